What follows belongs to an exercise in optimizing a design on an open flow for small area, a short achievable clock period and few clock cycles per item; a production flow would make more cautious choices. At most, simulation tests tie the RTL to the original design; equivalence was not proved. Runs are listed by start time; runs that overlapped did not see each other's results, and the first one shown may already differ from the original design. Not every run is shown, and edits may drop behaviour that the tests do not exercise. No functional check of the RTL was part of runs 1 to 4 and 6 to 8. Power is estimated from default activity; no workload was simulated.

**flow/config.mk**
```make
export PLATFORM = sky130hd
export DESIGN_NAME = symcode_dec
export DESIGN_NICKNAME = symcode_dec
export VERILOG_FILES = /design/flow/design.v
export SDC_FILE = /design/flow/constraint.sdc
export NUM_CORES = 8
export LEC_CHECK = 0
export CAP_MARGIN = 20
export CORE_MARGIN = 2
export CORE_UTILIZATION = 25
export PLACE_DENSITY = 0.35
export SLEW_MARGIN = 20
```
**flow/constraint.sdc**
```tcl
create_clock -name core_clock -period 20.0 [get_ports {clk}]
set_input_delay 4.0000 -clock core_clock [delete_from_list [all_inputs] [get_ports {clk}]]
set_output_delay 4.0000 -clock core_clock [all_outputs]
set_load 0.01 [all_outputs]
```
**flow/design.v**
```verilog
module symcode_dec (
    input  wire         clk,
    input  wire         rst,
    input  wire         in_valid,
    output wire         in_ready,
    input  wire [639:0] in_word,
    input  wire         in_erase,
    input  wire [3:0]   in_erase_dev,
    output wire         out_valid,
    output wire [511:0] out_data,
    output wire [1:0]   out_status,
    output wire [4:0]   out_nerr
);
    localparam [2:0] S_IDLE = 3'd0, S_SYN = 3'd1, S_ERA = 3'd2, S_BM = 3'd3,
                     S_OMG  = 3'd4, S_CHI = 3'd5, S_DONE = 3'd6;
    localparam [1:0] ST_CLEAN = 2'd0, ST_CORRECTED = 2'd1, ST_POISON = 2'd2,
                     ST_UNCORRECTABLE = 2'd3;
    function [7:0] gf_mul(input [7:0] a, input [7:0] b);
        integer i;
        reg [7:0] p, aa;
        begin
            p  = 8'd0;
            aa = a;
            for (i = 0; i < 8; i = i + 1) begin
                if (b[i]) p = p ^ aa;
                aa = {aa[6:0], 1'b0} ^ (aa[7] ? 8'h1d : 8'h00);
            end
            gf_mul = p;
        end
    endfunction
    function [7:0] gf_alpha(input integer n);
        integer i;
        reg [7:0] p;
        begin
            p = 8'd1;
            for (i = 0; i < (n % 255); i = i + 1)
                p = {p[6:0], 1'b0} ^ (p[7] ? 8'h1d : 8'h00);
            gf_alpha = p;
        end
    endfunction
    function [7:0] gf_inv(input [7:0] a);
        integer i;
        reg [7:0] sq, r;
        begin
            sq = a;
            r  = 8'd1;
            for (i = 1; i < 8; i = i + 1) begin
                sq = gf_mul(sq, sq);
                r  = gf_mul(r, sq);
            end
            gf_inv = r;
        end
    endfunction
    reg [2:0]  state;
    reg [6:0]  cnt;             
    reg [7:0]  cw   [0:79];     
    reg [7:0]  syn  [0:15];     
    reg [7:0]  lam  [0:16];     
    reg [7:0]  bb   [0:16];     
    reg [7:0]  omg  [0:15];     
    reg [7:0]  gam;             
    reg [4:0]  len;             
    reg        erase;
    reg [3:0]  erase_dev;
    reg [7:0]  apow;            
    reg [4:0]  nf;              
    reg [7:0]  nroots;          
    reg [4:0]  nerr;            
    reg        p64, p72;        
    assign in_ready  = (state == S_IDLE);
    assign out_valid = (state == S_DONE);
    genvar g;
    generate
        for (g = 0; g < 64; g = g + 1) begin : g_out
            assign out_data[8*g +: 8] = cw[g];
        end
    endgenerate
    wire too_many    = ({len, 1'b0} > (6'd16 + {1'b0, nf}));
    wire bad_roots   = (nroots != {3'd0, len});
    wire uncorrect   = too_many | bad_roots;
    wire poison      = (nerr == 5'd2) & p64 & p72;
    assign out_status = uncorrect     ? ST_UNCORRECTABLE :
                        poison        ? ST_POISON :
                        (nerr != 5'd0) ? ST_CORRECTED : ST_CLEAN;
    assign out_nerr   = nerr;
    wire [3:0] conv_k = cnt[3:0];
    reg  [7:0] conv;
    integer ci;
    always @(*) begin
        conv = 8'd0;
        for (ci = 0; ci < 16; ci = ci + 1)
            if (ci <= conv_k)
                conv = conv ^ gf_mul(lam[ci], syn[conv_k - ci]);
    end
    reg [7:0] lam_sum, odd_sum, omg_sum;
    integer si;
    always @(*) begin
        lam_sum = 8'd0;
        odd_sum = 8'd0;
        omg_sum = 8'd0;
        for (si = 0; si < 17; si = si + 1) begin
            lam_sum = lam_sum ^ lam[si];
            if (si % 2 == 1) odd_sum = odd_sum ^ lam[si];
        end
        for (si = 0; si < 16; si = si + 1)
            omg_sum = omg_sum ^ omg[si];
    end
    wire [7:0] err_val = gf_mul(omg_sum, gf_inv(odd_sum));
    wire [7:0] chien_step [0:16];
    generate
        for (g = 0; g < 17; g = g + 1) begin : g_step
            assign chien_step[g] = gf_alpha(255 - g);
        end
    endgenerate
    function [7:0] dev_first_pow(input [3:0] d);
        begin
            case (d)
                4'd0: dev_first_pow = gf_alpha(79);
                4'd1: dev_first_pow = gf_alpha(71);
                4'd2: dev_first_pow = gf_alpha(63);
                4'd3: dev_first_pow = gf_alpha(55);
                4'd4: dev_first_pow = gf_alpha(47);
                4'd5: dev_first_pow = gf_alpha(39);
                4'd6: dev_first_pow = gf_alpha(31);
                4'd7: dev_first_pow = gf_alpha(23);
                4'd8: dev_first_pow = gf_alpha(15);
                default: dev_first_pow = gf_alpha(7);
            endcase
        end
    endfunction
    localparam [7:0] ALPHA_INV = 8'h8e;  
    integer i;
    always @(posedge clk) begin
        if (rst) begin
            state <= S_IDLE;
            cnt   <= 7'd0;
        end else begin
            case (state)
                S_IDLE: begin
                    if (in_valid) begin
                        for (i = 0; i < 80; i = i + 1)
                            cw[i] <= in_word[8*i +: 8];
                        for (i = 0; i < 16; i = i + 1)
                            syn[i] <= 8'd0;
                        erase     <= in_erase;
                        erase_dev <= in_erase_dev;
                        cnt       <= 7'd0;
                        state     <= S_SYN;
                    end
                end
                S_SYN: begin
                    for (i = 0; i < 16; i = i + 1)
                        syn[i] <= gf_mul(syn[i], gf_alpha(i)) ^ cw[cnt];
                    if (cnt == 7'd79) begin
                        cnt   <= 7'd0;
                        state <= S_ERA;
                        lam[0] <= 8'd1;
                        for (i = 1; i < 17; i = i + 1)
                            lam[i] <= 8'd0;
                        apow <= dev_first_pow(erase_dev);
                        nf   <= erase ? 5'd8 : 5'd0;
                    end else begin
                        cnt <= cnt + 7'd1;
                    end
                end
                S_ERA: begin
                    if (erase) begin
                        lam[0] <= lam[0];
                        for (i = 1; i < 17; i = i + 1)
                            lam[i] <= lam[i] ^ gf_mul(apow, lam[i-1]);
                    end
                    apow <= gf_mul(apow, ALPHA_INV);
                    if (cnt == 7'd7) begin
                        state <= S_BM;
                        cnt   <= {2'd0, nf};
                        len   <= nf;
                        gam   <= 8'd1;
                    end else begin
                        cnt <= cnt + 7'd1;
                    end
                end
                S_BM: begin
                    if (cnt == {2'd0, nf}) begin
                        for (i = 0; i < 17; i = i + 1)
                            bb[i] <= lam[i];
                    end
                    lam[0] <= gf_mul(gam, lam[0]);
                    for (i = 1; i < 17; i = i + 1)
                        lam[i] <= gf_mul(gam, lam[i]) ^
                                  gf_mul(conv, (cnt == {2'd0, nf}) ? lam[i-1] : bb[i-1]);
                    if (conv != 8'd0 && {len, 1'b0} <= ({2'd0, cnt[4:0]} + {2'd0, nf})) begin
                        if (cnt != {2'd0, nf})
                            for (i = 0; i < 17; i = i + 1)
                                bb[i] <= lam[i];
                        len <= cnt[4:0] + 5'd1 + nf - len;
                        gam <= conv;
                    end else begin
                        bb[0] <= 8'd0;
                        for (i = 1; i < 17; i = i + 1)
                            bb[i] <= (cnt == {2'd0, nf}) ? lam[i-1] : bb[i-1];
                    end
                    if (cnt == 7'd15) begin
                        cnt   <= 7'd0;
                        state <= S_OMG;
                    end else begin
                        cnt <= cnt + 7'd1;
                    end
                end
                S_OMG: begin
                    omg[cnt[3:0]] <= conv;
                    if (cnt == 7'd15) begin
                        cnt    <= 7'd79;
                        nroots <= 8'd0;
                        nerr   <= 5'd0;
                        p64    <= 1'b0;
                        p72    <= 1'b0;
                        state  <= S_CHI;
                    end else begin
                        cnt <= cnt + 7'd1;
                    end
                end
                S_CHI: begin
                    if (lam_sum == 8'd0) begin
                        nroots <= nroots + 8'd1;
                        if (err_val != 8'd0) begin
                            nerr    <= nerr + 5'd1;
                            cw[cnt] <= cw[cnt] ^ err_val;
                            if (cnt == 7'd64 && err_val == 8'hff) p64 <= 1'b1;
                            if (cnt == 7'd72 && err_val == 8'hff) p72 <= 1'b1;
                        end
                    end
                    for (i = 0; i < 17; i = i + 1)
                        lam[i] <= gf_mul(lam[i], chien_step[i]);
                    for (i = 0; i < 16; i = i + 1)
                        omg[i] <= gf_mul(omg[i], chien_step[i]);
                    if (cnt == 7'd0) begin
                        state <= S_DONE;
                    end else begin
                        cnt <= cnt - 7'd1;
                    end
                end
                S_DONE: begin
                    state <= S_IDLE;
                end
                default: state <= S_IDLE;
            endcase
        end
    end
endmodule
```
**flow/run.sh**
```bash
#!/bin/bash
# synth_recipe.tcl (not shown) runs the flow's synth.tcl, then flattens the netlist and writes it again
# the make line also repeats each setting of config.mk as NAME=value (left out here)
make -C /OpenROAD-flow-scripts/flow DESIGN_CONFIG=/design/flow/config.mk WORK_HOME=/design/flow/orfs CLKGATE_MAP_FILE= SYNTH_SCRIPT=/design/flow/synth_recipe.tcl finish
```
==> results.cfg, run 1 <==
[timing]
final-hold-violation-count = 0
setup-tns-final_ps = 0
grt_setup_unrepaired = no
slew_viol_final = 0
worstMarginPinSlew_ps = 1335
fin_crit_ps = 18950
fin_crit_sh_pct = 94.73
fmax_mhz = 52.78
clock_skew_ps = 135.6
worst_slack_ps = 1054
slew_headroom_pct = 10.33
setup_viol = 0

[routing]
wl_per_cell_um = 38.24
drtIter0Drc = 25540
viasPerCell = 5.549
wirelength_um = 1193000
ant_nets = 0
vias = 173200
drc = 0
dr.pass1.iters = 10

[synthesis]
async_flop_share_pct = 0
synth_area_mm2 = 0.1803
syn-num-nets = 21520
ys.flop_type = edfxtp_1
synth_seq_cells = 1611
ys_types = 112
yosys_warnings = 4
synth-edff-count = 1586
syn_area_per_cell_um2 = 8.661
synth_cells = 20820
yosysSeqAreaShare_pct = 26.69

[finish]
area_growth_syn_to_layout_pct = 19.39
fin_nets = 22090
drive_gt1_share_pct = 14.12
final_common_cell = xnor2_1
final-instance-count-excl-fill = 31210
layout_common_cells = xnor2_1 (4548), nand2_1 (3033), nor2_1 (2243)

[clock_network]
cts.path.max_buffers = 4
clk_pin_slew_ps = 60
numCtsBuffers = 218
clkLatencyLatePin_ps = 1100
cts_tree = done
root_buffer = clkbuf_16
post_cts_buffers = 0
htree_levels = 4
cts.sinks = 1611
postCtsHoldBufs = 0

[critical_path]
crit_arrival_ps = 19590
cp-end-kind = register
rrSetupSlack_ps = 1050
critPathRequiredTime_ps = 20640
crit_path_start_kind = register
crit_top_cell = xnor3_1
cp_max_fo = 22
critPathMaxStageDelay_ps = 610
crit_type = reg2reg
slowest_stage = nor4_4

[worst_hold_path]
min_path_type = reg2reg

[global_routing]
grt-ovfl-total = 0
grt_first_pass_wirelength_um = 1569000
first_global_vias = 158200
antenna_found_initial = 307
grt_usage_pct = 31.33
grt_max_degree = 122

[die]
num_rows = 311
fp.dieH_um = 853.3
ios = 1169
die-area_mm2 = 0.7282
initial_core_util_pct = 25.12
fp.coreArea_mm2 = 0.7179
fp.dieW_um = 853.3

[placement]
dp_hpwl_um = 862100
detailedPlace.worstSlack_ps = 221.9
place_congestion = 0.9703
dp.cells = 30720
port_buffers = 1168

[outcome]
status = timing/DRC/antenna clean

[job]
maxCapViolations = 0
per-layer routing:
layer | GRT usage (%) | share of wire [%] | wire, µm | up-vias
li1 | - | - | - | 72380
met1 | 44.75 | 44 | 529300 | 88050
met2 | 45.08 | 41 | 487800 | 10590
met3 | 8.499 | 10 | 124700 | 2057
met4 | 10.76 | 4.3 | 50960 | 98
met5 | 0.03934 | 0.055 | 651 | -
through the flow:
stage	util [%]	cell area (µm²)	hold slack, ps
floorplan	-	180300	426.7
global placement	28.86	207200	486.0
detailed placement	28.87	207300	490.9
CTS	29.91	214700	501.3
global route	29.97	215200	532.8
finish	29.99	215300	497.8
final cells by class:
type                    instances  area [µm²]
clock buffers                 258        5700
diodes                         86       215.2
fillers                     75600      502600
multi-input cells           17010      125800
flip-flops and latches       1611       48150
well taps                    9546       11940
clock inverters               145        1778
repair buffers               2345       20920
inverters                     208       788.3
worst max-delay path: cells and delay by family (launching register included):
| family | cells | cell delay [ps] |
|---|---|---|
| XOR/XNOR | 32 | 11020 |
| AND/OR/NAND/NOR | 14 | 3020 |
| buffers and inverters | 8 | 1830 |
| AO/OA/AOI/OAI | 6 | 1550 |
| flip-flops | 1 | 440 |
| adder cells (fa/ha/maj) | 1 | 320 |
| multiplexers | 1 | 200 |
cell usage after synthesis (157+ instances only):
cell      count  area share, %
a221oi_1    157           0.76
xor2_1      849            4.1
a21oi_1     811            2.3
mux2i_1     301            1.7
mux2_4      552            4.6
nand2_1    3048            6.3
nand3_1     248           0.69
nor2_1     2261            4.7
o22ai_1     189           0.66
xnor2_1    4637             23
a22oi_1     554            2.3
mux4_2      337            4.2
o21ai_0     917            2.5
edfxtp_1   1586             26
buf_1       410           0.85
clkbuf_1   1468            3.1
timing repair:
| item | in CTS | in global routing |
|---|---|---|
| setup endpoints to repair | 0 | 1296 |
| gates resized for setup | 0 | 24 |
| hold endpoints to repair | 0 | 0 |
state kept, by name, indices dropped and copies added, names as in the netlist, named ones only:
signal	count
nroots	8
lam	136
erase	1
erase_dev	4
cw	1024
bb	128
p64	1
gam	8
nerr	5
syn	128
omg	128
nf	1
apow	8
p72	1
state	3
cnt	7
len	5
final timing paths:
kind | to | startpoint | depth (start not counted)
min reg2reg | apow[7] | register | 2
max reg2reg | cw[89][3] | lam[1][4] | 62
max | cw[89][3] | lam[1][4] | 62
min | apow[7] | register | 2
cells by family (layout without fill, tap and decap cells):
family | count (synthesis) | count (layout) | share of synthesized area (%)
adders and majority gates | 50 | 50 | 0.3552
other | 0 | 86 | 0
AOI/OAI and AO/OA | 3383 | 3383 | 12.03
muxes | 1361 | 1361 | 11.54
DFF | 1611 | 1611 | 26.69
xor gates and xnor gates | 5696 | 5696 | 29.13
and+or+nand+nor | 6517 | 6517 | 15.49
buffers and inverters | 2204 | 2956 | 4.762
Power of run 1 is left out: the tool's default activity adds up to more than one toggle a clock period on the data nets, which glitch-free logic cannot reach.
==> run 2, diff against run 1 <==
==> flow/design.v (replaced) <==
module symcode_dec (
    input  wire         clk,
    input  wire         rst,
    input  wire         in_valid,
    output wire         in_ready,
    input  wire [639:0] in_word,
    input  wire         in_erase,
    input  wire [3:0]   in_erase_dev,
    output wire         out_valid,
    output wire [511:0] out_data,
    output wire [1:0]   out_status,
    output wire [4:0]   out_nerr
);
    localparam integer SYN_M = 10;             
    localparam integer SYN_T = 80 / SYN_M;     
    localparam integer NL    = 13;             
    localparam integer NW    = 12;             
    localparam integer CH    = 8;              
    function [7:0] gf_mul(input [7:0] a, input [7:0] b);
        integer i;
        reg [7:0] p, aa;
        begin
            p  = 8'd0;
            aa = a;
            for (i = 0; i < 8; i = i + 1) begin
                if (b[i]) p = p ^ aa;
                aa = {aa[6:0], 1'b0} ^ (aa[7] ? 8'h1d : 8'h00);
            end
            gf_mul = p;
        end
    endfunction
    function [7:0] gf_alpha(input integer n);
        integer i;
        reg [7:0] p;
        begin
            p = 8'd1;
            for (i = 0; i < (n % 255); i = i + 1)
                p = {p[6:0], 1'b0} ^ (p[7] ? 8'h1d : 8'h00);
            gf_alpha = p;
        end
    endfunction
    function [7:0] gf_inv(input [7:0] a);
        begin
            case (a)
                8'h00: gf_inv = 8'h00;
                8'h01: gf_inv = 8'h01;
                8'h02: gf_inv = 8'h8e;
                8'h03: gf_inv = 8'hf4;
                8'h04: gf_inv = 8'h47;
                8'h05: gf_inv = 8'ha7;
                8'h06: gf_inv = 8'h7a;
                8'h07: gf_inv = 8'hba;
                8'h08: gf_inv = 8'had;
                8'h09: gf_inv = 8'h9d;
                8'h0a: gf_inv = 8'hdd;
                8'h0b: gf_inv = 8'h98;
                8'h0c: gf_inv = 8'h3d;
                8'h0d: gf_inv = 8'haa;
                8'h0e: gf_inv = 8'h5d;
                8'h0f: gf_inv = 8'h96;
                8'h10: gf_inv = 8'hd8;
                8'h11: gf_inv = 8'h72;
                8'h12: gf_inv = 8'hc0;
                8'h13: gf_inv = 8'h58;
                8'h14: gf_inv = 8'he0;
                8'h15: gf_inv = 8'h3e;
                8'h16: gf_inv = 8'h4c;
                8'h17: gf_inv = 8'h66;
                8'h18: gf_inv = 8'h90;
                8'h19: gf_inv = 8'hde;
                8'h1a: gf_inv = 8'h55;
                8'h1b: gf_inv = 8'h80;
                8'h1c: gf_inv = 8'ha0;
                8'h1d: gf_inv = 8'h83;
                8'h1e: gf_inv = 8'h4b;
                8'h1f: gf_inv = 8'h2a;
                8'h20: gf_inv = 8'h6c;
                8'h21: gf_inv = 8'hed;
                8'h22: gf_inv = 8'h39;
                8'h23: gf_inv = 8'h51;
                8'h24: gf_inv = 8'h60;
                8'h25: gf_inv = 8'h56;
                8'h26: gf_inv = 8'h2c;
                8'h27: gf_inv = 8'h8a;
                8'h28: gf_inv = 8'h70;
                8'h29: gf_inv = 8'hd0;
                8'h2a: gf_inv = 8'h1f;
                8'h2b: gf_inv = 8'h4a;
                8'h2c: gf_inv = 8'h26;
                8'h2d: gf_inv = 8'h8b;
                8'h2e: gf_inv = 8'h33;
                8'h2f: gf_inv = 8'h6e;
                8'h30: gf_inv = 8'h48;
                8'h31: gf_inv = 8'h89;
                8'h32: gf_inv = 8'h6f;
                8'h33: gf_inv = 8'h2e;
                8'h34: gf_inv = 8'ha4;
                8'h35: gf_inv = 8'hc3;
                8'h36: gf_inv = 8'h40;
                8'h37: gf_inv = 8'h5e;
                8'h38: gf_inv = 8'h50;
                8'h39: gf_inv = 8'h22;
                8'h3a: gf_inv = 8'hcf;
                8'h3b: gf_inv = 8'ha9;
                8'h3c: gf_inv = 8'hab;
                8'h3d: gf_inv = 8'h0c;
                8'h3e: gf_inv = 8'h15;
                8'h3f: gf_inv = 8'he1;
                8'h40: gf_inv = 8'h36;
                8'h41: gf_inv = 8'h5f;
                8'h42: gf_inv = 8'hf8;
                8'h43: gf_inv = 8'hd5;
                8'h44: gf_inv = 8'h92;
                8'h45: gf_inv = 8'h4e;
                8'h46: gf_inv = 8'ha6;
                8'h47: gf_inv = 8'h04;
                8'h48: gf_inv = 8'h30;
                8'h49: gf_inv = 8'h88;
                8'h4a: gf_inv = 8'h2b;
                8'h4b: gf_inv = 8'h1e;
                8'h4c: gf_inv = 8'h16;
                8'h4d: gf_inv = 8'h67;
                8'h4e: gf_inv = 8'h45;
                8'h4f: gf_inv = 8'h93;
                8'h50: gf_inv = 8'h38;
                8'h51: gf_inv = 8'h23;
                8'h52: gf_inv = 8'h68;
                8'h53: gf_inv = 8'h8c;
                8'h54: gf_inv = 8'h81;
                8'h55: gf_inv = 8'h1a;
                8'h56: gf_inv = 8'h25;
                8'h57: gf_inv = 8'h61;
                8'h58: gf_inv = 8'h13;
                8'h59: gf_inv = 8'hc1;
                8'h5a: gf_inv = 8'hcb;
                8'h5b: gf_inv = 8'h63;
                8'h5c: gf_inv = 8'h97;
                8'h5d: gf_inv = 8'h0e;
                8'h5e: gf_inv = 8'h37;
                8'h5f: gf_inv = 8'h41;
                8'h60: gf_inv = 8'h24;
                8'h61: gf_inv = 8'h57;
                8'h62: gf_inv = 8'hca;
                8'h63: gf_inv = 8'h5b;
                8'h64: gf_inv = 8'hb9;
                8'h65: gf_inv = 8'hc4;
                8'h66: gf_inv = 8'h17;
                8'h67: gf_inv = 8'h4d;
                8'h68: gf_inv = 8'h52;
                8'h69: gf_inv = 8'h8d;
                8'h6a: gf_inv = 8'hef;
                8'h6b: gf_inv = 8'hb3;
                8'h6c: gf_inv = 8'h20;
                8'h6d: gf_inv = 8'hec;
                8'h6e: gf_inv = 8'h2f;
                8'h6f: gf_inv = 8'h32;
                8'h70: gf_inv = 8'h28;
                8'h71: gf_inv = 8'hd1;
                8'h72: gf_inv = 8'h11;
                8'h73: gf_inv = 8'hd9;
                8'h74: gf_inv = 8'he9;
                8'h75: gf_inv = 8'hfb;
                8'h76: gf_inv = 8'hda;
                8'h77: gf_inv = 8'h79;
                8'h78: gf_inv = 8'hdb;
                8'h79: gf_inv = 8'h77;
                8'h7a: gf_inv = 8'h06;
                8'h7b: gf_inv = 8'hbb;
                8'h7c: gf_inv = 8'h84;
                8'h7d: gf_inv = 8'hcd;
                8'h7e: gf_inv = 8'hfe;
                8'h7f: gf_inv = 8'hfc;
                8'h80: gf_inv = 8'h1b;
                8'h81: gf_inv = 8'h54;
                8'h82: gf_inv = 8'ha1;
                8'h83: gf_inv = 8'h1d;
                8'h84: gf_inv = 8'h7c;
                8'h85: gf_inv = 8'hcc;
                8'h86: gf_inv = 8'he4;
                8'h87: gf_inv = 8'hb0;
                8'h88: gf_inv = 8'h49;
                8'h89: gf_inv = 8'h31;
                8'h8a: gf_inv = 8'h27;
                8'h8b: gf_inv = 8'h2d;
                8'h8c: gf_inv = 8'h53;
                8'h8d: gf_inv = 8'h69;
                8'h8e: gf_inv = 8'h02;
                8'h8f: gf_inv = 8'hf5;
                8'h90: gf_inv = 8'h18;
                8'h91: gf_inv = 8'hdf;
                8'h92: gf_inv = 8'h44;
                8'h93: gf_inv = 8'h4f;
                8'h94: gf_inv = 8'h9b;
                8'h95: gf_inv = 8'hbc;
                8'h96: gf_inv = 8'h0f;
                8'h97: gf_inv = 8'h5c;
                8'h98: gf_inv = 8'h0b;
                8'h99: gf_inv = 8'hdc;
                8'h9a: gf_inv = 8'hbd;
                8'h9b: gf_inv = 8'h94;
                8'h9c: gf_inv = 8'hac;
                8'h9d: gf_inv = 8'h09;
                8'h9e: gf_inv = 8'hc7;
                8'h9f: gf_inv = 8'ha2;
                8'ha0: gf_inv = 8'h1c;
                8'ha1: gf_inv = 8'h82;
                8'ha2: gf_inv = 8'h9f;
                8'ha3: gf_inv = 8'hc6;
                8'ha4: gf_inv = 8'h34;
                8'ha5: gf_inv = 8'hc2;
                8'ha6: gf_inv = 8'h46;
                8'ha7: gf_inv = 8'h05;
                8'ha8: gf_inv = 8'hce;
                8'ha9: gf_inv = 8'h3b;
                8'haa: gf_inv = 8'h0d;
                8'hab: gf_inv = 8'h3c;
                8'hac: gf_inv = 8'h9c;
                8'had: gf_inv = 8'h08;
                8'hae: gf_inv = 8'hbe;
                8'haf: gf_inv = 8'hb7;
                8'hb0: gf_inv = 8'h87;
                8'hb1: gf_inv = 8'he5;
                8'hb2: gf_inv = 8'hee;
                8'hb3: gf_inv = 8'h6b;
                8'hb4: gf_inv = 8'heb;
                8'hb5: gf_inv = 8'hf2;
                8'hb6: gf_inv = 8'hbf;
                8'hb7: gf_inv = 8'haf;
                8'hb8: gf_inv = 8'hc5;
                8'hb9: gf_inv = 8'h64;
                8'hba: gf_inv = 8'h07;
                8'hbb: gf_inv = 8'h7b;
                8'hbc: gf_inv = 8'h95;
                8'hbd: gf_inv = 8'h9a;
                8'hbe: gf_inv = 8'hae;
                8'hbf: gf_inv = 8'hb6;
                8'hc0: gf_inv = 8'h12;
                8'hc1: gf_inv = 8'h59;
                8'hc2: gf_inv = 8'ha5;
                8'hc3: gf_inv = 8'h35;
                8'hc4: gf_inv = 8'h65;
                8'hc5: gf_inv = 8'hb8;
                8'hc6: gf_inv = 8'ha3;
                8'hc7: gf_inv = 8'h9e;
                8'hc8: gf_inv = 8'hd2;
                8'hc9: gf_inv = 8'hf7;
                8'hca: gf_inv = 8'h62;
                8'hcb: gf_inv = 8'h5a;
                8'hcc: gf_inv = 8'h85;
                8'hcd: gf_inv = 8'h7d;
                8'hce: gf_inv = 8'ha8;
                8'hcf: gf_inv = 8'h3a;
                8'hd0: gf_inv = 8'h29;
                8'hd1: gf_inv = 8'h71;
                8'hd2: gf_inv = 8'hc8;
                8'hd3: gf_inv = 8'hf6;
                8'hd4: gf_inv = 8'hf9;
                8'hd5: gf_inv = 8'h43;
                8'hd6: gf_inv = 8'hd7;
                8'hd7: gf_inv = 8'hd6;
                8'hd8: gf_inv = 8'h10;
                8'hd9: gf_inv = 8'h73;
                8'hda: gf_inv = 8'h76;
                8'hdb: gf_inv = 8'h78;
                8'hdc: gf_inv = 8'h99;
                8'hdd: gf_inv = 8'h0a;
                8'hde: gf_inv = 8'h19;
                8'hdf: gf_inv = 8'h91;
                8'he0: gf_inv = 8'h14;
                8'he1: gf_inv = 8'h3f;
                8'he2: gf_inv = 8'he6;
                8'he3: gf_inv = 8'hf0;
                8'he4: gf_inv = 8'h86;
                8'he5: gf_inv = 8'hb1;
                8'he6: gf_inv = 8'he2;
                8'he7: gf_inv = 8'hf1;
                8'he8: gf_inv = 8'hfa;
                8'he9: gf_inv = 8'h74;
                8'hea: gf_inv = 8'hf3;
                8'heb: gf_inv = 8'hb4;
                8'hec: gf_inv = 8'h6d;
                8'hed: gf_inv = 8'h21;
                8'hee: gf_inv = 8'hb2;
                8'hef: gf_inv = 8'h6a;
                8'hf0: gf_inv = 8'he3;
                8'hf1: gf_inv = 8'he7;
                8'hf2: gf_inv = 8'hb5;
                8'hf3: gf_inv = 8'hea;
                8'hf4: gf_inv = 8'h03;
                8'hf5: gf_inv = 8'h8f;
                8'hf6: gf_inv = 8'hd3;
                8'hf7: gf_inv = 8'hc9;
                8'hf8: gf_inv = 8'h42;
                8'hf9: gf_inv = 8'hd4;
                8'hfa: gf_inv = 8'he8;
                8'hfb: gf_inv = 8'h75;
                8'hfc: gf_inv = 8'h7f;
                8'hfd: gf_inv = 8'hff;
                8'hfe: gf_inv = 8'h7e;
                8'hff: gf_inv = 8'hfd;
                default: gf_inv = 8'h00;
            endcase
        end
    endfunction
    function [71:0] gamma_poly(input [3:0] d);
        begin
            case (d)
                4'd0: gamma_poly = 72'h71aef1be0ce5cc8301;
                4'd1: gamma_poly = 72'h60da66036c4dce1601;
                4'd2: gamma_poly = 72'h4578782c2b76e2f501;
                4'd3: gamma_poly = 72'hd5ea601c6eaff00901;
                4'd4: gamma_poly = 72'hb6458be639caa1ef01;
                4'd5: gamma_poly = 72'h3091573bec8c23a601;
                4'd6: gamma_poly = 72'hacbd15fddf03c00e01;
                4'd7: gamma_poly = 72'he428b66a6902264101;
                4'd8: gamma_poly = 72'h5badc10106f78ec401;
                default: gamma_poly = 72'h18c8adef36510bff01;
            endcase
        end
    endfunction
    genvar g, h;
    integer i;
    reg        a_busy, b_busy, c_busy;
    reg  [3:0] a_cnt;
    reg        in_ready_r;
    reg        b_clean, b_omg, b_too, b_omlast, b_hold;
    reg        c_out;
    wire a_last   = (a_cnt == SYN_T - 1);
    wire c_leave  = c_busy & c_out;
    wire take_c   = ~c_busy | c_leave;
    wire b_done   = b_busy & (b_clean | (b_omg & (b_too | b_omlast)));
    wire move_b   = b_done & take_c;
    wire take_b   = ~b_busy | move_b;
    wire move_a   = a_busy & a_last & take_b;
    wire accept   = in_ready_r & in_valid;
    assign in_ready = in_ready_r;
    reg [639:0] a_word;
    reg [127:0] a_syn;           
    reg         a_erase;
    reg  [3:0]  a_dev;
    wire [639:0] a_rot = {a_word[8*SYN_M-1:0], a_word[639:8*SYN_M]};
    reg [127:0] a_syn_nx;
    integer sk, si;
    always @(*) begin
        for (sk = 0; sk < 16; sk = sk + 1) begin
            a_syn_nx[8*sk +: 8] = gf_mul(a_syn[8*sk +: 8], gf_alpha(sk * SYN_M));
            for (si = 0; si < SYN_M; si = si + 1)
                a_syn_nx[8*sk +: 8] = a_syn_nx[8*sk +: 8] ^
                    gf_mul(a_word[8*si +: 8], gf_alpha(sk * (SYN_M - 1 - si)));
        end
    end
    always @(posedge clk) begin
        if (in_ready_r) begin
            a_word  <= in_word;
            a_syn   <= 128'd0;
            a_erase <= in_erase;
            a_dev   <= in_erase_dev;
        end else if (a_busy & ~a_last) begin
            a_word <= a_rot;
            a_syn  <= a_syn_nx;
        end
    end
    reg [511:0]    b_data;
    reg [127:0]    b_ring;       
    reg [8*NL-1:0] b_lam;
    reg [8*NL-1:0] b_bb;         
    reg [7:0]      b_gam;
    reg [4:0]      b_len;
    reg [3:0]      b_k;
    reg [2:0]      b_q;          
    reg            b_erase;
    wire [71:0] a_gamma = gamma_poly(a_dev);
    reg [127:0] ring_init;
    always @(*) begin
        for (sk = 0; sk < 16; sk = sk + 1)
            ring_init[8*sk +: 8] = a_erase ? a_syn_nx[8*((24 - sk) % 16) +: 8]
                                           : a_syn_nx[8*((16 - sk) % 16) +: 8];
    end
    wire [4:0] b_f = b_erase ? 5'd8 : 5'd0;
    wire [8*NL-1:0] pa, pb;
    generate
        for (g = 0; g < NL; g = g + 1) begin : g_conv
            wire       ma = ~b_omg | (g <= 2 * b_q);
            wire       mb = (g <= 2 * b_q + 1);
            wire [7:0] ra = b_ring[8*g +: 8] & {8{ma}};
            wire [7:0] rb = b_ring[8*((g + 15) % 16) +: 8] & {8{mb}};
            assign pa[8*g +: 8] = gf_mul(b_lam[8*g +: 8], ra);
            assign pb[8*g +: 8] = gf_mul(b_lam[8*g +: 8], b_omg ? rb : b_gam);
        end
    endgenerate
    reg [7:0] delta, omg_odd;
    always @(*) begin
        delta   = 8'd0;
        omg_odd = 8'd0;
        for (i = 0; i < NL; i = i + 1) begin
            delta   = delta ^ pa[8*i +: 8];
            omg_odd = omg_odd ^ pb[8*i +: 8];
        end
    end
    wire       bm_upd  = (delta != 8'd0) &&
                         ({b_len, 1'b0} <= ({2'd0, b_k} + {1'b0, b_f}));
    wire [4:0] len_upd = {1'b0, b_k} + 5'd1 + b_f - b_len;
    wire [4:0] len_nx  = bm_upd ? len_upd : b_len;
    wire       bm_last = (b_k == 4'd15);
    reg [8*NL-1:0] bb_nx;
    always @(*) begin
        bb_nx = b_bb;
        if (b_busy & ~b_omg) begin
            if (bm_upd) bb_nx = b_lam;
            else        bb_nx = {b_bb[8*NL-9:0], 8'd0};
        end else if (b_busy & ~b_hold) begin
            for (i = 0; i < NW; i = i + 1) begin
                if (i == 2 * b_q)     bb_nx[8*i +: 8] = delta;
                if (i == 2 * b_q + 1) bb_nx[8*i +: 8] = omg_odd;
            end
        end
    end
    always @(posedge clk) begin
        if (move_a) begin
            b_data  <= a_rot[511:0];
            b_ring  <= ring_init;
            b_gam   <= 8'd1;
            b_erase <= a_erase;
            b_len   <= a_erase ? 5'd8 : 5'd0;
            b_k     <= a_erase ? 4'd8 : 4'd0;
            b_q     <= 3'd0;
            for (i = 0; i < NL; i = i + 1) begin
                b_lam[8*i +: 8] <= (i <= 8) ? (a_erase ? a_gamma[8*i +: 8] : ((i == 0) ? 8'd1 : 8'd0)) : 8'd0;
                b_bb[8*i +: 8]  <= (i <= 8) ? (a_erase ? a_gamma[8*i +: 8] : ((i == 0) ? 8'd1 : 8'd0)) : 8'd0;
            end
        end else if (b_busy & ~b_omg) begin
            b_lam[7:0] <= pb[7:0];
            for (i = 1; i < NL; i = i + 1)
                b_lam[8*i +: 8] <= pb[8*i +: 8] ^ gf_mul(delta, b_bb[8*(i-1) +: 8]);
            if (bm_upd) b_gam <= delta;
            b_bb   <= bb_nx;
            b_len  <= len_nx;
            b_k    <= b_k + 4'd1;
            b_ring <= {b_ring[119:0], b_ring[127:120]};
        end else if (b_busy & ~b_hold) begin
            b_bb   <= bb_nx;
            b_q    <= b_q + 3'd1;
            b_ring <= {b_ring[111:0], b_ring[127:112]};
        end
    end
    reg [511:0]    c_data;
    reg [8*NL-1:0] c_lam;        
    reg [8*NW-1:0] c_omg;
    reg [4:0]      c_len;
    reg [3:0]      c_t;
    reg [6:0]      c_nroots;
    reg [4:0]      c_nerr;
    reg            c_p64, c_p72;
    reg [1:0]      st_r;
    reg [4:0]      nerr_r;
    assign out_valid  = c_out;
    assign out_data   = c_data;
    assign out_status = st_r;
    assign out_nerr   = nerr_r;
    wire [CH-1:0] root;
    wire [CH-1:0] chg;
    wire [8*CH-1:0] eval;
    generate
        for (h = 0; h < CH; h = h + 1) begin : g_lane
            reg [7:0] ls, os, ws;
            integer j;
            always @(*) begin
                ls = 8'd0;
                os = 8'd0;
                ws = 8'd0;
                for (j = 0; j < NL; j = j + 1) begin
                    ls = ls ^ gf_mul(c_lam[8*j +: 8], gf_alpha(255 * 13 - h * j));
                    if (j % 2 == 1)
                        os = os ^ gf_mul(c_lam[8*j +: 8], gf_alpha(255 * 13 - h * j));
                end
                for (j = 0; j < NW; j = j + 1)
                    ws = ws ^ gf_mul(c_omg[8*j +: 8], gf_alpha(255 * 13 - h * j));
            end
            assign root[h] = (ls == 8'd0);
            assign eval[8*h +: 8] = gf_mul(ws, gf_inv(os));
            assign chg[h] = root[h] & (eval[8*h +: 8] != 8'd0);
        end
    endgenerate
    reg [3:0] nr_add, ne_add;
    always @(*) begin
        nr_add = 4'd0;
        ne_add = 4'd0;
        for (i = 0; i < CH; i = i + 1) begin
            nr_add = nr_add + {3'd0, root[i]};
            ne_add = ne_add + {3'd0, chg[i]};
        end
    end
    wire [6:0] nroots_nx = c_nroots + {3'd0, nr_add};
    wire [4:0] nerr_nx   = c_nerr + {1'b0, ne_add};
    wire       p64_nx    = c_p64 | ((c_t == 4'd1) & root[7] & (eval[63:56] == 8'hff));
    wire       p72_nx    = c_p72 | ((c_t == 4'd0) & root[7] & (eval[63:56] == 8'hff));
    wire       scan_end  = (nroots_nx == {2'd0, c_len}) | (c_t == 4'd9);
    wire       bad_roots = (nroots_nx != {2'd0, c_len});
    wire       poison    = (nerr_nx == 5'd2) & p64_nx & p72_nx;
    always @(posedge clk) begin
        if (move_b) begin
            c_data   <= b_data;
            c_lam    <= b_lam;
            for (i = 0; i < NW; i = i + 1)
                c_omg[8*i +: 8] <= (i < b_len) ? bb_nx[8*i +: 8] : 8'd0;
            c_len    <= b_len;
            c_t      <= 4'd0;
            c_nroots <= 7'd0;
            c_nerr   <= 5'd0;
            c_p64    <= 1'b0;
            c_p72    <= 1'b0;
            st_r     <= b_clean ? 2'd0 : 2'd3;
            nerr_r   <= 5'd0;
        end else if (c_busy & ~c_out) begin
            for (i = 0; i < NL; i = i + 1)
                c_lam[8*i +: 8] <= gf_mul(c_lam[8*i +: 8], gf_alpha(255 * 13 - CH * i));
            for (i = 0; i < NW; i = i + 1)
                c_omg[8*i +: 8] <= gf_mul(c_omg[8*i +: 8], gf_alpha(255 * 13 - CH * i));
            for (i = 0; i < 64; i = i + 1)
                if ((c_t == (79 - i) / CH) && root[(79 - i) % CH])
                    c_data[8*i +: 8] <= c_data[8*i +: 8] ^ eval[8*((79 - i) % CH) +: 8];
            c_t      <= c_t + 4'd1;
            c_nroots <= nroots_nx;
            c_nerr   <= nerr_nx;
            c_p64    <= p64_nx;
            c_p72    <= p72_nx;
            st_r     <= bad_roots ? 2'd3 : poison ? 2'd2 : (nerr_nx != 5'd0) ? 2'd1 : 2'd0;
            nerr_r   <= nerr_nx;
        end
    end
    wire       a_busy_n = accept | (a_busy & ~move_a);
    wire [3:0] a_cnt_n  = accept ? 4'd0 : (a_busy & ~a_last) ? a_cnt + 4'd1 : a_cnt;
    wire       a_last_n = (a_cnt_n == SYN_T - 1);
    wire       b_busy_n   = move_a | (b_busy & ~move_b);
    wire       b_clean_n  = move_a ? (a_syn_nx == 128'd0) : b_clean;
    wire       b_omg_n    = move_a ? 1'b0 : (b_busy & ~b_omg & bm_last) ? 1'b1 : b_omg;
    wire       b_too_n    = move_a ? 1'b0 :
                            (b_busy & ~b_omg & bm_last) ? ({len_nx, 1'b0} > (6'd16 + {1'b0, b_f})) : b_too;
    wire       b_omlast_n = move_a ? 1'b0 :
                            (b_busy & ~b_omg & bm_last) ? (len_nx <= 5'd2) :
                            (b_busy & b_omg & ~b_hold) ? ({1'b0, b_q} + 4'd2 >= {1'b0, b_len[4:1]} + {4'd0, b_len[0]}) : b_omlast;
    wire       b_hold_n   = move_a ? 1'b0 : (b_done & ~move_b) ? 1'b1 : b_hold;
    wire       c_busy_n = move_b | (c_busy & ~c_leave);
    wire       c_out_n  = move_b ? (b_clean | b_too) : (c_busy & ~c_out) ? scan_end : 1'b0;
    wire take_c_n = ~c_busy_n | c_out_n;
    wire b_done_n = b_busy_n & (b_clean_n | (b_omg_n & (b_too_n | b_omlast_n)));
    wire take_b_n = ~b_busy_n | (b_done_n & take_c_n);
    wire take_a_n = ~a_busy_n | (a_last_n & take_b_n);
    always @(posedge clk) begin
        if (rst) begin
            a_busy     <= 1'b0;
            b_busy     <= 1'b0;
            c_busy     <= 1'b0;
            c_out      <= 1'b0;
            a_cnt      <= 4'd0;
            in_ready_r <= 1'b1;
            b_clean    <= 1'b0;
            b_omg      <= 1'b0;
            b_too      <= 1'b0;
            b_omlast   <= 1'b0;
            b_hold     <= 1'b0;
        end else begin
            a_busy     <= a_busy_n;
            b_busy     <= b_busy_n;
            c_busy     <= c_busy_n;
            c_out      <= c_out_n;
            a_cnt      <= a_cnt_n;
            in_ready_r <= take_a_n;
            b_clean    <= b_clean_n;
            b_omg      <= b_omg_n;
            b_too      <= b_too_n;
            b_omlast   <= b_omlast_n;
            b_hold     <= b_hold_n;
        end
    end
endmodule
==> run 2 against run 1 <==
  * The layout now fails its checks (max-capacitance violations)
  * Synthesized area grew 32%
  * Fmax grew 39%
  * Clock skew grew 30 ps
  * Non-clock buffer count grew 262
  * Worst hold slack lost 69 ps
  * Via count grew 29%
  * Register-to-register slack gained 5300 ps
==> results.cfg, run 2 <==
[clock_network]
clkLatencyLatePin_ps = 1070
cts_resized = 0
root_buffer = clkbuf_16
cts.path.max_buffers = 4
cts.sinks = 2446
numCtsBuffers = 325
cts_tree = done
htree_levels = 5
clk_pin_slew_ps = 60
post_cts_buffers = 0
postCtsHoldBufs = 0

[job]
maxCapViolations = 1

[synthesis]
yosys_warnings = 1
ys.flop_type = edfxtp_1
synth_cells = 26480
yosys.cell_count.top_type = xnor2_1
synth_common_cells = xnor2_1 (6533), nand2_1 (3133), nor2_1 (2225), edfxtp_1 (2158), xor2_1 (1909)
synth_seq_cells = 2446
synth_top_area_cell = edfxtp_1
syn_area_per_cell_um2 = 8.972
yosysTopAreaCellShare_pct = 27.28
ys_top_cells_by_area = edfxtp_1 (27%), xnor2_1 (24%), xor2_1 (7.0%)
synth-edff-count = 2158
ys_types = 110
syn-num-nets = 27320
yosysSeqAreaShare_pct = 29.70
async_flop_share_pct = 0
synth_area_mm2 = 0.2376

[die]
num_rows = 358
initial_core_util_pct = 25.04
fp.coreArea_mm2 = 0.9487
ios = 1169
die-area_mm2 = 0.9581
fp.dieH_um = 978.9
fp.dieW_um = 978.9

[routing]
vias = 222500
dr.pass1.iters = 8
viasPerCell = 5.514
drc = 0
wl_per_cell_um = 45.02
ant_nets = 0
wirelength_um = 1817000
drtIter0Drc = 32880

[timing]
clock_skew_ps = 166.1
slew_headroom_pct = 1.121
setup_viol = 0
fmax_mhz = 73.41
fin_crit_sh_pct = 68.11
final-hold-violation-count = 0
grt_setup_unrepaired = no
fin_crit_ps = 13620
worstMarginPinSlew_ps = 1468
setup-tns-final_ps = 0
slew_viol_final = 0

[finish]
drive_gt1_share_pct = 12.04
final_common_cell = xnor2_1
area_growth_syn_to_layout_pct = 18.82
reg_top3 = a_word x640, b_data x512, c_data x512
fin_nets = 28200
layout_common_cells = xnor2_1 (6243), nand2_1 (3126), nor2_1 (2223)
largest_register_ffs = 640
largest_register = a_word

[placement]
dp_hpwl_um = 1428000
place_congestion = 1.009
port_buffers = 1168

[critical_path]
slowest_stage = a2111oi_2
rrSetupSlack_ps = 6380
crit_arrival_ps = 14420
crit_path_start_kind = register
cp_max_fo = 18
crit_type = reg2reg
cp-end-kind = register
critPathMaxStageDelay_ps = 810
reg2reg_depth = 38
r2r-start = c_lam[93]
rr_endpoint = st_r[1]
critPathRequiredTime_ps = 20800

[global_routing]
grt_usage_pct = 36.29
grt_max_degree = 149
antenna_found_initial = 452
grt_first_pass_wirelength_um = 2288000
grt-ovfl-total = 0
first_global_vias = 204000

[outcome]
status = failed layout checks
so.violations = max-capacitance violations

[worst_hold_path]
min_to = b_data[174]
min_path_type = reg2reg
hold_depth = 0
hold_path_startpoint = a_word[254]
run 2: cell types whose count changed in the layout (fill, tap and decap cells not counted), moves of 318 or more:
cell,previous run,this run
a21oi_1,803,1434
a22oi_1,554,170
edfxtp_1,1586,2158
mux2_2,146,702
mux2_4,552,0
nand3_1,248,566
xnor2_1,4548,6243
xor2_1,822,1825
run 2: area by class of cell:
cell class | count | area (µm²)
clock buffer | 430 | 8773
sequential | 2446 | 70580
inverter | 236 | 919.6
fill | 100600 | 666400
timing repair buffer | 2607 | 22590
antenna | 133 | 332.8
multi-input combinational | 21750 | 161800
tap | 12600 | 15770
clock inverter | 159 | 1518
run 2: per-stage QoR:
| stage | worst slack, ps | hold WS (ps) | std cells | util (%) | area (µm²) |
|---|---|---|---|---|---|
| 2_1_floorplan | 1972 | 422.2 | 26480 | - | 237600 |
| 3_3_place_gp | 5244 | 424.3 | 39630 | 28.57 | 271100 |
| 3_5_place_dp | 6432 | 432.0 | 39630 | 28.63 | 271600 |
| 4_1_cts | 6397 | 419.8 | 40220 | 29.71 | 281900 |
| 5_1_grt | 6011 | 435.3 | 40260 | 29.73 | 282100 |
| 6_report | 6379 | 428.8 | 40360 | 29.76 | 282300 |
run 2: kinds of logic (layout without fill, tap and decap cells):
kind of cell | Yosys count | in the layout | synth area share [%]
AO/OA/AOI/OAI | 4776 | 4776 | 12.66
XOR/XNOR | 8979 | 8979 | 36.01
adder cells (fa/ha/maj) | 190 | 190 | 1.039
buffers and inverters | 2288 | 3432 | 4.011
flip-flops | 2446 | 2446 | 29.70
multiplexers | 959 | 959 | 4.594
other | 0 | 133 | 0
AND/OR/NAND/NOR | 6842 | 6842 | 11.99
run 2: layer usage:
metal  global-route usage, %  wire, µm  share of wire, %
met5                       0       806             0.044
met4                   17.78    109700               6.0
met3                   7.768    158400               8.7
met2                   55.13    782700                43
met1                   48.77    765300                42
run 2: worst max path at each step:
stage / end / startpoint
floorplan: a_word[0] / in_ready_r
global placement: st_r[1] / c_lam[93]
detailed placement: st_r[1] / c_lam[93]
CTS: st_r[1] / c_lam[93]
global route: st_r[1] / c_lam[93]
finish: st_r[1] / c_lam[93]
run 2: critical path, delay by kind of cell, from the launching register on:
kind | cells | cell delay [ps]
muxes | 2 | 720
and+or+nand+nor | 4 | 900
adders and majority gates | 6 | 2800
buffers and inverters | 10 | 2230
DFF | 1 | 770
AOI/OAI and AO/OA | 9 | 3140
xor gates and xnor gates | 7 | 2830
Power of run 2 is left out for the same reason.
==> run 3, diff against run 2 <==
==> flow/design.v (replaced) <==
module symcode_dec (
    input  wire         clk,
    input  wire         rst,
    input  wire         in_valid,
    output wire         in_ready,
    input  wire [639:0] in_word,
    input  wire         in_erase,
    input  wire [3:0]   in_erase_dev,
    output wire         out_valid,
    output wire [511:0] out_data,
    output wire [1:0]   out_status,
    output wire [4:0]   out_nerr
);
    localparam integer SYN_M = 10;             
    localparam integer SYN_T = 80 / SYN_M;     
    localparam integer NL    = 13;             
    localparam integer NS    = 16;             
    localparam integer NW    = 12;             
    localparam integer CH    = 8;              
    localparam integer NG    = 80 / CH;        
    function [7:0] gf_mul(input [7:0] a, input [7:0] b);
        integer i;
        reg [7:0] p, aa;
        begin
            p  = 8'd0;
            aa = a;
            for (i = 0; i < 8; i = i + 1) begin
                if (b[i]) p = p ^ aa;
                aa = {aa[6:0], 1'b0} ^ (aa[7] ? 8'h1d : 8'h00);
            end
            gf_mul = p;
        end
    endfunction
    function [7:0] gf_alpha(input integer n);
        integer i;
        reg [7:0] p;
        begin
            p = 8'd1;
            for (i = 0; i < (n % 255); i = i + 1)
                p = {p[6:0], 1'b0} ^ (p[7] ? 8'h1d : 8'h00);
            gf_alpha = p;
        end
    endfunction
    function [7:0] to_cf(input [7:0] a);
        to_cf = {a[5], a[2] ^ a[5] ^ a[6], a[1] ^ a[3] ^ a[4], a[4] ^ a[7], a[1] ^ a[6], a[7], a[1] ^ a[4] ^ a[7], a[0] ^ a[1] ^ a[3] ^ a[5]};
    endfunction
    function [7:0] from_cf(input [7:0] a);
        from_cf = {a[2], a[1] ^ a[3] ^ a[4], a[7], a[2] ^ a[4], a[1] ^ a[2] ^ a[5], a[1] ^ a[3] ^ a[4] ^ a[6] ^ a[7], a[1] ^ a[4], a[0] ^ a[2] ^ a[4] ^ a[5] ^ a[7]};
    endfunction
    function [3:0] gf16_mul(input [3:0] a, input [3:0] b);
        reg [6:0] p;
        begin
            p = ({7{b[0]}} & {3'd0, a}) ^ ({7{b[1]}} & {2'd0, a, 1'b0}) ^
                ({7{b[2]}} & {1'd0, a, 2'd0}) ^ ({7{b[3]}} & {a, 3'd0});
            gf16_mul = p[3:0] ^ {p[6:4], 1'b0} ^ {1'b0, p[6:4]};
        end
    endfunction
    function [3:0] gf16_inv(input [3:0] a);
        begin
            case (a)
                4'd0: gf16_inv = 4'd0;
                4'd1: gf16_inv = 4'd1;
                4'd2: gf16_inv = 4'd9;
                4'd3: gf16_inv = 4'd14;
                4'd4: gf16_inv = 4'd13;
                4'd5: gf16_inv = 4'd11;
                4'd6: gf16_inv = 4'd7;
                4'd7: gf16_inv = 4'd6;
                4'd8: gf16_inv = 4'd15;
                4'd9: gf16_inv = 4'd2;
                4'd10: gf16_inv = 4'd12;
                4'd11: gf16_inv = 4'd5;
                4'd12: gf16_inv = 4'd10;
                4'd13: gf16_inv = 4'd4;
                4'd14: gf16_inv = 4'd3;
                4'd15: gf16_inv = 4'd8;
                default: gf16_inv = 4'd0;
            endcase
        end
    endfunction
    function [7:0] cf_inv(input [7:0] c);
        reg [3:0] di;
        begin
            di = gf16_inv(gf16_mul(gf16_mul(c[7:4], c[7:4]), 4'd15) ^ gf16_mul(c[7:4], c[3:0]) ^ gf16_mul(c[3:0], c[3:0]));
            cf_inv = {gf16_mul(c[7:4], di), gf16_mul(c[7:4] ^ c[3:0], di)};
        end
    endfunction
    function [7:0] cf_mul(input [7:0] a, input [7:0] b);
        reg [3:0] hh, ll, mm;
        begin
            hh = gf16_mul(a[7:4], b[7:4]);
            ll = gf16_mul(a[3:0], b[3:0]);
            mm = gf16_mul(a[7:4] ^ a[3:0], b[7:4] ^ b[3:0]);
            cf_mul = {mm ^ ll, gf16_mul(hh, 4'd15) ^ ll};
        end
    endfunction
    function [7:0] dev_first_pow(input [3:0] d);
        begin
            case (d)
                4'd0: dev_first_pow = gf_alpha(79);
                4'd1: dev_first_pow = gf_alpha(71);
                4'd2: dev_first_pow = gf_alpha(63);
                4'd3: dev_first_pow = gf_alpha(55);
                4'd4: dev_first_pow = gf_alpha(47);
                4'd5: dev_first_pow = gf_alpha(39);
                4'd6: dev_first_pow = gf_alpha(31);
                4'd7: dev_first_pow = gf_alpha(23);
                4'd8: dev_first_pow = gf_alpha(15);
                default: dev_first_pow = gf_alpha(7);
            endcase
        end
    endfunction
    genvar g, h;
    integer i;
    reg        a_busy, b_busy, c_busy;
    reg  [3:0] a_cnt;
    reg        in_ready_r;
    reg        b_first, b_clean, b_fin;
    reg        c_out;
    reg  [8*NS-1:0] b_del;
    wire b_zero    = (b_del == {8*NS{1'b0}});        
    wire b_isclean = b_first ? b_zero : b_clean;
    reg  [3:0] b_k;
    wire b_step    = b_busy & ~b_fin;
    wire b_last    = b_step & (b_k == 4'd15);          
    wire b_done    = b_busy & (b_isclean | b_fin | b_last);
    wire a_last  = (a_cnt == SYN_T - 1);
    wire c_leave = c_busy & c_out;
    wire take_c  = ~c_busy | c_leave;
    wire move_b  = b_done & take_c;
    wire take_b  = ~b_busy | move_b;
    wire move_a  = a_busy & a_last & take_b;
    wire accept  = in_ready_r & in_valid;
    assign in_ready = in_ready_r;
    reg [639:0] a_word;
    reg [127:0] a_syn;           
    reg         a_erase;
    reg  [3:0]  a_dev;
    wire [639:0] a_rot = {a_word[8*SYN_M-1:0], a_word[639:8*SYN_M]};
    reg [127:0] a_syn_nx;
    integer sk, si;
    always @(*) begin
        for (sk = 0; sk < 16; sk = sk + 1) begin
            a_syn_nx[8*sk +: 8] = gf_mul(a_syn[8*sk +: 8], gf_alpha(sk * SYN_M));
            for (si = 0; si < SYN_M; si = si + 1)
                a_syn_nx[8*sk +: 8] = a_syn_nx[8*sk +: 8] ^
                    gf_mul(a_word[8*si +: 8], gf_alpha(sk * (SYN_M - 1 - si)));
        end
    end
    always @(posedge clk) begin
        if (in_ready_r) begin
            a_word  <= in_word;
            a_syn   <= 128'd0;
            a_erase <= in_erase;
            a_dev   <= in_erase_dev;
        end else if (a_busy & ~a_last) begin
            a_word <= a_rot;
            a_syn  <= a_syn_nx;
        end
    end
    reg [511:0]    b_data;
    reg [8*NS-1:0] b_the;        
    reg [8*NL-1:0] b_lam;
    reg [8*NL-1:0] b_bb;
    reg [7:0]      b_gam;
    reg [7:0]      b_x;          
    reg [4:0]      b_len;
    reg            b_erase;
    wire       b_eph   = b_erase & ~b_k[3];        
    wire [7:0] delta   = b_eph ? b_x : b_del[7:0];
    wire [4:0] b_f     = b_erase ? 5'd8 : 5'd0;
    wire       bm_upd  = ~b_eph && (delta != 8'd0) &&
                         ({b_len, 1'b0} <= ({2'd0, b_k} + {1'b0, b_f}));
    wire [4:0] len_upd = {1'b0, b_k} + 5'd1 + b_f - b_len;
    reg [8*NL-1:0] lam_nx, bb_nx;
    reg [8*NS-1:0] del_nx, the_nx;
    always @(*) begin
        for (i = 0; i < NL; i = i + 1)
            lam_nx[8*i +: 8] = gf_mul(b_lam[8*i +: 8], b_gam) ^
                               ((i == 0) ? 8'd0 : gf_mul(b_bb[8*(i-1) +: 8], delta));
        for (i = 0; i < NS; i = i + 1)
            del_nx[8*i +: 8] = gf_mul(b_del[8*((i + 1) % NS) +: 8], b_gam) ^
                               gf_mul(b_the[8*i +: 8] & {8{(i != 15 - b_k)}}, delta);
        for (i = 0; i < NS; i = i + 1)
            the_nx[8*i +: 8] = b_eph  ? del_nx[8*i +: 8] :
                               bm_upd ? b_del[8*((i + 1) % NS) +: 8] :
                                        (b_the[8*i +: 8] & {8{(i != 15 - b_k)}});
        bb_nx = b_eph  ? lam_nx :
                bm_upd ? b_lam : {b_bb[8*NL-9:0], 8'd0};
    end
    wire [8*NL-1:0] lam_n = b_step ? lam_nx : b_lam;
    wire [8*NS-1:0] del_n = b_step ? del_nx : b_del;
    wire [4:0]      len_n = (b_step & bm_upd) ? len_upd : b_len;
    always @(posedge clk) begin
        if (move_a) begin
            b_data  <= a_rot[511:0];
            b_del   <= a_syn_nx;
            b_the   <= a_syn_nx;
            b_lam   <= {{8*NL-8{1'b0}}, 8'd1};
            b_bb    <= {{8*NL-8{1'b0}}, 8'd1};
            b_gam   <= 8'd1;
            b_x     <= dev_first_pow(a_dev);
            b_erase <= a_erase;
            b_len   <= a_erase ? 5'd8 : 5'd0;
            b_k     <= 4'd0;
        end else if (b_step) begin
            b_lam <= lam_nx;
            b_bb  <= bb_nx;
            b_del <= del_nx;
            b_the <= the_nx;
            if (bm_upd) b_gam <= delta;
            b_len <= len_n;
            b_x   <= gf_mul(b_x, gf_alpha(254));
            b_k   <= b_k + 4'd1;
        end
    end
    reg [511:0]    c_data;
    reg [8*NL-1:0] c_lam;        
    reg [8*NW-1:0] c_omg;        
    reg [4:0]      c_len;
    reg [3:0]      c_t1;         
    reg [6:0]      c_nroots;
    reg [4:0]      c_nerr;
    reg            c_p64, c_p72, c_s2last;
    reg [1:0]      st_r;
    reg [4:0]      nerr_r;
    reg            s2_v, s3_v;
    reg  [3:0]     s2_t, s3_t;
    reg  [CH-1:0]  s2_root, s3_root;
    reg  [8*CH-1:0] s2_os, s2_ws, s3_inv, s3_ws;     
    assign out_valid  = c_out;
    assign out_data   = c_data;
    assign out_status = st_r;
    assign out_nerr   = nerr_r;
    wire c_scan = c_busy & ~c_out;
    wire c_fin  = (c_nroots == {2'd0, c_len}) | c_s2last;
    wire [CH-1:0]   e1_root;
    wire [8*CH-1:0] e1_os, e1_ws;
    generate
        for (h = 0; h < CH; h = h + 1) begin : g_lane
            reg [7:0] ls, os, ws;
            integer j;
            always @(*) begin
                ls = 8'd0;
                os = 8'd0;
                ws = 8'd0;
                for (j = 0; j < NL; j = j + 1) begin
                    ls = ls ^ gf_mul(c_lam[8*j +: 8], gf_alpha(255 * 13 - h * j));
                    if (j % 2 == 1)
                        os = os ^ gf_mul(c_lam[8*j +: 8], gf_alpha(255 * 13 - h * j));
                end
                for (j = 0; j < NW; j = j + 1)
                    ws = ws ^ gf_mul(c_omg[8*j +: 8], gf_alpha(255 * 13 - h * j));
            end
            assign e1_root[h]        = (ls == 8'd0);
            assign e1_os[8*h +: 8]   = to_cf(os);
            assign e1_ws[8*h +: 8]   = to_cf(ws);
        end
    endgenerate
    wire [CH-1:0]   e2_chg;
    wire [8*CH-1:0] e2_inv;
    generate
        for (h = 0; h < CH; h = h + 1) begin : g_div
            assign e2_inv[8*h +: 8] = cf_inv(s2_os[8*h +: 8]);
            assign e2_chg[h] = s2_root[h] & (s2_os[8*h +: 8] != 8'd0) & (s2_ws[8*h +: 8] != 8'd0);
        end
    endgenerate
    wire e2_ff = s2_root[7] & (s2_os[63:56] != 8'd0) &
                 (s2_ws[63:56] == to_cf(gf_mul(from_cf(s2_os[63:56]), 8'hff)));
    reg [3:0] nr_add, ne_add;
    always @(*) begin
        nr_add = 4'd0;
        ne_add = 4'd0;
        for (i = 0; i < CH; i = i + 1) begin
            nr_add = nr_add + {3'd0, s2_root[i]};
            ne_add = ne_add + {3'd0, e2_chg[i]};
        end
    end
    wire [8*CH-1:0] e3_val;
    generate
        for (h = 0; h < CH; h = h + 1) begin : g_val
            assign e3_val[8*h +: 8] = from_cf(cf_mul(s3_ws[8*h +: 8], s3_inv[8*h +: 8]));
        end
    endgenerate
    wire c_too = ({len_n, 1'b0} > (6'd16 + {1'b0, b_f}));
    always @(posedge clk) begin
        s2_v    <= ~move_b & c_scan & (c_t1 < NG);
        s2_t    <= c_t1;
        s2_root <= e1_root;
        s2_os   <= e1_os;
        s2_ws   <= e1_ws;
        s3_v    <= ~move_b & s2_v;
        s3_t    <= s2_t;
        s3_root <= s2_root;
        s3_inv  <= e2_inv;
        s3_ws   <= s2_ws;
        if (move_b) begin
            c_data   <= b_data;
            c_lam    <= lam_n;
            c_omg    <= del_n[8*NW-1:0];
            c_len    <= len_n;
            c_t1     <= 4'd0;
            c_nroots <= 7'd0;
            c_nerr   <= 5'd0;
            c_p64    <= 1'b0;
            c_p72    <= 1'b0;
            c_s2last <= 1'b0;
            st_r     <= b_isclean ? 2'd0 : 2'd3;
            nerr_r   <= 5'd0;
        end else if (c_scan) begin
            for (i = 0; i < NL; i = i + 1)
                c_lam[8*i +: 8] <= gf_mul(c_lam[8*i +: 8], gf_alpha(255 * 13 - CH * i));
            for (i = 0; i < NW; i = i + 1)
                c_omg[8*i +: 8] <= gf_mul(c_omg[8*i +: 8], gf_alpha(255 * 13 - CH * i));
            if (c_t1 < NG) c_t1 <= c_t1 + 4'd1;
            if (s2_v) begin
                c_nroots <= c_nroots + {3'd0, nr_add};
                c_nerr   <= c_nerr + {1'b0, ne_add};
                if (s2_t == 4'd1 && e2_ff) c_p64 <= 1'b1;
                if (s2_t == 4'd0 && e2_ff) c_p72 <= 1'b1;
                if (s2_t == NG - 1) c_s2last <= 1'b1;
            end
            if (s3_v)
                for (i = 0; i < 64; i = i + 1)
                    if ((s3_t == (79 - i) / CH) && s3_root[(79 - i) % CH])
                        c_data[8*i +: 8] <= c_data[8*i +: 8] ^ e3_val[8*((79 - i) % CH) +: 8];
            st_r   <= (c_nroots != {2'd0, c_len}) ? 2'd3 :
                      ((c_nerr == 5'd2) & c_p64 & c_p72) ? 2'd2 :
                      (c_nerr != 5'd0) ? 2'd1 : 2'd0;
            nerr_r <= c_nerr;
        end
    end
    wire       a_busy_n  = accept | (a_busy & ~move_a);
    wire [3:0] a_cnt_n   = accept ? 4'd0 : (a_busy & ~a_last) ? a_cnt + 4'd1 : a_cnt;
    wire       a_last_n  = (a_cnt_n == SYN_T - 1);
    wire       b_busy_n  = move_a | (b_busy & ~move_b);
    wire       b_clean_n = b_first ? b_zero : b_clean;
    wire       b_fin_n   = ~move_a & (b_fin | b_last);
    wire [3:0] b_k_n     = b_step ? b_k + 4'd1 : b_k;
    wire       b_last_n  = b_busy_n & ~b_fin_n & (b_k_n == 4'd15);
    wire       c_busy_n  = move_b | (c_busy & ~c_leave);
    wire       c_out_n   = move_b ? (b_isclean | c_too) : (c_scan & c_fin);
    wire take_c_n = ~c_busy_n | c_out_n;
    wire b_done_n = b_busy_n & ~move_a & (b_clean_n | b_fin_n | b_last_n);
    wire take_b_n = ~b_busy_n | (b_done_n & take_c_n);
    wire take_a_n = ~a_busy_n | (a_last_n & take_b_n);
    always @(posedge clk) begin
        if (rst) begin
            a_busy     <= 1'b0;
            b_busy     <= 1'b0;
            c_busy     <= 1'b0;
            c_out      <= 1'b0;
            a_cnt      <= 4'd0;
            in_ready_r <= 1'b1;
            b_first    <= 1'b0;
            b_clean    <= 1'b0;
            b_fin      <= 1'b0;
        end else begin
            a_busy     <= a_busy_n;
            b_busy     <= b_busy_n;
            c_busy     <= c_busy_n;
            c_out      <= c_out_n;
            a_cnt      <= a_cnt_n;
            in_ready_r <= take_a_n;
            b_first    <= move_a;
            b_clean    <= b_clean_n;
            b_fin      <= b_fin_n;
        end
    end
endmodule
==> run 3 against run 2 <==
  * Non-clock buffer count is 449 lower
  * Now clean on timing, DRC and antenna
  * Global-route usage down 6.6 points
  * Largest cell class unchanged
  * Critical endpoint is now b_data[264]
  * Highest routed layer unchanged
  * Routed wire length is 13% lower
  * Clock skew rose by 26 ps
==> results.cfg, run 3 <==
[global_routing]
antenna_found_initial = 401
grt-ovfl-total = 0
first_global_vias = 193000
grt_max_degree = 144
grt_first_pass_wirelength_um = 2022000
grt_usage_pct = 29.64

[die]
fp.dieH_um = 1010
ios = 1169
num_rows = 369
fp.coreArea_mm2 = 1.009
die-area_mm2 = 1.020
initial_core_util_pct = 25.07
fp.dieW_um = 1010

[critical_path]
crit_path_start_kind = register
cp_max_fo = 127
crit_type = reg2reg
crit_arrival_ps = 10350
cp-end-kind = register
critPathRequiredTime_ps = 20690

[synthesis]
synth_cells = 26770
synth_common_cells = xnor2_1 (7916), nand2_1 (3815), xor2_1 (2553), edfxtp_1 (2050), nor2_1 (1759)
ys_top_cells_by_area = xnor2_1 (27%), edfxtp_1 (24%), xor2_1 (8.8%)
synth_seq_cells = 2812
synth_top_area_cell = xnor2_1
async_flop_share_pct = 0
ys_types = 83
syn_area_per_cell_um2 = 9.451
yosys_warnings = 2
yosysTopAreaCellShare_pct = 27.41
yosysSeqAreaShare_pct = 30.36
ys.flop_type = edfxtp_1
synth_area_mm2 = 0.2530
syn-num-nets = 27560
synth-edff-count = 2050
yosys.cell_count.top_type = xnor2_1

[pwr]
p_clk_share_pct = 13.5
power.density_mw_per_mm2 = 177.6
vdd_ir_drop_max_v = 0.0004229
leakage_nw = 104.0
seqPwrFrac_pct = 14.7
switching_share_pct = 55.81
pwr-share-comb_pct = 71.8
switching_power_mw = 29.35
internal_power_mw = 23.24

[routing]
viasPerCell = 5.051
dr.pass1.iters = 5
vias = 207300
drc = 0
wl_per_cell_um = 38.44
ant_nets = 0
drtIter0Drc = 26450
wirelength_um = 1578000

[timing]
fin_crit_sh_pct = 48.32
fmax_mhz = 103.5
clock_skew_ps = 192.0
setup-tns-final_ps = 0
grt_setup_unrepaired = no
worst_slack_ps = 10340
slew_viol_final = 0
setup_viol = 0
worstMarginPinSlew_ps = 1367
final-hold-violation-count = 0
slew_headroom_pct = 8.227
fin_crit_ps = 9664

[job]
maxCapViolations = 0

[placement]
place_congestion = 1.020
detailedPlace.worstSlack_ps = 10460
port_buffers = 1168
dp_hpwl_um = 1216000
dp.cells = 40220
place_area_mm2 = 0.2833

[clock_network]
post_cts_buffers = 0
cts_tree = done
postCtsHoldBufs = 0
numCtsBuffers = 388
cts.sinks = 2812
cts.path.max_buffers = 5
root_buffer = clkbuf_16
clk_pin_slew_ps = 60
clkLatencyLatePin_ps = 1110
cts_resized = 0
htree_levels = 5

[finish]
largest_register = a_word
drive_gt1_share_pct = 9.987
area_growth_syn_to_layout_pct = 17.01
post-route-cell-area_mm2 = 0.2960
largest_register_ffs = 640
fillCellCount = 106100
final_common_cell = xnor2_1
final-instance-count-excl-fill = 41040
final-seq-area_mm2 = 0.07685
reg_top3 = a_word x640, b_data x512, c_data x512
layout_common_cells = xnor2_1 (7791), nand2_1 (3810), xor2_1 (2528)
multiInputGateArea_mm2 = 0.1696
fin_nets = 28050

[worst_hold_path]
min_path_type = reg2reg

[outcome]
status = timing/DRC/antenna clean
## run 3: cells by family after synthesis
family / Yosys count / synth area share, %
adder cells (fa/ha/maj): 142 / 0.7379
multiplexers: 1126 / 4.829
AO/OA/AOI/OAI: 2554 / 6.158
flip-flops: 2812 / 30.36
AND/OR/NAND/NOR: 6535 / 10.44
buffers and inverters: 2241 / 3.478
XOR/XNOR: 11360 / 43.99
## run 3: stage by stage
stage	total power [mW]	hold slack, ps	util [%]
2_1_floorplan	25.75	330.8	-
6_report	52.59	293.6	29.33
3_3_place_gp	44.89	342.8	28.04
3_5_place_dp	44.87	340.4	28.07
5_1_grt	52.95	316.3	29.31
4_1_cts	52.14	304.4	29.29
## run 3: metal layers
metal | vias to the layer above | share of wire, % | track usage [%]
li1 | 88690 | - | -
met1 | 106600 | 44 | 40.99
met2 | 9772 | 43 | 44.99
met3 | 2160 | 7.5 | 5.653
met4 | 78 | 5.1 | 12.83
met5 | - | 0.034 | 0
## run 3: power by group through the flow
stage	sequential (mW)	clock, mW	combinational, mW
2_1_floorplan	7.07	0	18.7
3_3_place_gp	7.81	0	37.1
3_5_place_dp	7.82	0	37.0
4_1_cts	7.71	7.20	37.2
5_1_grt	7.78	7.38	37.8
6_report	7.74	7.09	37.8
## run 3: final cells by class
| type | count | area share [%] |
|---|---|---|
| antenna | 142 | 0.1200 |
| multi-input combinational | 21720 | 57.30 |
| sequential | 2812 | 25.96 |
| clock buffer | 506 | 3.580 |
| timing repair buffer | 2158 | 6.595 |
| clock inverter | 173 | 0.5491 |
| inverter | 182 | 0.2447 |
| tap | 13360 | 5.645 |
## run 3: path summary, 6_finish.rpt
path	start	end	slack [ps]	cells past startpoint
worst min-delay path	s2_ws[38]	s3_ws[38]	290	0
worst max register to register	b_del[52]	b_data[264]	10340	13
worst max-delay path	b_del[52]	b_data[264]	10340	13
worst min register to register	s2_ws[38]	s3_ws[38]	290	0
## run 3: worst max-delay path: stages, from the launching register on
cell	delay, ps
dfxtp_1	600
nor4_1	980
nand4_1	590
nor4_1	420
a41oi_2	580
nand2_1	470
nand3_4	490
a21o_4	590
inv_8	250
buf_12	520
buf_4	810
buf_4	840
buf_4	780
buf_4	880
==> run 4, diff against run 3 <==
--- a/flow/design.v
+++ b/flow/design.v
@@ -119,5 +119,5 @@
     reg        c_out;
+    reg        move_a, move_b;       
     reg  [8*NS-1:0] b_del;
     wire b_zero    = (b_del == {8*NS{1'b0}});        
-    wire b_isclean = b_first ? b_zero : b_clean;
     reg  [3:0] b_k;
@@ -125,9 +125,4 @@
     wire b_last    = b_step & (b_k == 4'd15);          
-    wire b_done    = b_busy & (b_isclean | b_fin | b_last);
     wire a_last  = (a_cnt == SYN_T - 1);
     wire c_leave = c_busy & c_out;
-    wire take_c  = ~c_busy | c_leave;
-    wire move_b  = b_done & take_c;
-    wire take_b  = ~b_busy | move_b;
-    wire move_a  = a_busy & a_last & take_b;
     wire accept  = in_ready_r & in_valid;
@@ -235,3 +230,5 @@
     wire c_scan = c_busy & ~c_out;
-    wire c_fin  = (c_nroots == {2'd0, c_len}) | c_s2last;
+    reg  [4:0] c_f;
+    wire c_too  = ({c_len, 1'b0} > (6'd16 + {1'b0, c_f}));
+    wire c_fin  = (c_nroots == {2'd0, c_len}) | c_s2last | c_too;
     wire [CH-1:0]   e1_root;
@@ -284,3 +281,2 @@
     endgenerate
-    wire c_too = ({len_n, 1'b0} > (6'd16 + {1'b0, b_f}));
     always @(posedge clk) begin
@@ -301,2 +297,3 @@
             c_len    <= len_n;
+            c_f      <= b_f;
             c_t1     <= 4'd0;
@@ -307,3 +304,3 @@
             c_s2last <= 1'b0;
-            st_r     <= b_isclean ? 2'd0 : 2'd3;
+            st_r     <= b_clean ? 2'd0 : 2'd3;
             nerr_r   <= 5'd0;
@@ -326,3 +323,3 @@
                         c_data[8*i +: 8] <= c_data[8*i +: 8] ^ e3_val[8*((79 - i) % CH) +: 8];
-            st_r   <= (c_nroots != {2'd0, c_len}) ? 2'd3 :
+            st_r   <= (c_too | (c_nroots != {2'd0, c_len})) ? 2'd3 :
                       ((c_nerr == 5'd2) & c_p64 & c_p72) ? 2'd2 :
@@ -334,3 +331,3 @@
     wire [3:0] a_cnt_n   = accept ? 4'd0 : (a_busy & ~a_last) ? a_cnt + 4'd1 : a_cnt;
-    wire       a_last_n  = (a_cnt_n == SYN_T - 1);
+    wire       a_last_n  = a_busy_n & (a_cnt_n == SYN_T - 1);
     wire       b_busy_n  = move_a | (b_busy & ~move_b);
@@ -339,9 +336,11 @@
     wire [3:0] b_k_n     = b_step ? b_k + 4'd1 : b_k;
-    wire       b_last_n  = b_busy_n & ~b_fin_n & (b_k_n == 4'd15);
+    wire       b_last_n  = ~b_fin_n & (b_k_n == 4'd15);
+    wire       b_done_n  = b_busy_n & ~move_a & (b_clean_n | b_fin_n | b_last_n);
     wire       c_busy_n  = move_b | (c_busy & ~c_leave);
-    wire       c_out_n   = move_b ? (b_isclean | c_too) : (c_scan & c_fin);
+    wire       c_out_n   = move_b ? b_clean : (c_scan & c_fin);
     wire take_c_n = ~c_busy_n | c_out_n;
-    wire b_done_n = b_busy_n & ~move_a & (b_clean_n | b_fin_n | b_last_n);
-    wire take_b_n = ~b_busy_n | (b_done_n & take_c_n);
-    wire take_a_n = ~a_busy_n | (a_last_n & take_b_n);
+    wire move_b_n = b_done_n & take_c_n;
+    wire take_b_n = ~b_busy_n | move_b_n;
+    wire move_a_n = a_last_n & take_b_n;
+    wire take_a_n = ~a_busy_n | move_a_n;
     always @(posedge clk) begin
@@ -354,2 +353,4 @@
             in_ready_r <= 1'b1;
+            move_a     <= 1'b0;
+            move_b     <= 1'b0;
             b_first    <= 1'b0;
@@ -364,2 +365,4 @@
             in_ready_r <= take_a_n;
+            move_a     <= move_a_n;
+            move_b     <= move_b_n;
             b_first    <= move_a;
--- a/flow/config.mk
+++ b/flow/config.mk
@@ -7,6 +7,6 @@
 export LEC_CHECK = 0
-export CAP_MARGIN = 20
+export CAP_MARGIN = 30
 export CORE_MARGIN = 2
-export CORE_UTILIZATION = 25
-export PLACE_DENSITY = 0.35
+export CORE_UTILIZATION = 45
+export PLACE_DENSITY = 0.6
 export SLEW_MARGIN = 20
==> run 4 against run 3 <==
  * Cell count down 14%
  * Worst setup slack better by 2700 ps
  * Flip-flop and latch count grew 3
  * Largest cell class unchanged
==> results.cfg, run 4 <==
[outcome]
status = timing/DRC/antenna clean

[critical_path]
crit_arrival_ps = 7830
cp_max_fo = 77
crit_path_start_kind = register
critPathRequiredTime_ps = 20870
r2r-start = b_k[3]
cp_top_family = buffers and inverters
critPathMaxStageDelay_ps = 830
crit_top_cell = buf_4
cp_num_buf_inv = 6
crit_chain = buf_4, inv_1, ha_4, buf_4, mux2_8, buf_4, nor4_1, nand3_1, o211ai_1, buf_4, buf_4, and3_1, a211oi_1, a211o_1, nand2_1
cp-end-kind = register
slowest_stage = buf_4
rrSetupSlack_ps = 13040
reg2reg_depth = 15
rr_endpoint = b_the[56]
crit_type = reg2reg

[timing]
grt_setup_unrepaired = no
fmax_mhz = 143.7
clock_skew_ps = 118.3
fin_crit_sh_pct = 34.81
slew_headroom_pct = 13.76
slew_viol_final = 0
worstMarginPinSlew_ps = 1284
setup_viol = 0
setup-tns-final_ps = 0
final-hold-violation-count = 0
fin_crit_ps = 6961

[die]
num_rows = 274
fp.dieH_um = 751.5
die-area_mm2 = 0.5648
ios = 1169
fp.dieW_um = 751.5
initial_core_util_pct = 45.16
fp.coreArea_mm2 = 0.5568

[finish]
fillCellCount = 51110
final_common_cell = xnor2_1
drive_gt1_share_pct = 10.24
reg_top3 = a_word x640, b_data x512, c_data x512
final-instance-count-excl-fill = 35490
largest_register_ffs = 640
largest_register = a_word
layout_common_cells = xnor2_1 (7900), nand2_1 (4101), xor2_1 (2528)
fin_nets = 28220
multiInputGateArea_mm2 = 0.1683
area_growth_syn_to_layout_pct = 14.78
final-seq-area_mm2 = 0.07693

[routing]
vias = 222100
drtIter0Drc = 40610
viasPerCell = 6.260
ant_nets = 0
drc = 0
wl_per_cell_um = 42.87
wirelength_um = 1521000
dr.pass1.iters = 9

[synthesis]
syn_area_per_cell_um2 = 9.363
yosysSeqAreaShare_pct = 30.58
ys_top_cells_by_area = xnor2_1 (28%), edfxtp_1 (24%), xor2_1 (9.0%)
yosysTopAreaCellShare_pct = 28.15
syn-num-nets = 27650
ys.flop_type = edfxtp_1
synth_common_cells = xnor2_1 (8081), nand2_1 (4110), xor2_1 (2571), edfxtp_1 (2051), nor2_1 (1605)
synth_comb_area_leader = XOR/XNOR gates
ys_types = 83
yosys.cell_count.top_type = xnor2_1
yosys_warnings = 2
muxShareOfSynthArea_pct = 4.900
synth_seq_cells = 2815
synth_top_area_cell = xnor2_1
synth_adder_area_share_pct = 0.7424
yosys.area_share.simple_pct = 10.48
synth_area_mm2 = 0.2515
synth_compound_area_share_pct = 6.151
synth-edff-count = 2051
async_flop_share_pct = 0
synth_xor_area_share_pct = 43.61
synth_cells = 26860

[worst_hold_path]
min_to = s3_ws[14]
min_path_type = reg2reg
hold_path_startpoint = s2_ws[14]
hold_depth = 0

[global_routing]
first_global_vias = 196600
grt_max_degree = 212
grt-ovfl-total = 0
grt_usage_pct = 51.64
grt_first_pass_wirelength_um = 1945000
antenna_found_initial = 291

[job]
maxCapViolations = 0

[clock_network]
cts.sinks = 2815
root_buffer = clkbuf_16
cts_tree = done
numCtsBuffers = 337
clk_pin_slew_ps = 60
htree_levels = 5
cts.path.max_buffers = 4
cts_resized = 0
post_cts_buffers = 0
clkLatencyLatePin_ps = 1130
postCtsHoldBufs = 0

[placement]
dp.cells = 34490
port_buffers = 1168
place_congestion = 1.114
dp_hpwl_um = 1172000
run 4: cell types whose count changed in the layout (fill, tap and decap cells not counted), sizes merged, moves of 102 or more:
cell,delta
nand2,+295
diode,+175
o21ai,+171
nor2,-154
xnor2,+154
a21oi,-140
xnor3,-110
buf,+102
run 4: final cells by class:
type / count / area share (%)
Multi-Input combinational cell: 21810 / 58.32
Sequential cell: 2815 / 26.65
Timing Repair Buffer: 2270 / 7.319
Tap cell: 7452 / 3.231
Clock buffer: 436 / 3.203
Clock inverter: 190 / 0.7240
Antenna cell: 317 / 0.2749
Inverter: 200 / 0.2718
run 4: stage by stage:
step	util, %	hold slack, ps	setup WS (ps)	instance area (µm²)
6_report	51.84	345.4	13040	288600
2_1_floorplan	-	322.7	2057	251500
4_1_cts	51.56	346.7	13380	287000
5_1_grt	51.75	358.3	13080	288100
3_3_place_gp	49.19	337.3	13630	273900
3_5_place_dp	49.52	340.1	13570	275700
run 4: worst max path at each step:
stage	slack (ps)	cells after the start	to	from
after floorplan	2060	5	a_word[0]	in_ready_r
after global placement	13630	15	b_the[123]	b_k[3]
after detailed placement	13570	15	b_the[59]	b_k[3]
after CTS	13380	1	out_data[415]	c_data[415]
after global routing	13080	16	b_the[70]	b_k[3]
final	13040	15	b_the[56]	b_k[3]
run 4: logic make-up after synthesis:
group | Yosys count
xor gates and xnor gates | 11390
muxes | 1133
buffers and inverters | 2236
AOI/OAI and AO/OA | 2565
DFF | 2815
adders and majority gates | 142
and+or+nand+nor | 6576
run 4: per-layer routing:
metal	global-route usage (%)	vias to the layer above	share of wire (%)
met5	4.210	-	0.29
met2	68.69	19470	39
li1	-	89010	-
met3	25.42	4306	16
met1	63.12	109200	36
met4	38.78	169	9.2
Power of run 4 is not shown: the default activity estimate is doubtful for this run.
==> run 5, diff against run 4 <==
--- a/flow/design.v
+++ b/flow/design.v
@@ -145,3 +145,3 @@
     always @(posedge clk) begin
-        if (in_ready_r) begin
+        if (~a_busy | move_a) begin
             a_word  <= in_word;
@@ -159,3 +159,3 @@
     reg [8*NL-1:0] b_bb;
-    reg [7:0]      b_gam;
+    reg [7:0]      b_binv;       
     reg [7:0]      b_x;          
@@ -163,8 +163,9 @@
     reg            b_erase;
-    wire       b_eph   = b_erase & ~b_k[3];        
-    wire [7:0] delta   = b_eph ? b_x : b_del[7:0];
+    reg            b_eph;        
+    reg            b_canupd;     
+    wire [7:0] delta   = b_del[7:0];
     wire [4:0] b_f     = b_erase ? 5'd8 : 5'd0;
-    wire       bm_upd  = ~b_eph && (delta != 8'd0) &&
-                         ({b_len, 1'b0} <= ({2'd0, b_k} + {1'b0, b_f}));
+    wire       bm_upd  = b_canupd & (delta != 8'd0);
     wire [4:0] len_upd = {1'b0, b_k} + 5'd1 + b_f - b_len;
+    wire [7:0] coef    = b_eph ? b_x : gf_mul(b_binv, delta);
     reg [8*NL-1:0] lam_nx, bb_nx;
@@ -173,7 +174,7 @@
         for (i = 0; i < NL; i = i + 1)
-            lam_nx[8*i +: 8] = gf_mul(b_lam[8*i +: 8], b_gam) ^
-                               ((i == 0) ? 8'd0 : gf_mul(b_bb[8*(i-1) +: 8], delta));
+            lam_nx[8*i +: 8] = b_lam[8*i +: 8] ^
+                               ((i == 0) ? 8'd0 : gf_mul(b_bb[8*(i-1) +: 8], coef));
         for (i = 0; i < NS; i = i + 1)
-            del_nx[8*i +: 8] = gf_mul(b_del[8*((i + 1) % NS) +: 8], b_gam) ^
-                               gf_mul(b_the[8*i +: 8] & {8{(i != 15 - b_k)}}, delta);
+            del_nx[8*i +: 8] = b_del[8*((i + 1) % NS) +: 8] ^
+                               gf_mul(b_the[8*i +: 8] & {8{(i != 15 - b_k)}}, coef);
         for (i = 0; i < NS; i = i + 1)
@@ -190,21 +191,26 @@
         if (move_a) begin
-            b_data  <= a_rot[511:0];
-            b_del   <= a_syn_nx;
-            b_the   <= a_syn_nx;
-            b_lam   <= {{8*NL-8{1'b0}}, 8'd1};
-            b_bb    <= {{8*NL-8{1'b0}}, 8'd1};
-            b_gam   <= 8'd1;
-            b_x     <= dev_first_pow(a_dev);
-            b_erase <= a_erase;
-            b_len   <= a_erase ? 5'd8 : 5'd0;
-            b_k     <= 4'd0;
+            b_data   <= a_rot[511:0];
+            b_del    <= a_syn_nx;
+            b_the    <= a_syn_nx;
+            b_lam    <= {{8*NL-8{1'b0}}, 8'd1};
+            b_bb     <= {{8*NL-8{1'b0}}, 8'd1};
+            b_binv   <= 8'd1;
+            b_x      <= dev_first_pow(a_dev);
+            b_erase  <= a_erase;
+            b_eph    <= a_erase;
+            b_canupd <= ~a_erase;
+            b_len    <= a_erase ? 5'd8 : 5'd0;
+            b_k      <= 4'd0;
         end else if (b_step) begin
-            b_lam <= lam_nx;
-            b_bb  <= bb_nx;
-            b_del <= del_nx;
-            b_the <= the_nx;
-            if (bm_upd) b_gam <= delta;
-            b_len <= len_n;
-            b_x   <= gf_mul(b_x, gf_alpha(254));
-            b_k   <= b_k + 4'd1;
+            b_lam    <= lam_nx;
+            b_bb     <= bb_nx;
+            b_del    <= del_nx;
+            b_the    <= the_nx;
+            if (bm_upd) b_binv <= from_cf(cf_inv(to_cf(delta)));
+            b_len    <= len_n;
+            b_x      <= gf_mul(b_x, gf_alpha(254));
+            b_k      <= b_k + 4'd1;
+            b_eph    <= b_erase & (b_k < 4'd7);
+            b_canupd <= ~(b_erase & (b_k < 4'd7)) &
+                        ({len_n, 1'b0} <= ({2'd0, b_k} + 6'd1 + {1'b0, b_f}));
         end
@@ -225,6 +231,16 @@
     reg  [8*CH-1:0] s2_os, s2_ws, s3_inv, s3_ws;     
-    assign out_valid  = c_out;
-    assign out_data   = c_data;
-    assign out_status = st_r;
-    assign out_nerr   = nerr_r;
+    reg [511:0] o_data;
+    reg [1:0]   o_status;
+    reg [4:0]   o_nerr;
+    reg         o_valid;
+    always @(posedge clk) begin
+        o_data   <= c_data;
+        o_status <= st_r;
+        o_nerr   <= nerr_r;
+        o_valid  <= ~rst & c_out;
+    end
+    assign out_valid  = o_valid;
+    assign out_data   = o_data;
+    assign out_status = o_status;
+    assign out_nerr   = o_nerr;
     wire c_scan = c_busy & ~c_out;
==> run 5 against run 4 <==
  * Cell count down 8.8%
  * Worst hold slack worse by 70 ps
  * Global-route usage decreased by 2.5 points
  * Flip-flop and latch count grew 499
  * Synthesized cell count is 9.5% lower
  * Non-clock buffer count down 151
  * Via count is 12% lower
  * Routed wire length shrank 15%
  * Critical path depth rose by 2
==> results.cfg, run 5 <==
[timing]
slew_viol_final = 0
setup_viol = 0
fin_crit_ps = 7133
fin_crit_sh_pct = 35.66
worstMarginPinSlew_ps = 1277
fmax_mhz = 140.2
slew_headroom_pct = 14.60
worst_slack_ps = 12870
grt_setup_unrepaired = no
setup-tns-final_ps = 0
final-hold-violation-count = 0
clock_skew_ps = 138.4

[routing]
drtIter0Drc = 34150
wirelength_um = 1295000
wl_per_cell_um = 40.04
viasPerCell = 6.042
ant_nets = 0
vias = 195500
drc = 0
dr.pass1.iters = 9

[critical_path]
cp_max_fo = 40
r2r-start = b_binv[7]
crit_path_start_kind = register
crit_type = reg2reg
critPathRequiredTime_ps = 20760
crit_arrival_ps = 7890
cp-end-kind = register
crit_top_cell = buf_4
critPathMaxStageDelay_ps = 720
slowest_stage = dfxtp_1
crit_chain = xor2_1, xor2_1, nand2_1, xnor3_1, xnor2_1, buf_4, o21ai_4, buf_4, buf_4, buf_4, nor2_1, a2111oi_0, xnor2_1, nand2_1, xnor2_1, nor2_1, o22ai_1
startpoint = b_binv[7]

[finish]
layout_common_cells = xnor2_1 (6805), nand2_1 (5063), xor2_1 (2137)
fillCellCount = 45730
drive_gt1_share_pct = 7.718
area_growth_syn_to_layout_pct = 16.85
largest_register_ffs = 640
largest_register = a_word
fin_nets = 26050
final_common_cell = xnor2_1

[die]
fp.coreArea_mm2 = 0.4978
fp.dieW_um = 710.9
die-area_mm2 = 0.5054
ios = 1169
num_rows = 259
fp.dieH_um = 710.9
initial_core_util_pct = 45.18

[placement]
dp_hpwl_um = 1001000
port_buffers = 1168
detailedPlace.worstSlack_ps = 13140
place_congestion = 1.149

[global_routing]
first_global_vias = 175100
grt-ovfl-total = 0
grt_usage_pct = 49.16
grt_max_degree = 220
antenna_found_initial = 231
grt_first_pass_wirelength_um = 1669000

[clock_network]
cts.sinks = 3314
root_buffer = clkbuf_16
clkLatencyLatePin_ps = 1120
htree_levels = 5
postCtsHoldBufs = 0
post_cts_buffers = 0
cts_tree = done
cts_resized = 0
cts.path.max_buffers = 4
numCtsBuffers = 372
clk_pin_slew_ps = 70

[synthesis]
yosys_warnings = 2
async_flop_share_pct = 0
yosys.cell_count.top_type = xnor2_1
synth_area_mm2 = 0.2249
synth_seq_cells = 3314
yosysTopAreaCellShare_pct = 27.31
syn_area_per_cell_um2 = 9.251
ys_top_cells_by_area = edfxtp_1 (27%), xnor2_1 (27%), dfxtp_1 (11%)
synth-edff-count = 2045
synth_top_area_cell = edfxtp_1
yosysSeqAreaShare_pct = 38.61
ys.flop_type = edfxtp_1
synth_common_cells = xnor2_1 (6981), nand2_1 (5070), xor2_1 (2199), edfxtp_1 (2045), clkbuf_1 (1293)
ys_types = 92
synth_cells = 24310
syn-num-nets = 25110

[worst_hold_path]
hold_path_startpoint = c_data[215]
min_path_type = reg2reg

[job]
maxCapViolations = 0

[outcome]
status = timing/DRC/antenna clean
-- run 5: changes by cell type after synthesis, moves of 372 or more --
cell and change:
nand2_1 +960, xor2_1 -372, nor2_1 -398, xnor2_1 -1100
mux2_2 -679, xnor3_1 -377, dfxtp_1 +505
-- run 5: area by class of cell --
| class | instances | area [µm²] | share of cell area, % |
|---|---|---|---|
| Tap cell | 6655 | 8327 | 3.169 |
| Clock buffer | 486 | 10450 | 3.975 |
| Sequential cell | 3314 | 86820 | 33.04 |
| Multi-Input combinational cell | 19310 | 134200 | 51.07 |
| Timing Repair Buffer | 2119 | 19370 | 7.371 |
| Antenna cell | 126 | 315.3 | 0.1200 |
| Clock inverter | 211 | 2750 | 1.047 |
| Inverter | 135 | 539.3 | 0.2052 |
-- run 5: cells by family (layout without fill, tap and decap cells) --
family | count (synthesis) | after routing | synth area share (%)
muxes | 273 | 273 | 1.257
and+or+nand+nor | 7031 | 7031 | 12.41
AOI/OAI and AO/OA | 2492 | 2492 | 6.485
adders and majority gates | 152 | 152 | 0.8858
other | 0 | 126 | 0
xor gates and xnor gates | 9363 | 9363 | 37.53
DFF | 3314 | 3314 | 38.61
buffers and inverters | 1684 | 2951 | 2.825
-- run 5: metrics by stage --
stage               cell area [µm²]  hold slack (ps)  util, %  std cells
finish                       262800            275.9    52.79      32360
global route                 262600            300.4    52.76      32290
CTS                          262000            277.3    52.64      32200
detailed placement           248800            338.2    49.99      31500
global placement             247800            336.2    49.79      31400
floorplan                    224900            323.3        -      24310
-- run 5: final timing paths --
path,endpoint,slack (ps),cells after the start
worst max-delay path,c_omg[82],12870,17
worst min-delay path,o_data[215],280,0
worst max register to register,c_omg[82],12870,17
worst min register to register,o_data[215],280,0
-- run 5: critical path: cells and delay by family, from the launching register on --
kind	cells	cell delay [ps]
compound gates	3	1340
xor+xnor	6	1730
buf+inv	4	2150
flops	1	720
simple gates	4	680
-- run 5: per-layer routing --
layer  part of all wire, %  up-vias  wire, µm  GRT usage [%]
met4                   9.0       98    116700          35.97
met5                 0.084        -      1085         0.6693
li1                      -    80670         -              -
met1                    37    95760    482600          62.41
met3                    15     3323    193900          20.93
met2                    39    15640    501100          65.96
Testbench counts for the RTL of run 5, summed over its fixed seeds: cycles 31,839, words 2,400.
Power of run 5 is not shown: the default activity estimate is doubtful for this run.
==> run 6, diff against run 5 <==
--- a/flow/design.v
+++ b/flow/design.v
@@ -118,4 +118,3 @@
     reg        b_first, b_clean, b_fin;
-    reg        c_out;
-    reg        move_a, move_b;       
+    wire       move_a, move_b;       
     reg  [8*NS-1:0] b_del;
@@ -126,3 +125,2 @@
     wire a_last  = (a_cnt == SYN_T - 1);
-    wire c_leave = c_busy & c_out;
     wire accept  = in_ready_r & in_valid;
@@ -164,8 +162,7 @@
     reg            b_eph;        
-    reg            b_canupd;     
+    reg  [7:0]     coef;
+    reg            bm_upd;       
     wire [7:0] delta   = b_del[7:0];
     wire [4:0] b_f     = b_erase ? 5'd8 : 5'd0;
-    wire       bm_upd  = b_canupd & (delta != 8'd0);
     wire [4:0] len_upd = {1'b0, b_k} + 5'd1 + b_f - b_len;
-    wire [7:0] coef    = b_eph ? b_x : gf_mul(b_binv, delta);
     reg [8*NL-1:0] lam_nx, bb_nx;
@@ -189,2 +186,9 @@
     wire [4:0]      len_n = (b_step & bm_upd) ? len_upd : b_len;
+    wire       eph_nx    = b_erase & (b_k < 4'd7);
+    wire [7:0] x_nx      = gf_mul(b_x, gf_alpha(254));
+    wire [7:0] binv_nx   = bm_upd ? from_cf(cf_inv(to_cf(delta))) : b_binv;
+    wire       canupd_nx = ~eph_nx & ({len_n, 1'b0} <= ({2'd0, b_k} + 6'd1 + {1'b0, b_f}));
+    wire [7:0] coef_nx   = eph_nx ? x_nx : gf_mul(del_nx[7:0], binv_nx);
+    wire       upd_nx    = canupd_nx & (del_nx[7:0] != 8'd0);
+    wire [7:0] x_init    = dev_first_pow(a_dev);
     always @(posedge clk) begin
@@ -197,6 +201,7 @@
             b_binv   <= 8'd1;
-            b_x      <= dev_first_pow(a_dev);
+            b_x      <= x_init;
             b_erase  <= a_erase;
             b_eph    <= a_erase;
-            b_canupd <= ~a_erase;
+            coef     <= a_erase ? x_init : a_syn_nx[7:0];
+            bm_upd   <= ~a_erase & (a_syn_nx[7:0] != 8'd0);
             b_len    <= a_erase ? 5'd8 : 5'd0;
@@ -208,9 +213,9 @@
             b_the    <= the_nx;
-            if (bm_upd) b_binv <= from_cf(cf_inv(to_cf(delta)));
+            b_binv   <= binv_nx;
             b_len    <= len_n;
-            b_x      <= gf_mul(b_x, gf_alpha(254));
+            b_x      <= x_nx;
             b_k      <= b_k + 4'd1;
-            b_eph    <= b_erase & (b_k < 4'd7);
-            b_canupd <= ~(b_erase & (b_k < 4'd7)) &
-                        ({len_n, 1'b0} <= ({2'd0, b_k} + 6'd1 + {1'b0, b_f}));
+            b_eph    <= eph_nx;
+            coef     <= coef_nx;
+            bm_upd   <= upd_nx;
         end
@@ -221,31 +226,16 @@
     reg [4:0]      c_len;
+    reg [4:0]      c_f;
+    reg            c_clean;
     reg [3:0]      c_t1;         
-    reg [6:0]      c_nroots;
+    reg [6:0]      c_nroots;     
     reg [4:0]      c_nerr;
-    reg            c_p64, c_p72, c_s2last;
-    reg [1:0]      st_r;
-    reg [4:0]      nerr_r;
-    reg            s2_v, s3_v;
-    reg  [3:0]     s2_t, s3_t;
-    reg  [CH-1:0]  s2_root, s3_root;
-    reg  [8*CH-1:0] s2_os, s2_ws, s3_inv, s3_ws;     
-    reg [511:0] o_data;
-    reg [1:0]   o_status;
-    reg [4:0]   o_nerr;
-    reg         o_valid;
-    always @(posedge clk) begin
-        o_data   <= c_data;
-        o_status <= st_r;
-        o_nerr   <= nerr_r;
-        o_valid  <= ~rst & c_out;
-    end
-    assign out_valid  = o_valid;
-    assign out_data   = o_data;
-    assign out_status = o_status;
-    assign out_nerr   = o_nerr;
-    wire c_scan = c_busy & ~c_out;
-    reg  [4:0] c_f;
+    reg            c_p64, c_p72, c_all;
+    reg             s2_v;
+    reg  [3:0]      s2_t;
+    reg  [CH-1:0]   s2_root;
+    reg  [8*CH-1:0] s2_os, s2_ws;        
     wire c_too  = ({c_len, 1'b0} > (6'd16 + {1'b0, c_f}));
-    wire c_fin  = (c_nroots == {2'd0, c_len}) | c_s2last | c_too;
-    wire [CH-1:0]   e1_root;
+    wire c_done = c_busy & (c_clean | c_too | (c_nroots == {2'd0, c_len}) | c_all);
+    wire c_ev   = c_busy & ~c_done & (c_t1 < NG);
+    wire [CH-1:0]   e1_root, e1_chg;
     wire [8*CH-1:0] e1_os, e1_ws;
@@ -267,17 +257,12 @@
             end
-            assign e1_root[h]        = (ls == 8'd0);
-            assign e1_os[8*h +: 8]   = to_cf(os);
-            assign e1_ws[8*h +: 8]   = to_cf(ws);
+            assign e1_root[h]      = (ls == 8'd0);
+            assign e1_os[8*h +: 8] = to_cf(os);
+            assign e1_ws[8*h +: 8] = to_cf(ws);
+            assign e1_chg[h]       = e1_root[h] & (os != 8'd0) & (ws != 8'd0);
         end
     endgenerate
-    wire [CH-1:0]   e2_chg;
-    wire [8*CH-1:0] e2_inv;
-    generate
-        for (h = 0; h < CH; h = h + 1) begin : g_div
-            assign e2_inv[8*h +: 8] = cf_inv(s2_os[8*h +: 8]);
-            assign e2_chg[h] = s2_root[h] & (s2_os[8*h +: 8] != 8'd0) & (s2_ws[8*h +: 8] != 8'd0);
-        end
-    endgenerate
-    wire e2_ff = s2_root[7] & (s2_os[63:56] != 8'd0) &
-                 (s2_ws[63:56] == to_cf(gf_mul(from_cf(s2_os[63:56]), 8'hff)));
+    localparam integer H64 = (79 - 64) % CH, T64 = (79 - 64) / CH;
+    localparam integer H72 = (79 - 72) % CH, T72 = (79 - 72) / CH;
+    wire e1_ff64 = e1_chg[H64] & (e1_ws[8*H64 +: 8] == to_cf(gf_mul(from_cf(e1_os[8*H64 +: 8]), 8'hff)));
+    wire e1_ff72 = e1_chg[H72] & (e1_ws[8*H72 +: 8] == to_cf(gf_mul(from_cf(e1_os[8*H72 +: 8]), 8'hff)));
     reg [3:0] nr_add, ne_add;
@@ -287,14 +272,35 @@
         for (i = 0; i < CH; i = i + 1) begin
-            nr_add = nr_add + {3'd0, s2_root[i]};
-            ne_add = ne_add + {3'd0, e2_chg[i]};
+            nr_add = nr_add + {3'd0, e1_root[i]};
+            ne_add = ne_add + {3'd0, e1_chg[i]};
         end
     end
-    wire [8*CH-1:0] e3_val;
-    generate
-        for (h = 0; h < CH; h = h + 1) begin : g_val
-            assign e3_val[8*h +: 8] = from_cf(cf_mul(s3_ws[8*h +: 8], s3_inv[8*h +: 8]));
-        end
-    endgenerate
+    wire [6:0] nroots_nx = c_nroots + (c_ev ? {3'd0, nr_add} : 7'd0);
+    wire       all_nx    = c_all | (c_ev & (c_t1 == NG - 1));
+    reg [511:0] c_corr;
+    always @(*) begin
+        c_corr = c_data;
+        for (i = 0; i < 64; i = i + 1)
+            if (s2_v && (s2_t == (79 - i) / CH) && s2_root[(79 - i) % CH])
+                c_corr[8*i +: 8] = c_data[8*i +: 8] ^
+                    from_cf(cf_mul(s2_ws[8*((79 - i) % CH) +: 8], cf_inv(s2_os[8*((79 - i) % CH) +: 8])));
+    end
+    reg [511:0] o_data;
+    reg [1:0]   o_status;
+    reg [4:0]   o_nerr;
+    reg         o_valid;
+    always @(posedge clk) begin
+        o_data   <= c_corr;
+        o_status <= c_clean ? 2'd0 :
+                    (c_too | (c_nroots != {2'd0, c_len})) ? 2'd3 :
+                    ((c_nerr == 5'd2) & c_p64 & c_p72) ? 2'd2 :
+                    (c_nerr != 5'd0) ? 2'd1 : 2'd0;
+        o_nerr   <= c_nerr;
+        o_valid  <= ~rst & c_done;
+    end
+    assign out_valid  = o_valid;
+    assign out_data   = o_data;
+    assign out_status = o_status;
+    assign out_nerr   = o_nerr;
     always @(posedge clk) begin
-        s2_v    <= ~move_b & c_scan & (c_t1 < NG);
+        s2_v    <= c_ev;
         s2_t    <= c_t1;
@@ -303,7 +309,2 @@
         s2_ws   <= e1_ws;
-        s3_v    <= ~move_b & s2_v;
-        s3_t    <= s2_t;
-        s3_root <= s2_root;
-        s3_inv  <= e2_inv;
-        s3_ws   <= s2_ws;
         if (move_b) begin
@@ -314,2 +315,3 @@
             c_f      <= b_f;
+            c_clean  <= b_clean;
             c_t1     <= 4'd0;
@@ -319,6 +321,5 @@
             c_p72    <= 1'b0;
-            c_s2last <= 1'b0;
-            st_r     <= b_clean ? 2'd0 : 2'd3;
-            nerr_r   <= 5'd0;
-        end else if (c_scan) begin
+            c_all    <= 1'b0;
+        end else if (c_busy) begin
+            c_data <= c_corr;
             for (i = 0; i < NL; i = i + 1)
@@ -328,19 +329,16 @@
             if (c_t1 < NG) c_t1 <= c_t1 + 4'd1;
-            if (s2_v) begin
-                c_nroots <= c_nroots + {3'd0, nr_add};
-                c_nerr   <= c_nerr + {1'b0, ne_add};
-                if (s2_t == 4'd1 && e2_ff) c_p64 <= 1'b1;
-                if (s2_t == 4'd0 && e2_ff) c_p72 <= 1'b1;
-                if (s2_t == NG - 1) c_s2last <= 1'b1;
+            c_nroots <= nroots_nx;
+            c_all    <= all_nx;
+            if (c_ev) begin
+                c_nerr <= c_nerr + {1'b0, ne_add};
+                if (c_t1 == T64 && e1_ff64) c_p64 <= 1'b1;
+                if (c_t1 == T72 && e1_ff72) c_p72 <= 1'b1;
             end
-            if (s3_v)
-                for (i = 0; i < 64; i = i + 1)
-                    if ((s3_t == (79 - i) / CH) && s3_root[(79 - i) % CH])
-                        c_data[8*i +: 8] <= c_data[8*i +: 8] ^ e3_val[8*((79 - i) % CH) +: 8];
-            st_r   <= (c_too | (c_nroots != {2'd0, c_len})) ? 2'd3 :
-                      ((c_nerr == 5'd2) & c_p64 & c_p72) ? 2'd2 :
-                      (c_nerr != 5'd0) ? 2'd1 : 2'd0;
-            nerr_r <= c_nerr;
         end
     end
+    wire b_done  = b_busy & ~b_first & (b_clean | b_fin | b_last);
+    wire take_c  = ~c_busy | c_done;
+    assign move_b = b_done & take_c;
+    wire take_b  = ~b_busy | move_b;
+    assign move_a = a_busy & a_last & take_b;
     wire       a_busy_n  = accept | (a_busy & ~move_a);
@@ -354,9 +352,7 @@
     wire       b_done_n  = b_busy_n & ~move_a & (b_clean_n | b_fin_n | b_last_n);
-    wire       c_busy_n  = move_b | (c_busy & ~c_leave);
-    wire       c_out_n   = move_b ? b_clean : (c_scan & c_fin);
-    wire take_c_n = ~c_busy_n | c_out_n;
-    wire move_b_n = b_done_n & take_c_n;
-    wire take_b_n = ~b_busy_n | move_b_n;
-    wire move_a_n = a_last_n & take_b_n;
-    wire take_a_n = ~a_busy_n | move_a_n;
+    wire       c_busy_n  = move_b | (c_busy & ~c_done);
+    wire       c_done_n  = move_b & b_clean;
+    wire take_c_n = ~c_busy_n | c_done_n;
+    wire take_b_n = ~b_busy_n | (b_done_n & take_c_n);
+    wire take_a_n = ~a_busy_n | (a_last_n & take_b_n);
     always @(posedge clk) begin
@@ -366,7 +362,4 @@
             c_busy     <= 1'b0;
-            c_out      <= 1'b0;
             a_cnt      <= 4'd0;
             in_ready_r <= 1'b1;
-            move_a     <= 1'b0;
-            move_b     <= 1'b0;
             b_first    <= 1'b0;
@@ -378,7 +371,4 @@
             c_busy     <= c_busy_n;
-            c_out      <= c_out_n;
             a_cnt      <= a_cnt_n;
             in_ready_r <= take_a_n;
-            move_a     <= move_a_n;
-            move_b     <= move_b_n;
             b_first    <= move_a;
==> flow/flow/run.sh (new file) <==
#!/bin/bash
# Layout flow: the standard ORFS flow (standard.sh, unchanged synthesis,
# floorplan, placement, CTS, routing), with timing repair asked to leave
# SETUP_SLACK_MARGIN ns of setup slack, so that the layout is optimised for
# a shorter achieved period than the 20 ns clock requires. The full make
# output goes to flow_make.log in this folder.
set -euo pipefail
bash standard.sh SETUP_SLACK_MARGIN=14 finish > flow_make.log 2>&1
==> flow/standard.sh (new file) <==
#!/bin/bash
# synth_recipe.tcl (not shown) runs the flow's synth.tcl, then flattens the netlist and writes it again
# the make line also repeats each setting of config.mk as NAME=value (left out here)
make -C /OpenROAD-flow-scripts/flow DESIGN_CONFIG=/design/flow/config.mk WORK_HOME=/design/flow/orfs CLKGATE_MAP_FILE= SYNTH_SCRIPT=/design/flow/synth_recipe.tcl "${@:-finish}"
removed: flow/run.sh
==> run 6 against run 5 <==
  * Non-clock buffer count is 1222 higher
  * Worst setup slack better by 370 ps
  * Largest cell class unchanged
  * Highest routed layer unchanged
  * Still clean on timing, DRC and antenna
  * Routed wire length is 3.1% lower
==> results.cfg, run 6 <==
[routing]
ant_nets = 0
dr.pass1.iters = 8
wl_per_cell_um = 37.93
vias = 197300
wirelength_um = 1255000
drc = 0
drtIter0Drc = 30090
viasPerCell = 5.963

[synthesis]
ys.flop_type = edfxtp_1
synth_cells = 23580
synth_top_area_cell = edfxtp_1
yosysTopAreaCellShare_pct = 27.07
syn_area_per_cell_um2 = 9.652
synth_seq_cells = 3172
synth_area_mm2 = 0.2276
syn-num-nets = 24390
synth_common_cells = xnor2_1 (6593), nand2_1 (2635), xor2_1 (2593), nor2_1 (2413), edfxtp_1 (2052)
synth-edff-count = 2052
ys_types = 98
ys_top_cells_by_area = edfxtp_1 (27%), xnor2_1 (25%), xor2_1 (10%)
yosysSeqAreaShare_pct = 36.92
async_flop_share_pct = 0
yosys_warnings = 2
yosys.cell_count.top_type = xnor2_1

[finish]
final_common_cell = xnor2_1
layout_common_cells = xnor2_1 (5833), nand2_1 (2594), xor2_1 (2154)
drive_gt1_share_pct = 22.85
final-instance-count-excl-fill = 33090
fillCellCount = 42910
largest_register = a_word
fin_nets = 26710
final-seq-area_mm2 = 0.08465
area_growth_syn_to_layout_pct = 28.52
largest_register_ffs = 640
multiInputGateArea_mm2 = 0.1548
fin_util_pct = 57.99

[critical_path]
cp-end-kind = register
crit_chain = buf_4, xor2_4, buf_4, xnor2_1, xnor2_2, xnor2_1, xnor2_1, xor2_1, nand3_2, a21oi_4, nor3b_2, fa_1, fa_1, fa_1, fa_1, fa_1, a21o_1, a21oi_1, or3_1, a21oi_1
reg2reg_depth = 20
crit_arrival_ps = 7560
crit_type = reg2reg
startpoint = c_lam[62]
cp-endpoint = c_nerr[4]
critPathMaxStageDelay_ps = 570
slowest_stage = xnor2_1
crit_path_start_kind = register
r2r-start = c_lam[62]
cp_max_fo = 4
critPathRequiredTime_ps = 20790
rr_endpoint = c_nerr[4]
rrSetupSlack_ps = 13240
crit_top_cell = fa_1

[timing]
worstMarginPinSlew_ps = 1311
fin_crit_ps = 6761
fmax_mhz = 147.9
setup_viol = 0
final-hold-violation-count = 0
grt_setup_unrepaired = yes
clock_skew_ps = 203.9
setup-tns-final_ps = 0
worst_slack_ps = 13240
fin_crit_sh_pct = 33.80
slew_viol_final = 0
slew_headroom_pct = 12.58

[die]
num_rows = 261
ios = 1169
die-area_mm2 = 0.5116
fp.dieH_um = 715.3
fp.coreArea_mm2 = 0.5045
initial_core_util_pct = 45.12
fp.dieW_um = 715.3

[clock_network]
root_buffer = clkbuf_16
htree_levels = 5
cts_tree = done
numCtsBuffers = 359
cts.sinks = 3172
clkLatencyLatePin_ps = 1140
postCtsHoldBufs = 0
clk_pin_slew_ps = 60
cts.path.max_buffers = 4

[global_routing]
first_global_vias = 179900
grt_first_pass_wirelength_um = 1625000
grt-ovfl-total = 0
grt_max_degree = 190
grt_usage_pct = 46.83
antenna_found_initial = 274

[job]
maxCapViolations = 0

[placement]
dp.cells = 30960
port_buffers = 1168
detailedPlace.worstSlack_ps = 11260
dp_hpwl_um = 944200
place_congestion = 1.100

[outcome]
status = timing/DRC/antenna clean

[worst_hold_path]
hold_depth = 1
min_path_type = reg2reg
hold_path_startpoint = c_data[214]
==> run 6: changes by cell type in the layout (fill, tap and decap cells not counted), sizes merged, moves of 390 or more <==
| cell | previous run | this run |
|---|---|---|
| nand2 | 5070 | 2638 |
| buf | 945 | 2155 |
| nor2 | 1209 | 2414 |
| mux2 | 45 | 997 |
| xnor2 | 6994 | 6601 |
| xor2 | 2211 | 2601 |
==> run 6: critical path, delay by kind of cell (launching register included) <==
family          cells  cell delay (ps)
fa+ha+maj           5             2370
xor+xnor            6             1950
compound gates      4              670
simple gates        3              600
flops               1              520
buf+inv             2              400
==> run 6: worst min path at each step <==
stage                        endpoint
after floorplan             o_nerr[4]
final                     o_data[214]
after detailed placement    o_nerr[4]
after global placement      o_nerr[4]
after CTS                   o_nerr[4]
after global routing        o_nerr[4]
==> run 6: area by class of cell <==
type	instances	area share, %
repair buffers	3341	10.57
inverters	156	0.2224
clock inverters	174	0.8434
clock buffers	500	3.492
diodes	175	0.1497
flip-flops and latches	3172	28.94
multi-input cells	18870	52.92
well taps	6706	2.868
==> run 6: logic make-up (layout without fill, tap and decap cells) <==
| logic type | Yosys count | in the layout | synth area share, % |
|---|---|---|---|
| adders and majority gates | 162 | 162 | 0.9300 |
| and+or+nand+nor | 5894 | 5896 | 10.55 |
| buffers and inverters | 1555 | 4171 | 2.587 |
| xor gates and xnor gates | 9400 | 9403 | 37.45 |
| muxes | 1214 | 1216 | 5.920 |
| DFF | 3172 | 3172 | 36.92 |
| other | 0 | 175 | 0 |
| AOI/OAI and AO/OA | 2187 | 2190 | 5.649 |
==> run 6: repair_timing <==
action / 4_1_cts / 5_1_grt
gates cloned: 14 / 1
gates resized for setup: 2173 / 1373
setup buffers: 797 / 445
setup endpoints to repair: 3430 / 1331
pin swaps: 505 / 663
==> run 6: per-layer routing <==
metal | track usage (%) | share of wire (%) | up-vias
li1 | - | - | 81780
met1 | 59.57 | 37 | 97350
met2 | 66.82 | 41 | 14680
met3 | 16.47 | 13 | 3371
met4 | 31.18 | 8.3 | 147
met5 | 0 | 0.12 | -
==> run 6: stage by stage <==
step / hold WS (ps) / area (µm²)
final: 372.7 / 292600
after global routing: 387.1 / 292300
after CTS: 369.3 / 280900
after detailed placement: 372.1 / 251900
after global placement: 367.2 / 250400
after floorplan: 356.2 / 227700
Power of run 6 is not shown: the default activity estimate is doubtful for this run.
==> run 7, diff against run 6 <==
--- a/flow/design.v
+++ b/flow/design.v
@@ -80,2 +80,5 @@
     endfunction
+    function [3:0] cf_norm(input [7:0] c);
+        cf_norm = gf16_mul(gf16_mul(c[7:4], c[7:4]), 4'd15) ^ gf16_mul(c[7:4], c[3:0]) ^ gf16_mul(c[3:0], c[3:0]);
+    endfunction
     function [7:0] cf_inv(input [7:0] c);
@@ -97,15 +100,12 @@
     function [7:0] dev_first_pow(input [3:0] d);
+        reg [3:0] dd;
+        reg [7:0] p;
         begin
-            case (d)
-                4'd0: dev_first_pow = gf_alpha(79);
-                4'd1: dev_first_pow = gf_alpha(71);
-                4'd2: dev_first_pow = gf_alpha(63);
-                4'd3: dev_first_pow = gf_alpha(55);
-                4'd4: dev_first_pow = gf_alpha(47);
-                4'd5: dev_first_pow = gf_alpha(39);
-                4'd6: dev_first_pow = gf_alpha(31);
-                4'd7: dev_first_pow = gf_alpha(23);
-                4'd8: dev_first_pow = gf_alpha(15);
-                default: dev_first_pow = gf_alpha(7);
-            endcase
+            dd = (d > 4'd9) ? 4'd9 : d;
+            p  = gf_alpha(79);
+            if (dd[0]) p = gf_mul(p, gf_alpha(255 - 8));
+            if (dd[1]) p = gf_mul(p, gf_alpha(255 - 16));
+            if (dd[2]) p = gf_mul(p, gf_alpha(255 - 32));
+            if (dd[3]) p = gf_mul(p, gf_alpha(255 - 64));
+            dev_first_pow = p;
         end
@@ -114,12 +114,9 @@
     integer i;
-    reg        a_busy, b_busy, c_busy;
+    reg        a_busy, c_busy;
     reg  [3:0] a_cnt;
     reg        in_ready_r;
-    reg        b_first, b_clean, b_fin;
+    reg        wa, wc;               
     wire       move_a, move_b;       
-    reg  [8*NS-1:0] b_del;
-    wire b_zero    = (b_del == {8*NS{1'b0}});        
-    reg  [3:0] b_k;
-    wire b_step    = b_busy & ~b_fin;
-    wire b_last    = b_step & (b_k == 4'd15);          
+    wire [1:0] load_b  = {move_a & wa, move_a & ~wa};
+    wire [1:0] leave_b = {move_b & wc, move_b & ~wc};
     wire a_last  = (a_cnt == SYN_T - 1);
@@ -153,71 +150,119 @@
     end
-    reg [511:0]    b_data;
-    reg [8*NS-1:0] b_the;        
-    reg [8*NL-1:0] b_lam;
-    reg [8*NL-1:0] b_bb;
-    reg [7:0]      b_binv;       
-    reg [7:0]      b_x;          
-    reg [4:0]      b_len;
-    reg            b_erase;
-    reg            b_eph;        
-    reg  [7:0]     coef;
-    reg            bm_upd;       
-    wire [7:0] delta   = b_del[7:0];
-    wire [4:0] b_f     = b_erase ? 5'd8 : 5'd0;
-    wire [4:0] len_upd = {1'b0, b_k} + 5'd1 + b_f - b_len;
-    reg [8*NL-1:0] lam_nx, bb_nx;
-    reg [8*NS-1:0] del_nx, the_nx;
-    always @(*) begin
-        for (i = 0; i < NL; i = i + 1)
-            lam_nx[8*i +: 8] = b_lam[8*i +: 8] ^
-                               ((i == 0) ? 8'd0 : gf_mul(b_bb[8*(i-1) +: 8], coef));
-        for (i = 0; i < NS; i = i + 1)
-            del_nx[8*i +: 8] = b_del[8*((i + 1) % NS) +: 8] ^
-                               gf_mul(b_the[8*i +: 8] & {8{(i != 15 - b_k)}}, coef);
-        for (i = 0; i < NS; i = i + 1)
-            the_nx[8*i +: 8] = b_eph  ? del_nx[8*i +: 8] :
-                               bm_upd ? b_del[8*((i + 1) % NS) +: 8] :
-                                        (b_the[8*i +: 8] & {8{(i != 15 - b_k)}});
-        bb_nx = b_eph  ? lam_nx :
-                bm_upd ? b_lam : {b_bb[8*NL-9:0], 8'd0};
-    end
-    wire [8*NL-1:0] lam_n = b_step ? lam_nx : b_lam;
-    wire [8*NS-1:0] del_n = b_step ? del_nx : b_del;
-    wire [4:0]      len_n = (b_step & bm_upd) ? len_upd : b_len;
-    wire       eph_nx    = b_erase & (b_k < 4'd7);
-    wire [7:0] x_nx      = gf_mul(b_x, gf_alpha(254));
-    wire [7:0] binv_nx   = bm_upd ? from_cf(cf_inv(to_cf(delta))) : b_binv;
-    wire       canupd_nx = ~eph_nx & ({len_n, 1'b0} <= ({2'd0, b_k} + 6'd1 + {1'b0, b_f}));
-    wire [7:0] coef_nx   = eph_nx ? x_nx : gf_mul(del_nx[7:0], binv_nx);
-    wire       upd_nx    = canupd_nx & (del_nx[7:0] != 8'd0);
-    wire [7:0] x_init    = dev_first_pow(a_dev);
-    always @(posedge clk) begin
-        if (move_a) begin
-            b_data   <= a_rot[511:0];
-            b_del    <= a_syn_nx;
-            b_the    <= a_syn_nx;
-            b_lam    <= {{8*NL-8{1'b0}}, 8'd1};
-            b_bb     <= {{8*NL-8{1'b0}}, 8'd1};
-            b_binv   <= 8'd1;
-            b_x      <= x_init;
-            b_erase  <= a_erase;
-            b_eph    <= a_erase;
-            coef     <= a_erase ? x_init : a_syn_nx[7:0];
-            bm_upd   <= ~a_erase & (a_syn_nx[7:0] != 8'd0);
-            b_len    <= a_erase ? 5'd8 : 5'd0;
-            b_k      <= 4'd0;
-        end else if (b_step) begin
-            b_lam    <= lam_nx;
-            b_bb     <= bb_nx;
-            b_del    <= del_nx;
-            b_the    <= the_nx;
-            b_binv   <= binv_nx;
-            b_len    <= len_n;
-            b_x      <= x_nx;
-            b_k      <= b_k + 4'd1;
-            b_eph    <= eph_nx;
-            coef     <= coef_nx;
-            bm_upd   <= upd_nx;
+    wire [1:0]      bu_busy, bu_done, bu_busy_n, bu_done_n, bu_clean;
+    wire [511:0]    bu_data [0:1];
+    wire [8*NL-1:0] bu_lam  [0:1];
+    wire [8*NW-1:0] bu_omg  [0:1];
+    wire [4:0]      bu_len  [0:1];
+    wire [4:0]      bu_f    [0:1];
+    wire [7:0]      x_init = dev_first_pow(a_dev);
+    genvar u;
+    generate
+    for (u = 0; u < 2; u = u + 1) begin : g_bu
+        integer i;
+        reg            b_busy, b_first, b_clean, b_fin;
+        reg  [8*NS-1:0] b_del;
+        reg  [3:0]     b_k;
+        wire b_zero    = (b_del == {8*NS{1'b0}});        
+        wire b_step    = b_busy & ~b_fin;
+        wire b_last    = b_step & (b_k == 4'd15);          
+        reg [511:0]    b_data;
+        reg [8*NS-1:0] b_the;        
+        reg [8*NL-1:0] b_lam;
+        reg [8*NL-1:0] b_bb;
+        reg [7:0]      b_binv;       
+        reg [7:0]      b_x;          
+        reg [4:0]      b_len;
+        reg            b_erase;
+        reg            b_eph;        
+        reg  [7:0]     coef;
+        reg            bm_upd;       
+        wire [7:0] delta   = b_del[7:0];
+        wire [4:0] b_f     = b_erase ? 5'd8 : 5'd0;
+        wire [4:0] len_upd = {1'b0, b_k} + 5'd1 + b_f - b_len;
+        reg [8*NL-1:0] lam_nx, bb_nx;
+        reg [8*NS-1:0] del_nx, the_nx;
+        always @(*) begin
+            for (i = 0; i < NL; i = i + 1)
+                lam_nx[8*i +: 8] = b_lam[8*i +: 8] ^
+                                   ((i == 0) ? 8'd0 : gf_mul(b_bb[8*(i-1) +: 8], coef));
+            for (i = 0; i < NS; i = i + 1)
+                del_nx[8*i +: 8] = b_del[8*((i + 1) % NS) +: 8] ^
+                                   gf_mul(b_the[8*i +: 8] & {8{(i != 15 - b_k)}}, coef);
+            for (i = 0; i < NS; i = i + 1)
+                the_nx[8*i +: 8] = b_eph  ? del_nx[8*i +: 8] :
+                                   bm_upd ? b_del[8*((i + 1) % NS) +: 8] :
+                                            (b_the[8*i +: 8] & {8{(i != 15 - b_k)}});
+            bb_nx = b_eph  ? lam_nx :
+                    bm_upd ? b_lam : {b_bb[8*NL-9:0], 8'd0};
+        end
+        wire [8*NL-1:0] lam_n = b_step ? lam_nx : b_lam;
+        wire [8*NS-1:0] del_n = b_step ? del_nx : b_del;
+        wire [4:0]      len_n = (b_step & bm_upd) ? len_upd : b_len;
+        wire       eph_nx    = b_erase & (b_k < 4'd7);
+        wire [7:0] x_nx      = gf_mul(b_x, gf_alpha(254));
+        wire [7:0] binv_nx   = bm_upd ? from_cf(cf_inv(to_cf(delta))) : b_binv;
+        wire       canupd_nx = ~eph_nx & ({len_n, 1'b0} <= ({2'd0, b_k} + 6'd1 + {1'b0, b_f}));
+        wire [7:0] coef_nx   = eph_nx ? x_nx : gf_mul(del_nx[7:0], binv_nx);
+        wire       upd_nx    = canupd_nx & (del_nx[7:0] != 8'd0);
+        always @(posedge clk) begin
+            if (load_b[u]) begin
+                b_data   <= a_rot[511:0];
+                b_del    <= a_syn_nx;
+                b_the    <= a_syn_nx;
+                b_lam    <= {{8*NL-8{1'b0}}, 8'd1};
+                b_bb     <= {{8*NL-8{1'b0}}, 8'd1};
+                b_binv   <= 8'd1;
+                b_x      <= x_init;
+                b_erase  <= a_erase;
+                b_eph    <= a_erase;
+                coef     <= a_erase ? x_init : a_syn_nx[7:0];
+                bm_upd   <= ~a_erase & (a_syn_nx[7:0] != 8'd0);
+                b_len    <= a_erase ? 5'd8 : 5'd0;
+                b_k      <= 4'd0;
+            end else if (b_step) begin
+                b_lam    <= lam_nx;
+                b_bb     <= bb_nx;
+                b_del    <= del_nx;
+                b_the    <= the_nx;
+                b_binv   <= binv_nx;
+                b_len    <= len_n;
+                b_x      <= x_nx;
+                b_k      <= b_k + 4'd1;
+                b_eph    <= eph_nx;
+                coef     <= coef_nx;
+                bm_upd   <= upd_nx;
+            end
+        end
+        wire done      = b_busy & ~b_first & (b_clean | b_fin | b_last);
+        wire busy_n    = load_b[u] | (b_busy & ~leave_b[u]);
+        wire clean_n   = b_first ? b_zero : b_clean;
+        wire fin_n     = ~load_b[u] & (b_fin | b_last);
+        wire [3:0] k_n = b_step ? b_k + 4'd1 : b_k;
+        wire last_n    = ~fin_n & (k_n == 4'd15);
+        wire done_n    = busy_n & ~load_b[u] & (clean_n | fin_n | last_n);
+        always @(posedge clk) begin
+            if (rst) begin
+                b_busy  <= 1'b0;
+                b_first <= 1'b0;
+                b_clean <= 1'b0;
+                b_fin   <= 1'b0;
+            end else begin
+                b_busy  <= busy_n;
+                b_first <= load_b[u];
+                b_clean <= clean_n;
+                b_fin   <= fin_n;
+            end
         end
+        assign bu_busy[u]   = b_busy;
+        assign bu_done[u]   = done;
+        assign bu_busy_n[u] = busy_n;
+        assign bu_done_n[u] = done_n;
+        assign bu_clean[u]  = b_clean;
+        assign bu_data[u]   = b_data;
+        assign bu_lam[u]    = lam_n;
+        assign bu_omg[u]    = del_n[8*NW-1:0];
+        assign bu_len[u]    = len_n;
+        assign bu_f[u]      = b_f;
     end
+    endgenerate
     reg [511:0]    c_data;
@@ -234,4 +279,5 @@
     reg  [3:0]      s2_t;
-    reg  [CH-1:0]   s2_root;
-    reg  [8*CH-1:0] s2_os, s2_ws;        
+    reg  [CH-1:0]   s2_root, s2_nz;
+    reg  [4*CH-1:0] s2_d;
+    reg  [8*CH-1:0] s2_p;
     wire c_too  = ({c_len, 1'b0} > (6'd16 + {1'b0, c_f}));
@@ -239,4 +285,5 @@
     wire c_ev   = c_busy & ~c_done & (c_t1 < NG);
-    wire [CH-1:0]   e1_root, e1_chg;
-    wire [8*CH-1:0] e1_os, e1_ws;
+    wire [CH-1:0]   e1_root, e1_nz;
+    wire [4*CH-1:0] e1_d;
+    wire [8*CH-1:0] e1_p;
     generate
@@ -257,6 +304,7 @@
             end
-            assign e1_root[h]      = (ls == 8'd0);
-            assign e1_os[8*h +: 8] = to_cf(os);
-            assign e1_ws[8*h +: 8] = to_cf(ws);
-            assign e1_chg[h]       = e1_root[h] & (os != 8'd0) & (ws != 8'd0);
+            wire [7:0] osc = to_cf(os);
+            assign e1_root[h]     = (ls == 8'd0);
+            assign e1_nz[h]       = (os != 8'd0) & (ws != 8'd0);
+            assign e1_d[4*h +: 4] = cf_norm(osc);
+            assign e1_p[8*h +: 8] = cf_mul(to_cf(ws), {osc[7:4], osc[7:4] ^ osc[3:0]});
         end
@@ -265,15 +313,33 @@
     localparam integer H72 = (79 - 72) % CH, T72 = (79 - 72) / CH;
-    wire e1_ff64 = e1_chg[H64] & (e1_ws[8*H64 +: 8] == to_cf(gf_mul(from_cf(e1_os[8*H64 +: 8]), 8'hff)));
-    wire e1_ff72 = e1_chg[H72] & (e1_ws[8*H72 +: 8] == to_cf(gf_mul(from_cf(e1_os[8*H72 +: 8]), 8'hff)));
-    reg [3:0] nr_add, ne_add;
-    always @(*) begin
-        nr_add = 4'd0;
-        ne_add = 4'd0;
-        for (i = 0; i < CH; i = i + 1) begin
-            nr_add = nr_add + {3'd0, e1_root[i]};
-            ne_add = ne_add + {3'd0, e1_chg[i]};
+    function [3:0] popcount(input [CH-1:0] v);
+        integer n;
+        reg [1:0] p2 [0:7];
+        reg [2:0] p4 [0:3];
+        reg [3:0] p8 [0:1];
+        begin
+            for (n = 0; n < 8; n = n + 1)
+                p2[n] = ((2 * n) < CH ? {1'b0, v[(2 * n) % CH]} : 2'd0) +
+                        ((2 * n + 1) < CH ? {1'b0, v[(2 * n + 1) % CH]} : 2'd0);
+            for (n = 0; n < 4; n = n + 1) p4[n] = {1'b0, p2[2 * n]} + {1'b0, p2[2 * n + 1]};
+            for (n = 0; n < 2; n = n + 1) p8[n] = {1'b0, p4[2 * n]} + {1'b0, p4[2 * n + 1]};
+            popcount = p8[0] + p8[1];
         end
-    end
+    endfunction
+    wire [3:0] nr_add    = popcount(e1_root);
     wire [6:0] nroots_nx = c_nroots + (c_ev ? {3'd0, nr_add} : 7'd0);
     wire       all_nx    = c_all | (c_ev & (c_t1 == NG - 1));
+    wire [CH-1:0]   s2_chg;
+    wire [8*CH-1:0] e2_val;
+    generate
+        for (h = 0; h < CH; h = h + 1) begin : g_val
+            wire [3:0] di = gf16_inv(s2_d[4*h +: 4]);
+            assign e2_val[8*h +: 8] = from_cf({gf16_mul(s2_p[8*h+4 +: 4], di), gf16_mul(s2_p[8*h +: 4], di)});
+            assign s2_chg[h] = s2_v & s2_root[h] & s2_nz[h];
+        end
+    endgenerate
+    wire e2_ff64 = s2_chg[H64] & (s2_t == T64) & (e2_val[8*H64 +: 8] == 8'hff);
+    wire e2_ff72 = s2_chg[H72] & (s2_t == T72) & (e2_val[8*H72 +: 8] == 8'hff);
+    wire [4:0] nerr_nx = c_nerr + {1'b0, popcount(s2_chg)};
+    wire       p64_nx  = c_p64 | e2_ff64;
+    wire       p72_nx  = c_p72 | e2_ff72;
     reg [511:0] c_corr;
@@ -283,4 +349,3 @@
             if (s2_v && (s2_t == (79 - i) / CH) && s2_root[(79 - i) % CH])
-                c_corr[8*i +: 8] = c_data[8*i +: 8] ^
-                    from_cf(cf_mul(s2_ws[8*((79 - i) % CH) +: 8], cf_inv(s2_os[8*((79 - i) % CH) +: 8])));
+                c_corr[8*i +: 8] = c_data[8*i +: 8] ^ e2_val[8*((79 - i) % CH) +: 8];
     end
@@ -294,5 +359,5 @@
                     (c_too | (c_nroots != {2'd0, c_len})) ? 2'd3 :
-                    ((c_nerr == 5'd2) & c_p64 & c_p72) ? 2'd2 :
-                    (c_nerr != 5'd0) ? 2'd1 : 2'd0;
-        o_nerr   <= c_nerr;
+                    ((nerr_nx == 5'd2) & p64_nx & p72_nx) ? 2'd2 :
+                    (nerr_nx != 5'd0) ? 2'd1 : 2'd0;
+        o_nerr   <= nerr_nx;
         o_valid  <= ~rst & c_done;
@@ -307,11 +372,12 @@
         s2_root <= e1_root;
-        s2_os   <= e1_os;
-        s2_ws   <= e1_ws;
+        s2_nz   <= e1_nz;
+        s2_d    <= e1_d;
+        s2_p    <= e1_p;
         if (move_b) begin
-            c_data   <= b_data;
-            c_lam    <= lam_n;
-            c_omg    <= del_n[8*NW-1:0];
-            c_len    <= len_n;
-            c_f      <= b_f;
-            c_clean  <= b_clean;
+            c_data   <= bu_data[wc];
+            c_lam    <= bu_lam[wc];
+            c_omg    <= bu_omg[wc];
+            c_len    <= bu_len[wc];
+            c_f      <= bu_f[wc];
+            c_clean  <= bu_clean[wc];
             c_t1     <= 4'd0;
@@ -331,13 +397,10 @@
             c_all    <= all_nx;
-            if (c_ev) begin
-                c_nerr <= c_nerr + {1'b0, ne_add};
-                if (c_t1 == T64 && e1_ff64) c_p64 <= 1'b1;
-                if (c_t1 == T72 && e1_ff72) c_p72 <= 1'b1;
-            end
+            c_nerr   <= nerr_nx;
+            c_p64    <= p64_nx;
+            c_p72    <= p72_nx;
         end
     end
-    wire b_done  = b_busy & ~b_first & (b_clean | b_fin | b_last);
     wire take_c  = ~c_busy | c_done;
-    assign move_b = b_done & take_c;
-    wire take_b  = ~b_busy | move_b;
+    assign move_b = bu_done[wc] & take_c;
+    wire take_b  = ~bu_busy[wa] | (move_b & (wc == wa));
     assign move_a = a_busy & a_last & take_b;
@@ -346,12 +409,8 @@
     wire       a_last_n  = a_busy_n & (a_cnt_n == SYN_T - 1);
-    wire       b_busy_n  = move_a | (b_busy & ~move_b);
-    wire       b_clean_n = b_first ? b_zero : b_clean;
-    wire       b_fin_n   = ~move_a & (b_fin | b_last);
-    wire [3:0] b_k_n     = b_step ? b_k + 4'd1 : b_k;
-    wire       b_last_n  = ~b_fin_n & (b_k_n == 4'd15);
-    wire       b_done_n  = b_busy_n & ~move_a & (b_clean_n | b_fin_n | b_last_n);
+    wire       wa_n      = wa ^ move_a;
+    wire       wc_n      = wc ^ move_b;
     wire       c_busy_n  = move_b | (c_busy & ~c_done);
-    wire       c_done_n  = move_b & b_clean;
+    wire       c_done_n  = move_b & bu_clean[wc];
     wire take_c_n = ~c_busy_n | c_done_n;
-    wire take_b_n = ~b_busy_n | (b_done_n & take_c_n);
+    wire take_b_n = ~bu_busy_n[wa_n] | (bu_done_n[wa_n] & (wc_n == wa_n) & take_c_n);
     wire take_a_n = ~a_busy_n | (a_last_n & take_b_n);
@@ -360,3 +419,2 @@
             a_busy     <= 1'b0;
-            b_busy     <= 1'b0;
             c_busy     <= 1'b0;
@@ -364,8 +422,6 @@
             in_ready_r <= 1'b1;
-            b_first    <= 1'b0;
-            b_clean    <= 1'b0;
-            b_fin      <= 1'b0;
+            wa         <= 1'b0;
+            wc         <= 1'b0;
         end else begin
             a_busy     <= a_busy_n;
-            b_busy     <= b_busy_n;
             c_busy     <= c_busy_n;
@@ -373,5 +429,4 @@
             in_ready_r <= take_a_n;
-            b_first    <= move_a;
-            b_clean    <= b_clean_n;
-            b_fin      <= b_fin_n;
+            wa         <= wa_n;
+            wc         <= wc_n;
         end
==> run 7 against run 6 <==
  * Via count rose by 40%
  * Clock-buffer cell count grew 124
  * Clock skew shrank 31 ps
  * Fmax is 2.2% higher
  * Critical endpoint is now c_nroots[5]
  * Die area grew 34%
  * Largest cell class unchanged
==> results.cfg, run 7 <==
[outcome]
status = timing/DRC/antenna clean

[die]
fp.coreArea_mm2 = 0.6768
fp.dieH_um = 828.2
die-area_mm2 = 0.6860
initial_core_util_pct = 45.17
fp.dieW_um = 828.2
ios = 1169
num_rows = 302

[timing]
fin_crit_ps = 6616
grt_setup_unrepaired = yes
final-hold-violation-count = 0
fmax_mhz = 151.2
worstMarginPinSlew_ps = 1354
setup_viol = 0
clock_skew_ps = 172.8
slew_headroom_pct = 9.218
fin_crit_sh_pct = 33.08
slew_viol_final = 0
setup-tns-final_ps = 0

[routing]
wirelength_um = 1695000
wl_per_cell_um = 37.03
ant_nets = 0
vias = 275900
drtIter0Drc = 45200
viasPerCell = 6.026
dr.pass1.iters = 9
drc = 0

[critical_path]
crit_chain = buf_4, xor2_1, xnor2_2, xnor2_1, xnor2_1, xnor2_1, xnor2_1, xor2_4, xnor2_1, nor3_1, nand3_1, fa_1, inv_2, ha_4, fa_2, and2_4, ha_4, a21o_1, a21oi_2, nor2b_1, o211ai_1, xor2_1, nor2_1
crit_path_start_kind = register
crit_type = reg2reg
crit_top_cell = xnor2_1
cp_max_fo = 9
slowest_stage = fa_1
critPathMaxStageDelay_ps = 630
critPathRequiredTime_ps = 20930
cp-end-kind = register
cp_top_family = XOR/XNOR gates
crit_arrival_ps = 7540
cp_num_buf_inv = 2

[clock_network]
htree_levels = 5
numCtsBuffers = 463
cts.path.max_buffers = 4
cts.sinks = 4135
clk_pin_slew_ps = 70
cts_tree = done
root_buffer = clkbuf_16
clkLatencyLatePin_ps = 1230

[global_routing]
grt_first_pass_wirelength_um = 2226000
grt_max_degree = 210
grt-ovfl-total = 0
grt_usage_pct = 47.16
antenna_found_initial = 386
first_global_vias = 246300

[finish]
fillCellCount = 62380
final_common_cell = xnor2_1
fin_nets = 36960
area_growth_syn_to_layout_pct = 18.56
drive_gt1_share_pct = 11.27
largest_register_ffs = 1024
layout_common_cells = xnor2_1 (7904), nand2_1 (6698), nor2_1 (3079)
largest_register = g_bu.b_data
reg_top3 = g_bu.b_data x1024, a_word x640

[synthesis]
syn_area_per_cell_um2 = 8.747
ys_top_cells_by_area = edfxtp_1 (27%), xnor2_1 (24%), dfxtp_1 (9.1%)
ys.flop_type = edfxtp_1
synth_area_mm2 = 0.3057
synth_top_area_cell = edfxtp_1
yosysSeqAreaShare_pct = 36.08
yosys_warnings = 9
ys_types = 108
syn-num-nets = 35810
synth-edff-count = 2748
yosysTopAreaCellShare_pct = 26.99
synth_seq_cells = 4135
synth_common_cells = xnor2_1 (8539), nand2_1 (6707), xor2_1 (3130), nor2_1 (3118), edfxtp_1 (2748)
async_flop_share_pct = 0
yosys.cell_count.top_type = xnor2_1
synth_cells = 34950

[placement]
port_buffers = 1168
place_congestion = 1.096
dp_hpwl_um = 1298000

[worst_hold_path]
min_path_type = reg2reg

[job]
maxCapViolations = 0
run 7: cell types whose count changed after synthesis, moves of 638 or more:
cell	before	now
nand2_1	2635	6707
xnor2_1	6593	8539
a21oi_1	704	1741
mux2_2	995	102
nor2_1	2413	3118
edfxtp_1	2052	2748
o21ai_0	754	1402
mux2i_1	211	849
run 7: logic make-up after synthesis:
kind of cell | synth area share (%)
DFF | 36.08
adders and majority gates | 0.9012
and+or+nand+nor | 14.20
buffers and inverters | 3.247
xor gates and xnor gates | 34.19
AOI/OAI and AO/OA | 8.158
muxes | 3.227
run 7: cell type report:
class / count / area (µm²) / area share [%]
Multi-Input combinational cell: 28230 / 195600 / 53.98
Sequential cell: 4135 / 110700 / 30.55
Timing Repair Buffer: 3008 / 27160 / 7.495
Clock buffer: 624 / 13010 / 3.591
Tap cell: 8968 / 11220 / 3.096
Antenna cell: 300 / 750.7 / 0.2071
Timing Repair inverter: 2 / 13.76 / 0.003797
Inverter: 263 / 1070 / 0.2952
Clock inverter: 258 / 2826 / 0.7798
run 7: worst paths after layout:
check	cells after the start	slack, ps	startpoint	endpoint
hold reg to reg	1	370	c_data[64]	o_data[64]
hold / removal	1	370	c_data[64]	o_data[64]
setup / recovery	23	13380	c_lam[41]	c_nroots[5]
setup reg to reg	23	13380	c_lam[41]	c_nroots[5]
run 7: repair_timing:
action                                  in CTS  in global routing
gates resized for setup                   1409                288
hold buffers                                 0                  0
endpoints found under the setup margin    2580                642
gates cloned                                 6                  1
pin swaps                                  212                138
setup buffers                              471                151
run 7: metrics by stage:
| step | utilization (%) | setup WS (ps) | cells | hold WS [ps] | instance area [µm²] |
|---|---|---|---|---|---|
| floorplan | - | 11690 | 34950 | 393.4 | 307700 |
| global placement | 49.04 | 11690 | 43790 | 424.2 | 331900 |
| detailed placement | 49.30 | 11810 | 43930 | 427.8 | 333700 |
| CTS | 52.91 | 13440 | 45290 | 369.9 | 358100 |
| global route | 53.49 | 13200 | 45610 | 397.5 | 362000 |
| finish | 53.56 | 13380 | 45790 | 368.4 | 362400 |
run 7: per-layer routing:
| layer | share of wire, % | wire length, µm | track usage, % |
|---|---|---|---|
| met2 | 40 | 686400 | 66.36 |
| met4 | 9.5 | 161300 | 36.56 |
| met3 | 13 | 219000 | 13.97 |
| met1 | 37 | 627700 | 60.42 |
| met5 | 0.049 | 823 | 0 |
Power of run 7 is left out: the tool's default activity adds up to more than one toggle a clock period on the data nets, which glitch-free logic cannot reach.
==> run 8, diff against run 7 <==
--- a/flow/design.v
+++ b/flow/design.v
@@ -114,9 +114,12 @@
     integer i;
-    reg        a_busy, c_busy;
+    reg        a_busy, b_busy, c_busy;
     reg  [3:0] a_cnt;
     reg        in_ready_r;
-    reg        wa, wc;               
+    reg        b_first, b_clean, b_fin;
     wire       move_a, move_b;       
-    wire [1:0] load_b  = {move_a & wa, move_a & ~wa};
-    wire [1:0] leave_b = {move_b & wc, move_b & ~wc};
+    reg  [8*NS-1:0] b_del;
+    wire b_zero    = (b_del == {8*NS{1'b0}});        
+    reg  [3:0] b_k;
+    wire b_step    = b_busy & ~b_fin;
+    wire b_last    = b_step & (b_k == 4'd15);          
     wire a_last  = (a_cnt == SYN_T - 1);
@@ -150,119 +153,71 @@
     end
-    wire [1:0]      bu_busy, bu_done, bu_busy_n, bu_done_n, bu_clean;
-    wire [511:0]    bu_data [0:1];
-    wire [8*NL-1:0] bu_lam  [0:1];
-    wire [8*NW-1:0] bu_omg  [0:1];
-    wire [4:0]      bu_len  [0:1];
-    wire [4:0]      bu_f    [0:1];
-    wire [7:0]      x_init = dev_first_pow(a_dev);
-    genvar u;
-    generate
-    for (u = 0; u < 2; u = u + 1) begin : g_bu
-        integer i;
-        reg            b_busy, b_first, b_clean, b_fin;
-        reg  [8*NS-1:0] b_del;
-        reg  [3:0]     b_k;
-        wire b_zero    = (b_del == {8*NS{1'b0}});        
-        wire b_step    = b_busy & ~b_fin;
-        wire b_last    = b_step & (b_k == 4'd15);          
-        reg [511:0]    b_data;
-        reg [8*NS-1:0] b_the;        
-        reg [8*NL-1:0] b_lam;
-        reg [8*NL-1:0] b_bb;
-        reg [7:0]      b_binv;       
-        reg [7:0]      b_x;          
-        reg [4:0]      b_len;
-        reg            b_erase;
-        reg            b_eph;        
-        reg  [7:0]     coef;
-        reg            bm_upd;       
-        wire [7:0] delta   = b_del[7:0];
-        wire [4:0] b_f     = b_erase ? 5'd8 : 5'd0;
-        wire [4:0] len_upd = {1'b0, b_k} + 5'd1 + b_f - b_len;
-        reg [8*NL-1:0] lam_nx, bb_nx;
-        reg [8*NS-1:0] del_nx, the_nx;
-        always @(*) begin
-            for (i = 0; i < NL; i = i + 1)
-                lam_nx[8*i +: 8] = b_lam[8*i +: 8] ^
-                                   ((i == 0) ? 8'd0 : gf_mul(b_bb[8*(i-1) +: 8], coef));
-            for (i = 0; i < NS; i = i + 1)
-                del_nx[8*i +: 8] = b_del[8*((i + 1) % NS) +: 8] ^
-                                   gf_mul(b_the[8*i +: 8] & {8{(i != 15 - b_k)}}, coef);
-            for (i = 0; i < NS; i = i + 1)
-                the_nx[8*i +: 8] = b_eph  ? del_nx[8*i +: 8] :
-                                   bm_upd ? b_del[8*((i + 1) % NS) +: 8] :
-                                            (b_the[8*i +: 8] & {8{(i != 15 - b_k)}});
-            bb_nx = b_eph  ? lam_nx :
-                    bm_upd ? b_lam : {b_bb[8*NL-9:0], 8'd0};
-        end
-        wire [8*NL-1:0] lam_n = b_step ? lam_nx : b_lam;
-        wire [8*NS-1:0] del_n = b_step ? del_nx : b_del;
-        wire [4:0]      len_n = (b_step & bm_upd) ? len_upd : b_len;
-        wire       eph_nx    = b_erase & (b_k < 4'd7);
-        wire [7:0] x_nx      = gf_mul(b_x, gf_alpha(254));
-        wire [7:0] binv_nx   = bm_upd ? from_cf(cf_inv(to_cf(delta))) : b_binv;
-        wire       canupd_nx = ~eph_nx & ({len_n, 1'b0} <= ({2'd0, b_k} + 6'd1 + {1'b0, b_f}));
-        wire [7:0] coef_nx   = eph_nx ? x_nx : gf_mul(del_nx[7:0], binv_nx);
-        wire       upd_nx    = canupd_nx & (del_nx[7:0] != 8'd0);
-        always @(posedge clk) begin
-            if (load_b[u]) begin
-                b_data   <= a_rot[511:0];
-                b_del    <= a_syn_nx;
-                b_the    <= a_syn_nx;
-                b_lam    <= {{8*NL-8{1'b0}}, 8'd1};
-                b_bb     <= {{8*NL-8{1'b0}}, 8'd1};
-                b_binv   <= 8'd1;
-                b_x      <= x_init;
-                b_erase  <= a_erase;
-                b_eph    <= a_erase;
-                coef     <= a_erase ? x_init : a_syn_nx[7:0];
-                bm_upd   <= ~a_erase & (a_syn_nx[7:0] != 8'd0);
-                b_len    <= a_erase ? 5'd8 : 5'd0;
-                b_k      <= 4'd0;
-            end else if (b_step) begin
-                b_lam    <= lam_nx;
-                b_bb     <= bb_nx;
-                b_del    <= del_nx;
-                b_the    <= the_nx;
-                b_binv   <= binv_nx;
-                b_len    <= len_n;
-                b_x      <= x_nx;
-                b_k      <= b_k + 4'd1;
-                b_eph    <= eph_nx;
-                coef     <= coef_nx;
-                bm_upd   <= upd_nx;
-            end
-        end
-        wire done      = b_busy & ~b_first & (b_clean | b_fin | b_last);
-        wire busy_n    = load_b[u] | (b_busy & ~leave_b[u]);
-        wire clean_n   = b_first ? b_zero : b_clean;
-        wire fin_n     = ~load_b[u] & (b_fin | b_last);
-        wire [3:0] k_n = b_step ? b_k + 4'd1 : b_k;
-        wire last_n    = ~fin_n & (k_n == 4'd15);
-        wire done_n    = busy_n & ~load_b[u] & (clean_n | fin_n | last_n);
-        always @(posedge clk) begin
-            if (rst) begin
-                b_busy  <= 1'b0;
-                b_first <= 1'b0;
-                b_clean <= 1'b0;
-                b_fin   <= 1'b0;
-            end else begin
-                b_busy  <= busy_n;
-                b_first <= load_b[u];
-                b_clean <= clean_n;
-                b_fin   <= fin_n;
-            end
+    reg [511:0]    b_data;
+    reg [8*NS-1:0] b_the;        
+    reg [8*NL-1:0] b_lam;
+    reg [8*NL-1:0] b_bb;
+    reg [7:0]      b_binv;       
+    reg [7:0]      b_x;          
+    reg [4:0]      b_len;
+    reg            b_erase;
+    reg            b_eph;        
+    reg  [7:0]     coef;
+    reg            bm_upd;       
+    wire [7:0] delta   = b_del[7:0];
+    wire [4:0] b_f     = b_erase ? 5'd8 : 5'd0;
+    wire [4:0] len_upd = {1'b0, b_k} + 5'd1 + b_f - b_len;
+    reg [8*NL-1:0] lam_nx, bb_nx;
+    reg [8*NS-1:0] del_nx, the_nx;
+    always @(*) begin
+        for (i = 0; i < NL; i = i + 1)
+            lam_nx[8*i +: 8] = b_lam[8*i +: 8] ^
+                               ((i == 0) ? 8'd0 : gf_mul(b_bb[8*(i-1) +: 8], coef));
+        for (i = 0; i < NS; i = i + 1)
+            del_nx[8*i +: 8] = b_del[8*((i + 1) % NS) +: 8] ^
+                               gf_mul(b_the[8*i +: 8] & {8{(i != 15 - b_k)}}, coef);
+        for (i = 0; i < NS; i = i + 1)
+            the_nx[8*i +: 8] = b_eph  ? del_nx[8*i +: 8] :
+                               bm_upd ? b_del[8*((i + 1) % NS) +: 8] :
+                                        (b_the[8*i +: 8] & {8{(i != 15 - b_k)}});
+        bb_nx = b_eph  ? lam_nx :
+                bm_upd ? b_lam : {b_bb[8*NL-9:0], 8'd0};
+    end
+    wire [8*NL-1:0] lam_n = b_step ? lam_nx : b_lam;
+    wire [8*NS-1:0] del_n = b_step ? del_nx : b_del;
+    wire [4:0]      len_n = (b_step & bm_upd) ? len_upd : b_len;
+    wire       eph_nx    = b_erase & (b_k < 4'd7);
+    wire [7:0] x_nx      = gf_mul(b_x, gf_alpha(254));
+    wire [7:0] binv_nx   = bm_upd ? from_cf(cf_inv(to_cf(delta))) : b_binv;
+    wire       canupd_nx = ~eph_nx & ({len_n, 1'b0} <= ({2'd0, b_k} + 6'd1 + {1'b0, b_f}));
+    wire [7:0] coef_nx   = eph_nx ? x_nx : gf_mul(del_nx[7:0], binv_nx);
+    wire       upd_nx    = canupd_nx & (del_nx[7:0] != 8'd0);
+    wire [7:0] x_init    = dev_first_pow(a_dev);
+    always @(posedge clk) begin
+        if (move_a) begin
+            b_data   <= a_rot[511:0];
+            b_del    <= a_syn_nx;
+            b_the    <= a_syn_nx;
+            b_lam    <= {{8*NL-8{1'b0}}, 8'd1};
+            b_bb     <= {{8*NL-8{1'b0}}, 8'd1};
+            b_binv   <= 8'd1;
+            b_x      <= x_init;
+            b_erase  <= a_erase;
+            b_eph    <= a_erase;
+            coef     <= a_erase ? x_init : a_syn_nx[7:0];
+            bm_upd   <= ~a_erase & (a_syn_nx[7:0] != 8'd0);
+            b_len    <= a_erase ? 5'd8 : 5'd0;
+            b_k      <= 4'd0;
+        end else if (b_step) begin
+            b_lam    <= lam_nx;
+            b_bb     <= bb_nx;
+            b_del    <= del_nx;
+            b_the    <= the_nx;
+            b_binv   <= binv_nx;
+            b_len    <= len_n;
+            b_x      <= x_nx;
+            b_k      <= b_k + 4'd1;
+            b_eph    <= eph_nx;
+            coef     <= coef_nx;
+            bm_upd   <= upd_nx;
         end
-        assign bu_busy[u]   = b_busy;
-        assign bu_done[u]   = done;
-        assign bu_busy_n[u] = busy_n;
-        assign bu_done_n[u] = done_n;
-        assign bu_clean[u]  = b_clean;
-        assign bu_data[u]   = b_data;
-        assign bu_lam[u]    = lam_n;
-        assign bu_omg[u]    = del_n[8*NW-1:0];
-        assign bu_len[u]    = len_n;
-        assign bu_f[u]      = b_f;
     end
-    endgenerate
     reg [511:0]    c_data;
@@ -376,8 +331,8 @@
         if (move_b) begin
-            c_data   <= bu_data[wc];
-            c_lam    <= bu_lam[wc];
-            c_omg    <= bu_omg[wc];
-            c_len    <= bu_len[wc];
-            c_f      <= bu_f[wc];
-            c_clean  <= bu_clean[wc];
+            c_data   <= b_data;
+            c_lam    <= lam_n;
+            c_omg    <= del_n[8*NW-1:0];
+            c_len    <= len_n;
+            c_f      <= b_f;
+            c_clean  <= b_clean;
             c_t1     <= 4'd0;
@@ -402,5 +357,6 @@
     end
+    wire b_done  = b_busy & ~b_first & (b_clean | b_fin | b_last);
     wire take_c  = ~c_busy | c_done;
-    assign move_b = bu_done[wc] & take_c;
-    wire take_b  = ~bu_busy[wa] | (move_b & (wc == wa));
+    assign move_b = b_done & take_c;
+    wire take_b  = ~b_busy | move_b;
     assign move_a = a_busy & a_last & take_b;
@@ -409,8 +365,12 @@
     wire       a_last_n  = a_busy_n & (a_cnt_n == SYN_T - 1);
-    wire       wa_n      = wa ^ move_a;
-    wire       wc_n      = wc ^ move_b;
+    wire       b_busy_n  = move_a | (b_busy & ~move_b);
+    wire       b_clean_n = b_first ? b_zero : b_clean;
+    wire       b_fin_n   = ~move_a & (b_fin | b_last);
+    wire [3:0] b_k_n     = b_step ? b_k + 4'd1 : b_k;
+    wire       b_last_n  = ~b_fin_n & (b_k_n == 4'd15);
+    wire       b_done_n  = b_busy_n & ~move_a & (b_clean_n | b_fin_n | b_last_n);
     wire       c_busy_n  = move_b | (c_busy & ~c_done);
-    wire       c_done_n  = move_b & bu_clean[wc];
+    wire       c_done_n  = move_b & b_clean;
     wire take_c_n = ~c_busy_n | c_done_n;
-    wire take_b_n = ~bu_busy_n[wa_n] | (bu_done_n[wa_n] & (wc_n == wa_n) & take_c_n);
+    wire take_b_n = ~b_busy_n | (b_done_n & take_c_n);
     wire take_a_n = ~a_busy_n | (a_last_n & take_b_n);
@@ -419,2 +379,3 @@
             a_busy     <= 1'b0;
+            b_busy     <= 1'b0;
             c_busy     <= 1'b0;
@@ -422,6 +383,8 @@
             in_ready_r <= 1'b1;
-            wa         <= 1'b0;
-            wc         <= 1'b0;
+            b_first    <= 1'b0;
+            b_clean    <= 1'b0;
+            b_fin      <= 1'b0;
         end else begin
             a_busy     <= a_busy_n;
+            b_busy     <= b_busy_n;
             c_busy     <= c_busy_n;
@@ -429,4 +392,5 @@
             in_ready_r <= take_a_n;
-            wa         <= wa_n;
-            wc         <= wc_n;
+            b_first    <= move_a;
+            b_clean    <= b_clean_n;
+            b_fin      <= b_fin_n;
         end
==> run 8 against run 7 <==
  * Still clean
  * Design area fell by 25%
  * Core utilization rose by 1.2 points
  * Worst setup slack got worse by 28 ps
  * First-iteration DRC count fell by 27%
  * Synthesized cell count fell by 31%
  * Flip-flop and latch count fell by 995
  * Largest cell class unchanged
==> results.cfg, run 8 <==
[outcome]
status = timing/DRC/antenna clean

[clock_network]
clkLatencyLatePin_ps = 1110
numCtsBuffers = 353
clk_pin_slew_ps = 70
cts_tree = done
cts.path.max_buffers = 4
htree_levels = 5
cts.sinks = 3140
root_buffer = clkbuf_16

[critical_path]
rr_endpoint = c_nroots[5]
cp-end-kind = register
cp_max_fo = 8
crit_path_start_kind = register
reg2reg_depth = 23
critPathRequiredTime_ps = 20890
cp-endpoint = c_nroots[5]
rrSetupSlack_ps = 13360
crit_arrival_ps = 7530
crit_type = reg2reg
r2r-start = c_lam[52]
startpoint = c_lam[52]

[placement]
place_congestion = 1.112
place_area_mm2 = 0.2485
port_buffers = 1168
dp_hpwl_um = 968300
detailedPlace.worstSlack_ps = 11750

[die]
fp.coreArea_mm2 = 0.4965
fp.dieW_um = 709.5
initial_core_util_pct = 45.11
fp.dieH_um = 709.5
ios = 1169
die-area_mm2 = 0.5033
num_rows = 259

[synthesis]
synth_cells = 24180
yosysTopAreaCellShare_pct = 27.51
yosys_warnings = 8
yosysSeqAreaShare_pct = 37.24
ys_types = 94
async_flop_share_pct = 0
synth-edff-count = 2052
synth_common_cells = xnor2_1 (6892), nor2_1 (3378), nand2_1 (2720), xor2_1 (2507), edfxtp_1 (2052)
synth_seq_cells = 3140
syn_area_per_cell_um2 = 9.264
ys_top_cells_by_area = edfxtp_1 (28%), xnor2_1 (27%), xor2_1 (9.8%)
synth_area_mm2 = 0.2239
ys.flop_type = edfxtp_1
syn-num-nets = 25000
yosys.cell_count.top_type = xnor2_1
synth_top_area_cell = edfxtp_1

[timing]
final-hold-violation-count = 0
worstMarginPinSlew_ps = 1325
worst_slack_ps = 13360
setup-tns-final_ps = 0
setup_viol = 0
fmax_mhz = 150.5
slew_headroom_pct = 11.38
grt_setup_unrepaired = yes
slew_viol_final = 0
clock_skew_ps = 168.4
fin_crit_ps = 6644
fin_crit_sh_pct = 33.22

[finish]
drive_gt1_share_pct = 14.24
fin_nets = 26590
largest_register_ffs = 640
area_growth_syn_to_layout_pct = 21.47
post-route-cell-area_mm2 = 0.2720
layout_common_cells = xnor2_1 (6334), nor2_1 (3364), nand2_1 (2713)
fin_util_pct = 54.79
largest_register = a_word
final_common_cell = xnor2_1

[routing]
wirelength_um = 1255000
ant_nets = 0
dr.pass1.iters = 9
drtIter0Drc = 32940
wl_per_cell_um = 37.98
drc = 0
viasPerCell = 5.906
vias = 195200

[worst_hold_path]
min_path_type = reg2reg

[global_routing]
grt_first_pass_wirelength_um = 1615000
grt_usage_pct = 47.84
grt_max_degree = 173
first_global_vias = 173900
antenna_found_initial = 331
grt-ovfl-total = 0

[job]
maxCapViolations = 0
-- run 8: changes by cell type in the layout (fill, tap and decap cells not counted), moves of 571 or more --
| cell | before | now |
|---|---|---|
| edfxtp_1 | 2748 | 2052 |
| nand2_1 | 6698 | 2713 |
| xor2_1 | 2905 | 2302 |
| o21ai_0 | 1387 | 746 |
| xnor2_1 | 7904 | 6334 |
| mux2i_1 | 846 | 170 |
| mux2_2 | 101 | 672 |
| a21oi_1 | 1707 | 730 |
-- run 8: repair_timing --
action | 4_1_cts | 5_1_grt
setup buffers | 400 | 91
hold buffers | 0 | 0
pin swaps | 152 | 137
gates resized for setup | 968 | 281
endpoints found under the setup margin | 2246 | 779
cloned | 2 | 1
-- run 8: area by class of cell --
| cell class | instances | area (µm²) |
|---|---|---|
| Inverter | 210 | 830.8 |
| Timing Repair Buffer | 2647 | 23890 |
| Clock inverter | 162 | 1978 |
| Multi-Input combinational cell | 19410 | 142700 |
| Sequential cell | 3140 | 83630 |
| Antenna cell | 331 | 828.3 |
| Clock buffer | 500 | 9867 |
| Fill cell | 44940 | 224400 |
| Tap cell | 6655 | 8327 |
-- run 8: worst min-delay path by stage --
stage | from | endpoint | depth (start not counted)
floorplan | c_t1[2] | s2_t[2] | 0
global placement | c_t1[0] | s2_t[0] | 0
detailed placement | c_t1[0] | s2_t[0] | 0
CTS | c_data[139] | o_data[139] | 1
global route | c_data[139] | o_data[139] | 1
finish | c_data[109] | o_data[109] | 1
-- run 8: through the flow --
| stage | hold slack (ps) | cells |
|---|---|---|
| after global routing | 385.2 | 32870 |
| after global placement | 419.7 | 31390 |
| after CTS | 373.6 | 32590 |
| final | 359.6 | 33060 |
| after detailed placement | 420.6 | 31520 |
| after floorplan | 393.7 | 24180 |
-- run 8: logic make-up after synthesis --
| kind of cell | after synthesis | synth area share, % |
|---|---|---|
| flip-flops | 3140 | 37.24 |
| AO/OA/AOI/OAI | 2142 | 5.539 |
| adder cells (fa/ha/maj) | 179 | 1.038 |
| AND/OR/NAND/NOR | 6797 | 12.07 |
| buffers and inverters | 1625 | 2.744 |
| XOR/XNOR | 9440 | 37.16 |
| multiplexers | 852 | 4.209 |
-- run 8: worst max-delay path: stages, from the launching register on --
cell and delay (ps):
edfxtp_1 500, buf_4 260, xnor2_2 490, xor2_1 590, xor2_1 240, xnor2_1 310
xnor2_1 180, xnor2_1 550, xnor2_1 220, nor4_1 220, nand4_1 240, fa_2 720
inv_2 70, ha_4 160, inv_2 50, fa_2 450, nor2_4 170, ha_4 220
a21o_1 170, a21oi_2 170, nor2b_1 70, o211ai_1 190, xor2_1 170, nor2_1 60
-- run 8: metal layers --
layer  part of all wire [%]  track usage, %
met3                     14           19.09
met4                    8.6           34.33
met1                     37           60.29
met5                  0.070               0
met2                     40           65.95
Power of run 8 is not shown: the default activity estimate is doubtful for this run.
==> run 9, diff against run 8 <==
--- a/flow/design.v
+++ b/flow/design.v
@@ -114,12 +114,9 @@
     integer i;
-    reg        a_busy, b_busy, c_busy;
+    reg        a_busy, c_busy;
     reg  [3:0] a_cnt;
     reg        in_ready_r;
-    reg        b_first, b_clean, b_fin;
+    reg        wa, wc;               
     wire       move_a, move_b;       
-    reg  [8*NS-1:0] b_del;
-    wire b_zero    = (b_del == {8*NS{1'b0}});        
-    reg  [3:0] b_k;
-    wire b_step    = b_busy & ~b_fin;
-    wire b_last    = b_step & (b_k == 4'd15);          
+    wire [1:0] load_b  = {move_a & wa, move_a & ~wa};
+    wire [1:0] leave_b = {move_b & wc, move_b & ~wc};
     wire a_last  = (a_cnt == SYN_T - 1);
@@ -153,71 +150,119 @@
     end
-    reg [511:0]    b_data;
-    reg [8*NS-1:0] b_the;        
-    reg [8*NL-1:0] b_lam;
-    reg [8*NL-1:0] b_bb;
-    reg [7:0]      b_binv;       
-    reg [7:0]      b_x;          
-    reg [4:0]      b_len;
-    reg            b_erase;
-    reg            b_eph;        
-    reg  [7:0]     coef;
-    reg            bm_upd;       
-    wire [7:0] delta   = b_del[7:0];
-    wire [4:0] b_f     = b_erase ? 5'd8 : 5'd0;
-    wire [4:0] len_upd = {1'b0, b_k} + 5'd1 + b_f - b_len;
-    reg [8*NL-1:0] lam_nx, bb_nx;
-    reg [8*NS-1:0] del_nx, the_nx;
-    always @(*) begin
-        for (i = 0; i < NL; i = i + 1)
-            lam_nx[8*i +: 8] = b_lam[8*i +: 8] ^
-                               ((i == 0) ? 8'd0 : gf_mul(b_bb[8*(i-1) +: 8], coef));
-        for (i = 0; i < NS; i = i + 1)
-            del_nx[8*i +: 8] = b_del[8*((i + 1) % NS) +: 8] ^
-                               gf_mul(b_the[8*i +: 8] & {8{(i != 15 - b_k)}}, coef);
-        for (i = 0; i < NS; i = i + 1)
-            the_nx[8*i +: 8] = b_eph  ? del_nx[8*i +: 8] :
-                               bm_upd ? b_del[8*((i + 1) % NS) +: 8] :
-                                        (b_the[8*i +: 8] & {8{(i != 15 - b_k)}});
-        bb_nx = b_eph  ? lam_nx :
-                bm_upd ? b_lam : {b_bb[8*NL-9:0], 8'd0};
-    end
-    wire [8*NL-1:0] lam_n = b_step ? lam_nx : b_lam;
-    wire [8*NS-1:0] del_n = b_step ? del_nx : b_del;
-    wire [4:0]      len_n = (b_step & bm_upd) ? len_upd : b_len;
-    wire       eph_nx    = b_erase & (b_k < 4'd7);
-    wire [7:0] x_nx      = gf_mul(b_x, gf_alpha(254));
-    wire [7:0] binv_nx   = bm_upd ? from_cf(cf_inv(to_cf(delta))) : b_binv;
-    wire       canupd_nx = ~eph_nx & ({len_n, 1'b0} <= ({2'd0, b_k} + 6'd1 + {1'b0, b_f}));
-    wire [7:0] coef_nx   = eph_nx ? x_nx : gf_mul(del_nx[7:0], binv_nx);
-    wire       upd_nx    = canupd_nx & (del_nx[7:0] != 8'd0);
-    wire [7:0] x_init    = dev_first_pow(a_dev);
-    always @(posedge clk) begin
-        if (move_a) begin
-            b_data   <= a_rot[511:0];
-            b_del    <= a_syn_nx;
-            b_the    <= a_syn_nx;
-            b_lam    <= {{8*NL-8{1'b0}}, 8'd1};
-            b_bb     <= {{8*NL-8{1'b0}}, 8'd1};
-            b_binv   <= 8'd1;
-            b_x      <= x_init;
-            b_erase  <= a_erase;
-            b_eph    <= a_erase;
-            coef     <= a_erase ? x_init : a_syn_nx[7:0];
-            bm_upd   <= ~a_erase & (a_syn_nx[7:0] != 8'd0);
-            b_len    <= a_erase ? 5'd8 : 5'd0;
-            b_k      <= 4'd0;
-        end else if (b_step) begin
-            b_lam    <= lam_nx;
-            b_bb     <= bb_nx;
-            b_del    <= del_nx;
-            b_the    <= the_nx;
-            b_binv   <= binv_nx;
-            b_len    <= len_n;
-            b_x      <= x_nx;
-            b_k      <= b_k + 4'd1;
-            b_eph    <= eph_nx;
-            coef     <= coef_nx;
-            bm_upd   <= upd_nx;
+    wire [1:0]      bu_busy, bu_done, bu_busy_n, bu_done_n, bu_clean;
+    wire [511:0]    bu_data [0:1];
+    wire [8*NL-1:0] bu_lam  [0:1];
+    wire [8*NW-1:0] bu_omg  [0:1];
+    wire [4:0]      bu_len  [0:1];
+    wire [4:0]      bu_f    [0:1];
+    wire [7:0]      x_init = dev_first_pow(a_dev);
+    genvar u;
+    generate
+    for (u = 0; u < 2; u = u + 1) begin : g_bu
+        integer i;
+        reg            b_busy, b_first, b_clean, b_fin;
+        reg  [8*NS-1:0] b_del;
+        reg  [3:0]     b_k;
+        wire b_zero    = (b_del == {8*NS{1'b0}});        
+        wire b_step    = b_busy & ~b_fin;
+        wire b_last    = b_step & (b_k == 4'd15);          
+        reg [511:0]    b_data;
+        reg [8*NS-1:0] b_the;        
+        reg [8*NL-1:0] b_lam;
+        reg [8*NL-1:0] b_bb;
+        reg [7:0]      b_binv;       
+        reg [7:0]      b_x;          
+        reg [4:0]      b_len;
+        reg            b_erase;
+        reg            b_eph;        
+        reg  [7:0]     coef;
+        reg            bm_upd;       
+        wire [7:0] delta   = b_del[7:0];
+        wire [4:0] b_f     = b_erase ? 5'd8 : 5'd0;
+        wire [4:0] len_upd = {1'b0, b_k} + 5'd1 + b_f - b_len;
+        reg [8*NL-1:0] lam_nx, bb_nx;
+        reg [8*NS-1:0] del_nx, the_nx;
+        always @(*) begin
+            for (i = 0; i < NL; i = i + 1)
+                lam_nx[8*i +: 8] = b_lam[8*i +: 8] ^
+                                   ((i == 0) ? 8'd0 : gf_mul(b_bb[8*(i-1) +: 8], coef));
+            for (i = 0; i < NS; i = i + 1)
+                del_nx[8*i +: 8] = b_del[8*((i + 1) % NS) +: 8] ^
+                                   gf_mul(b_the[8*i +: 8] & {8{(i != 15 - b_k)}}, coef);
+            for (i = 0; i < NS; i = i + 1)
+                the_nx[8*i +: 8] = b_eph  ? del_nx[8*i +: 8] :
+                                   bm_upd ? b_del[8*((i + 1) % NS) +: 8] :
+                                            (b_the[8*i +: 8] & {8{(i != 15 - b_k)}});
+            bb_nx = b_eph  ? lam_nx :
+                    bm_upd ? b_lam : {b_bb[8*NL-9:0], 8'd0};
+        end
+        wire [8*NL-1:0] lam_n = b_step ? lam_nx : b_lam;
+        wire [8*NS-1:0] del_n = b_step ? del_nx : b_del;
+        wire [4:0]      len_n = (b_step & bm_upd) ? len_upd : b_len;
+        wire       eph_nx    = b_erase & (b_k < 4'd7);
+        wire [7:0] x_nx      = gf_mul(b_x, gf_alpha(254));
+        wire [7:0] binv_nx   = bm_upd ? from_cf(cf_inv(to_cf(delta))) : b_binv;
+        wire       canupd_nx = ~eph_nx & ({len_n, 1'b0} <= ({2'd0, b_k} + 6'd1 + {1'b0, b_f}));
+        wire [7:0] coef_nx   = eph_nx ? x_nx : gf_mul(del_nx[7:0], binv_nx);
+        wire       upd_nx    = canupd_nx & (del_nx[7:0] != 8'd0);
+        always @(posedge clk) begin
+            if (load_b[u]) begin
+                b_data   <= a_rot[511:0];
+                b_del    <= a_syn_nx;
+                b_the    <= a_syn_nx;
+                b_lam    <= {{8*NL-8{1'b0}}, 8'd1};
+                b_bb     <= {{8*NL-8{1'b0}}, 8'd1};
+                b_binv   <= 8'd1;
+                b_x      <= x_init;
+                b_erase  <= a_erase;
+                b_eph    <= a_erase;
+                coef     <= a_erase ? x_init : a_syn_nx[7:0];
+                bm_upd   <= ~a_erase & (a_syn_nx[7:0] != 8'd0);
+                b_len    <= a_erase ? 5'd8 : 5'd0;
+                b_k      <= 4'd0;
+            end else if (b_step) begin
+                b_lam    <= lam_nx;
+                b_bb     <= bb_nx;
+                b_del    <= del_nx;
+                b_the    <= the_nx;
+                b_binv   <= binv_nx;
+                b_len    <= len_n;
+                b_x      <= x_nx;
+                b_k      <= b_k + 4'd1;
+                b_eph    <= eph_nx;
+                coef     <= coef_nx;
+                bm_upd   <= upd_nx;
+            end
         end
+        wire done      = b_busy & ~b_first & (b_clean | b_fin | b_last);
+        wire busy_n    = load_b[u] | (b_busy & ~leave_b[u]);
+        wire clean_n   = b_first ? b_zero : b_clean;
+        wire fin_n     = ~load_b[u] & (b_fin | b_last);
+        wire [3:0] k_n = b_step ? b_k + 4'd1 : b_k;
+        wire last_n    = ~fin_n & (k_n == 4'd15);
+        wire done_n    = busy_n & ~load_b[u] & (clean_n | fin_n | last_n);
+        always @(posedge clk) begin
+            if (rst) begin
+                b_busy  <= 1'b0;
+                b_first <= 1'b0;
+                b_clean <= 1'b0;
+                b_fin   <= 1'b0;
+            end else begin
+                b_busy  <= busy_n;
+                b_first <= load_b[u];
+                b_clean <= clean_n;
+                b_fin   <= fin_n;
+            end
+        end
+        assign bu_busy[u]   = b_busy;
+        assign bu_done[u]   = done;
+        assign bu_busy_n[u] = busy_n;
+        assign bu_done_n[u] = done_n;
+        assign bu_clean[u]  = b_clean;
+        assign bu_data[u]   = b_data;
+        assign bu_lam[u]    = lam_n;
+        assign bu_omg[u]    = del_n[8*NW-1:0];
+        assign bu_len[u]    = len_n;
+        assign bu_f[u]      = b_f;
     end
+    endgenerate
     reg [511:0]    c_data;
@@ -229,3 +274,3 @@
     reg [3:0]      c_t1;         
-    reg [6:0]      c_nroots;     
+    reg [12:0]     c_need;       
     reg [4:0]      c_nerr;
@@ -238,3 +283,3 @@
     wire c_too  = ({c_len, 1'b0} > (6'd16 + {1'b0, c_f}));
-    wire c_done = c_busy & (c_clean | c_too | (c_nroots == {2'd0, c_len}) | c_all);
+    wire c_done = c_busy & (c_clean | c_too | ~c_need[0] | c_all);
     wire c_ev   = c_busy & ~c_done & (c_t1 < NG);
@@ -282,4 +327,8 @@
     endfunction
-    wire [3:0] nr_add    = popcount(e1_root);
-    wire [6:0] nroots_nx = c_nroots + (c_ev ? {3'd0, nr_add} : 7'd0);
+    reg [12:0] need_nx;
+    always @(*) begin
+        need_nx = c_need;
+        for (i = 0; i < CH; i = i + 1)
+            if (c_ev & e1_root[i]) need_nx = {1'b0, need_nx[12:1]};
+    end
     wire       all_nx    = c_all | (c_ev & (c_t1 == NG - 1));
@@ -313,3 +362,3 @@
         o_status <= c_clean ? 2'd0 :
-                    (c_too | (c_nroots != {2'd0, c_len})) ? 2'd3 :
+                    (c_too | c_need[0]) ? 2'd3 :
                     ((nerr_nx == 5'd2) & p64_nx & p72_nx) ? 2'd2 :
@@ -331,10 +380,11 @@
         if (move_b) begin
-            c_data   <= b_data;
-            c_lam    <= lam_n;
-            c_omg    <= del_n[8*NW-1:0];
-            c_len    <= len_n;
-            c_f      <= b_f;
-            c_clean  <= b_clean;
+            c_data   <= bu_data[wc];
+            c_lam    <= bu_lam[wc];
+            c_omg    <= bu_omg[wc];
+            c_len    <= bu_len[wc];
+            c_f      <= bu_f[wc];
+            c_clean  <= bu_clean[wc];
             c_t1     <= 4'd0;
-            c_nroots <= 7'd0;
+            for (i = 0; i < 13; i = i + 1)
+                c_need[i] <= (bu_len[wc] > i);
             c_nerr   <= 5'd0;
@@ -343,3 +393,3 @@
             c_all    <= 1'b0;
-        end else if (c_busy) begin
+        end else begin
             c_data <= c_corr;
@@ -350,3 +400,3 @@
             if (c_t1 < NG) c_t1 <= c_t1 + 4'd1;
-            c_nroots <= nroots_nx;
+            c_need   <= need_nx;
             c_all    <= all_nx;
@@ -357,6 +407,5 @@
     end
-    wire b_done  = b_busy & ~b_first & (b_clean | b_fin | b_last);
     wire take_c  = ~c_busy | c_done;
-    assign move_b = b_done & take_c;
-    wire take_b  = ~b_busy | move_b;
+    assign move_b = bu_done[wc] & take_c;
+    wire take_b  = ~bu_busy[wa] | (move_b & (wc == wa));
     assign move_a = a_busy & a_last & take_b;
@@ -365,12 +414,8 @@
     wire       a_last_n  = a_busy_n & (a_cnt_n == SYN_T - 1);
-    wire       b_busy_n  = move_a | (b_busy & ~move_b);
-    wire       b_clean_n = b_first ? b_zero : b_clean;
-    wire       b_fin_n   = ~move_a & (b_fin | b_last);
-    wire [3:0] b_k_n     = b_step ? b_k + 4'd1 : b_k;
-    wire       b_last_n  = ~b_fin_n & (b_k_n == 4'd15);
-    wire       b_done_n  = b_busy_n & ~move_a & (b_clean_n | b_fin_n | b_last_n);
+    wire       wa_n      = wa ^ move_a;
+    wire       wc_n      = wc ^ move_b;
     wire       c_busy_n  = move_b | (c_busy & ~c_done);
-    wire       c_done_n  = move_b & b_clean;
+    wire       c_done_n  = move_b & bu_clean[wc];
     wire take_c_n = ~c_busy_n | c_done_n;
-    wire take_b_n = ~b_busy_n | (b_done_n & take_c_n);
+    wire take_b_n = ~bu_busy_n[wa_n] | (bu_done_n[wa_n] & (wc_n == wa_n) & take_c_n);
     wire take_a_n = ~a_busy_n | (a_last_n & take_b_n);
@@ -379,3 +424,2 @@
             a_busy     <= 1'b0;
-            b_busy     <= 1'b0;
             c_busy     <= 1'b0;
@@ -383,8 +427,6 @@
             in_ready_r <= 1'b1;
-            b_first    <= 1'b0;
-            b_clean    <= 1'b0;
-            b_fin      <= 1'b0;
+            wa         <= 1'b0;
+            wc         <= 1'b0;
         end else begin
             a_busy     <= a_busy_n;
-            b_busy     <= b_busy_n;
             c_busy     <= c_busy_n;
@@ -392,5 +434,4 @@
             in_ready_r <= take_a_n;
-            b_first    <= move_a;
-            b_clean    <= b_clean_n;
-            b_fin      <= b_fin_n;
+            wa         <= wa_n;
+            wc         <= wc_n;
         end
==> run 9 against run 8 <==
  * Worst setup slack gained 570 ps
  * Core utilization decreased by 2.5 points
  * Register-to-register slack gained 570 ps
  * Largest cell class unchanged
  * Clock skew up 5.7 ps
  * Highest routed layer unchanged
  * Critical path depth fell by 6
==> results.cfg, run 9 <==
[outcome]
status = timing/DRC/antenna clean

[global_routing]
antenna_found_initial = 252
grt_max_degree = 213
grt-ovfl-total = 0
grt_first_pass_wirelength_um = 2115000
grt_usage_pct = 45.68
first_global_vias = 240400

[finish]
layout_common_cells = xnor2_1 (8041), nand2_1 (6629), nor2_1 (2933)
largest_register = g_bu.b_data
fin_util_pct = 52.31
final_common_cell = xnor2_1
reg_top3 = g_bu.b_data x1024, a_word x640
largest_register_ffs = 1024
area_growth_syn_to_layout_pct = 16.09
final-instance-count-excl-fill = 45220
fin_nets = 36470
drive_gt1_share_pct = 9.556

[timing]
final-hold-violation-count = 0
fin_crit_sh_pct = 30.35
setup_viol = 0
slew_viol_final = 0
clock_skew_ps = 174.1
grt_setup_unrepaired = yes
setup-tns-final_ps = 0
worstMarginPinSlew_ps = 1243
fmax_mhz = 164.8
fin_crit_ps = 6069
slew_headroom_pct = 14.77

[clock_network]
root_buffer = clkbuf_16
postCtsHoldBufs = 0
cts.sinks = 4141
cts_tree = done
clk_pin_slew_ps = 70
clkLatencyLatePin_ps = 1210
cts.path.max_buffers = 4
htree_levels = 5
numCtsBuffers = 462

[synthesis]
syn-num-nets = 35750
synth_comb_area_leader = XOR/XNOR gates
synth_adder_area_share_pct = 0.8551
ys_types = 107
ys.flop_type = dfxtp_1
synth_seq_cells = 4141
yosysSeqAreaShare_pct = 34.46
synth_xor_area_share_pct = 35.05
ys_top_cells_by_area = xnor2_1 (25%), edfxtp_1 (21%), dfxtp_1 (14%)
yosys_warnings = 6
synth-edff-count = 2053
yosysTopAreaCellShare_pct = 24.66
yosys.cell_count.top_type = xnor2_1
synth_compound_area_share_pct = 8.291
synth_area_mm2 = 0.3002
synth_cells = 34900
synth_top_area_cell = xnor2_1
yosys.area_share.simple_pct = 14.57
syn_area_per_cell_um2 = 8.603
synth_common_cells = xnor2_1 (8453), nand2_1 (6723), xor2_1 (3049), nor2_1 (2959), dfxtp_1 (2088)
async_flop_share_pct = 0
muxShareOfSynthArea_pct = 3.476

[critical_path]
reg2reg_depth = 17
r2r-start = c_omg[43]
crit_path_start_kind = register
crit_top_cell = xnor2_1
rrSetupSlack_ps = 13930
cp-end-kind = register
slowest_stage = dfxtp_1
critPathMaxStageDelay_ps = 980
cp-endpoint = s2_p[13]
critPathRequiredTime_ps = 20930
crit_chain = xor2_1, xnor2_2, buf_4, xnor2_1, xnor2_1, xnor2_1, xnor2_1, xnor2_2, ha_1, xnor2_1, xnor2_2, xor2_1, nand2_1, xnor3_1, xnor2_1, xnor2_1, xnor2_1
crit_type = reg2reg
crit_arrival_ps = 7000
rr_endpoint = s2_p[13]
startpoint = c_omg[43]
cp_max_fo = 9

[routing]
drc = 0
ant_nets = 0
wl_per_cell_um = 35.67
wirelength_um = 1613000
viasPerCell = 5.900
vias = 266800
dr.pass1.iters = 8
drtIter0Drc = 39630

[die]
num_rows = 300
initial_core_util_pct = 45.06
die-area_mm2 = 0.6737
fp.coreArea_mm2 = 0.6663
ios = 1169
fp.dieW_um = 820.8
fp.dieH_um = 820.8

[placement]
port_buffers = 1168
dp_hpwl_um = 1239000
dp.cells = 43850
place_congestion = 1.111

[worst_hold_path]
min_path_type = reg2reg

[job]
maxCapViolations = 0
[run 9: changes by cell type in the layout (fill, tap and decap cells not counted), moves of 252 or more]
| cell | previous run | this run |
|---|---|---|
| nand2_1 | 2713 | 6629 |
| xnor2_1 | 6334 | 8041 |
| a21oi_1 | 730 | 1724 |
| dfxtp_1 | 992 | 1897 |
| mux2i_1 | 170 | 886 |
| xor2_1 | 2302 | 2923 |
| mux2_2 | 672 | 113 |
| o21ai_0 | 746 | 1191 |
| nor2_1 | 3364 | 2933 |
| clkdlybuf4s50_1 | 937 | 668 |
| a211oi_1 | 222 | 474 |
[run 9: critical path, delay by kind of cell (launching register included)]
family	cells	cell delay, ps
xor gates and xnor gates	14	4190
buffers and inverters	1	290
adders and majority gates	1	380
and+or+nand+nor	1	100
DFF	1	980
[run 9: what timing repair did]
item | in CTS | in global routing
cloned | 4 | 5
setup endpoints to repair | 1899 | 789
gates resized for setup | 1004 | 304
setup buffers | 65 | 99
pin swaps | 67 | 112
[run 9: worst min-delay path by stage]
stage	cells past startpoint	startpoint	end	slack, ps
after floorplan	0	c_t1[3]	s2_t[3]	380
after global placement	0	c_t1[3]	s2_t[3]	410
after CTS	1	c_data[26]	o_data[26]	330
final	1	c_data[376]	o_data[376]	340
after global routing	1	c_data[26]	o_data[26]	370
after detailed placement	0	c_t1[3]	s2_t[3]	420
[run 9: layer usage]
layer  track usage [%]  wire (µm)  share of wire, %  vias to the layer above
met3             15.30     207300                13                     3853
met1             57.87     604400                37                   129900
met5            0.3391       1137             0.070                        -
met4             34.50     150700               9.3                      108
met2             64.06     649600                40                    17920
li1                  -          -                 -                   115000
[run 9: kinds of logic (layout without fill, tap and decap cells)]
family / Yosys count / count (layout)
compound gates: 4315 / 4317
xor+xnor: 11710 / 11710
fa+ha+maj: 200 / 200
buf+inv: 2594 / 3731
flops: 4141 / 4141
mux: 1021 / 1021
other cells: 0 / 270
simple gates: 10920 / 10930
[run 9: cell type report]
| class | instances | area [µm²] |
|---|---|---|
| fill | 62320 | 317700 |
| multi-input combinational | 28170 | 193200 |
| sequential | 4141 | 103800 |
| timing repair buffer | 2594 | 23130 |
| clock buffer | 641 | 12970 |
| tap | 8909 | 11150 |
| clock inverter | 236 | 2570 |
| inverter | 260 | 1027 |
| antenna | 270 | 675.6 |
[run 9: through the flow]
stage / area, µm² / hold WS [ps] / setup WS, ps
floorplan: 301400 / 384.5 / 11510
global placement: 325600 / 412.4 / 12170
detailed placement: 327200 / 417.9 / 12230
CTS: 344600 / 334.2 / 13740
global route: 348000 / 365.2 / 13730
finish: 348600 / 341.9 / 13930
Testbench counts for the RTL of run 9, summed over its fixed seeds: cycles 21,460, words 2,400.
Power of run 9 is left out: the tool's default activity adds up to more than one toggle a clock period on the data nets, which glitch-free logic cannot reach.
==> run 10, diff against run 9 <==
==> flow/flow/run.sh (replaced) <==
#!/bin/bash
# Layout flow: the standard ORFS flow (standard.sh, unchanged synthesis,
# floorplan, placement, CTS, routing), with two changes to how the layout is
# optimised: timing repair is asked to leave SETUP_SLACK_MARGIN ns of setup
# slack, so that the layout is optimised for a shorter achieved period than
# the 20 ns clock requires, and the buffer that every input and output port
# gets is a sky130_fd_sc_hd__buf_1. The full make output goes to
# flow_make.log in this folder.
set -euo pipefail
bash standard.sh SETUP_SLACK_MARGIN=14 \
    "BUFFER_PORTS_ARGS=-buffer_cell sky130_fd_sc_hd__buf_1" finish > flow_make.log 2>&1
==> run 10 against run 9 <==
  * The layout now fails its checks (antenna violations)
  * Highest routed layer unchanged
  * Die area unchanged
  * Design area down 1.8%
  * Synthesized area unchanged
  * Synthesized cell count unchanged
  * Register-to-register slack worse by 410 ps
  * First-iteration DRC count up 2.2%
  * Routed wire length up 0.72%
  * Cell count down 0.19%
  * Critical path depth down 4
==> results.cfg, run 10 <==
[synthesis]
ys.flop_type = dfxtp_1
synth_top_area_cell = xnor2_1
syn-num-nets = 35750
yosys.cell_count.top_type = xnor2_1
ys_types = 107
synth_area_mm2 = 0.3002
async_flop_share_pct = 0
synth-edff-count = 2053
yosys_warnings = 6
yosysSeqAreaShare_pct = 34.46
ys_top_cells_by_area = xnor2_1 (25%), edfxtp_1 (21%), dfxtp_1 (14%)
syn_area_per_cell_um2 = 8.603
yosysTopAreaCellShare_pct = 24.66
synth_seq_cells = 4141
synth_common_cells = xnor2_1 (8453), nand2_1 (6723), xor2_1 (3049), nor2_1 (2959), dfxtp_1 (2088)
synth_cells = 34900

[routing]
wirelength_um = 1625000
drc = 0
viasPerCell = 5.923
drtIter0Drc = 40500
vias = 267400
dr.pass1.iters = 7
ant_nets = 1
wl_per_cell_um = 36.00

[die]
fp.dieH_um = 820.8
num_rows = 300
ios = 1169
die-area_mm2 = 0.6737
fp.dieW_um = 820.8
initial_core_util_pct = 45.06
fp.coreArea_mm2 = 0.6663

[critical_path]
critPathRequiredTime_ps = 20830
slowest_stage = xor2_1
cp_top_family = XOR/XNOR gates
r2r-start = a_word[64]
crit_arrival_ps = 7300
crit_type = reg2reg
rrSetupSlack_ps = 13520
cp_max_fo = 7
crit_chain = buf_4, xor2_1, buf_4, xnor2_2, buf_4, xnor2_1, xnor2_1, xor2_1, xnor2_1, xnor2_1, xnor2_1, nand2_2, o21ai_0
critPathMaxStageDelay_ps = 910
reg2reg_depth = 13
crit_path_start_kind = register
rr_endpoint = g_bu[1].b_del[98]
crit_top_cell = xnor2_1
cp_num_buf_inv = 3
cp-end-kind = register

[global_routing]
grt_usage_pct = 46.00
antenna_found_initial = 206
grt-ovfl-total = 0
grt_max_degree = 155
grt_first_pass_wirelength_um = 2123000
first_global_vias = 239500

[clock_network]
cts_tree = done
root_buffer = clkbuf_16
clk_pin_slew_ps = 70
postCtsHoldBufs = 0
htree_levels = 5
cts.path.max_buffers = 4
cts.sinks = 4141
numCtsBuffers = 457
clkLatencyLatePin_ps = 1250

[placement]
dp_hpwl_um = 1249000
port_buffers = 1168
place_congestion = 1.096

[finish]
fin_util_pct = 51.37
drive_gt1_share_pct = 9.447
largest_register_ffs = 1024
layout_common_cells = xnor2_1 (8035), nand2_1 (6626), nor2_1 (2930)
final_common_cell = xnor2_1
fin_nets = 36490
reg_top3 = g_bu.b_data x1024, a_word x640
area_growth_syn_to_layout_pct = 13.99
largest_register = g_bu.b_data

[timing]
final-hold-violation-count = 0
clock_skew_ps = 216.3
worstMarginPinSlew_ps = 1194
fmax_mhz = 154.4
grt_setup_unrepaired = yes
fin_crit_ps = 6475
fin_crit_sh_pct = 32.38
slew_viol_final = 0
setup-tns-final_ps = 0
setup_viol = 0
slew_headroom_pct = 19.81

[worst_hold_path]
hold_path_startpoint = c_data[107]
min_to = o_data[107]
min_path_type = reg2reg
hold_depth = 1

[job]
maxCapViolations = 0

[outcome]
so.violations = antenna violations
status = failed layout checks
==> run 10: logic make-up after synthesis <==
logic type / Yosys count / share of synthesized area [%]
adder cells (fa/ha/maj): 200 / 0.8551
AO/OA/AOI/OAI: 4315 / 8.291
XOR/XNOR: 11710 / 35.05
flip-flops: 4141 / 34.46
buffers and inverters: 2594 / 3.310
AND/OR/NAND/NOR: 10920 / 14.57
multiplexers: 1021 / 3.476
==> run 10: stage by stage <==
step	hold slack [ps]	worst slack, ps	instance area (µm²)	instances
CTS	352.8	13910	338700	44820
global route	365.3	13830	341900	44980
global placement	420.4	11240	318700	43730
finish	338.9	13520	342200	45140
floorplan	384.5	11510	301400	34900
detailed placement	427.3	11170	320300	43870
==> run 10: final cells by class <==
| class | count | area (µm²) |
|---|---|---|
| timing repair buffer | 2610 | 16690 |
| inverter | 260 | 1041 |
| clock inverter | 228 | 2554 |
| tap | 8909 | 11150 |
| sequential | 4141 | 103600 |
| antenna | 182 | 455.4 |
| fill | 62480 | 324000 |
| multi-input combinational | 28170 | 193600 |
| clock buffer | 635 | 13080 |
==> run 10: routing by layer <==
layer	global-route usage (%)	share of wire [%]	up-vias
li1	-	-	114900
met1	58.23	38	130600
met2	65.60	41	17870
met3	14.72	12	3849
met4	33.48	9.0	90
met5	0.7770	0.15	-
==> run 10: worst max path at each step <==
| stage | start | endpoint | slack, ps | cells after the start |
|---|---|---|---|---|
| floorplan | g_bu[1].b_k[1] | g_bu[0].b_del[100] | 11510 | 15 |
| global placement | c_len[2] | g_bu[1].b_data[228] | 11240 | 17 |
| detailed placement | c_len[2] | g_bu[1].b_data[228] | 11170 | 18 |
| CTS | c_omg[38] | s2_p[57] | 13910 | 15 |
| global route | g_bu[0].b_del[2] | g_bu[0].coef[6] | 13830 | 26 |
| finish | a_word[64] | g_bu[1].b_del[98] | 13520 | 13 |
==> run 10: what timing repair did <==
action | in CTS | in global routing
hold endpoints to repair | 0 | 0
resized for setup | 380 | 322
gates cloned | 7 | 3
endpoints found under the setup margin | 1969 | 799
pin swaps | 74 | 138
setup buffers | 79 | 97
Power of run 10 is left out for the same reason.
==> run 11, diff against run 10 <==
--- a/flow/config.mk
+++ b/flow/config.mk
@@ -9,4 +9,4 @@
 export CORE_MARGIN = 2
-export CORE_UTILIZATION = 45
-export PLACE_DENSITY = 0.6
+export CORE_UTILIZATION = 60
+export PLACE_DENSITY = 0.72
 export SLEW_MARGIN = 20
==> run 11 against run 10 <==
  * The run now fails in global routing (5_1_grt)
  * Synthesized cell count stayed put
  * Synthesized area stayed put
==> results.cfg, run 11 <==
[placement]
detailedPlace.worstSlack_ps = 11810
place_congestion = 1.162
port_buffers = 1168
dp_hpwl_um = 1125000

[timing]
postGrtWorstEndpoint = g_bu[0].coef[5]$_DFFE_PP_/D
worst_path_end_type = sequential cell input

[synthesis]
syn_area_per_cell_um2 = 8.603
ys_types = 107
async_flop_share_pct = 0
ys_top_cells_by_area = xnor2_1 (25%), edfxtp_1 (21%), dfxtp_1 (14%)
yosys_warnings = 6
synth-edff-count = 2053
ys.flop_type = dfxtp_1
yosys.cell_count.top_type = xnor2_1
synth_common_cells = xnor2_1 (8453), nand2_1 (6723), xor2_1 (3049), nor2_1 (2959), dfxtp_1 (2088)
synth_area_mm2 = 0.3002
yosysTopAreaCellShare_pct = 24.66
yosysSeqAreaShare_pct = 34.46
synth_cells = 34900
synth_seq_cells = 4141
synth_top_area_cell = xnor2_1
syn-num-nets = 35750

[die]
fp.dieH_um = 711.4
ios = 1169
fp.dieW_um = 711.4
initial_core_util_pct = 60.28
num_rows = 259

[clock_network]
htree_levels = 5
numCtsBuffers = 430
cts.sinks = 4141
root_buffer = clkbuf_16
cts.path.max_buffers = 4
postCtsHoldBufs = 0

[outcome]
stop_stage = global routing (5_1_grt)
status = stopped before the end
stop_error = [ERROR GRT-0232] Routing congestion too high. Check the congestion heatmap in the GUI.

[global_routing]
antenna_found_initial = 335
grt-ovfl-total = 63
grt_usage_pct = 61.23
grt_max_degree = 214
[run 11: cell counts after synthesis]
No cell type changed its count.
[run 11: how the worst max path moves through the flow]
stage | start | end | slack [ps] | depth (start not counted)
2_1_floorplan | g_bu[1].b_k[1] | g_bu[0].b_del[100] | 11510 | 15
3_3_place_gp | g_bu[0].b_k[0] | g_bu[1].b_data[86] | 11930 | 15
3_5_place_dp | g_bu[0].b_k[1] | g_bu[1].b_data[398] | 11810 | 15
4_1_cts | c_lam[90] | g_val[3].di[0] | 13850 | 18
[run 11: timing repair]
action,CTS
endpoints found under the setup margin,1689
gates resized for setup,344
pin swaps,76
cloned,9
setup buffers,70
[run 11: kinds of logic after synthesis]
group,share of synthesized area [%]
and+or+nand+nor,14.57
buffers and inverters,3.310
muxes,3.476
adders and majority gates,0.8551
AOI/OAI and AO/OA,8.291
xor gates and xnor gates,35.05
DFF,34.46
[run 11: layer usage]
layer | GRT overflow | GRT usage [%]
met5 | 0 | 18.46
met4 | 24 | 57.19
met3 | 1 | 36.01
met2 | 35 | 79.21
met1 | 3 | 67.59
[run 11: metrics by stage]
stage	std cells	cell area [µm²]	hold WS, ps	util, %
floorplan	34900	301400	384.5	-
global placement	41340	314400	412.5	63.11
CTS	42370	333800	399.3	67.03
detailed placement	41480	315900	425.4	63.42
==> run 12, diff against run 11 <==
--- a/flow/design.v
+++ b/flow/design.v
@@ -417,3 +417,5 @@
     wire       c_busy_n  = move_b | (c_busy & ~c_done);
-    wire       c_done_n  = move_b & bu_clean[wc];
+    wire       c_done_n  = move_b ? (bu_clean[wc] |
+                                     ({bu_len[wc], 1'b0} > (6'd16 + {1'b0, bu_f[wc]}))) :
+                           (c_busy & (~need_nx[0] | all_nx));
     wire take_c_n = ~c_busy_n | c_done_n;
--- a/flow/config.mk
+++ b/flow/config.mk
@@ -9,4 +9,4 @@
 export CORE_MARGIN = 2
-export CORE_UTILIZATION = 60
-export PLACE_DENSITY = 0.72
+export CORE_UTILIZATION = 45
+export PLACE_DENSITY = 0.6
 export SLEW_MARGIN = 20
==> run 12 against run 11 <==
  * Now fails the layout checks on antenna violations
  * Synthesized cell count up 0.22%
  * Synthesized area up 0.30%
==> results.cfg, run 12 <==
[routing]
viasPerCell = 5.970
drc = 0
ant_nets = 1
wirelength_um = 1652000
drtIter0Drc = 41680
wl_per_cell_um = 36.45
dr.pass1.iters = 10
vias = 270600

[finish]
largest_register = g_bu.b_data
layout_common_cells = xnor2_1 (8005), nand2_1 (6669), nor2_1 (3054)
final_common_cell = xnor2_1
largest_register_ffs = 1024
reg_top3 = g_bu.b_data x1024, a_word x640
fin_nets = 36610
fin_util_pct = 51.52
area_growth_syn_to_layout_pct = 14.12
drive_gt1_share_pct = 9.773

[global_routing]
grt_first_pass_wirelength_um = 2166000
grt_usage_pct = 46.68
antenna_found_initial = 370
grt-ovfl-total = 0
first_global_vias = 241500
grt_max_degree = 220

[synthesis]
async_flop_share_pct = 0
syn-num-nets = 35830
synth_area_mm2 = 0.3011
yosysTopAreaCellShare_pct = 24.62
synth_common_cells = xnor2_1 (8465), nand2_1 (6772), nor2_1 (3079), xor2_1 (2930), dfxtp_1 (2089)
yosys.cell_count.top_type = xnor2_1
syn_area_per_cell_um2 = 8.609
yosys_warnings = 6
ys.flop_type = dfxtp_1
synth_seq_cells = 4141
synth-edff-count = 2052
yosysSeqAreaShare_pct = 34.35
ys_top_cells_by_area = xnor2_1 (25%), edfxtp_1 (20%), dfxtp_1 (14%)
ys_types = 114
synth_top_area_cell = xnor2_1
synth_cells = 34980

[timing]
fin_crit_ps = 6199
hold_slack_ps = 321.7
fmax_mhz = 161.3
fin_crit_sh_pct = 30.99
slew_viol_final = 0
worstMarginPinSlew_ps = 1316
grt_setup_unrepaired = yes
setup_viol = 0
final-hold-violation-count = 0
setup-tns-final_ps = 0
slew_headroom_pct = 11.64
clock_skew_ps = 212.7

[outcome]
so.violations = antenna violations
status = failed layout checks

[clock_network]
cts.path.max_buffers = 4
root_buffer = clkbuf_16
numCtsBuffers = 459
htree_levels = 5
cts_tree = done
clkLatencyLatePin_ps = 1230
clk_pin_slew_ps = 60
cts.sinks = 4141

[critical_path]
reg2reg_depth = 27
critPathRequiredTime_ps = 20810
crit_arrival_ps = 7010
rrSetupSlack_ps = 13800
cp_max_fo = 5
r2r-start = g_bu[1].b_del[1]
rr_endpoint = g_bu[1].coef[2]
crit_type = reg2reg
cp-endpoint = g_bu[1].coef[2]
cp-end-kind = register
crit_path_start_kind = register
startpoint = g_bu[1].b_del[1]

[die]
fp.coreArea_mm2 = 0.6670
initial_core_util_pct = 45.15
fp.dieW_um = 822.0
num_rows = 300
fp.dieH_um = 822.0
die-area_mm2 = 0.6757
ios = 1169

[placement]
dp_hpwl_um = 1275000
place_congestion = 1.097
port_buffers = 1168

[worst_hold_path]
hold_depth = 1
min_path_type = reg2reg

[job]
maxCapViolations = 0
-- run 12: cell types whose count changed after synthesis, sizes merged, moves of 32 or more --
cell,before,now
nor2,2960,3081
xor2,3055,2946
nand2b,177,113
o21ai,1354,1414
nand2,6723,6773
xnor3,154,200
nand3,259,217
and3,101,69
-- run 12: metrics by stage --
step / instance area (µm²) / std cells / setup WS [ps]
after floorplan: 302300 / 34980 / 11620
after global routing: 343200 / 45170 / 13600
after CTS: 340400 / 44970 / 13880
after global placement: 319500 / 43800 / 11880
final: 343600 / 45330 / 13800
after detailed placement: 321500 / 43960 / 11780
-- run 12: cell families (layout without fill, tap and decap cells) --
group	after synthesis	count (layout)	synth area share, %
adders and majority gates	200	200	0.8534
xor gates and xnor gates	11670	11670	35.15
muxes	1017	1017	3.458
other	0	250	0
AOI/OAI and AO/OA	4374	4375	8.376
and+or+nand+nor	10950	10950	14.45
DFF	4141	4141	34.35
buffers and inverters	2623	3814	3.360
-- run 12: final cells by class --
cell class | count | area, µm²
sequential | 4141 | 103600
clock buffer | 644 | 12990
timing repair buffer | 2652 | 17230
clock inverter | 230 | 2509
multi-input combinational | 28220 | 194300
tap | 8909 | 11150
fill | 62590 | 323400
inverter | 288 | 1150
antenna | 250 | 625.6
-- run 12: per-layer routing --
metal	global-route usage (%)	up-vias	routed length [µm]
met4	33.18	194	144100
met5	0	-	2431
met1	60.05	131800	627700
li1	-	115300	-
met2	64.47	19370	656100
met3	16.74	3929	222100
-- run 12: critical path, stage by stage (launching register included) --
cell and delay [ps]:
dfxtp_4 360, clkinvlp_4 100, ha_4 300, xnor2_4 120, ha_4 230, buf_6 130, a21oi_2 110, nor3_1 70
o31ai_2 350, o221ai_4 210, xnor2_4 290, ha_2 220, or3b_4 380, o2111ai_4 130, o21a_4 200, nand2_2 60
xor3_2 430, and3_4 200, o211ai_1 270, nand4bb_4 190, buf_12 180, xor2_4 290, mux2i_1 260, o211ai_1 130
xnor2_1 270, xnor3_1 190, nand2_1 70, a22o_1 190
-- run 12: worst min path at each step --
stage / end / startpoint / slack [ps]
6_report: o_data[392] / c_data[392] / 320
5_1_grt: o_data[392] / c_data[392] / 360
4_1_cts: o_data[392] / c_data[392] / 360
3_5_place_dp: o_data[247] / c_data[247] / 430
3_3_place_gp: s2_t[3] / c_t1[3] / 410
2_1_floorplan: s2_t[3] / c_t1[3] / 380
-- run 12: what timing repair did --
| action | in CTS | in global routing |
|---|---|---|
| setup buffers | 123 | 69 |
| resized for setup | 468 | 271 |
| endpoints found under the setup margin | 1288 | 715 |
| hold buffers | 0 | 0 |
| cloned | 7 | 5 |
| pin swaps | 80 | 91 |
| hold endpoints to repair | 0 | 0 |
Testbench counts for the RTL of run 12, summed over its fixed seeds: cycles 21,167, words 2,400.
Power of run 12 is left out for the same reason.
==> run 13, diff against run 12 <==
==> flow/flow/run.sh (replaced) <==
#!/bin/bash
# Layout flow: the standard ORFS flow (standard.sh, unchanged synthesis,
# floorplan, placement, CTS, routing), with three changes to how the layout
# is optimised: timing repair is asked to leave SETUP_SLACK_MARGIN ns of
# setup slack, so that the layout is optimised for a shorter achieved period
# than the 20 ns clock requires; the buffer that every input and output port
# gets is a sky130_fd_sc_hd__buf_1; and antenna repair after detailed routing
# may take up to 10 rounds instead of 5. The full make output goes to
# flow_make.log in this folder.
set -euo pipefail
bash standard.sh SETUP_SLACK_MARGIN=14 MAX_REPAIR_ANTENNAS_ITER_DRT=10 \
    "BUFFER_PORTS_ARGS=-buffer_cell sky130_fd_sc_hd__buf_1" finish > flow_make.log 2>&1
==> run 13 against run 12 <==
  * The run now finishes clean
  * Design area hardly changed
  * Non-clock buffer count unchanged
  * Via count barely moved
  * Worst setup slack unchanged
  * Fmax did not move
  * Clock-buffer cell count unchanged
  * Flip-flop and latch count is the same
  * Worst hold slack about the same
  * Critical path depth unchanged
  * Core utilization is essentially flat
  * Die area did not move
  * Critical endpoint unchanged
  * Largest cell class unchanged
  * Highest routed layer unchanged
==> results.cfg, run 13 <==
[die]
initial_core_util_pct = 45.15
die-area_mm2 = 0.6757
fp.coreArea_mm2 = 0.6670
fp.dieW_um = 822.0
num_rows = 300
ios = 1169
fp.dieH_um = 822.0

[finish]
reg_top3 = g_bu.b_data x1024, a_word x640
largest_register_ffs = 1024
area_growth_syn_to_layout_pct = 14.12
largest_register = g_bu.b_data
final_common_cell = xnor2_1
drive_gt1_share_pct = 9.773
layout_common_cells = xnor2_1 (8005), nand2_1 (6669), nor2_1 (3054)
fin_nets = 36610

[synthesis]
ys.flop_type = dfxtp_1
synth-edff-count = 2052
yosys.area_share.simple_pct = 14.45
yosys.cell_count.top_type = xnor2_1
synth_adder_area_share_pct = 0.8534
yosysTopAreaCellShare_pct = 24.62
async_flop_share_pct = 0
synth_seq_cells = 4141
synth_cells = 34980
synth_top_area_cell = xnor2_1
synth_compound_area_share_pct = 8.376
muxShareOfSynthArea_pct = 3.458
synth_comb_area_leader = XOR/XNOR gates
yosysSeqAreaShare_pct = 34.35
syn-num-nets = 35830
ys_top_cells_by_area = xnor2_1 (25%), edfxtp_1 (20%), dfxtp_1 (14%)
ys_types = 114
syn_area_per_cell_um2 = 8.609
synth_area_mm2 = 0.3011
synth_common_cells = xnor2_1 (8465), nand2_1 (6772), nor2_1 (3079), xor2_1 (2930), dfxtp_1 (2089)
synth_xor_area_share_pct = 35.15
yosys_warnings = 6

[clock_network]
numCtsBuffers = 459
postCtsHoldBufs = 0
cts.sinks = 4141
clkLatencyLatePin_ps = 1230
root_buffer = clkbuf_16
clk_pin_slew_ps = 60
htree_levels = 5
cts.path.max_buffers = 4
cts_tree = done

[critical_path]
reg2reg_depth = 27
crit_arrival_ps = 7010
cp-end-kind = register
crit_path_start_kind = register
critPathRequiredTime_ps = 20810
cp_max_fo = 5
crit_type = reg2reg

[timing]
clock_skew_ps = 212.8
slew_headroom_pct = 11.64
fin_crit_ps = 6199
worstMarginPinSlew_ps = 1316
grt_setup_unrepaired = yes
setup-tns-final_ps = 0
fin_crit_sh_pct = 30.99
final-hold-violation-count = 0
fmax_mhz = 161.3
setup_viol = 0
slew_viol_final = 0

[routing]
drtIter0Drc = 41680
ant_nets = 0
drc = 0
dr.pass1.iters = 10
wirelength_um = 1652000
viasPerCell = 5.969
vias = 270600
wl_per_cell_um = 36.45

[job]
maxCapViolations = 0

[worst_hold_path]
hold_depth = 1
min_path_type = reg2reg

[global_routing]
antenna_found_initial = 370
first_global_vias = 241500
grt_first_pass_wirelength_um = 2166000
grt-ovfl-total = 0
grt_max_degree = 220
grt_usage_pct = 46.68

[placement]
place_congestion = 1.097
dp_hpwl_um = 1275000
port_buffers = 1168

[outcome]
status = timing/DRC/antenna clean
==> run 13: cell types whose count changed in the layout (fill, tap and decap cells not counted), sizes merged <==
| cell | previous run | this run |
|---|---|---|
| diode | 250 | 251 |
==> run 13: layer usage <==
metal	GRT usage, %	part of all wire [%]	wire [µm]	up-vias
met3	16.74	13	222000	3927
li1	-	-	-	115300
met5	0	0.15	2431	-
met1	60.05	38	627800	131800
met4	33.18	8.7	144100	194
met2	64.47	40	656100	19360
==> run 13: cell type report <==
cell class / instances / area, µm²
antenna: 251 / 628.1
clock buffer: 644 / 12990
clock inverter: 230 / 2509
fill: 62590 / 323400
inverter: 288 / 1150
multi-input combinational: 28220 / 194300
sequential: 4141 / 103600
tap: 8909 / 11150
timing repair buffer: 2652 / 17230
==> run 13: through the flow <==
stage          std cells  setup WS (ps)  area (µm²)  utilization [%]  hold WS [ps]
2_1_floorplan      34980          11620      302300                -         384.5
3_3_place_gp       43800          11880      319500            47.90         406.3
3_5_place_dp       43960          11780      321500            48.19         431.0
4_1_cts            44970          13880      340400            51.03         362.6
5_1_grt            45170          13600      343200            51.46         364.2
6_report           45330          13800      343600            51.52         321.6
==> run 13: worst max-delay path, stage by stage, from the launching register on <==
cell        delay, ps
dfxtp_4           360
clkinvlp_4        100
ha_4              300
xnor2_4           120
ha_4              230
buf_6             130
a21oi_2           110
nor3_1             70
o31ai_2           350
o221ai_4          210
xnor2_4           290
ha_2              220
or3b_4            380
o2111ai_4         130
o21a_4            200
nand2_2            60
xor3_2            430
and3_4            200
o211ai_1          270
nand4bb_4         190
buf_12            180
xor2_4            290
mux2i_1           260
o211ai_1          130
xnor2_1           270
xnor3_1           190
nand2_1            70
a22o_1            190
==> run 13: repair_timing <==
action,CTS,global route
gates resized for setup,468,271
setup buffers,123,69
setup endpoints to repair,1288,715
pin swaps,80,91
cloned,7,5
==> run 13: path summary, 6_finish.rpt <==
path,start,endpoint,slack (ps)
setup / recovery,g_bu[1].b_del[1],g_bu[1].coef[2],13800
hold / removal,c_data[392],o_data[392],320
setup reg to reg,g_bu[1].b_del[1],g_bu[1].coef[2],13800
hold reg to reg,c_data[392],o_data[392],320
==> run 13: cells by family (layout without fill, tap and decap cells) <==
group,Yosys count,after routing
fa+ha+maj,200,200
simple gates,10950,10950
buf+inv,2623,3814
other cells,0,251
mux,1017,1017
xor+xnor,11670,11670
compound gates,4374,4375
flops,4141,4141
Power of run 13 is left out for the same reason.
==> run 14, diff against run 13 <==
==> flow/flow/run.sh (replaced) <==
#!/bin/bash
# Layout flow: the standard ORFS flow (standard.sh, unchanged synthesis,
# floorplan, placement, CTS, routing), with two changes to how the layout is
# optimised: timing repair is asked to leave SETUP_SLACK_MARGIN ns of setup
# slack, so that the layout is optimised for a shorter achieved period than
# the 20 ns clock requires, and antenna repair after detailed routing may
# take up to 10 rounds instead of 5. The full make output goes to
# flow_make.log in this folder.
set -euo pipefail
bash standard.sh SETUP_SLACK_MARGIN=14 MAX_REPAIR_ANTENNAS_ITER_DRT=10 finish > flow_make.log 2>&1
==> run 14 against run 13 <==
  * Non-clock buffer count is 66 lower
  * Still clean
  * Via count rose by 0.18%
  * Die area stayed put
  * Critical path depth decreased by 15
  * Register-to-register slack worse by 300 ps
  * Critical endpoint is now g_bu[0].b_the[91]
  * Critical path type unchanged
==> results.cfg, run 14 <==
[outcome]
status = timing/DRC/antenna clean

[global_routing]
grt_first_pass_wirelength_um = 2166000
antenna_found_initial = 241
grt_max_degree = 201
grt_usage_pct = 46.65
first_global_vias = 242500
grt-ovfl-total = 0

[timing]
fin_crit_sh_pct = 32.48
fin_crit_ps = 6496
setup-tns-final_ps = 0
final-hold-violation-count = 0
fmax_mhz = 153.9
grt_setup_unrepaired = yes
worst_slack_ps = 13500
worstMarginPinSlew_ps = 1243
clock_skew_ps = 151.5
slew_headroom_pct = 14.75
slew_viol_final = 0
setup_viol = 0

[die]
fp.dieH_um = 822.0
fp.dieW_um = 822.0
ios = 1169
die-area_mm2 = 0.6757
num_rows = 300
fp.coreArea_mm2 = 0.6670
initial_core_util_pct = 45.15

[synthesis]
yosys_warnings = 6
synth_common_cells = xnor2_1 (8465), nand2_1 (6772), nor2_1 (3079), xor2_1 (2930), dfxtp_1 (2089)
yosys.cell_count.top_type = xnor2_1
synth_seq_cells = 4141
async_flop_share_pct = 0
yosysTopAreaCellShare_pct = 24.62
syn_area_per_cell_um2 = 8.609
synth_top_area_cell = xnor2_1
syn-num-nets = 35830
synth_cells = 34980
ys.flop_type = dfxtp_1
yosysSeqAreaShare_pct = 34.35
synth_area_mm2 = 0.3011
synth-edff-count = 2052
ys_types = 114
ys_top_cells_by_area = xnor2_1 (25%), edfxtp_1 (20%), dfxtp_1 (14%)

[finish]
fillCellCount = 61930
largest_register = g_bu.b_data
reg_top3 = g_bu.b_data x1024, a_word x640
post-route-cell-area_mm2 = 0.3506
final_common_cell = xnor2_1
fin_util_pct = 52.56
area_growth_syn_to_layout_pct = 16.43
largest_register_ffs = 1024
drive_gt1_share_pct = 9.790
layout_common_cells = xnor2_1 (8020), nand2_1 (6673), nor2_1 (3049)
fin_nets = 36550

[routing]
wirelength_um = 1655000
drc = 0
wl_per_cell_um = 36.56
dr.pass1.iters = 8
vias = 271100
viasPerCell = 5.989
drtIter0Drc = 43570
ant_nets = 0

[clock_network]
clkLatencyLatePin_ps = 1200
numCtsBuffers = 465
cts_tree = done
postCtsHoldBufs = 0
htree_levels = 5
cts.sinks = 4141
clk_pin_slew_ps = 60
cts.path.max_buffers = 4
root_buffer = clkbuf_16

[placement]
port_buffers = 1168
place_area_mm2 = 0.3282
detailedPlace.worstSlack_ps = 11790
place_congestion = 1.122
dp_hpwl_um = 1274000

[critical_path]
slowest_stage = xnor2_1
critPathRequiredTime_ps = 20960
cp-endpoint = g_bu[0].b_the[91]
rrSetupSlack_ps = 13500
crit_type = reg2reg
rr_endpoint = g_bu[0].b_the[91]
crit_chain = buf_4, xor2_1, buf_4, xnor2_2, buf_4, xnor2_2, xnor2_1, xnor2_1, xnor2_1, xnor2_2, nand2_1, o21ai_0
crit_path_start_kind = register
critPathMaxStageDelay_ps = 980
crit_arrival_ps = 7450
cp_max_fo = 9
cp-end-kind = register
startpoint = a_word[45]
r2r-start = a_word[45]
reg2reg_depth = 12

[worst_hold_path]
min_path_type = reg2reg
hold_path_startpoint = c_data[390]
hold_depth = 1

[job]
maxCapViolations = 0
==> run 14: through the flow <==
step | hold slack (ps) | std cells
global placement | 399.8 | 43750
CTS | 334.3 | 44890
floorplan | 384.5 | 34980
global route | 354.8 | 45060
finish | 345.1 | 45270
detailed placement | 419.2 | 43910
==> run 14: cell families after synthesis <==
kind of cell / count (synthesis) / synth area share [%]
XOR/XNOR: 11670 / 35.15
AND/OR/NAND/NOR: 10950 / 14.45
AO/OA/AOI/OAI: 4374 / 8.376
flip-flops: 4141 / 34.35
buffers and inverters: 2623 / 3.360
multiplexers: 1017 / 3.458
adder cells (fa/ha/maj): 200 / 0.8534
==> run 14: final cells by class <==
| class | count | area (µm²) | area share [%] |
|---|---|---|---|
| Multi-Input combinational cell | 28220 | 194100 | 55.36 |
| Antenna cell | 240 | 600.6 | 0.1713 |
| Inverter | 288 | 1146 | 0.3269 |
| Timing Repair Buffer | 2586 | 23370 | 6.665 |
| Clock inverter | 228 | 2959 | 0.8440 |
| Tap cell | 8909 | 11150 | 3.179 |
| Sequential cell | 4141 | 103900 | 29.64 |
| Timing Repair inverter | 1 | 5.005 | 0.001427 |
| Clock buffer | 656 | 13360 | 3.812 |
==> run 14: what timing repair did <==
| item | 4_1_cts | 5_1_grt |
|---|---|---|
| endpoints found under the hold margin | 0 | 0 |
| cloned | 5 | 6 |
| pin swaps | 92 | 115 |
| gates resized for setup | 1064 | 295 |
| setup buffers | 98 | 78 |
| setup endpoints to repair | 1605 | 633 |
==> run 14: worst min-delay path by stage <==
stage	to	slack, ps
3_5_place_dp	s2_t[3]	420
2_1_floorplan	s2_t[3]	380
3_3_place_gp	s2_t[1]	400
5_1_grt	o_data[371]	350
6_report	o_data[390]	350
4_1_cts	o_data[371]	330
==> run 14: critical path, delay by kind of cell, from the launching register on <==
| family | cells | cell delay (ps) |
|---|---|---|
| AOI/OAI and AO/OA | 1 | 140 |
| and+or+nand+nor | 1 | 300 |
| xor gates and xnor gates | 7 | 3870 |
| DFF | 1 | 780 |
| buffers and inverters | 3 | 1100 |
==> run 14: routing by layer <==
layer | global-route usage, % | routed length (µm) | vias up
met5 | 0 | 1184 | -
met4 | 33.02 | 143100 | 86
met3 | 16.51 | 226800 | 3730
met2 | 64.44 | 656900 | 19980
met1 | 60.21 | 627200 | 132100
li1 | - | - | 115200
Power of run 14 is left out for the same reason.
==> run 15, diff against run 14 <==
--- a/flow/design.v
+++ b/flow/design.v
@@ -172,2 +172,3 @@
         reg [7:0]      b_binv;       
+        reg [3:0]      b_dnorm;      
         reg [7:0]      b_x;          
@@ -202,3 +203,6 @@
         wire [7:0] x_nx      = gf_mul(b_x, gf_alpha(254));
-        wire [7:0] binv_nx   = bm_upd ? from_cf(cf_inv(to_cf(delta))) : b_binv;
+        wire [7:0] dcf       = to_cf(delta);
+        wire [3:0] dnorm_i   = gf16_inv(b_dnorm);
+        wire [7:0] binv_nx   = bm_upd ? from_cf({gf16_mul(dcf[7:4], dnorm_i),
+                                                 gf16_mul(dcf[7:4] ^ dcf[3:0], dnorm_i)}) : b_binv;
         wire       canupd_nx = ~eph_nx & ({len_n, 1'b0} <= ({2'd0, b_k} + 6'd1 + {1'b0, b_f}));
@@ -214,2 +218,3 @@
                 b_binv   <= 8'd1;
+                b_dnorm  <= cf_norm(to_cf(a_syn_nx[7:0]));
                 b_x      <= x_init;
@@ -227,2 +232,3 @@
                 b_binv   <= binv_nx;
+                b_dnorm  <= cf_norm(to_cf(del_nx[7:0]));
                 b_len    <= len_n;
==> flow/flow/run.sh (replaced) <==
#!/bin/bash
# Layout flow: the standard ORFS flow (standard.sh, unchanged synthesis,
# floorplan, placement, CTS, routing), with three changes to how the layout
# is optimised: timing repair is asked to leave SETUP_SLACK_MARGIN ns of
# setup slack, so that the layout is optimised for a shorter achieved period
# than the 20 ns clock requires; the buffer that every input and output port
# gets is a sky130_fd_sc_hd__buf_1; and antenna repair after detailed routing
# may take up to 10 rounds instead of 5. The full make output goes to
# flow_make.log in this folder.
set -euo pipefail
bash standard.sh SETUP_SLACK_MARGIN=14 MAX_REPAIR_ANTENNAS_ITER_DRT=10 \
    "BUFFER_PORTS_ARGS=-buffer_cell sky130_fd_sc_hd__buf_1" finish > flow_make.log 2>&1
==> run 15 against run 14 <==
  * Via count is 0.93% lower
  * Synthesized area is 0.79% higher
  * Clock skew is 62 ps higher
  * Non-clock buffer count is 160 lower
  * Global-route usage is 0.49 points lower
==> results.cfg, run 15 <==
[finish]
fin_util_pct = 50.89
drive_gt1_share_pct = 8.207
final_common_cell = xnor2_1
layout_common_cells = xnor2_1 (7777), nand2_1 (6730), nor2_1 (2999)
multiInputGateArea_mm2 = 0.1941
reg_top3 = g_bu.b_data x1024, a_word x640
largest_register_ffs = 1024
area_growth_syn_to_layout_pct = 12.66
fin_nets = 36270
final-seq-area_mm2 = 0.1040
largest_register = g_bu.b_data
fillCellCount = 63240

[critical_path]
critPathMaxStageDelay_ps = 710
critPathRequiredTime_ps = 16000
cp-end-kind = primary output
startpoint = in_ready_r
r2r-start = a_word[7]
cp_num_buf_inv = 1
cp_max_fo = 3
crit_path_start_kind = register
crit_arrival_ps = 2280
crit_chain = buf_2
crit_type = reg2out
slowest_stage = dfxtp_1
cp_top_family = flip-flops

[timing]
worstMarginPinSlew_ps = 1296
setup-tns-final_ps = 0
fmax_mhz = 159.2
worst_slack_ps = 13720
slew_headroom_pct = 13.30
setup_viol = 0
grt_setup_unrepaired = yes
fin_crit_sh_pct = 31.41
clock_skew_ps = 213.8
slew_viol_final = 0
fin_crit_ps = 6283
final-hold-violation-count = 0

[clock_network]
postCtsHoldBufs = 0
cts.path.max_buffers = 4
cts.sinks = 4157
clkLatencyLatePin_ps = 1230
numCtsBuffers = 461
root_buffer = clkbuf_16
clk_pin_slew_ps = 70
cts_tree = done
htree_levels = 5

[routing]
wirelength_um = 1645000
drtIter0Drc = 42660
highest_layer = met5
viasPerCell = 5.971
met3_length_um = 209100
routed-wl-met2_um = 665100
drc = 0
dr.pass1.iters = 8
ant_nets = 0
vias = 268600
wl_per_cell_um = 36.57
m1WireLength_um = 624600

[global_routing]
grt_max_degree = 191
grt_first_pass_wirelength_um = 2152000
grt-ovfl-total = 0
first_global_vias = 239900
antenna_found_initial = 318
grt_usage_pct = 46.16

[die]
num_rows = 301
fp.dieH_um = 825.3
die-area_mm2 = 0.6811
fp.dieW_um = 825.3
initial_core_util_pct = 45.18
ios = 1169
fp.coreArea_mm2 = 0.6719

[worst_hold_path]
hold_path_startpoint = c_data[52]
min_path_type = reg2reg

[synthesis]
synth_cells = 34860
synth-edff-count = 2060
yosys.cell_count.top_type = xnor2_1
syn-num-nets = 35710
syn_area_per_cell_um2 = 8.706
ys_top_cells_by_area = xnor2_1 (23%), edfxtp_1 (20%), dfxtp_1 (14%)
synth_area_mm2 = 0.3035
ys_types = 96
synth_top_area_cell = xnor2_1
synth_seq_cells = 4157
ys.flop_type = dfxtp_1
yosysTopAreaCellShare_pct = 23.30
synth_common_cells = xnor2_1 (8074), nand2_1 (6732), xor2_1 (3021), nor2_1 (3018), dfxtp_1 (2097)
yosys_warnings = 6
yosysSeqAreaShare_pct = 34.21
async_flop_share_pct = 0

[outcome]
status = timing/DRC/antenna clean

[placement]
port_buffers = 1168
detailedPlace.worstSlack_ps = 12540
place_congestion = 1.105
dp_hpwl_um = 1275000

[job]
maxCapViolations = 0
-- run 15: worst register-to-register path, stage by stage (launching register included) --
cell and delay, ps:
edfxtp_1 820, buf_4 630, xor2_2 400, xnor2_2 620
buf_4 430, xor2_2 150, buf_4 220, xnor2_1 520
xor2_2 530, xnor2_1 280, xnor2_1 220, xnor2_1 770
nand2_1 280, a21bo_2 270
-- run 15: logic make-up (layout without fill, tap and decap cells) --
family,after synthesis,after routing,share of synthesized area [%]
DFF,4157,4157,34.21
AOI/OAI and AO/OA,4352,4352,8.267
buffers and inverters,2575,3548,3.262
xor gates and xnor gates,11560,11560,35.40
muxes,1060,1060,3.579
other,0,203,0
adders and majority gates,202,202,0.8541
and+or+nand+nor,10950,10950,14.42
-- run 15: layout make-up --
type                            count  area share [%]
Multi-Input combinational cell  28130           56.77
Sequential cell                  4157           30.41
Timing Repair Buffer             2426           4.363
Clock buffer                      622           3.782
Tap cell                         8938           3.270
Clock inverter                    253          0.9700
Inverter                          247          0.2872
Antenna cell                      203          0.1486
-- run 15: per-stage QoR --
| stage | cell area [µm²] | hold slack [ps] | instances |
|---|---|---|---|
| floorplan | 303900 | 384.5 | 34860 |
| global placement | 321100 | 405.4 | 43680 |
| detailed placement | 322700 | 415.4 | 43820 |
| CTS | 339900 | 339.5 | 44700 |
| global route | 341600 | 367.3 | 44830 |
| finish | 341900 | 346.3 | 44980 |
-- run 15: final timing paths --
| check | end | slack [ps] | depth (start not counted) |
|---|---|---|---|
| worst min-delay path | o_data[52] | 350 | 1 |
| worst max-delay path | in_ready | 13720 | 1 |
| worst min register to register | o_data[52] | 350 | 1 |
| worst max register to register | g_bu[0].b_del[67] | 13720 | 13 |
-- run 15: per-layer routing --
metal	GRT usage [%]	vias to the layer above
li1	-	114800
met1	59.62	131600
met2	65.07	18290
met3	14.61	3791
met4	32.50	113
met5	0.4802	-
-- run 15: what timing repair did --
action                                  in CTS  in global routing
gates cloned                                 2                  1
pin swaps                                    1                  8
setup buffers                                7                 28
endpoints found under the setup margin    1287                905
resized for setup                          197                159
Testbench counts for the RTL of run 15, summed over its fixed seeds: cycles 21,167, words 2,400.
Power of run 15 is left out for the same reason.

-- re-timing with driven ports --
Ports are ideal in the flow. The routed layouts listed here were re-timed in OpenROAD.
Step 1, drivers: a clkbuf_16 drives clk and a buf_2 each remaining input, both assumed.
Step 2 also shifts input and output timing later by t, the mid clock arrival at the registers, as if the neighbouring blocks saw the same clock.
a / b / c = no drivers / after step 1 / after step 2; a / b = the first two.
run | t (ns) | slack for setup (ns) | worst register clock-pin slew, ns | worst data-port slew with drivers (ns)
run 1 | 1.139 | 1.054 / 1.054 / 1.054 | 0.08 / 0.08 | 0.52
run 2 | 1.172 | 6.379 / 6.379 / 6.379 | 0.08 / 0.08 | 0.46
run 3 | 1.173 | 10.336 / 10.336 / 10.336 | 0.08 / 0.08 | 0.41
run 4 | 1.220 | 13.039 / 13.039 / 13.039 | 0.09 / 0.09 | 0.36
run 5 | 1.155 | 12.867 / 12.867 / 12.867 | 0.08 / 0.08 | 0.29
run 6 | 1.184 | 13.239 / 13.239 / 13.239 | 0.08 / 0.08 | 0.25
run 7 | 1.307 | 13.384 / 13.384 / 13.384 | 0.08 / 0.08 | 0.38
run 8 | 1.175 | 13.356 / 13.356 / 13.356 | 0.09 / 0.09 | 0.30
run 9 | 1.268 | 13.931 / 13.837 / 13.931 | 0.08 / 0.08 | 0.28
run 10 | 1.289 | 13.525 / 13.525 / 13.525 | 0.08 / 0.08 | 0.26
run 12 | 1.265 | 13.801 / 13.790 / 13.801 | 0.09 / 0.09 | 0.31
run 13 | 1.265 | 13.801 / 13.791 / 13.801 | 0.09 / 0.09 | 0.31
run 14 | 1.279 | 13.504 / 13.504 / 13.502 | 0.09 / 0.09 | 0.34
run 15 | 1.276 | 13.717 / 13.566 / 13.723 | 0.08 / 0.08 | 0.41
The setup slack of run 14, which loses most, moves by 0.000 ns with the drivers and by -0.002 ns with both steps.
